This design comes from an exercise in tuning for small area, a short achievable clock period and few clock cycles on the open sky130 flow, not from production work.
Function was checked by simulation only, so behaviour that the tests miss may differ from the original.
Runs are listed by start time; runs that overlapped did not see each other's results, and the first one shown may already differ from the original design.
The series may have gaps, and a smaller design here may also do less where the tests do not look.

==> flow/design.v <==
module gkm_opu (
    input  wire         clk,
    input  wire         rst_n,
    input  wire         cmd_valid,
    output wire         cmd_ready,
    input  wire [1:0]   cmd_op,        
    input  wire [127:0] cmd_key,       
    input  wire [63:0]  cmd_expect,
    input  wire         in_valid,
    output wire         in_ready,
    input  wire [63:0]  in_data,       
    input  wire [3:0]   in_nbytes,     
    input  wire         in_last,
    output wire         out_valid,
    input  wire         out_ready,
    output wire [63:0]  out_result,
    output wire         out_match
);
    localparam [1:0] OP_CRC32C = 2'd0;
    localparam [1:0] OP_CRC64  = 2'd1;
    localparam [31:0] POLY32 = 32'h82F63B78;            
    localparam [63:0] POLY64 = 64'h9A6C9329AC4BC9B5;    
    localparam [2:0] S_IDLE = 3'd0,
                     S_DATA = 3'd1,
                     S_HLEN = 3'd2,    
                     S_FIN1 = 3'd3,    
                     S_FIN2 = 3'd4,    
                     S_OUT  = 3'd5;
    function [31:0] crc32c_byte(input [31:0] c, input [7:0] b);
        integer k;
        reg [31:0] r;
        begin
            r = c ^ {24'd0, b};
            for (k = 0; k < 8; k = k + 1)
                r = r[0] ? ((r >> 1) ^ POLY32) : (r >> 1);
            crc32c_byte = r;
        end
    endfunction
    function [63:0] crc64_byte(input [63:0] c, input [7:0] b);
        integer k;
        reg [63:0] r;
        begin
            r = c ^ {56'd0, b};
            for (k = 0; k < 8; k = k + 1)
                r = r[0] ? ((r >> 1) ^ POLY64) : (r >> 1);
            crc64_byte = r;
        end
    endfunction
    function [31:0] crc32c_beat(input [31:0] c, input [63:0] d, input [3:0] n);
        integer i;
        reg [31:0] r;
        begin
            r = c;
            for (i = 0; i < 8; i = i + 1)
                if (i < n)
                    r = crc32c_byte(r, d[8*i +: 8]);
            crc32c_beat = r;
        end
    endfunction
    function [63:0] crc64_beat(input [63:0] c, input [63:0] d, input [3:0] n);
        integer i;
        reg [63:0] r;
        begin
            r = c;
            for (i = 0; i < 8; i = i + 1)
                if (i < n)
                    r = crc64_byte(r, d[8*i +: 8]);
            crc64_beat = r;
        end
    endfunction
    function [63:0] rotl(input [63:0] x, input integer s);
        rotl = (x << s) | (x >> (64 - s));
    endfunction
    function [255:0] sipround(input [255:0] v);
        reg [63:0] v0, v1, v2, v3;
        begin
            v0 = v[63:0];   v1 = v[127:64];  v2 = v[191:128]; v3 = v[255:192];
            v0 = v0 + v1;   v1 = rotl(v1, 13); v1 = v1 ^ v0; v0 = rotl(v0, 32);
            v2 = v2 + v3;   v3 = rotl(v3, 16); v3 = v3 ^ v2;
            v0 = v0 + v3;   v3 = rotl(v3, 21); v3 = v3 ^ v0;
            v2 = v2 + v1;   v1 = rotl(v1, 17); v1 = v1 ^ v2; v2 = rotl(v2, 32);
            sipround = {v3, v2, v1, v0};
        end
    endfunction
    function [255:0] sipcompress(input [255:0] v, input [63:0] m);
        reg [255:0] t;
        begin
            t = v ^ {m, 192'd0};
            t = sipround(sipround(t));
            sipcompress = t ^ {192'd0, m};
        end
    endfunction
    reg [2:0]   state;
    reg [1:0]   op;
    reg [63:0]  exp_val;
    reg [63:0]  crc;
    reg [255:0] v;
    reg [7:0]   len;         
    reg [63:0]  result;
    reg         match;
    wire is_crc = (op == OP_CRC32C) || (op == OP_CRC64);
    reg [63:0] tail;
    integer j;
    always @(*) begin
        tail = 64'd0;
        for (j = 0; j < 8; j = j + 1)
            if (j < in_nbytes)
                tail[8*j +: 8] = in_data[8*j +: 8];
    end
    wire [7:0]   len_next  = len + {4'd0, in_nbytes};
    wire [63:0]  sip_m     = (state == S_HLEN)                     ? {len, 56'd0} :
                             (in_last && in_nbytes != 4'd8)        ? (tail | {len_next, 56'd0}) :
                                                                     in_data;
    wire [255:0] v_comp    = sipcompress(v, sip_m);
    wire [255:0] v_fin_in  = (state == S_FIN1) ? (v ^ {64'd0, 64'hFF, 128'd0}) : v;
    wire [255:0] v_fin     = sipround(sipround(v_fin_in));
    wire [63:0]  hash      = v_fin[63:0] ^ v_fin[127:64] ^ v_fin[191:128] ^ v_fin[255:192];
    wire [31:0]  crc32_nx  = crc32c_beat(crc[31:0], in_data, in_nbytes);
    wire [63:0]  crc64_nx  = crc64_beat(crc, in_data, in_nbytes);
    wire [63:0]  crc_nx    = (op == OP_CRC32C) ? {32'd0, crc32_nx} : crc64_nx;
    wire [63:0]  crc_res   = (op == OP_CRC32C) ? {32'd0, ~crc32_nx} : ~crc64_nx;
    assign cmd_ready  = (state == S_IDLE);
    assign in_ready   = (state == S_DATA);
    assign out_valid  = (state == S_OUT);
    assign out_result = result;
    assign out_match  = match;
    always @(posedge clk) begin
        if (!rst_n) begin
            state  <= S_IDLE;
            op     <= 2'd0;
            exp_val <= 64'd0;
            crc    <= 64'd0;
            v      <= 256'd0;
            len    <= 8'd0;
            result <= 64'd0;
            match  <= 1'b0;
        end else begin
            case (state)
            S_IDLE: if (cmd_valid) begin
                op     <= cmd_op;
                exp_val <= cmd_expect;
                crc    <= (cmd_op == OP_CRC32C) ? 64'h00000000FFFFFFFF : 64'hFFFFFFFFFFFFFFFF;
                v      <= {cmd_key[127:64] ^ 64'h7465646279746573,
                           cmd_key[63:0]   ^ 64'h6c7967656e657261,
                           cmd_key[127:64] ^ 64'h646f72616e646f6d,
                           cmd_key[63:0]   ^ 64'h736f6d6570736575};
                len    <= 8'd0;
                state  <= S_DATA;
            end
            S_DATA: if (in_valid) begin
                len <= len_next;
                if (is_crc) begin
                    crc <= crc_nx;
                    if (in_last) begin
                        result <= crc_res;
                        match  <= (crc_res == ((op == OP_CRC32C) ? {32'd0, exp_val[31:0]} : exp_val));
                        state  <= S_OUT;
                    end
                end else begin
                    v <= v_comp;
                    if (in_last)
                        state <= (in_nbytes == 4'd8) ? S_HLEN : S_FIN1;
                end
            end
            S_HLEN: begin
                v     <= v_comp;
                state <= S_FIN1;
            end
            S_FIN1: begin
                v     <= v_fin;
                state <= S_FIN2;
            end
            S_FIN2: begin
                result <= hash;
                match  <= (hash == exp_val);
                state  <= S_OUT;
            end
            S_OUT: if (out_ready)
                state <= S_IDLE;
            default: state <= S_IDLE;
            endcase
        end
    end
endmodule
==> flow/run.sh <==
#!/bin/bash
# synth_recipe.tcl (not shown) runs the flow's synth.tcl, then flattens the netlist and writes it again
# the make line also repeats each setting of config.mk as NAME=value (left out here)
make -C /OpenROAD-flow-scripts/flow DESIGN_CONFIG=/design/flow/config.mk WORK_HOME=/design/flow/orfs CLKGATE_MAP_FILE= SYNTH_SCRIPT=/design/flow/synth_recipe.tcl finish
==> flow/config.mk <==
export PLATFORM = sky130hd
export DESIGN_NAME = gkm_opu
export DESIGN_NICKNAME = gkm_opu
export VERILOG_FILES = /design/flow/design.v
export SDC_FILE = /design/flow/constraint.sdc
export NUM_CORES = 4
export LEC_CHECK = 0
export CAP_MARGIN = 20
export CORE_MARGIN = 2
export CORE_UTILIZATION = 30
export PLACE_DENSITY = 0.5
export SLEW_MARGIN = 20
==> flow/constraint.sdc <==
create_clock -name core_clock -period 25.0 [get_ports {clk}]
set_input_delay 5.0000 -clock core_clock [delete_from_list [all_inputs] [get_ports {clk}]]
set_output_delay 5.0000 -clock core_clock [all_outputs]
set_load 0.01 [all_outputs]
==> impl_metrics.tcl, run 1 <==
set metrics [dict create \
    multiInputGateArea_um2 88900 \
    finalSetupViolCount 0 \
    holdCritPathClass "reg -> reg" \
    cp_max_fo 4 \
    clk_latency_ps 730 \
    finalWirelength_mm 865 \
    setup-tns-final_ps 0 \
    synthFlopType "dfxtp_1" \
    rrSetupSlack_ps 1030 \
    num_vias 118000 \
    hold_ws_ps 464 \
    crit_family "compound AO/OA/AOI/OAI gates" \
    drc 0 \
    root_buffer "clkbuf_16" \
    clock.fmax_mhz 41.6 \
    finalHoldViolations 0 \
    period_minus_slack_ps 24040 \
    netlist_top_cells_area "xnor2_1 (21%), xor2_1 (13%), ha_1 (12%)" \
    async_flop_share_pct 0 \
    first_pass_iters 9 \
    crit_slowest_cell "fa_1" \
    grt_pass1_vias 108000 \
    crit_start "in_last" \
    worst_pin_slew_ps 1420 \
    grt_start_max_net_pins 174 \
    io_buffers 335 \
    synthesis.instances 13000 \
    path_buf_inv 8 \
    worst_r2r_path_depth 143 \
    cts_made_buffers 66 \
    place_congestion 1.17 \
    cp_slowest_stage_delay_ps 580 \
    synth_commonest_cells "xnor2_1 (2433), xor2_1 (1448), a21oi_1 (1262)" \
    grt_util_met1_pct 58.0 \
    drt_iter0_drc 16500 \
    synth_edf_count 0 \
    use_met2_pct 69.6 \
    grt_util_all_layers_pct 49.2 \
    dp_hpwl_mm 768 \
    synth_most_common_cell "xnor2_1" \
    slew_violations 0 \
    layout-drive-gt1-share_pct 25.0 \
    core_area_um2 331000 \
    cp.arrival_ps 24640 \
    gr-usage-met3_pct 15.4 \
    status "finished clean" \
    antenna_left 0 \
    wl_per_cell_um 42.3 \
    drv_cap 0 \
    ys_types 112 \
    n_fill_cell 35100 \
    cts_tree "done" \
    area_growth_pct 36.0 \
    ys_ff_latch 462 \
    dieArea_um2 337000 \
    yosysSeqAreaShare_pct 9.28 \
    reg2reg_from "v[0]" \
    core.rowCount 211 \
    busiest_layer "met2" \
    syn_nets 14200 \
    grt_overflow 0 \
    hp-start "result[0]" \
    yosysTopAreaCellShare_pct 21.4 \
    die_y_um 580 \
    cp_data_required_time_ps 25600 \
    syn_area_um2 99700 \
    die_w_um 580 \
    syn_avg_cell_area_um2 7.69 \
    cts_max_level 3 \
    worstReg2RegEnd "v[60]" \
    startpoint_type "input pin" \
    holdPathEnd "result[0]" \
    endpoint_kind "flop" \
    clk_pin_slew_ps 60 \
    worstHoldPathCells 2 \
    io_pins 336 \
    fin_worst_skew_ps 49.3 \
    fin_crit_sh_pct 96.2 \
    grt_antenna_before_repair 128 \
    clk_path_buf_depth 3 \
    nets 17200 \
    relSlewSlack_pct 4.79 \
    seq_area_um2 9250 \
    grt_first_pass_wirelength_mm 1090 \
    yosysWarnings 1 \
    critPathKind "in -> reg" \
    cpMostUsedCell "a21oi_2" \
    clkSinkCount 462 \
    vias_per_cell 5.76 \
    initial_utilization_pct 30.2 \
    synth.largest_area_cell "xnor2_1" \
]
==> worst register-to-register path, delay by kind of cell, from the launching register on <==
kind / cells / cell delay (ps)
AOI/OAI and AO/OA: 99 / 16110
buffers and inverters: 16 / 2490
adders and majority gates: 4 / 1330
xor gates and xnor gates: 4 / 1090
and+or+nand+nor: 20 / 2530
DFF: 1 / 340
==> layout make-up <==
| cell class | count | area share (%) |
|---|---|---|
| Clock buffer | 92 | 1.37 |
| Clock inverter | 22 | 0.264 |
| Timing Repair Buffer | 3401 | 20.1 |
| Tap cell | 4366 | 4.03 |
| Multi-Input combinational cell | 11400 | 65.5 |
| Sequential cell | 462 | 6.82 |
| Antenna cell | 67 | 0.124 |
| Inverter | 648 | 1.80 |
==> worst max-delay path by stage <==
stage | to | depth (start not counted)
floorplan | v[126] | 122
global placement | v[126] | 120
detailed placement | v[126] | 120
CTS | v[126] | 121
global route | v[127] | 122
finish | v[126] | 112
==> through the flow <==
| stage | util (%) | setup WS [ps] | area [µm²] | instances |
|---|---|---|---|---|
| 2_1_floorplan | - | 76.4 | 99700 | 13000 |
| 3_3_place_gp | 39.7 | -2500 | 131000 | 20200 |
| 3_5_place_dp | 39.8 | -2440 | 131000 | 20200 |
| 4_1_cts | 40.5 | -21.8 | 134000 | 20300 |
| 5_1_grt | 41.0 | -176 | 135000 | 20400 |
| 6_report | 41.0 | 958 | 136000 | 20500 |
==> cell usage in the layout (no fill, tap or decap), types with 43 or more instances in the layout <==
cell                n
a21o_1            197
o21ai_1            84
xnor2_2           190
nor3_1             91
a21oi_2           185
buf_12             65
nand2b_1          122
xnor2_1          2308
diode_2            67
a221oi_1          188
nand2_1           867
a31oi_1            57
xor2_2            130
o21a_1            138
o21ai_0           884
o221a_2            45
xnor2_4            43
mux2i_1            54
dfxtp_1           461
and2_1             96
nand3_1            73
inv_1             645
clkdlybuf4s50_1   330
ha_1              948
nor2b_1           121
buf_4            2994
clkbuf_16          66
a21oi_1          1087
a21boi_0          119
nor2_1            941
o21bai_1          362
xor2_1           1364
==> per-layer routing <==
layer,part of all wire [%],wire length [µm]
met4,12,102000
met3,11,93900
met2,40,343000
met1,38,326000
met5,0.025,212
==> cells by family after synthesis <==
family                   synth area share [%]
AO/OA/AOI/OAI                            23.3
buffers and inverters                    4.64
AND/OR/NAND/NOR                          11.0
multiplexers                             1.00
adder cells (fa/ha/maj)                  12.2
flip-flops                               9.28
XOR/XNOR                                 38.5
==> sequential cells by signal, indices dropped and copies added, names as in the netlist <==
| signal | count |
|---|---|
| state | 3 |
| match | 1 |
| len | 8 |
| op | 2 |
| exp_val | 64 |
| crc | 64 |
| result | 64 |
| v | 256 |
==> repair_timing <==
item,in CTS,in global routing
pin swaps,15,103
endpoints found under the setup margin,59,97
hold buffers,0,0
setup buffers,8,43
gates resized for setup,58,299
Testbench counts, summed over its fixed seeds: cycles 54,314.
Power of run 1 is not shown: default switching activity piles up to over one toggle a cycle in this logic, so the estimate is an artifact.
==> run 2, diff against run 1 <==
==> flow/design.v (replaced) <==
module gkm_opu (
    input  wire         clk,
    input  wire         rst_n,
    input  wire         cmd_valid,
    output wire         cmd_ready,
    input  wire [1:0]   cmd_op,        
    input  wire [127:0] cmd_key,       
    input  wire [63:0]  cmd_expect,
    input  wire         in_valid,
    output wire         in_ready,
    input  wire [63:0]  in_data,       
    input  wire [3:0]   in_nbytes,     
    input  wire         in_last,
    output wire         out_valid,
    input  wire         out_ready,
    output wire [63:0]  out_result,
    output wire         out_match
);
    localparam [3:0] S_IDLE = 4'd0,
                     S_CRC  = 4'd1,
                     S_HA   = 4'd2,    
                     S_HB   = 4'd3,    
                     S_LA   = 4'd4,    
                     S_LB   = 4'd5,    
                     S_F1   = 4'd6,
                     S_F2   = 4'd7,
                     S_F3   = 4'd8,
                     S_F4   = 4'd9,
                     S_FOLD = 4'd10;
    reg  [3:0]   st;
    reg  [1:0]   op;           
    reg          pend;         
    reg          cmd_pres;     
    reg  [1:0]   cop;          
    reg          cmd_rdy, in_rdy, ov;
    reg          ir_full, ir_last;
    reg  [3:0]   ir_n;
    reg  [63:0]  ir_d;         
    reg  [255:0] v;            
    reg  [63:0]  res;
    reg          match;
    reg  [4:0]   lenq;         
    wire [63:0] v0 = v[63:0];
    wire [63:0] v1 = v[127:64];
    wire [63:0] v2 = v[191:128];
    wire [63:0] v3 = v[255:192];
    wire st_la_lb = (st == S_LA) || (st == S_LB);
    wire [63:0] m_beat = ir_d | ((ir_last && !ir_n[3]) ? {lenq, ir_n[2:0], 56'd0} : 64'd0);
    wire [63:0] m      = st_la_lb ? {lenq, 3'b000, 56'd0} : m_beat;
    wire sel_a  = (st == S_HA) || (st == S_LA);
    wire sel_b  = (st == S_HB) || (st == S_LB);
    wire sel_ff = (st == S_HB && ir_last && !ir_n[3]) || (st == S_LB);
    wire round_run = (st == S_HA && ir_full) || (st == S_HB) || st_la_lb ||
                     (st == S_F1) || (st == S_F2) || (st == S_F3) || (st == S_F4);
    wire [63:0] r0, r1, r2, r3;
    gkm_sipround u_round (
        .i0(v0), .i1(v1), .i2(v2), .i3(v3 ^ (sel_a ? m : 64'd0)),
        .o0(r0), .o1(r1), .o2(r2), .o3(r3));
    wire [255:0] v_round = {r3, r2 ^ {56'd0, {8{sel_ff}}}, r1, r0 ^ (sel_b ? m : 64'd0)};
    wire [63:0] hsh = v0 ^ v1 ^ v2 ^ v3;
    wire        op32 = (op == 2'd0);
    wire [63:0] cx   = v2 ^ ir_d;
    wire [2:0]  rb   = ir_n[2:0];            
    wire [63:0] cx1  = rb[0] ? {cx[7:0],   cx[63:8]}  : cx;
    wire [63:0] cx2  = rb[1] ? {cx1[15:0], cx1[63:16]} : cx1;
    wire [63:0] crt  = rb[2] ? {cx2[31:0], cx2[63:32]} : cx2;
    wire [7:0]  lob;
    genvar gj;
    generate
        for (gj = 0; gj < 8; gj = gj + 1) begin : g_lob
            assign lob[gj] = (ir_n <= 4'd7 - gj);
        end
    endgenerate
    wire [63:0] lom;
    generate
        for (gj = 0; gj < 8; gj = gj + 1) begin : g_lom
            assign lom[8*gj +: 8] = {8{lob[gj]}};
        end
    endgenerate
    wire [63:0] g64;
    wire [31:0] g32;
    gkm_crc_g u_crc (.t(crt & ~lom), .g64(g64), .g32(g32));
    wire [63:0] s_hi   = crt & lom;
    wire [63:0] c64n   = s_hi ^ g64;
    wire [31:0] c32n   = s_hi[31:0] ^ g32;
    wire [63:0] crc_nx = op32 ? {32'd0, c32n} : c64n;
    wire [63:0] crc_rs = op32 ? {32'd0, ~c32n} : ~c64n;
    wire        crc_mt = op32 ? (~c32n == v0[31:0]) : (~c64n == v0);
    wire take      = cmd_valid && cmd_rdy;
    wire accept    = in_valid && in_rdy;
    wire crc_beat  = (st == S_CRC) && ir_full;
    wire crc_go    = crc_beat && !(ir_last && ov && !out_ready);
    wire crc_done  = crc_go && ir_last;
    wire fold_go   = (st == S_FOLD) && !pend && (!ov || out_ready);
    wire pop       = crc_go || (st == S_HB);
    wire free      = (st == S_IDLE) || crc_done || fold_go;
    wire start     = free && cmd_pres && !pend;
    reg [3:0] st_n;
    always @(*) begin
        st_n = st;
        case (st)
            S_CRC:  if (crc_done) st_n = S_IDLE;
            S_HA:   if (ir_full) st_n = S_HB;
            S_HB:   st_n = !ir_last ? S_HA : (ir_n[3] ? S_LA : S_F1);
            S_LA:   st_n = S_LB;
            S_LB:   st_n = S_F1;
            S_F1:   st_n = S_F2;
            S_F2:   st_n = S_F3;
            S_F3:   st_n = S_F4;
            S_F4:   st_n = S_FOLD;
            S_FOLD: if (fold_go) st_n = S_IDLE;
            default: st_n = S_IDLE;
        endcase
        if (start) st_n = cop[1] ? S_HA : S_CRC;
    end
    wire       ir_full_n = accept || (ir_full && !pop);
    wire       ir_last_n = in_rdy ? in_last : ir_last;
    wire       ov_n      = (crc_done || fold_go) || (ov && !out_ready);
    wire       pend_n    = start || (pend && !take);
    wire [1:0] op_n      = start ? cop : op;
    wire       fin_n     = (st_n == S_LA) || (st_n == S_LB) || (st_n == S_F1) || (st_n == S_F2) ||
                           (st_n == S_F3) || (st_n == S_F4) || (st_n == S_FOLD);
    wire [63:0] in_m;
    generate
        for (gj = 0; gj < 8; gj = gj + 1) begin : g_inm
            assign in_m[8*gj +: 8] = in_data[8*gj +: 8] & {8{in_nbytes > gj}};
        end
    endgenerate
    always @(posedge clk) begin
        if (!rst_n) begin
            st       <= S_IDLE;
            pend     <= 1'b0;
            cmd_pres <= 1'b0;
            cmd_rdy  <= 1'b0;
            in_rdy   <= 1'b0;
            ov       <= 1'b0;
            ir_full  <= 1'b0;
        end else begin
            st       <= st_n;
            pend     <= pend_n;
            cmd_pres <= cmd_valid && !take;
            cmd_rdy  <= pend_n && (!op_n[1] || (fin_n && !ov_n));
            in_rdy   <= !ir_full_n || (st_n == S_CRC && !(ir_last_n && ov_n)) || (st_n == S_HB);
            ov       <= ov_n;
            ir_full  <= ir_full_n;
        end
    end
    always @(posedge clk) begin
        cop <= cmd_op;
        if (start) op <= cop;
        if (in_rdy) begin
            ir_d    <= in_m;
            ir_n    <= in_nbytes;
            ir_last <= in_last;
        end
        if (start)
            lenq <= 5'd0;
        else if (st == S_HB)
            lenq <= lenq + 5'd1;
        if (start) begin
            v[255:192] <= cmd_key[127:64] ^ 64'h7465646279746573;
            v[191:128] <= cop[1] ? (cmd_key[63:0] ^ 64'h6c7967656e657261) :
                          (cop[0] ? 64'hFFFFFFFFFFFFFFFF : 64'h00000000FFFFFFFF);
            v[127:64]  <= cmd_key[127:64] ^ 64'h646f72616e646f6d;
            v[63:0]    <= cop[1] ? (cmd_key[63:0] ^ 64'h736f6d6570736575) : cmd_expect;
        end else if (round_run) begin
            v <= v_round;
        end else if (crc_go) begin
            v[191:128] <= crc_nx;
        end
        if (crc_done) begin
            res   <= crc_rs;
            match <= crc_mt;
        end else if (fold_go) begin
            res   <= hsh;
            match <= (hsh == res);
        end else if (take && op[1]) begin
            res   <= cmd_expect;
        end
    end
    assign cmd_ready  = cmd_rdy;
    assign in_ready   = in_rdy;
    assign out_valid  = ov;
    assign out_result = res;
    assign out_match  = match;
endmodule
module gkm_sipround (
    input  wire [63:0] i0, i1, i2, i3,
    output wire [63:0] o0, o1, o2, o3
);
    wire [63:0] a0, a2, c0, c2;
    gkm_add64 u_a0 (.a(i0), .b(i1), .s(a0));
    gkm_add64 u_a2 (.a(i2), .b(i3), .s(a2));
    wire [63:0] b1 = {i1[50:0], i1[63:51]} ^ a0;           
    wire [63:0] b3 = {i3[47:0], i3[63:48]} ^ a2;           
    gkm_add64 u_c0 (.a({a0[31:0], a0[63:32]}), .b(b3), .s(c0));
    gkm_add64 u_c2 (.a(a2), .b(b1), .s(c2));
    assign o0 = c0;
    assign o3 = {b3[42:0], b3[63:43]} ^ c0;                
    assign o1 = {b1[46:0], b1[63:47]} ^ c2;                
    assign o2 = {c2[31:0], c2[63:32]};                     
endmodule
module gkm_add64 (
    input  wire [63:0] a,
    input  wire [63:0] b,
    output wire [63:0] s
);
    wire [63:0] g [0:6];
    wire [63:0] p [0:6];
    assign g[0] = a & b;
    assign p[0] = a ^ b;
    genvar l, i;
    generate
        for (l = 0; l < 6; l = l + 1) begin : g_lv
            for (i = 0; i < 64; i = i + 1) begin : g_bit
                if ((i >> l) & 1) begin : g_op
                    assign g[l+1][i] = g[l][i] | (p[l][i] & g[l][((i >> l) << l) - 1]);
                    assign p[l+1][i] = p[l][i] & p[l][((i >> l) << l) - 1];
                end else begin : g_pass
                    assign g[l+1][i] = g[l][i];
                    assign p[l+1][i] = p[l][i];
                end
            end
        end
    endgenerate
    assign s = p[0] ^ {g[6][62:0], 1'b0};
endmodule
module gkm_crc_g (input wire [63:0] t, output wire [63:0] g64, output wire [31:0] g32);
    wire [427:0] x;
    assign x[63:0] = t;
    assign x[64] = x[38] ^ x[48];
    assign x[65] = x[8] ^ x[43];
    assign x[66] = x[52] ^ x[53];
    assign x[67] = x[60] ^ x[61];
    assign x[68] = x[14] ^ x[62];
    assign x[69] = x[18] ^ x[47];
    assign x[70] = x[16] ^ x[45];
    assign x[71] = x[21] ^ x[37];
    assign x[72] = x[11] ^ x[44];
    assign x[73] = x[27] ^ x[55];
    assign x[74] = x[10] ^ x[28];
    assign x[75] = x[12] ^ x[35];
    assign x[76] = x[15] ^ x[34];
    assign x[77] = x[25] ^ x[39];
    assign x[78] = x[26] ^ x[40];
    assign x[79] = x[29] ^ x[50];
    assign x[80] = x[30] ^ x[51];
    assign x[81] = x[13] ^ x[24];
    assign x[82] = x[19] ^ x[58];
    assign x[83] = x[20] ^ x[49];
    assign x[84] = x[22] ^ x[59];
    assign x[85] = x[17] ^ x[46];
    assign x[86] = x[33] ^ x[54];
    assign x[87] = x[56] ^ x[57];
    assign x[88] = x[41] ^ x[63];
    assign x[89] = x[1] ^ x[23];
    assign x[90] = x[4] ^ x[36];
    assign x[91] = x[9] ^ x[31];
    assign x[92] = x[32] ^ x[42];
    assign x[93] = x[0] ^ x[72];
    assign x[94] = x[5] ^ x[6];
    assign x[95] = x[3] ^ x[67];
    assign x[96] = x[2] ^ x[64];
    assign x[97] = x[7] ^ x[65];
    assign x[98] = x[69] ^ x[71];
    assign x[99] = x[74] ^ x[77];
    assign x[100] = x[66] ^ x[86];
    assign x[101] = x[57] ^ x[76];
    assign x[102] = x[70] ^ x[75];
    assign x[103] = x[80] ^ x[81];
    assign x[104] = x[63] ^ x[68];
    assign x[105] = x[1] ^ x[84];
    assign x[106] = x[9] ^ x[85];
    assign x[107] = x[39] ^ x[83];
    assign x[108] = x[73] ^ x[82];
    assign x[109] = x[78] ^ x[79];
    assign x[110] = x[7] ^ x[89];
    assign x[111] = x[3] ^ x[61];
    assign x[112] = x[22] ^ x[38];
    assign x[113] = x[36] ^ x[92];
    assign x[114] = x[0] ^ x[2];
    assign x[115] = x[5] ^ x[40];
    assign x[116] = x[6] ^ x[14];
    assign x[117] = x[30] ^ x[49];
    assign x[118] = x[31] ^ x[55];
    assign x[119] = x[33] ^ x[52];
    assign x[120] = x[11] ^ x[87];
    assign x[121] = x[35] ^ x[70];
    assign x[122] = x[54] ^ x[66];
    assign x[123] = x[91] ^ x[93];
    assign x[124] = x[12] ^ x[41];
    assign x[125] = x[13] ^ x[45];
    assign x[126] = x[15] ^ x[19];
    assign x[127] = x[18] ^ x[43];
    assign x[128] = x[21] ^ x[59];
    assign x[129] = x[23] ^ x[27];
    assign x[130] = x[16] ^ x[88];
    assign x[131] = x[24] ^ x[65];
    assign x[132] = x[32] ^ x[73];
    assign x[133] = x[37] ^ x[69];
    assign x[134] = x[51] ^ x[90];
    assign x[135] = x[42] ^ x[95];
    assign x[136] = x[62] ^ x[96];
    assign x[137] = x[0] ^ x[29];
    assign x[138] = x[17] ^ x[44];
    assign x[139] = x[25] ^ x[34];
    assign x[140] = x[3] ^ x[64];
    assign x[141] = x[8] ^ x[68];
    assign x[142] = x[50] ^ x[71];
    assign x[143] = x[53] ^ x[87];
    assign x[144] = x[58] ^ x[78];
    assign x[145] = x[60] ^ x[94];
    assign x[146] = x[67] ^ x[79];
    assign x[147] = x[82] ^ x[84];
    assign x[148] = x[4] ^ x[23];
    assign x[149] = x[6] ^ x[48];
    assign x[150] = x[28] ^ x[47];
    assign x[151] = x[13] ^ x[80];
    assign x[152] = x[18] ^ x[87];
    assign x[153] = x[31] ^ x[111];
    assign x[154] = x[33] ^ x[66];
    assign x[155] = x[35] ^ x[83];
    assign x[156] = x[49] ^ x[74];
    assign x[157] = x[56] ^ x[73];
    assign x[158] = x[58] ^ x[79];
    assign x[159] = x[77] ^ x[85];
    assign x[160] = x[78] ^ x[88];
    assign x[161] = x[10] ^ x[97];
    assign x[162] = x[44] ^ x[106];
    assign x[163] = x[91] ^ x[100];
    assign x[164] = x[2] ^ x[46];
    assign x[165] = x[4] ^ x[41];
    assign x[166] = x[22] ^ x[56];
    assign x[167] = x[24] ^ x[38];
    assign x[168] = x[7] ^ x[75];
    assign x[169] = x[15] ^ x[92];
    assign x[170] = x[21] ^ x[69];
    assign x[171] = x[32] ^ x[70];
    assign x[172] = x[50] ^ x[76];
    assign x[173] = x[55] ^ x[83];
    assign x[174] = x[59] ^ x[68];
    assign x[175] = x[62] ^ x[119];
    assign x[176] = x[81] ^ x[90];
    assign x[177] = x[28] ^ x[93];
    assign x[178] = x[81] ^ x[100];
    assign x[179] = x[102] ^ x[107];
    assign x[180] = x[104] ^ x[109];
    assign x[181] = x[5] ^ x[26];
    assign x[182] = x[10] ^ x[61];
    assign x[183] = x[12] ^ x[29];
    assign x[184] = x[17] ^ x[34];
    assign x[185] = x[40] ^ x[51];
    assign x[186] = x[43] ^ x[52];
    assign x[187] = x[1] ^ x[87];
    assign x[188] = x[2] ^ x[88];
    assign x[189] = x[9] ^ x[76];
    assign x[190] = x[11] ^ x[118];
    assign x[191] = x[20] ^ x[89];
    assign x[192] = x[22] ^ x[90];
    assign x[193] = x[23] ^ x[94];
    assign x[194] = x[26] ^ x[88];
    assign x[195] = x[27] ^ x[90];
    assign x[196] = x[45] ^ x[126];
    assign x[197] = x[48] ^ x[65];
    assign x[198] = x[54] ^ x[72];
    assign x[199] = x[60] ^ x[127];
    assign x[200] = x[75] ^ x[117];
    assign x[201] = x[79] ^ x[84];
    assign x[202] = x[86] ^ x[112];
    assign x[203] = x[30] ^ x[107];
    assign x[204] = x[36] ^ x[98];
    assign x[205] = x[42] ^ x[140];
    assign x[206] = x[47] ^ x[105];
    assign x[207] = x[77] ^ x[103];
    assign x[208] = x[98] ^ x[134];
    assign x[209] = x[99] ^ x[130];
    assign x[210] = x[128] ^ x[146];
    assign x[211] = x[4] ^ x[12];
    assign x[212] = x[5] ^ x[20];
    assign x[213] = x[10] ^ x[46];
    assign x[214] = x[14] ^ x[38];
    assign x[215] = x[15] ^ x[25];
    assign x[216] = x[16] ^ x[58];
    assign x[217] = x[18] ^ x[53];
    assign x[218] = x[25] ^ x[44];
    assign x[219] = x[26] ^ x[51];
    assign x[220] = x[33] ^ x[46];
    assign x[221] = x[34] ^ x[39];
    assign x[222] = x[37] ^ x[50];
    assign x[223] = x[45] ^ x[57];
    assign x[224] = x[0] ^ x[82];
    assign x[225] = x[5] ^ x[137];
    assign x[226] = x[19] ^ x[76];
    assign x[227] = x[27] ^ x[92];
    assign x[228] = x[29] ^ x[116];
    assign x[229] = x[37] ^ x[92];
    assign x[230] = x[39] ^ x[138];
    assign x[231] = x[40] ^ x[75];
    assign x[232] = x[44] ^ x[83];
    assign x[233] = x[48] ^ x[91];
    assign x[234] = x[55] ^ x[75];
    assign x[235] = x[55] ^ x[82];
    assign x[236] = x[56] ^ x[125];
    assign x[237] = x[57] ^ x[72];
    assign x[238] = x[59] ^ x[86];
    assign x[239] = x[62] ^ x[114];
    assign x[240] = x[63] ^ x[89];
    assign x[241] = x[68] ^ x[89];
    assign x[242] = x[85] ^ x[94];
    assign x[243] = x[112] ^ x[129];
    assign x[244] = x[3] ^ x[143];
    assign x[245] = x[6] ^ x[96];
    assign x[246] = x[9] ^ x[97];
    assign x[247] = x[11] ^ x[99];
    assign x[248] = x[12] ^ x[95];
    assign x[249] = x[13] ^ x[108];
    assign x[250] = x[17] ^ x[96];
    assign x[251] = x[19] ^ x[101];
    assign x[252] = x[20] ^ x[141];
    assign x[253] = x[22] ^ x[151];
    assign x[254] = x[28] ^ x[145];
    assign x[255] = x[29] ^ x[98];
    assign x[256] = x[30] ^ x[131];
    assign x[257] = x[36] ^ x[121];
    assign x[258] = x[50] ^ x[98];
    assign x[259] = x[51] ^ x[122];
    assign x[260] = x[52] ^ x[101];
    assign x[261] = x[57] ^ x[102];
    assign x[262] = x[67] ^ x[109];
    assign x[263] = x[73] ^ x[99];
    assign x[264] = x[78] ^ x[103];
    assign x[265] = x[80] ^ x[152];
    assign x[266] = x[81] ^ x[97];
    assign x[267] = x[84] ^ x[120];
    assign x[268] = x[95] ^ x[113];
    assign x[269] = x[101] ^ x[156];
    assign x[270] = x[108] ^ x[149];
    assign x[271] = x[110] ^ x[144];
    assign x[272] = x[121] ^ x[154];
    assign x[273] = x[139] ^ x[171];
    assign x[274] = x[37] ^ x[123];
    assign x[275] = x[148] ^ x[179];
    assign x[276] = x[153] ^ x[161];
    assign x[277] = x[1] ^ x[54];
    assign x[278] = x[3] ^ x[42];
    assign x[279] = x[4] ^ x[27];
    assign x[280] = x[4] ^ x[32];
    assign x[281] = x[8] ^ x[10];
    assign x[282] = x[9] ^ x[26];
    assign x[283] = x[14] ^ x[40];
    assign x[284] = x[16] ^ x[41];
    assign x[285] = x[26] ^ x[41];
    assign x[286] = x[27] ^ x[33];
    assign x[287] = x[30] ^ x[32];
    assign x[288] = x[31] ^ x[54];
    assign x[289] = x[36] ^ x[42];
    assign x[290] = x[42] ^ x[48];
    assign x[291] = x[49] ^ x[62];
    assign x[292] = x[53] ^ x[59];
    assign x[293] = x[5] ^ x[80];
    assign x[294] = x[6] ^ x[64];
    assign x[295] = x[7] ^ x[150];
    assign x[296] = x[8] ^ x[80];
    assign x[297] = x[11] ^ x[115];
    assign x[298] = x[12] ^ x[114];
    assign x[299] = x[16] ^ x[92];
    assign x[300] = x[16] ^ x[124];
    assign x[301] = x[23] ^ x[115];
    assign x[302] = x[28] ^ x[115];
    assign x[303] = x[31] ^ x[185];
    assign x[304] = x[35] ^ x[85];
    assign x[305] = x[38] ^ x[65];
    assign x[306] = x[46] ^ x[72];
    assign x[307] = x[46] ^ x[129];
    assign x[308] = x[47] ^ x[71];
    assign x[309] = x[52] ^ x[138];
    assign x[310] = x[53] ^ x[215];
    assign x[311] = x[56] ^ x[71];
    assign x[312] = x[56] ^ x[116];
    assign x[313] = x[60] ^ x[74];
    assign x[314] = x[60] ^ x[83];
    assign x[315] = x[62] ^ x[183];
    assign x[316] = x[63] ^ x[77];
    assign x[317] = x[64] ^ x[71];
    assign x[318] = x[65] ^ x[137];
    assign x[319] = x[66] ^ x[212];
    assign x[320] = x[68] ^ x[76];
    assign x[321] = x[78] ^ x[117];
    assign x[322] = x[82] ^ x[85];
    assign x[323] = x[83] ^ x[129];
    assign x[324] = x[84] ^ x[94];
    assign x[325] = x[86] ^ x[150];
    assign x[326] = x[88] ^ x[112];
    assign x[327] = x[118] ^ x[218];
    assign x[328] = x[119] ^ x[290];
    assign x[329] = x[167] ^ x[181];
    assign x[330] = x[0] ^ x[104];
    assign x[331] = x[1] ^ x[157];
    assign x[332] = x[18] ^ x[101];
    assign x[333] = x[19] ^ x[96];
    assign x[334] = x[20] ^ x[160];
    assign x[335] = x[21] ^ x[102];
    assign x[336] = x[21] ^ x[122];
    assign x[337] = x[25] ^ x[95];
    assign x[338] = x[34] ^ x[104];
    assign x[339] = x[39] ^ x[202];
    assign x[340] = x[40] ^ x[153];
    assign x[341] = x[45] ^ x[158];
    assign x[342] = x[46] ^ x[134];
    assign x[343] = x[47] ^ x[108];
    assign x[344] = x[54] ^ x[105];
    assign x[345] = x[59] ^ x[154];
    assign x[346] = x[61] ^ x[132];
    assign x[347] = x[64] ^ x[110];
    assign x[348] = x[64] ^ x[133];
    assign x[349] = x[67] ^ x[202];
    assign x[350] = x[68] ^ x[198];
    assign x[351] = x[69] ^ x[113];
    assign x[352] = x[70] ^ x[93];
    assign x[353] = x[71] ^ x[155];
    assign x[354] = x[73] ^ x[102];
    assign x[355] = x[74] ^ x[95];
    assign x[356] = x[74] ^ x[105];
    assign x[357] = x[75] ^ x[103];
    assign x[358] = x[85] ^ x[313];
    assign x[359] = x[87] ^ x[238];
    assign x[360] = x[88] ^ x[174];
    assign x[361] = x[91] ^ x[130];
    assign x[362] = x[93] ^ x[187];
    assign x[363] = x[96] ^ x[225];
    assign x[364] = x[97] ^ x[283];
    assign x[365] = x[99] ^ x[122];
    assign x[366] = x[99] ^ x[173];
    assign x[367] = x[101] ^ x[124];
    assign x[368] = x[103] ^ x[128];
    assign x[369] = x[103] ^ x[188];
    assign x[370] = x[104] ^ x[142];
    assign x[371] = x[105] ^ x[130];
    assign x[372] = x[106] ^ x[293];
    assign x[373] = x[108] ^ x[172];
    assign x[374] = x[110] ^ x[127];
    assign x[375] = x[110] ^ x[133];
    assign x[376] = x[111] ^ x[132];
    assign x[377] = x[113] ^ x[150];
    assign x[378] = x[113] ^ x[236];
    assign x[379] = x[116] ^ x[120];
    assign x[380] = x[120] ^ x[124];
    assign x[381] = x[125] ^ x[175];
    assign x[382] = x[125] ^ x[192];
    assign x[383] = x[139] ^ x[147];
    assign x[384] = x[141] ^ x[142];
    assign x[385] = x[144] ^ x[323];
    assign x[386] = x[151] ^ x[308];
    assign x[387] = x[152] ^ x[327];
    assign x[388] = x[159] ^ x[176];
    assign x[389] = x[160] ^ x[169];
    assign x[390] = x[165] ^ x[297];
    assign x[391] = x[166] ^ x[189];
    assign x[392] = x[184] ^ x[240];
    assign x[393] = x[190] ^ x[201];
    assign x[394] = x[194] ^ x[196];
    assign x[395] = x[195] ^ x[200];
    assign x[396] = x[217] ^ x[229];
    assign x[397] = x[15] ^ x[203];
    assign x[398] = x[24] ^ x[250];
    assign x[399] = x[41] ^ x[136];
    assign x[400] = x[63] ^ x[260];
    assign x[401] = x[68] ^ x[135];
    assign x[402] = x[106] ^ x[208];
    assign x[403] = x[123] ^ x[145];
    assign x[404] = x[124] ^ x[208];
    assign x[405] = x[131] ^ x[263];
    assign x[406] = x[134] ^ x[272];
    assign x[407] = x[135] ^ x[147];
    assign x[408] = x[135] ^ x[191];
    assign x[409] = x[157] ^ x[247];
    assign x[410] = x[159] ^ x[259];
    assign x[411] = x[161] ^ x[214];
    assign x[412] = x[162] ^ x[168];
    assign x[413] = x[162] ^ x[182];
    assign x[414] = x[163] ^ x[204];
    assign x[415] = x[176] ^ x[340];
    assign x[416] = x[178] ^ x[321];
    assign x[417] = x[197] ^ x[265];
    assign x[418] = x[198] ^ x[209];
    assign x[419] = x[200] ^ x[331];
    assign x[420] = x[206] ^ x[355];
    assign x[421] = x[206] ^ x[365];
    assign x[422] = x[210] ^ x[224];
    assign x[423] = x[222] ^ x[273];
    assign x[424] = x[227] ^ x[394];
    assign x[425] = x[253] ^ x[318];
    assign x[426] = x[261] ^ x[351];
    assign x[427] = x[252] ^ x[274];
    assign g64[0] = (((x[270] ^ x[358]) ^ x[414]) ^ (x[360] ^ ((((x[11] ^ x[23]) ^ x[278]) ^ x[107]) ^ (x[236] ^ x[97]))));
    assign g64[1] = (x[415] ^ ((((x[32] ^ x[6]) ^ x[175]) ^ (x[230] ^ x[243])) ^ (x[341] ^ x[367])));
    assign g64[2] = ((x[207] ^ x[360]) ^ (x[396] ^ ((((x[0] ^ x[34]) ^ (x[58] ^ x[7])) ^ (x[148] ^ x[220])) ^ (x[121] ^ x[302]))));
    assign g64[3] = (((x[225] ^ (x[140] ^ x[189])) ^ x[409]) ^ (x[353] ^ ((x[81] ^ ((x[45] ^ x[62]) ^ x[217])) ^ x[271])));
    assign g64[4] = ((x[379] ^ x[395]) ^ ((x[109] ^ ((x[164] ^ x[167]) ^ (x[8] ^ (x[19] ^ x[21])))) ^ (x[209] ^ x[344])));
    assign g64[5] = (x[417] ^ (((x[100] ^ x[196]) ^ (x[213] ^ (x[49] ^ (x[21] ^ x[25])))) ^ ((x[298] ^ x[324]) ^ x[180])));
    assign g64[6] = (x[417] ^ (((x[70] ^ ((x[26] ^ x[33]) ^ x[289])) ^ x[356]) ^ (x[320] ^ (x[142] ^ x[230]))));
    assign g64[7] = (((x[243] ^ x[322]) ^ ((x[121] ^ x[199]) ^ (x[185] ^ (x[49] ^ (x[29] ^ x[2]))))) ^ (x[274] ^ x[400]));
    assign g64[8] = (((x[299] ^ ((x[67] ^ x[86]) ^ x[294])) ^ x[419]) ^ (x[370] ^ (x[123] ^ x[266])));
    assign g64[9] = (((x[245] ^ x[258]) ^ (x[259] ^ x[337])) ^ (x[367] ^ ((x[147] ^ x[191]) ^ (x[227] ^ x[306]))));
    assign g64[10] = (((x[136] ^ x[178]) ^ (x[295] ^ (x[219] ^ (x[55] ^ (x[21] ^ x[43]))))) ^ (x[275] ^ x[407]));
    assign g64[11] = ((x[338] ^ x[388]) ^ (((x[157] ^ x[197]) ^ (x[201] ^ x[232])) ^ ((x[301] ^ x[95]) ^ x[336])));
    assign g64[12] = (((x[328] ^ (x[147] ^ x[159])) ^ x[276]) ^ (x[264] ^ ((x[195] ^ x[237]) ^ (x[212] ^ (x[50] ^ (x[15] ^ x[35]))))));
    assign g64[13] = (((x[254] ^ x[273]) ^ x[404]) ^ (x[385] ^ (((x[65] ^ x[66]) ^ x[174]) ^ x[123])));
    assign g64[14] = (((x[178] ^ x[356]) ^ (x[317] ^ (x[94] ^ x[146]))) ^ (x[412] ^ x[424]));
    assign g64[15] = ((x[311] ^ (x[80] ^ ((x[29] ^ x[52]) ^ x[111]))) ^ (x[383] ^ (x[250] ^ x[361])));
    assign g64[16] = ((x[379] ^ x[382]) ^ (((x[194] ^ x[317]) ^ x[246]) ^ (x[325] ^ (((x[35] ^ x[46]) ^ x[287]) ^ x[108]))));
    assign g64[17] = (((x[326] ^ x[93]) ^ x[251]) ^ (x[336] ^ ((x[127] ^ ((x[17] ^ x[3]) ^ x[125])) ^ (x[145] ^ x[315]))));
    assign g64[18] = (x[420] ^ ((((x[17] ^ x[284]) ^ x[175]) ^ (x[197] ^ x[311])) ^ (x[123] ^ x[395])));
    assign g64[19] = ((x[392] ^ x[396]) ^ (((((x[12] ^ x[5]) ^ x[91]) ^ x[146]) ^ (x[156] ^ x[237])) ^ (x[136] ^ x[382])));
    assign g64[20] = (((x[319] ^ ((x[41] ^ x[91]) ^ x[157])) ^ x[398]) ^ (x[377] ^ ((x[168] ^ x[296]) ^ x[210])));
    assign g64[21] = (x[425] ^ (((x[152] ^ x[99]) ^ (x[71] ^ (x[149] ^ x[291]))) ^ (x[163] ^ x[268])));
    assign g64[22] = (((x[235] ^ x[237]) ^ x[163]) ^ (x[180] ^ (((x[112] ^ x[117]) ^ (x[182] ^ x[280])) ^ ((x[43] ^ (x[34] ^ x[37])) ^ x[110]))));
    assign g64[23] = ((((x[186] ^ (x[49] ^ (x[14] ^ x[3]))) ^ x[254]) ^ x[412]) ^ (x[333] ^ ((x[103] ^ x[113]) ^ (x[172] ^ x[98]))));
    assign g64[24] = ((x[276] ^ x[406]) ^ (x[348] ^ (((x[116] ^ x[126]) ^ (x[22] ^ (x[0] ^ x[13]))) ^ ((x[77] ^ x[79]) ^ x[232]))));
    assign g64[25] = ((x[372] ^ x[384]) ^ (((x[107] ^ x[122]) ^ (x[171] ^ x[226])) ^ ((x[90] ^ (x[72] ^ x[78])) ^ x[347])));
    assign g64[26] = ((x[326] ^ ((x[185] ^ x[281]) ^ x[242])) ^ (((x[73] ^ ((x[15] ^ x[24]) ^ x[114])) ^ x[163]) ^ (x[179] ^ x[258])));
    assign g64[27] = (x[423] ^ ((x[305] ^ x[314]) ^ (((x[58] ^ x[286]) ^ x[104]) ^ (x[105] ^ x[303]))));
    assign g64[28] = (((x[155] ^ ((x[53] ^ x[219]) ^ x[133])) ^ (x[245] ^ x[350])) ^ ((x[373] ^ x[378]) ^ x[276]));
    assign g64[29] = (((x[140] ^ ((x[52] ^ x[126]) ^ x[132])) ^ (x[177] ^ x[179])) ^ ((x[246] ^ x[342]) ^ (x[359] ^ x[370])));
    assign g64[30] = ((x[350] ^ x[374]) ^ ((((x[279] ^ x[94]) ^ x[201]) ^ (x[300] ^ x[303])) ^ (x[205] ^ x[251])));
    assign g64[31] = (x[275] ^ (((x[169] ^ x[235]) ^ (x[309] ^ x[97])) ^ (x[254] ^ x[369])));
    assign g64[32] = (x[418] ^ (x[343] ^ ((x[146] ^ x[301]) ^ (x[291] ^ (x[48] ^ (x[24] ^ x[37]))))));
    assign g64[33] = (((x[207] ^ x[248]) ^ (x[307] ^ (x[109] ^ x[224]))) ^ (x[411] ^ x[414]));
    assign g64[34] = (x[427] ^ (x[421] ^ (x[346] ^ (((x[165] ^ x[64]) ^ x[226]) ^ x[264]))));
    assign g64[35] = (((x[335] ^ x[363]) ^ x[409]) ^ (x[389] ^ ((x[241] ^ x[314]) ^ x[163])));
    assign g64[36] = (((x[260] ^ x[262]) ^ (x[298] ^ ((x[24] ^ x[30]) ^ x[147]))) ^ (x[375] ^ ((x[171] ^ x[233]) ^ x[252])));
    assign g64[37] = ((x[361] ^ x[368]) ^ ((((x[286] ^ x[89]) ^ (x[32] ^ x[281])) ^ (x[155] ^ x[310])) ^ ((x[322] ^ x[95]) ^ x[136])));
    assign g64[38] = (x[423] ^ (((x[164] ^ x[166]) ^ (x[285] ^ ((x[53] ^ x[61]) ^ x[148]))) ^ (x[266] ^ x[270])));
    assign g64[39] = (((x[295] ^ x[329]) ^ x[162]) ^ (x[359] ^ ((x[141] ^ x[155]) ^ (x[278] ^ ((x[25] ^ x[51]) ^ x[129])))));
    assign g64[40] = ((x[341] ^ (x[170] ^ ((x[282] ^ x[90]) ^ (x[60] ^ x[149])))) ^ (x[400] ^ x[405]));
    assign g64[41] = ((x[334] ^ ((x[86] ^ (x[118] ^ x[77])) ^ x[257])) ^ (x[425] ^ ((x[309] ^ (x[170] ^ x[193])) ^ x[401])));
    assign g64[42] = (x[420] ^ (((x[86] ^ (x[76] ^ x[81])) ^ x[203]) ^ (x[93] ^ ((x[8] ^ x[280]) ^ x[144]))));
    assign g64[43] = ((x[241] ^ (((x[2] ^ x[33]) ^ x[139]) ^ x[233])) ^ (x[390] ^ (x[210] ^ x[354])));
    assign g64[44] = ((x[242] ^ ((x[166] ^ x[76]) ^ x[156])) ^ (x[357] ^ ((x[194] ^ x[239]) ^ x[268])));
    assign g64[45] = (x[422] ^ (((x[277] ^ ((x[48] ^ x[8]) ^ x[165])) ^ x[366]) ^ (x[143] ^ (x[106] ^ x[121]))));
    assign g64[46] = ((x[344] ^ x[372]) ^ (((x[170] ^ x[173]) ^ x[262]) ^ (x[239] ^ (((x[10] ^ x[58]) ^ x[289]) ^ x[120]))));
    assign g64[47] = ((x[267] ^ x[270]) ^ ((((x[62] ^ (x[10] ^ x[31])) ^ x[188]) ^ (x[89] ^ (x[186] ^ x[80]))) ^ (x[248] ^ x[258])));
    assign g64[48] = ((x[339] ^ ((x[131] ^ x[132]) ^ (x[223] ^ (x[114] ^ x[116])))) ^ (x[404] ^ x[413]));
    assign g64[49] = ((x[381] ^ x[391]) ^ (((x[115] ^ x[235]) ^ (x[306] ^ x[99])) ^ (x[205] ^ x[375])));
    assign g64[50] = (x[275] ^ (((x[120] ^ x[131]) ^ (x[160] ^ x[228])) ^ ((x[292] ^ ((x[34] ^ x[47]) ^ x[213])) ^ x[333])));
    assign g64[51] = ((x[345] ^ x[387]) ^ ((((x[222] ^ x[74]) ^ x[193]) ^ (x[196] ^ x[231])) ^ (x[256] ^ x[330])));
    assign g64[52] = (((x[299] ^ ((x[49] ^ x[119]) ^ x[101])) ^ x[405]) ^ (x[255] ^ ((x[140] ^ x[174]) ^ (x[89] ^ (x[138] ^ x[219])))));
    assign g64[53] = ((((x[82] ^ (x[117] ^ x[279])) ^ x[177]) ^ (x[272] ^ x[391])) ^ ((x[316] ^ (x[109] ^ x[199])) ^ x[398]));
    assign g64[54] = ((x[362] ^ x[386]) ^ ((((x[139] ^ x[216]) ^ (x[67] ^ x[94])) ^ (x[234] ^ x[328])) ^ (x[180] ^ x[246])));
    assign g64[55] = (((x[177] ^ x[251]) ^ x[408]) ^ (x[339] ^ ((x[234] ^ x[98]) ^ (x[80] ^ (x[26] ^ x[164])))));
    assign g64[56] = (((x[191] ^ ((x[137] ^ x[166]) ^ (x[186] ^ x[221]))) ^ x[415]) ^ (x[343] ^ (x[136] ^ x[335])));
    assign g64[57] = ((x[353] ^ x[388]) ^ (((x[84] ^ ((x[44] ^ x[48]) ^ x[287])) ^ x[244]) ^ (x[302] ^ (x[188] ^ x[241]))));
    assign g64[58] = ((x[266] ^ x[267]) ^ ((((x[4] ^ x[126]) ^ x[106]) ^ (x[109] ^ x[319])) ^ (x[136] ^ x[263])));
    assign g64[59] = (x[418] ^ (((((x[14] ^ x[9]) ^ x[183]) ^ x[145]) ^ (x[170] ^ x[296])) ^ (x[244] ^ x[385])));
    assign g64[60] = (((x[192] ^ ((x[23] ^ x[220]) ^ x[131])) ^ x[397]) ^ (x[248] ^ ((x[133] ^ x[143]) ^ x[180])));
    assign g64[61] = (((x[135] ^ x[265]) ^ (x[242] ^ ((x[167] ^ x[90]) ^ x[172]))) ^ ((x[345] ^ x[352]) ^ (x[364] ^ x[366])));
    assign g64[62] = ((((x[94] ^ (x[62] ^ x[165])) ^ (x[97] ^ x[98])) ^ x[410]) ^ (x[262] ^ (((x[72] ^ x[76]) ^ (x[82] ^ x[91])) ^ (x[102] ^ x[187]))));
    assign g64[63] = ((x[334] ^ ((x[122] ^ x[151]) ^ x[136])) ^ (x[426] ^ ((x[324] ^ ((x[7] ^ x[8]) ^ x[108])) ^ x[413])));
    assign g32[0] = ((x[358] ^ x[363]) ^ ((((x[221] ^ x[284]) ^ (x[43] ^ x[119])) ^ x[204]) ^ (x[249] ^ x[267])));
    assign g32[1] = (((x[177] ^ x[203]) ^ x[407]) ^ (x[348] ^ (((x[184] ^ x[89]) ^ x[143]) ^ (x[228] ^ x[231]))));
    assign g32[2] = ((x[397] ^ x[399]) ^ (x[422] ^ (x[374] ^ (x[231] ^ ((x[223] ^ x[288]) ^ x[176])))));
    assign g32[3] = ((x[371] ^ x[384]) ^ ((x[207] ^ x[268]) ^ (x[232] ^ ((x[115] ^ x[118]) ^ (x[164] ^ x[82])))));
    assign g32[4] = (((x[180] ^ x[247]) ^ (x[249] ^ x[332])) ^ (x[342] ^ (((x[20] ^ x[111]) ^ (x[70] ^ x[92])) ^ (x[193] ^ x[233]))));
    assign g32[5] = ((x[330] ^ x[332]) ^ ((((x[60] ^ (x[32] ^ x[55])) ^ x[107]) ^ (x[168] ^ x[192])) ^ (x[245] ^ x[264])));
    assign g32[6] = ((x[364] ^ x[393]) ^ (((x[304] ^ x[96]) ^ (x[69] ^ x[240])) ^ (x[269] ^ x[337])));
    assign g32[7] = (((x[269] ^ x[357]) ^ (x[305] ^ (x[142] ^ x[175]))) ^ (x[376] ^ ((x[84] ^ (x[148] ^ x[181])) ^ x[162])));
    assign g32[8] = ((((x[81] ^ (x[56] ^ x[69])) ^ x[338]) ^ (x[99] ^ (x[158] ^ x[243]))) ^ (x[403] ^ x[406]));
    assign g32[9] = ((x[349] ^ x[369]) ^ (((x[132] ^ x[170]) ^ (x[310] ^ x[312])) ^ ((x[43] ^ x[102]) ^ x[271])));
    assign g32[10] = (x[401] ^ (((x[288] ^ ((x[23] ^ x[58]) ^ x[215])) ^ (x[329] ^ x[93])) ^ (x[161] ^ x[255])));
    assign g32[11] = ((x[346] ^ x[352]) ^ (((x[105] ^ x[294]) ^ x[256]) ^ (x[316] ^ ((x[211] ^ x[282]) ^ (x[62] ^ x[126])))));
    assign g32[12] = ((x[347] ^ x[383]) ^ ((((x[186] ^ x[223]) ^ x[160]) ^ (x[173] ^ x[315])) ^ (x[123] ^ x[204])));
    assign g32[13] = (((x[177] ^ x[256]) ^ x[426]) ^ (x[392] ^ (x[173] ^ ((x[181] ^ x[79]) ^ x[154]))));
    assign g32[14] = (x[421] ^ ((((x[167] ^ x[80]) ^ (x[55] ^ (x[41] ^ x[50]))) ^ x[261]) ^ x[403]));
    assign g32[15] = (x[410] ^ ((x[190] ^ (((x[10] ^ x[2]) ^ x[149]) ^ (x[183] ^ x[67]))) ^ (x[271] ^ x[378])));
    assign g32[16] = (x[416] ^ (((x[164] ^ x[133]) ^ (x[174] ^ x[97])) ^ (x[376] ^ x[380])));
    assign g32[17] = ((x[325] ^ ((x[60] ^ x[211]) ^ x[141])) ^ (((x[143] ^ x[172]) ^ (x[91] ^ (x[218] ^ x[88]))) ^ (x[205] ^ x[249])));
    assign g32[18] = ((x[349] ^ (x[155] ^ (x[114] ^ (x[52] ^ (x[11] ^ x[14]))))) ^ (x[402] ^ x[424]));
    assign g32[19] = (x[408] ^ (x[380] ^ ((x[158] ^ x[239]) ^ (x[292] ^ (x[17] ^ (x[13] ^ x[15]))))));
    assign g32[20] = ((((x[127] ^ x[211]) ^ (x[216] ^ x[277])) ^ ((x[57] ^ x[114]) ^ x[104])) ^ (x[135] ^ x[368]));
    assign g32[21] = ((x[209] ^ x[255]) ^ (x[362] ^ (((x[220] ^ x[64]) ^ x[153]) ^ (x[195] ^ x[320]))));
    assign g32[22] = (x[419] ^ ((x[199] ^ (x[90] ^ (x[128] ^ x[213]))) ^ (x[381] ^ x[389])));
    assign g32[23] = ((x[66] ^ ((x[14] ^ x[18]) ^ (x[42] ^ x[63]))) ^ (((x[118] ^ x[128]) ^ (x[182] ^ x[64])) ^ (x[158] ^ x[230])));
    assign g32[24] = (((x[132] ^ ((x[137] ^ x[70]) ^ x[100])) ^ x[399]) ^ (x[386] ^ ((x[85] ^ ((x[36] ^ x[58]) ^ x[115])) ^ x[269])));
    assign g32[25] = ((x[205] ^ x[371]) ^ (((x[100] ^ x[133]) ^ (x[158] ^ x[190])) ^ ((x[221] ^ (x[28] ^ x[117])) ^ (x[304] ^ x[312]))));
    assign g32[26] = ((x[307] ^ ((x[31] ^ x[216]) ^ x[100])) ^ (((x[142] ^ x[156]) ^ (x[168] ^ x[169])) ^ (x[253] ^ x[390])));
    assign g32[27] = ((x[178] ^ x[377]) ^ (x[393] ^ ((((x[0] ^ x[51]) ^ x[184]) ^ (x[214] ^ x[65])) ^ (x[193] ^ x[300]))));
    assign g32[28] = (((x[199] ^ x[228]) ^ (x[229] ^ x[234])) ^ (x[207] ^ ((((x[48] ^ x[56]) ^ x[138]) ^ x[100]) ^ (x[110] ^ x[189]))));
    assign g32[29] = ((x[387] ^ (((x[2] ^ x[61]) ^ x[226]) ^ x[257])) ^ (x[411] ^ x[416]));
    assign g32[30] = ((((((x[32] ^ x[54]) ^ x[285]) ^ x[159]) ^ x[244]) ^ (x[257] ^ x[373])) ^ x[427]);
    assign g32[31] = (x[402] ^ (((x[144] ^ x[169]) ^ (x[187] ^ x[238])) ^ ((x[74] ^ (x[63] ^ (x[20] ^ x[38]))) ^ x[354])));
endmodule
==> impl_metrics.tcl, run 2 <==
set metrics [dict create \
    yosysTopAreaCellShare_pct 20.8 \
    fin_worst_skew_ps 39.1 \
    reg2reg_from "st[1]" \
    setup_ws_ps 12960 \
    place_ws_ps 13420 \
    clk_latency_ps 700 \
    relSlewSlack_pct 11.1 \
    antenna_left 0 \
    area_growth_pct 16.5 \
    rrSetupSlack_ps 12960 \
    worst_r2r_path_depth 33 \
    syn_avg_cell_area_um2 9.32 \
    layout-drive-gt1-share_pct 8.98 \
    hold_ws_ps 484 \
    final_common_cell "xnor2_1" \
    reg_top3 "v: 256 flops, ir_d: 64 flops, res: 64 flops" \
    cp_data_required_time_ps 25400 \
    regMostFlops "v" \
    cts_made_buffers 51 \
    drv_cap 0 \
    root_buffer "clkbuf_16" \
    grt_overflow 0 \
    grt_first_pass_wirelength_mm 553 \
    vias_per_cell 6.30 \
    dieArea_um2 191000 \
    die_w_um 437 \
    clkSinkCount 409 \
    cp_max_fo 31 \
    synth.largest_area_cell "edfxtp_1" \
    startpoint_type "flop" \
    cts_resized 0 \
    core_area_um2 187000 \
    dp_hpwl_mm 370 \
    io_pins 336 \
    finalSetupViolCount 0 \
    largest_reg_flops 256 \
    drc 0 \
    fin_crit_sh_pct 48.2 \
    clock.fmax_mhz 83.1 \
    nets 6963 \
    async_flop_share_pct 0 \
    cp_slowest_stage_delay_ps 900 \
    worstReg2RegEnd "v[61]" \
    yosysSeqAreaShare_pct 21.5 \
    syn_area_um2 56400 \
    place_congestion 1.16 \
    synthesis.instances 6048 \
    initial_utilization_pct 30.1 \
    yosysWarnings 2 \
    syn_nets 6590 \
    grt_util_all_layers_pct 44.4 \
    first_pass_iters 8 \
    io_buffers 335 \
    clk_path_buf_depth 3 \
    rsz0062_at_grt "no" \
    critPathKind "reg -> reg" \
    ys_types 116 \
    slew_violations 0 \
    final_cell_mix "xnor2_1 (1281), xor2_1 (601), nand2_1 (424)" \
    cp.arrival_ps 12440 \
    place_inst 8860 \
    grt_start_max_net_pins 130 \
    ys_ff_latch 409 \
    synthFlopType "edfxtp_1" \
    grt_antenna_before_repair 32 \
    cts_tree "done" \
    finalWirelength_mm 440 \
    worst_pin_slew_ps 1320 \
    cpMostUsedCell "xnor2_1" \
    cts_setup_buffers 0 \
    grt_pass1_vias 52700 \
    hold_buffers 0 \
    crit_slowest_cell "a211oi_1" \
    cts_max_level 2 \
    core.rowCount 159 \
    hp-start "cmd_rdy" \
    endpoint_kind "flop" \
    synth_edf_count 390 \
    setup-tns-final_ps 0 \
    finalHoldViolations 0 \
    period_minus_slack_ps 12040 \
    die_y_um 437 \
    holdCritPathClass "reg -> reg" \
    holdPathEnd "cmd_pres" \
    num_vias 56600 \
    drt_iter0_drc 9516 \
    worstHoldPathCells 1 \
    netlist_top_cells_area "edfxtp_1 (21%), xnor2_1 (20%), xor2_1 (9.4%)" \
    synth_commonest_cells "xnor2_1 (1294), xor2_1 (603), nand2_1 (424)" \
    clk_pin_slew_ps 70 \
    status "finished clean" \
    final_cells 8975 \
    wl_per_cell_um 49.1 \
    synth_most_common_cell "xnor2_1" \
]
-- run 2: cell count changes after synthesis, sizes merged, moves of 207 or more --
cell    change
clkbuf    -207
a21oi     -855
xnor2    -1227
nor2      -537
xor2      -927
inv       -518
edfxtp    +390
o21bai    -333
ha        -699
dfxtp     -443
o21ai     -767
nand2     -446
-- run 2: worst max path at each step --
stage / from / to / slack, ps / cells after the start
2_1_floorplan: out_ready / v[130] / 12120 / 10
3_3_place_gp: st[1] / v[61] / 13420 / 33
3_5_place_dp: st[1] / v[61] / 13420 / 33
4_1_cts: st[1] / v[61] / 13350 / 33
5_1_grt: st[1] / v[253] / 12650 / 33
6_report: st[1] / v[61] / 12960 / 33
-- run 2: cell families after synthesis --
logic type,count (synthesis),synth area share [%]
flip-flops,409,21.5
adder cells (fa/ha/maj),274,6.40
buffers and inverters,396,3.07
XOR/XNOR,2108,37.8
AO/OA/AOI/OAI,1329,15.6
multiplexers,194,4.80
AND/OR/NAND/NOR,1338,10.9
-- run 2: cell type report --
cell class	count	area, µm²
Inverter	130	504
Clock buffer	55	1310
Tap cell	2495	3120
Fill cell	19400	122000
Timing Repair Buffer	586	5290
Multi-Input combinational cell	5243	42900
Sequential cell	409	12100
Antenna cell	19	47.5
Clock inverter	38	410
-- run 2: routing by layer --
layer  wire length, µm  track usage, %
met4             58100            46.3
met1            153000            50.4
met3             48700            12.7
met2            181000            64.9
met5                71               0
-- run 2: stage by stage --
| step | instance area [µm²] | util, % |
|---|---|---|
| 6_report | 65700 | 35.1 |
| 5_1_grt | 65600 | 35.1 |
| 4_1_cts | 65500 | 35.0 |
| 3_5_place_dp | 63800 | 34.1 |
| 3_3_place_gp | 63700 | 34.0 |
| 2_1_floorplan | 56400 | - |
-- run 2: worst max-delay path: cells and delay by family (launching register included) --
| family | cells | cell delay, ps |
|---|---|---|
| AO/OA/AOI/OAI | 15 | 6180 |
| buffers and inverters | 3 | 1230 |
| XOR/XNOR | 5 | 1050 |
| AND/OR/NAND/NOR | 7 | 1440 |
| flip-flops | 1 | 700 |
| adder cells (fa/ha/maj) | 3 | 1060 |
Testbench counts for the RTL of run 2, summed over its fixed seeds: cycles 67,736.
Power of run 2 is left out for the same reason.
==> run 3, diff against run 2 <==
--- a/flow/design.v
+++ b/flow/design.v
@@ -29,6 +29,7 @@
                      S_FOLD = 4'd10;
     reg  [3:0]   st;
     reg  [1:0]   op;           
+    reg          op32;         
     reg          pend;         
     reg          cmd_pres;     
     reg  [1:0]   cop;          
@@ -40,25 +41,47 @@
     reg  [63:0]  res;
     reg          match;
     reg  [4:0]   lenq;         
+    reg          c_start;      
+    reg          c_run;        
+    reg          c_crc;        
+    reg          c_done;       
+    reg          c_fold;       
+    reg          c_b, c_ff, c_len, c_hb;
+    reg          c_wait;       
+    reg          c_inj;        
+    reg          c_sir;        
+    reg          c_sin;        
+    reg          c_linj;       
+    reg          c_rtake;      
     wire [63:0] v0 = v[63:0];
     wire [63:0] v1 = v[127:64];
     wire [63:0] v2 = v[191:128];
     wire [63:0] v3 = v[255:192];
-    wire st_la_lb = (st == S_LA) || (st == S_LB);
     wire [63:0] m_beat = ir_d | ((ir_last && !ir_n[3]) ? {lenq, ir_n[2:0], 56'd0} : 64'd0);
-    wire [63:0] m      = st_la_lb ? {lenq, 3'b000, 56'd0} : m_beat;
-    wire sel_a  = (st == S_HA) || (st == S_LA);
-    wire sel_b  = (st == S_HB) || (st == S_LB);
-    wire sel_ff = (st == S_HB && ir_last && !ir_n[3]) || (st == S_LB);
-    wire round_run = (st == S_HA && ir_full) || (st == S_HB) || st_la_lb ||
-                     (st == S_F1) || (st == S_F2) || (st == S_F3) || (st == S_F4);
+    wire [63:0] m      = c_len ? {lenq, 3'b000, 56'd0} : m_beat;
     wire [63:0] r0, r1, r2, r3;
     gkm_sipround u_round (
-        .i0(v0), .i1(v1), .i2(v2), .i3(v3 ^ (sel_a ? m : 64'd0)),
+        .i0(v0), .i1(v1), .i2(v2), .i3(v3),
         .o0(r0), .o1(r1), .o2(r2), .o3(r3));
-    wire [255:0] v_round = {r3, r2 ^ {56'd0, {8{sel_ff}}}, r1, r0 ^ (sel_b ? m : 64'd0)};
+    wire [255:0] v_round = {r3, r2 ^ {56'd0, {8{c_ff}}}, r1, r0 ^ (m & {64{c_b}})};
+    wire        in_short = in_valid && in_last && !in_nbytes[3];
+    wire [4:0]  widx     = c_inj ? lenq + 5'd1 : (c_wait ? lenq : 5'd0);
+    wire [63:0] in_mv;        
+    genvar gk;
+    generate
+        for (gk = 0; gk < 8; gk = gk + 1) begin : g_inmv
+            if (gk < 7) begin : g_lo
+                assign in_mv[8*gk +: 8] = in_data[8*gk +: 8] & {8{in_valid && (in_nbytes > gk)}};
+            end else begin : g_hi
+                assign in_mv[63:56] = (in_data[63:56] & {8{in_valid && in_nbytes[3]}}) |
+                                      ({widx, in_nbytes[2:0]} & {8{in_short}});
+            end
+        end
+    endgenerate
+    wire [63:0] inj = ({64{c_sir}} & (ir_d | ((ir_last && !ir_n[3]) ? {5'd0, ir_n[2:0], 56'd0} : 64'd0))) |
+                      ({64{c_sin || c_inj || c_wait}} & in_mv) |
+                      ({64{c_linj}} & {lenq + 5'd1, 3'b000, 56'd0});
     wire [63:0] hsh = v0 ^ v1 ^ v2 ^ v3;
-    wire        op32 = (op == 2'd0);
     wire [63:0] cx   = v2 ^ ir_d;
     wire [2:0]  rb   = ir_n[2:0];            
     wire [63:0] cx1  = rb[0] ? {cx[7:0],   cx[63:8]}  : cx;
@@ -86,20 +109,14 @@
     wire [63:0] crc_nx = op32 ? {32'd0, c32n} : c64n;
     wire [63:0] crc_rs = op32 ? {32'd0, ~c32n} : ~c64n;
     wire        crc_mt = op32 ? (~c32n == v0[31:0]) : (~c64n == v0);
-    wire take      = cmd_valid && cmd_rdy;
-    wire accept    = in_valid && in_rdy;
-    wire crc_beat  = (st == S_CRC) && ir_full;
-    wire crc_go    = crc_beat && !(ir_last && ov && !out_ready);
-    wire crc_done  = crc_go && ir_last;
-    wire fold_go   = (st == S_FOLD) && !pend && (!ov || out_ready);
-    wire pop       = crc_go || (st == S_HB);
-    wire free      = (st == S_IDLE) || crc_done || fold_go;
-    wire start     = free && cmd_pres && !pend;
+    wire take   = cmd_valid && cmd_rdy;
+    wire accept = in_valid && in_rdy;
+    wire pop    = c_crc || c_hb;
     reg [3:0] st_n;
     always @(*) begin
         st_n = st;
         case (st)
-            S_CRC:  if (crc_done) st_n = S_IDLE;
+            S_CRC:  if (c_done) st_n = S_IDLE;
             S_HA:   if (ir_full) st_n = S_HB;
             S_HB:   st_n = !ir_last ? S_HA : (ir_n[3] ? S_LA : S_F1);
             S_LA:   st_n = S_LB;
@@ -108,18 +125,26 @@
             S_F2:   st_n = S_F3;
             S_F3:   st_n = S_F4;
             S_F4:   st_n = S_FOLD;
-            S_FOLD: if (fold_go) st_n = S_IDLE;
+            S_FOLD: if (c_fold) st_n = S_IDLE;
             default: st_n = S_IDLE;
         endcase
-        if (start) st_n = cop[1] ? S_HA : S_CRC;
+        if (c_start) st_n = cop[1] ? S_HA : S_CRC;
     end
     wire       ir_full_n = accept || (ir_full && !pop);
     wire       ir_last_n = in_rdy ? in_last : ir_last;
-    wire       ov_n      = (crc_done || fold_go) || (ov && !out_ready);
-    wire       pend_n    = start || (pend && !take);
-    wire [1:0] op_n      = start ? cop : op;
+    wire [3:0] ir_n_n    = in_rdy ? in_nbytes : ir_n;
+    wire       ov_n      = c_done || c_fold || (ov && !out_ready);
+    wire       pend_n    = c_start || (pend && !take);
+    wire       pres_n    = cmd_valid && !take;
+    wire [1:0] op_n      = c_start ? cop : op;
     wire       fin_n     = (st_n == S_LA) || (st_n == S_LB) || (st_n == S_F1) || (st_n == S_F2) ||
                            (st_n == S_F3) || (st_n == S_F4) || (st_n == S_FOLD);
+    wire       crc_n     = (st_n == S_CRC) && ir_full_n && !(ir_last_n && ov_n);
+    wire       done_n    = crc_n && ir_last_n;
+    wire       fold_n    = (st_n == S_FOLD) && !pend_n && !ov_n;
+    wire       start_n   = ((st_n == S_IDLE) || done_n || fold_n) && pres_n && !pend_n;
+    wire       rdy_n     = pend_n && (!op_n[1] || (fin_n && !ov_n));
+    wire       in_rdy_n  = !ir_full_n || crc_n || (st_n == S_HB);
     wire [63:0] in_m;
     generate
         for (gj = 0; gj < 8; gj = gj + 1) begin : g_inm
@@ -132,50 +157,89 @@
             pend     <= 1'b0;
             cmd_pres <= 1'b0;
             cmd_rdy  <= 1'b0;
-            in_rdy   <= 1'b0;
+            in_rdy   <= 1'b1;
             ov       <= 1'b0;
             ir_full  <= 1'b0;
+            c_start  <= 1'b0;
+            c_run    <= 1'b0;
+            c_crc    <= 1'b0;
+            c_done   <= 1'b0;
+            c_fold   <= 1'b0;
+            c_wait   <= 1'b0;
+            c_inj    <= 1'b0;
+            c_sir    <= 1'b0;
+            c_sin    <= 1'b0;
+            c_linj   <= 1'b0;
+            c_b      <= 1'b0;
+            c_ff     <= 1'b0;
+            c_len    <= 1'b0;
+            c_hb     <= 1'b0;
+            c_rtake  <= 1'b0;
         end else begin
             st       <= st_n;
             pend     <= pend_n;
-            cmd_pres <= cmd_valid && !take;
-            cmd_rdy  <= pend_n && (!op_n[1] || (fin_n && !ov_n));
-            in_rdy   <= !ir_full_n || (st_n == S_CRC && !(ir_last_n && ov_n)) || (st_n == S_HB);
+            cmd_pres <= pres_n;
+            cmd_rdy  <= rdy_n;
+            in_rdy   <= in_rdy_n;
             ov       <= ov_n;
             ir_full  <= ir_full_n;
+            c_start  <= start_n;
+            c_run    <= (st_n == S_HA && ir_full_n) || (st_n == S_HB) || (st_n == S_LA) ||
+                        (st_n == S_LB) || (st_n == S_F1) || (st_n == S_F2) ||
+                        (st_n == S_F3) || (st_n == S_F4);
+            c_crc    <= crc_n;
+            c_done   <= done_n;
+            c_fold   <= fold_n;
+            c_wait   <= (st_n == S_HA) && !ir_full_n;
+            c_inj    <= (st_n == S_HB) && !ir_last_n;
+            c_sir    <= start_n && ir_full_n && !crc_n;
+            c_sin    <= start_n && in_rdy_n;
+            c_linj   <= (st_n == S_HB) && ir_last_n && ir_n_n[3];
+            c_b      <= (st_n == S_HB) || (st_n == S_LB);
+            c_ff     <= (st_n == S_HB && ir_last_n && !ir_n_n[3]) || (st_n == S_LB);
+            c_len    <= (st_n == S_LA) || (st_n == S_LB);
+            c_hb     <= (st_n == S_HB);
+            c_rtake  <= rdy_n && op_n[1];
         end
     end
     always @(posedge clk) begin
         cop <= cmd_op;
-        if (start) op <= cop;
+        if (c_start) begin
+            op   <= cop;
+            op32 <= (cop == 2'd0);
+        end
         if (in_rdy) begin
             ir_d    <= in_m;
             ir_n    <= in_nbytes;
             ir_last <= in_last;
         end
-        if (start)
+        if (c_start)
             lenq <= 5'd0;
-        else if (st == S_HB)
+        else if (c_hb)
             lenq <= lenq + 5'd1;
-        if (start) begin
-            v[255:192] <= cmd_key[127:64] ^ 64'h7465646279746573;
-            v[191:128] <= cop[1] ? (cmd_key[63:0] ^ 64'h6c7967656e657261) :
-                          (cop[0] ? 64'hFFFFFFFFFFFFFFFF : 64'h00000000FFFFFFFF);
-            v[127:64]  <= cmd_key[127:64] ^ 64'h646f72616e646f6d;
-            v[63:0]    <= cop[1] ? (cmd_key[63:0] ^ 64'h736f6d6570736575) : cmd_expect;
-        end else if (round_run) begin
-            v <= v_round;
-        end else if (crc_go) begin
-            v[191:128] <= crc_nx;
-        end
-        if (crc_done) begin
+        if (c_start || c_run || c_wait)
+            v[255:192] <= (({64{c_start}} & (cmd_key[127:64] ^ 64'h7465646279746573)) |
+                           ({64{c_run}}   & v_round[255:192]) |
+                           ({64{c_wait}}  & v3)) ^ inj;
+        if (c_start || c_run) begin
+            v[127:64]  <= ({64{c_start}} & (cmd_key[127:64] ^ 64'h646f72616e646f6d)) |
+                          ({64{c_run}}   & v_round[127:64]);
+            v[63:0]    <= ({64{c_start}} & (cop[1] ? (cmd_key[63:0] ^ 64'h736f6d6570736575) : cmd_expect)) |
+                          ({64{c_run}}   & v_round[63:0]);
+        end
+        if (c_start || c_run || c_crc)
+            v[191:128] <= ({64{c_start}} & (cop[1] ? (cmd_key[63:0] ^ 64'h6c7967656e657261) :
+                                            (cop[0] ? 64'hFFFFFFFFFFFFFFFF : 64'h00000000FFFFFFFF))) |
+                          ({64{c_run}}   & v_round[191:128]) |
+                          ({64{c_crc && !c_start}} & crc_nx);
+        if (c_rtake) begin
+            res   <= cmd_expect;
+        end else if (c_done) begin
             res   <= crc_rs;
             match <= crc_mt;
-        end else if (fold_go) begin
+        end else if (c_fold) begin
             res   <= hsh;
             match <= (hsh == res);
-        end else if (take && op[1]) begin
-            res   <= cmd_expect;
         end
     end
     assign cmd_ready  = cmd_rdy;
--- a/flow/config.mk
+++ b/flow/config.mk
@@ -7,6 +7,6 @@
 export LEC_CHECK = 0
 export CAP_MARGIN = 20
 export CORE_MARGIN = 2
-export CORE_UTILIZATION = 30
-export PLACE_DENSITY = 0.5
+export CORE_UTILIZATION = 72
+export PLACE_DENSITY = 0.85
 export SLEW_MARGIN = 20
==> impl_metrics.tcl, run 3 <==
set metrics [dict create \
    async_flop_share_pct 0 \
    yosysSeqAreaShare_pct 22.9 \
    die_w_um 278 \
    initial_utilization_pct 72.6 \
    syn_avg_cell_area_um2 9.11 \
    status "aborted with a tool error" \
    stop_stage "global routing" \
    clk_path_buf_depth 3 \
    syn_area_um2 53900 \
    ys_types 118 \
    synth.largest_area_cell "edfxtp_1" \
    error "[ERROR GRT-0116] Global routing finished with congestion. Check the congestion regions in the DRC Viewer." \
    syn_nets 6464 \
    core.rowCount 100 \
    grt_overflow 203 \
    grt_pass1_vias 58400 \
    cts_max_level 2 \
    synthFlopType "edfxtp_1" \
    io_buffers 335 \
    yosysWarnings 2 \
    root_buffer "clkbuf_16" \
    netlist_top_cells_area "edfxtp_1 (22%), xnor2_1 (21%), xor2_1 (12%)" \
    cts_resized 0 \
    cts_made_buffers 49 \
    hold_buffers 0 \
    io_pins 336 \
    ys_ff_latch 423 \
    synth_edf_count 389 \
    synthesis.instances 5922 \
    yosysTopAreaCellShare_pct 21.7 \
    die_y_um 278 \
    synth_commonest_cells "xnor2_1 (1291), xor2_1 (727), nand2_1 (433)" \
    cts_setup_buffers 0 \
    synth_most_common_cell "xnor2_1" \
    place_ws_ps 16600 \
    grt_start_max_net_pins 131 \
    grt_util_all_layers_pct 80.5 \
    clkSinkCount 423 \
    place_congestion 1.60 \
    grt_first_pass_wirelength_mm 443 \
    dp_hpwl_mm 241 \
]
[run 3: changes by cell type after synthesis, moves of 35 or more]
| cell | previous run | this run |
|---|---|---|
| a222oi_1 | 5 | 40 |
| a22oi_1 | 37 | 102 |
| o22ai_1 | 75 | 125 |
| xor2_1 | 603 | 727 |
| a21oi_1 | 421 | 278 |
| o21ai_0 | 230 | 312 |
| xnor3_1 | 164 | 52 |
| nor2_1 | 417 | 361 |
| mux2i_1 | 114 | 53 |
[run 3: per-layer routing]
| metal | GRT overflow | GRT usage, % |
|---|---|---|
| met1 | 13 | 82.7 |
| met2 | 86 | 90.6 |
| met3 | 15 | 72.4 |
| met4 | 85 | 71.5 |
| met5 | 4 | 56.4 |
[run 3: through the flow]
step | std cells | hold slack [ps] | area [µm²]
after floorplan | 5922 | 444 | 53900
after global placement | 7070 | 459 | 58200
after detailed placement | 7071 | 459 | 58200
after CTS | 7161 | 463 | 59900
[run 3: cell families after synthesis]
logic type / count (synthesis) / synth area share [%]
flops: 423 / 22.9
fa+ha+maj: 274 / 6.69
mux: 107 / 3.05
buf+inv: 381 / 3.00
xor+xnor: 2111 / 36.5
compound gates: 1365 / 17.1
simple gates: 1261 / 10.8
[run 3: worst max path at each step]
stage	start	end	slack (ps)
4_1_cts	v[128]	v[127]	16520
3_5_place_dp	v[128]	v[127]	16600
3_3_place_gp	v[128]	v[127]	16830
2_1_floorplan	v[128]	v[127]	17800
Testbench counts for the RTL of run 3, summed over its fixed seeds: cycles 67,736.
==> run 4, diff against run 3 <==
--- a/flow/design.v
+++ b/flow/design.v
@@ -34,6 +34,7 @@
     reg          cmd_pres;     
     reg  [1:0]   cop;          
     reg          cmd_rdy, in_rdy, ov;
+    reg          in_rdy_o;     
     reg          ir_full, ir_last;
     reg  [3:0]   ir_n;
     reg  [63:0]  ir_d;         
@@ -158,6 +159,7 @@
             cmd_pres <= 1'b0;
             cmd_rdy  <= 1'b0;
             in_rdy   <= 1'b1;
+            in_rdy_o <= 1'b1;
             ov       <= 1'b0;
             ir_full  <= 1'b0;
             c_start  <= 1'b0;
@@ -181,6 +183,8 @@
             cmd_pres <= pres_n;
             cmd_rdy  <= rdy_n;
             in_rdy   <= in_rdy_n;
+            in_rdy_o <= !ir_full_n || (st_n == S_HB) ||
+                        ((st_n == S_CRC) && !(ir_last_n && ov_n));
             ov       <= ov_n;
             ir_full  <= ir_full_n;
             c_start  <= start_n;
@@ -243,7 +247,7 @@
         end
     end
     assign cmd_ready  = cmd_rdy;
-    assign in_ready   = in_rdy;
+    assign in_ready   = in_rdy_o;
     assign out_valid  = ov;
     assign out_result = res;
     assign out_match  = match;
--- a/flow/config.mk
+++ b/flow/config.mk
@@ -7,6 +7,6 @@
 export LEC_CHECK = 0
 export CAP_MARGIN = 20
 export CORE_MARGIN = 2
-export CORE_UTILIZATION = 72
-export PLACE_DENSITY = 0.85
+export CORE_UTILIZATION = 40
+export PLACE_DENSITY = 0.6
 export SLEW_MARGIN = 20
==> impl_metrics.tcl, run 4 <==
set metrics [dict create \
    clk_pin_slew_ps 60 \
    io_pins 336 \
    dp_hpwl_mm 336 \
    ys_types 116 \
    grt_start_max_net_pins 88 \
    cts_max_level 2 \
    grt_first_pass_wirelength_mm 500 \
    worst_pin_slew_ps 1370 \
    nets 6896 \
    yosysWarnings 2 \
    fin_worst_skew_ps 114 \
    grt_overflow 0 \
    synth_most_common_cell "xnor2_1" \
    endpoint_kind "flop" \
    final_common_cell "xnor2_1" \
    num_vias 57700 \
    synthesis.instances 6016 \
    netlist_top_cells_area "edfxtp_1 (21%), xnor2_1 (20%), xor2_1 (12%)" \
    async_flop_share_pct 0 \
    cp_slowest_stage_delay_ps 810 \
    cp_max_fo 6 \
    final_cell_mix "xnor2_1 (1264), xor2_1 (746), nand2_1 (436)" \
    status "finished clean" \
    cts_tree "done" \
    place_congestion 1.22 \
    synth_commonest_cells "xnor2_1 (1280), xor2_1 (749), nand2_1 (437)" \
    regMostFlops "v" \
    wl_per_cell_um 48.5 \
    ys_ff_latch 424 \
    clkSinkCount 424 \
    hold_buffers 0 \
    yosysSeqAreaShare_pct 22.4 \
    die_w_um 376 \
    finalWirelength_mm 399 \
    synth_edf_count 389 \
    rsz0062_at_grt "no" \
    place_inst 8089 \
    critPathKind "reg -> reg" \
    drv_cap 0 \
    cts_setup_buffers 0 \
    antenna_left 0 \
    synthFlopType "edfxtp_1" \
    final_cells 8221 \
    drt_iter0_drc 13500 \
    n_fill_cell 13300 \
    dieArea_um2 141000 \
    cts_resized 0 \
    reg_top3 "v: 256 flops, ir_d: 64 flops, res: 64 flops" \
    clock.fmax_mhz 102 \
    finalSetupViolCount 0 \
    clk_latency_ps 740 \
    die_y_um 376 \
    holdCritPathClass "reg -> reg" \
    root_buffer "clkbuf_16" \
    area_growth_pct 14.9 \
    crit_slowest_cell "a2111oi_1" \
    startpoint_type "flop" \
    cp.arrival_ps 10270 \
    period_minus_slack_ps 9850 \
    io_buffers 335 \
    relSlewSlack_pct 7.84 \
    clk_path_buf_depth 3 \
    cp_data_required_time_ps 25420 \
    fin_crit_sh_pct 39.4 \
    first_pass_iters 10 \
    cts_made_buffers 54 \
    drc 0 \
    grt_antenna_before_repair 34 \
    slew_violations 0 \
    synth.largest_area_cell "edfxtp_1" \
    syn_area_um2 55200 \
    initial_utilization_pct 40.2 \
    syn_avg_cell_area_um2 9.18 \
    vias_per_cell 7.02 \
    core_area_um2 137000 \
    hold_ws_ps 483 \
    syn_nets 6558 \
    largest_reg_flops 256 \
    yosysTopAreaCellShare_pct 21.2 \
    cpMostUsedCell "a21oi_1" \
    grt_pass1_vias 50500 \
    finalHoldViolations 0 \
    core.rowCount 136 \
    setup-tns-final_ps 0 \
    grt_util_all_layers_pct 54.2 \
    layout-drive-gt1-share_pct 8.19 \
    dpl-instance-area_um2 61400 \
    final_area_um2 63500 \
]
run 4: stage by stage:
step                      setup WS, ps  util, %
after floorplan                  17520        -
after global placement           15250     44.7
after detailed placement         15330     44.7
after CTS                        15290     46.0
after global routing             14720     46.2
final                            15150     46.2
run 4: path summary, 6_finish.rpt:
check             startpoint  cells after the start  slack [ps]     end
hold reg to reg        op[1]                      2         480   op[1]
setup / recovery      v[209]                     29       15150  v[255]
setup reg to reg      v[209]                     29       15150  v[255]
hold / removal         op[1]                      2         480   op[1]
run 4: area by class of cell:
type / instances / area, µm² / share of cell area [%]
sequential: 424 / 12400 / 19.6
inverter: 128 / 493 / 0.777
antenna: 30 / 75.1 / 0.118
timing repair buffer: 541 / 4940 / 7.78
clock inverter: 36 / 475 / 0.749
tap: 1794 / 2240 / 3.54
multi-input combinational: 5205 / 41400 / 65.3
clock buffer: 63 / 1390 / 2.18
run 4: kinds of logic after synthesis:
logic type	share of synthesized area (%)
compound gates	17.0
xor+xnor	36.9
fa+ha+maj	6.54
flops	22.4
simple gates	10.5
buf+inv	3.02
mux	3.60
run 4: worst max-delay path, delay by kind of cell, from the launching register on:
family / cells / cell delay [ps]
xor+xnor: 4 / 1240
flops: 1 / 500
fa+ha+maj: 3 / 1180
simple gates: 1 / 150
compound gates: 21 / 6460
run 4: metal layers:
layer  track usage [%]  part of all wire [%]  up-vias
li1                  -                     -    22000
met1              68.9                    38    28400
met2              65.7                    35     6154
met3              35.4                    19     1125
met4              32.8                   7.8       38
met5              2.23                  0.25        -
Testbench counts for the RTL of run 4, summed over its fixed seeds: cycles 67,736.
Power of run 4 is left out for the same reason.
==> run 5, diff against run 4 <==
--- a/flow/design.v
+++ b/flow/design.v
@@ -28,6 +28,8 @@
                      S_F4   = 4'd9,
                      S_FOLD = 4'd10;
     reg  [3:0]   st;
+    reg          ph;           
+    reg          cfin;         
     reg  [1:0]   op;           
     reg          op32;         
     reg          pend;         
@@ -43,8 +45,11 @@
     reg          match;
     reg  [4:0]   lenq;         
     reg          c_start;      
-    reg          c_run;        
+    reg          c_p1;         
+    reg          c_p2;         
+    reg          c_ph;         
     reg          c_crc;        
+    reg          c_crot;       
     reg          c_done;       
     reg          c_fold;       
     reg          c_b, c_ff, c_len, c_hb;
@@ -54,17 +59,17 @@
     reg          c_sin;        
     reg          c_linj;       
     reg          c_rtake;      
+    reg          c_h01, c_h2, c_h3, c_hres;
     wire [63:0] v0 = v[63:0];
     wire [63:0] v1 = v[127:64];
     wire [63:0] v2 = v[191:128];
     wire [63:0] v3 = v[255:192];
     wire [63:0] m_beat = ir_d | ((ir_last && !ir_n[3]) ? {lenq, ir_n[2:0], 56'd0} : 64'd0);
     wire [63:0] m      = c_len ? {lenq, 3'b000, 56'd0} : m_beat;
-    wire [63:0] r0, r1, r2, r3;
-    gkm_sipround u_round (
-        .i0(v0), .i1(v1), .i2(v2), .i3(v3),
-        .o0(r0), .o1(r1), .o2(r2), .o3(r3));
-    wire [255:0] v_round = {r3, r2 ^ {56'd0, {8{c_ff}}}, r1, r0 ^ (m & {64{c_b}})};
+    wire [63:0] ha, hb, hy, hz;
+    gkm_halfround u_half (
+        .s0(v0), .s1(v1), .s2(v2), .s3(v3), .ph(c_ph),
+        .a(ha), .b(hb), .y(hy), .z(hz));
     wire        in_short = in_valid && in_last && !in_nbytes[3];
     wire [4:0]  widx     = c_inj ? lenq + 5'd1 : (c_wait ? lenq : 5'd0);
     wire [63:0] in_mv;        
@@ -83,7 +88,7 @@
                       ({64{c_sin || c_inj || c_wait}} & in_mv) |
                       ({64{c_linj}} & {lenq + 5'd1, 3'b000, 56'd0});
     wire [63:0] hsh = v0 ^ v1 ^ v2 ^ v3;
-    wire [63:0] cx   = v2 ^ ir_d;
+    wire [63:0] cx   = v2 ^ (ir_d & {64{!cfin}});
     wire [2:0]  rb   = ir_n[2:0];            
     wire [63:0] cx1  = rb[0] ? {cx[7:0],   cx[63:8]}  : cx;
     wire [63:0] cx2  = rb[1] ? {cx1[15:0], cx1[63:16]} : cx1;
@@ -103,8 +108,8 @@
     endgenerate
     wire [63:0] g64;
     wire [31:0] g32;
-    gkm_crc_g u_crc (.t(crt & ~lom), .g64(g64), .g32(g32));
-    wire [63:0] s_hi   = crt & lom;
+    gkm_crc_g u_crc (.t(cx & ~lom), .g64(g64), .g32(g32));
+    wire [63:0] s_hi   = cx & lom;
     wire [63:0] c64n   = s_hi ^ g64;
     wire [31:0] c32n   = s_hi[31:0] ^ g32;
     wire [63:0] crc_nx = op32 ? {32'd0, c32n} : c64n;
@@ -113,23 +118,34 @@
     wire take   = cmd_valid && cmd_rdy;
     wire accept = in_valid && in_rdy;
     wire pop    = c_crc || c_hb;
+    wire hr     = (st == S_HA) || (st == S_HB) || (st == S_LA) || (st == S_LB) ||
+                  (st == S_F1) || (st == S_F2) || (st == S_F3) || (st == S_F4);
     reg [3:0] st_n;
+    reg       ph_n;
     always @(*) begin
         st_n = st;
-        case (st)
-            S_CRC:  if (c_done) st_n = S_IDLE;
-            S_HA:   if (ir_full) st_n = S_HB;
-            S_HB:   st_n = !ir_last ? S_HA : (ir_n[3] ? S_LA : S_F1);
-            S_LA:   st_n = S_LB;
-            S_LB:   st_n = S_F1;
-            S_F1:   st_n = S_F2;
-            S_F2:   st_n = S_F3;
-            S_F3:   st_n = S_F4;
-            S_F4:   st_n = S_FOLD;
-            S_FOLD: if (c_fold) st_n = S_IDLE;
-            default: st_n = S_IDLE;
-        endcase
-        if (c_start) st_n = cop[1] ? S_HA : S_CRC;
+        ph_n = 1'b0;
+        if (hr && !ph) begin
+            ph_n = (st != S_HA) || ir_full;
+        end else begin
+            case (st)
+                S_CRC:  if (c_done) st_n = S_IDLE;
+                S_HA:   st_n = S_HB;
+                S_HB:   st_n = !ir_last ? S_HA : (ir_n[3] ? S_LA : S_F1);
+                S_LA:   st_n = S_LB;
+                S_LB:   st_n = S_F1;
+                S_F1:   st_n = S_F2;
+                S_F2:   st_n = S_F3;
+                S_F3:   st_n = S_F4;
+                S_F4:   st_n = S_FOLD;
+                S_FOLD: if (c_fold) st_n = S_IDLE;
+                default: st_n = S_IDLE;
+            endcase
+        end
+        if (c_start) begin
+            st_n = cop[1] ? S_HA : S_CRC;
+            ph_n = 1'b0;
+        end
     end
     wire       ir_full_n = accept || (ir_full && !pop);
     wire       ir_last_n = in_rdy ? in_last : ir_last;
@@ -138,14 +154,24 @@
     wire       pend_n    = c_start || (pend && !take);
     wire       pres_n    = cmd_valid && !take;
     wire [1:0] op_n      = c_start ? cop : op;
+    wire       cfin_n    = c_crot || (cfin && !c_done && !c_start);
     wire       fin_n     = (st_n == S_LA) || (st_n == S_LB) || (st_n == S_F1) || (st_n == S_F2) ||
                            (st_n == S_F3) || (st_n == S_F4) || (st_n == S_FOLD);
-    wire       crc_n     = (st_n == S_CRC) && ir_full_n && !(ir_last_n && ov_n);
+    wire       hr_n      = (st_n == S_HA) || (st_n == S_HB) || (st_n == S_LA) || (st_n == S_LB) ||
+                           (st_n == S_F1) || (st_n == S_F2) || (st_n == S_F3) || (st_n == S_F4);
+    wire       beat_n    = (st_n == S_CRC) && ir_full_n;
+    wire       crot_n    = beat_n && ir_last_n && !ir_n_n[3] && !cfin_n;
+    wire       crc_n     = beat_n && !crot_n && !(ir_last_n && ov_n);
     wire       done_n    = crc_n && ir_last_n;
     wire       fold_n    = (st_n == S_FOLD) && !pend_n && !ov_n;
     wire       start_n   = ((st_n == S_IDLE) || done_n || fold_n) && pres_n && !pend_n;
     wire       rdy_n     = pend_n && (!op_n[1] || (fin_n && !ov_n));
-    wire       in_rdy_n  = !ir_full_n || crc_n || (st_n == S_HB);
+    wire       hb2_n     = (st_n == S_HB) && ph_n;
+    wire       in_rdy_n  = !ir_full_n || crc_n || hb2_n;
+    wire       p1_n      = hr_n && !ph_n && !((st_n == S_HA) && !ir_full_n);
+    wire       p2_n      = hr_n && ph_n;
+    wire       wait_n    = (st_n == S_HA) && !ph_n && !ir_full_n;
+    wire       rtake_n   = rdy_n && op_n[1];
     wire [63:0] in_m;
     generate
         for (gj = 0; gj < 8; gj = gj + 1) begin : g_inm
@@ -155,6 +181,8 @@
     always @(posedge clk) begin
         if (!rst_n) begin
             st       <= S_IDLE;
+            ph       <= 1'b0;
+            cfin     <= 1'b0;
             pend     <= 1'b0;
             cmd_pres <= 1'b0;
             cmd_rdy  <= 1'b0;
@@ -163,8 +191,11 @@
             ov       <= 1'b0;
             ir_full  <= 1'b0;
             c_start  <= 1'b0;
-            c_run    <= 1'b0;
+            c_p1     <= 1'b0;
+            c_p2     <= 1'b0;
+            c_ph     <= 1'b0;
             c_crc    <= 1'b0;
+            c_crot   <= 1'b0;
             c_done   <= 1'b0;
             c_fold   <= 1'b0;
             c_wait   <= 1'b0;
@@ -177,33 +208,45 @@
             c_len    <= 1'b0;
             c_hb     <= 1'b0;
             c_rtake  <= 1'b0;
+            c_h01    <= 1'b0;
+            c_h2     <= 1'b0;
+            c_h3     <= 1'b0;
+            c_hres   <= 1'b0;
         end else begin
             st       <= st_n;
+            ph       <= ph_n;
+            cfin     <= cfin_n;
             pend     <= pend_n;
             cmd_pres <= pres_n;
             cmd_rdy  <= rdy_n;
             in_rdy   <= in_rdy_n;
-            in_rdy_o <= !ir_full_n || (st_n == S_HB) ||
-                        ((st_n == S_CRC) && !(ir_last_n && ov_n));
+            in_rdy_o <= !ir_full_n || ((st_n == S_HB) && ph_n) ||
+                        ((st_n == S_CRC) && !(ir_last_n && ov_n) &&
+                         !(ir_last_n && !ir_n_n[3] && !cfin_n));
             ov       <= ov_n;
             ir_full  <= ir_full_n;
             c_start  <= start_n;
-            c_run    <= (st_n == S_HA && ir_full_n) || (st_n == S_HB) || (st_n == S_LA) ||
-                        (st_n == S_LB) || (st_n == S_F1) || (st_n == S_F2) ||
-                        (st_n == S_F3) || (st_n == S_F4);
+            c_p1     <= p1_n;
+            c_p2     <= p2_n;
+            c_ph     <= ph_n;
             c_crc    <= crc_n;
+            c_crot   <= crot_n;
             c_done   <= done_n;
             c_fold   <= fold_n;
-            c_wait   <= (st_n == S_HA) && !ir_full_n;
-            c_inj    <= (st_n == S_HB) && !ir_last_n;
+            c_wait   <= wait_n;
+            c_inj    <= hb2_n && !ir_last_n;
             c_sir    <= start_n && ir_full_n && !crc_n;
             c_sin    <= start_n && in_rdy_n;
-            c_linj   <= (st_n == S_HB) && ir_last_n && ir_n_n[3];
-            c_b      <= (st_n == S_HB) || (st_n == S_LB);
-            c_ff     <= (st_n == S_HB && ir_last_n && !ir_n_n[3]) || (st_n == S_LB);
+            c_linj   <= hb2_n && ir_last_n && ir_n_n[3];
+            c_b      <= ((st_n == S_HB) || (st_n == S_LB)) && ph_n;
+            c_ff     <= ((st_n == S_HB && ir_last_n && !ir_n_n[3]) || (st_n == S_LB)) && ph_n;
             c_len    <= (st_n == S_LA) || (st_n == S_LB);
-            c_hb     <= (st_n == S_HB);
-            c_rtake  <= rdy_n && op_n[1];
+            c_hb     <= hb2_n;
+            c_rtake  <= rtake_n;
+            c_h01    <= !(start_n || p1_n || p2_n);
+            c_h2     <= !(start_n || p1_n || p2_n || crc_n || crot_n);
+            c_h3     <= !(start_n || p1_n || p2_n || wait_n);
+            c_hres   <= !(rtake_n || done_n || fold_n);
         end
     end
     always @(posedge clk) begin
@@ -221,30 +264,32 @@
             lenq <= 5'd0;
         else if (c_hb)
             lenq <= lenq + 5'd1;
-        if (c_start || c_run || c_wait)
-            v[255:192] <= (({64{c_start}} & (cmd_key[127:64] ^ 64'h7465646279746573)) |
-                           ({64{c_run}}   & v_round[255:192]) |
-                           ({64{c_wait}}  & v3)) ^ inj;
-        if (c_start || c_run) begin
-            v[127:64]  <= ({64{c_start}} & (cmd_key[127:64] ^ 64'h646f72616e646f6d)) |
-                          ({64{c_run}}   & v_round[127:64]);
-            v[63:0]    <= ({64{c_start}} & (cop[1] ? (cmd_key[63:0] ^ 64'h736f6d6570736575) : cmd_expect)) |
-                          ({64{c_run}}   & v_round[63:0]);
-        end
-        if (c_start || c_run || c_crc)
-            v[191:128] <= ({64{c_start}} & (cop[1] ? (cmd_key[63:0] ^ 64'h6c7967656e657261) :
-                                            (cop[0] ? 64'hFFFFFFFFFFFFFFFF : 64'h00000000FFFFFFFF))) |
-                          ({64{c_run}}   & v_round[191:128]) |
-                          ({64{c_crc && !c_start}} & crc_nx);
-        if (c_rtake) begin
-            res   <= cmd_expect;
-        end else if (c_done) begin
-            res   <= crc_rs;
+        v[255:192] <= ({64{c_start}} & (cmd_key[127:64] ^ 64'h7465646279746573 ^ inj)) |
+                      ({64{c_p1 || c_p2}} & (hy ^ inj)) |
+                      ({64{c_wait}}  & (v3 ^ inj)) |
+                      ({64{c_h3}}    & v3);
+        v[127:64]  <= ({64{c_start}} & (cmd_key[127:64] ^ 64'h646f72616e646f6d)) |
+                      ({64{c_p1 || c_p2}} & hz) |
+                      ({64{c_h01}}   & v1);
+        v[63:0]    <= ({64{c_start}} & (cop[1] ? (cmd_key[63:0] ^ 64'h736f6d6570736575) : cmd_expect)) |
+                      ({64{c_p1}}    & {ha[31:0], ha[63:32]}) |
+                      ({64{c_p2}}    & (ha ^ (m & {64{c_b}}))) |
+                      ({64{c_h01}}   & v0);
+        v[191:128] <= ({64{c_start}} & (cop[1] ? (cmd_key[63:0] ^ 64'h6c7967656e657261) :
+                                        (cop[0] ? 64'hFFFFFFFFFFFFFFFF : 64'h00000000FFFFFFFF))) |
+                      ({64{c_p1}}    & hb) |
+                      ({64{c_p2}}    & ({hb[31:0], hb[63:32]} ^ {56'd0, {8{c_ff}}})) |
+                      ({64{c_crc && !c_start}} & crc_nx) |
+                      ({64{c_crot}}  & crt) |
+                      ({64{c_h2}}    & v2);
+        res <= ({64{c_rtake}} & cmd_expect) |
+               ({64{c_done}}  & crc_rs) |
+               ({64{c_fold}}  & hsh) |
+               ({64{c_hres}}  & res);
+        if (c_done)
             match <= crc_mt;
-        end else if (c_fold) begin
-            res   <= hsh;
+        else if (c_fold)
             match <= (hsh == res);
-        end
     end
     assign cmd_ready  = cmd_rdy;
     assign in_ready   = in_rdy_o;
@@ -252,21 +297,17 @@
     assign out_result = res;
     assign out_match  = match;
 endmodule
-module gkm_sipround (
-    input  wire [63:0] i0, i1, i2, i3,
-    output wire [63:0] o0, o1, o2, o3
+module gkm_halfround (
+    input  wire [63:0] s0, s1, s2, s3,
+    input  wire        ph,
+    output wire [63:0] a, b, y, z
 );
-    wire [63:0] a0, a2, c0, c2;
-    gkm_add64 u_a0 (.a(i0), .b(i1), .s(a0));
-    gkm_add64 u_a2 (.a(i2), .b(i3), .s(a2));
-    wire [63:0] b1 = {i1[50:0], i1[63:51]} ^ a0;           
-    wire [63:0] b3 = {i3[47:0], i3[63:48]} ^ a2;           
-    gkm_add64 u_c0 (.a({a0[31:0], a0[63:32]}), .b(b3), .s(c0));
-    gkm_add64 u_c2 (.a(a2), .b(b1), .s(c2));
-    assign o0 = c0;
-    assign o3 = {b3[42:0], b3[63:43]} ^ c0;                
-    assign o1 = {b1[46:0], b1[63:47]} ^ c2;                
-    assign o2 = {c2[31:0], c2[63:32]};                     
+    gkm_add64 u_a (.a(s0), .b(s1), .s(a));
+    gkm_add64 u_b (.a(s2), .b(s3), .s(b));
+    wire [63:0] r1 = ph ? {s1[42:0], s1[63:43]} : {s1[50:0], s1[63:51]};
+    wire [63:0] r3 = ph ? {s3[46:0], s3[63:47]} : {s3[47:0], s3[63:48]};
+    assign y = a ^ r1;
+    assign z = b ^ r3;
 endmodule
 module gkm_add64 (
     input  wire [63:0] a,
==> flow/flow/run.sh (new file) <==
#!/bin/bash
# The standard layout (standard.sh: ORFS synthesis to finish, unchanged
# steps and settings), except that the buffers ORFS puts on every input and
# output port are sky130_fd_sc_hd__buf_2 instead of the default delay buffer.
set -euo pipefail
export BUFFER_PORTS_ARGS="-buffer_cell sky130_fd_sc_hd__buf_2"
bash standard.sh > standard_flow.log 2>&1
==> flow/standard.sh (new file) <==
#!/bin/bash
# synth_recipe.tcl (not shown) runs the flow's synth.tcl, then flattens the netlist and writes it again
# the make line also repeats each setting of config.mk as NAME=value (left out here)
make -C /OpenROAD-flow-scripts/flow DESIGN_CONFIG=/design/flow/config.mk WORK_HOME=/design/flow/orfs CLKGATE_MAP_FILE= SYNTH_SCRIPT=/design/flow/synth_recipe.tcl "${@:-finish}"
--- a/flow/config.mk
+++ b/flow/config.mk
@@ -5,8 +5,8 @@
 export SDC_FILE = /design/flow/constraint.sdc
 export NUM_CORES = 4
 export LEC_CHECK = 0
-export CAP_MARGIN = 20
+export CAP_MARGIN = 25
 export CORE_MARGIN = 2
 export CORE_UTILIZATION = 40
 export PLACE_DENSITY = 0.6
-export SLEW_MARGIN = 20
+export SLEW_MARGIN = 25
removed: flow/run.sh
==> impl_metrics.tcl, run 5 <==
set metrics [dict create \
    grt_util_all_layers_pct 64.7 \
    core.rowCount 129 \
    synth_commonest_cells "xnor2_1 (1199), nand2_1 (503), xor2_1 (466)" \
    cts_max_level 2 \
    stop_stage "global routing" \
    syn_nets 6175 \
    cts_setup_buffers 0 \
    synth_comb_area_leader "XOR/XNOR gates" \
    synth_most_common_cell "xnor2_1" \
    synth_xor_xnor_area_share_pct 38.5 \
    place_congestion 1.24 \
    synth.largest_area_cell "xnor2_1" \
    cts_made_buffers 52 \
    initial_utilization_pct 40.5 \
    syn_avg_cell_area_um2 8.70 \
    error "[ERROR GRT-0116] Global routing finished with congestion. Check the congestion regions in the DRC Viewer." \
    yosysWarnings 2 \
    status "aborted with a tool error" \
    root_buffer "clkbuf_16" \
    clk_path_buf_depth 3 \
    yosys.area_share.simple_pct 11.9 \
    synth_edf_count 69 \
    synth_compound_area_share_pct 18.7 \
    die_w_um 358 \
    grt_first_pass_wirelength_mm 557 \
    io_buffers 335 \
    yosysTopAreaCellShare_pct 20.9 \
    ys_ff_latch 432 \
    clkSinkCount 432 \
    synth_fa_ha_area_share_pct 3.62 \
    ys_types 89 \
    grt_start_max_net_pins 164 \
    async_flop_share_pct 0 \
    synthesis.instances 5769 \
    io_pins 336 \
    hold_buffers 0 \
    die_y_um 358 \
    synth_mux_area_share_pct 4.92 \
    syn_area_um2 50200 \
    synthFlopType "dfxtp_1" \
    netlist_top_cells_area "xnor2_1 (21%), dfxtp_1 (14%), xor2_1 (8.1%)" \
    yosysSeqAreaShare_pct 18.6 \
    cts_resized 0 \
    grt_pass1_vias 54300 \
    dp_hpwl_mm 319 \
    grt_overflow 120 \
]
==> run 5: cell count changes after synthesis, moves of 99 or more <==
| cell | before | now |
|---|---|---|
| xor2_1 | 749 | 466 |
| dfxtp_1 | 35 | 363 |
| ha_1 | 250 | 126 |
| o21ai_0 | 306 | 409 |
| a21oi_1 | 293 | 194 |
| edfxtp_1 | 389 | 69 |
| nor2_1 | 365 | 238 |
| a222oi_1 | 38 | 156 |
| mux2i_1 | 74 | 201 |
==> run 5: stage by stage <==
step | instances | util, % | worst slack, ps | hold slack, ps | area, µm²
2_1_floorplan | 5769 | - | 18300 | 442 | 50200
3_3_place_gp | 7659 | 44.2 | 17510 | 481 | 54800
4_1_cts | 7759 | 45.7 | 18180 | 501 | 56700
3_5_place_dp | 7662 | 44.3 | 17520 | 490 | 54900
==> run 5: how the worst max path moves through the flow <==
stage	from	endpoint	cells after the start
after detailed placement	in_nbytes[3]	v[247]	8
after global placement	in_nbytes[1]	v[242]	8
after floorplan	in_nbytes[3]	v[199]	8
after CTS	in_nbytes[3]	v[247]	8
==> run 5: routing by layer <==
layer / overflow / global-route usage, %
met1: 0 / 69.7
met2: 70 / 83.7
met3: 0 / 39.3
met4: 50 / 64.4
met5: 0 / 9.15
==> run 5: logic make-up after synthesis <==
kind of cell | after synthesis
XOR/XNOR | 1883
AO/OA/AOI/OAI | 1357
AND/OR/NAND/NOR | 1245
buffers and inverters | 479
flip-flops | 432
multiplexers | 235
adder cells (fa/ha/maj) | 138
Testbench counts for the RTL of run 5, summed over its fixed seeds: cycles 96,990.
==> run 6, diff against run 5 <==
--- a/flow/config.mk
+++ b/flow/config.mk
@@ -7,6 +7,6 @@
 export LEC_CHECK = 0
 export CAP_MARGIN = 25
 export CORE_MARGIN = 2
-export CORE_UTILIZATION = 40
-export PLACE_DENSITY = 0.6
+export CORE_UTILIZATION = 35
+export PLACE_DENSITY = 0.55
 export SLEW_MARGIN = 25
==> impl_metrics.tcl, run 6 <==
set metrics [dict create \
    initial_utilization_pct 35.4 \
    holdCritPathClass "reg -> reg" \
    cts_tree "done" \
    period_minus_slack_ps 7260 \
    reg2reg_from "cfin" \
    clk_path_buf_depth 3 \
    clk_pin_slew_ps 70 \
    crit_family "XOR/XNOR gates" \
    crit_slowest_cell "xnor2_1" \
    cp_slowest_stage_delay_ps 990 \
    status "finished clean" \
    grt_overflow 0 \
    largest_reg_flops 256 \
    fin_worst_skew_ps 64.2 \
    synth_most_common_cell "xnor2_1" \
    relSlewSlack_pct 13.4 \
    worst_pin_slew_ps 1290 \
    setup-tns-final_ps 0 \
    die_w_um 383 \
    ys_ff_latch 432 \
    core_area_um2 142000 \
    hold_buffers 0 \
    grt_pass1_vias 52300 \
    cts_resized 0 \
    netlist_top_cells_area "xnor2_1 (21%), dfxtp_1 (14%), xor2_1 (8.1%)" \
    place_congestion 1.18 \
    antenna_left 0 \
    synth_commonest_cells "xnor2_1 (1199), nand2_1 (503), xor2_1 (466)" \
    root_buffer "clkbuf_16" \
    crit_chain "buf_4 -> buf_4 -> nand2b_1 -> xor2_1 -> nor2_1 -> buf_4 -> xnor2_2 -> xnor3_1 -> xnor2_1 -> xnor2_1 -> xnor2_1 -> xnor2_1 -> nor4_1 -> nand4_1 -> o41ai_1 -> a31o_1" \
    final_common_cell "xnor2_1" \
    dieArea_um2 147000 \
    synthesis.instances 5769 \
    reg_top3 "v: 256 flops, ir_d: 64 flops, res: 64 flops" \
    grt_start_max_net_pins 107 \
    die_y_um 383 \
    endpoint_kind "flop" \
    grt_first_pass_wirelength_mm 563 \
    regMostFlops "v" \
    layout-drive-gt1-share_pct 15.6 \
    area_growth_pct 15.2 \
    yosysSeqAreaShare_pct 18.6 \
    async_flop_share_pct 0 \
    first_pass_iters 15 \
    syn_avg_cell_area_um2 8.70 \
    nets 6537 \
    finalSetupViolCount 0 \
    clkSinkCount 432 \
    synth_edf_count 69 \
    hp-start "op[1]" \
    num_vias 57200 \
    crit_start "cfin" \
    finalHoldViolations 0 \
    cp_data_required_time_ps 25420 \
    dp_hpwl_mm 353 \
    drv_cap 0 \
    vias_per_cell 7.06 \
    cts_max_level 2 \
    io_pins 336 \
    yosysWarnings 2 \
    n_fill_cell 14600 \
    synth.largest_area_cell "xnor2_1" \
    io_buffers 335 \
    clock.fmax_mhz 138 \
    syn_nets 6175 \
    grt_antenna_before_repair 45 \
    drc 0 \
    grt_util_all_layers_pct 58.2 \
    ys_types 89 \
    cts_made_buffers 53 \
    core.rowCount 138 \
    critPathKind "reg -> reg" \
    path_buf_inv 3 \
    finalWirelength_mm 436 \
    cpMostUsedCell "xnor2_1" \
    final_cell_mix "xnor2_1 (1149), nand2_1 (503), xor2_1 (462)" \
    cts_setup_buffers 0 \
    cp.arrival_ps 7680 \
    wl_per_cell_um 53.9 \
    rsz0062_at_grt "no" \
    clk_latency_ps 710 \
    startpoint_type "flop" \
    drt_iter0_drc 12100 \
    syn_area_um2 50200 \
    cp_max_fo 33 \
    yosysTopAreaCellShare_pct 20.9 \
    fin_crit_sh_pct 29.0 \
    synthFlopType "dfxtp_1" \
    slew_violations 0 \
]
==> run 6: cell counts after synthesis <==
No cell type changed its count.
==> run 6: worst paths after layout <==
kind | slack [ps] | to | depth (start not counted)
setup / recovery | 17740 | match | 16
hold / removal | 500 | op[1] | 1
setup reg to reg | 17740 | match | 16
hold reg to reg | 500 | op[1] | 1
==> run 6: logic make-up (layout without fill, tap and decap cells) <==
kind of cell / after synthesis / in the layout / synth area share (%)
compound gates: 1357 / 1357 / 18.7
xor+xnor: 1883 / 1883 / 38.5
fa+ha+maj: 138 / 138 / 3.62
buf+inv: 479 / 884 / 3.73
flops: 432 / 432 / 18.6
mux: 235 / 235 / 4.92
other cells: 0 / 32 / 0
simple gates: 1245 / 1245 / 11.9
==> run 6: worst reg2reg max path, stage by stage, from the launching register on <==
cell	delay (ps)
dfxtp_2	490
buf_4	510
buf_4	490
nand2b_1	240
xor2_1	280
nor2_1	70
buf_4	270
xnor2_2	840
xnor3_1	850
xnor2_1	770
xnor2_1	370
xnor2_1	280
xnor2_1	990
nor4_1	110
nand4_1	180
o41ai_1	90
a31o_1	190
==> run 6: cell type report <==
| type | count | area, µm² | share of cell area [%] |
|---|---|---|---|
| timing repair buffer | 637 | 4030 | 6.96 |
| clock buffer | 70 | 1510 | 2.61 |
| clock inverter | 28 | 328 | 0.567 |
| antenna | 32 | 80.1 | 0.138 |
| sequential | 432 | 9380 | 16.2 |
| multi-input combinational | 4858 | 39600 | 68.5 |
| inverter | 149 | 559 | 0.967 |
| tap | 1890 | 2360 | 4.09 |
==> run 6: stage by stage <==
step	worst slack [ps]	util (%)	hold WS [ps]	instances	instance area [µm²]
final	17740	40.8	500	8096	57900
after global routing	17940	40.7	524	8070	57800
after CTS	18290	40.5	500	8053	57500
after detailed placement	17630	39.2	485	7955	55700
after global placement	17630	39.1	486	7953	55500
after floorplan	18300	-	442	5769	50200
==> run 6: metal layers <==
metal	vias to the layer above	track usage, %	wire (µm)
met2	6270	81.5	172000
met1	27500	60.8	138000
li1	21200	-	-
met5	-	2.35	414
met4	20	63.4	63800
met3	2219	27.9	62300
Power of run 6 is left out for the same reason.
==> run 7, diff against run 6 <==
--- a/flow/design.v
+++ b/flow/design.v
@@ -30,6 +30,7 @@
     reg  [3:0]   st;
     reg          ph;           
     reg          cfin;         
+    reg  [1:0]   rc;           
     reg  [1:0]   op;           
     reg          op32;         
     reg          pend;         
@@ -49,7 +50,8 @@
     reg          c_p2;         
     reg          c_ph;         
     reg          c_crc;        
-    reg          c_crot;       
+    reg          c_crotr;      
+    reg          c_crotl;      
     reg          c_done;       
     reg          c_fold;       
     reg          c_b, c_ff, c_len, c_hb;
@@ -59,7 +61,7 @@
     reg          c_sin;        
     reg          c_linj;       
     reg          c_rtake;      
-    reg          c_h01, c_h2, c_h3, c_hres;
+    reg          c_h01, c_h2, c_h3, c_hres;    
     wire [63:0] v0 = v[63:0];
     wire [63:0] v1 = v[127:64];
     wire [63:0] v2 = v[191:128];
@@ -88,11 +90,7 @@
                       ({64{c_sin || c_inj || c_wait}} & in_mv) |
                       ({64{c_linj}} & {lenq + 5'd1, 3'b000, 56'd0});
     wire [63:0] hsh = v0 ^ v1 ^ v2 ^ v3;
-    wire [63:0] cx   = v2 ^ (ir_d & {64{!cfin}});
-    wire [2:0]  rb   = ir_n[2:0];            
-    wire [63:0] cx1  = rb[0] ? {cx[7:0],   cx[63:8]}  : cx;
-    wire [63:0] cx2  = rb[1] ? {cx1[15:0], cx1[63:16]} : cx1;
-    wire [63:0] crt  = rb[2] ? {cx2[31:0], cx2[63:32]} : cx2;
+    wire [63:0] cx   = v2 ^ ir_d;
     wire [7:0]  lob;
     genvar gj;
     generate
@@ -154,13 +152,17 @@
     wire       pend_n    = c_start || (pend && !take);
     wire       pres_n    = cmd_valid && !take;
     wire [1:0] op_n      = c_start ? cop : op;
+    wire       c_crot    = c_crotr || c_crotl;
     wire       cfin_n    = c_crot || (cfin && !c_done && !c_start);
+    wire [1:0] rsteps    = ir_n[2] ? (ir_n[1:0] == 2'd0 ? 2'd3 : ~ir_n[1:0]) : ir_n[1:0] - 2'd1;
+    wire [1:0] rc_n      = c_crot ? (cfin ? rc - 2'd1 : rsteps) : rc;
     wire       fin_n     = (st_n == S_LA) || (st_n == S_LB) || (st_n == S_F1) || (st_n == S_F2) ||
                            (st_n == S_F3) || (st_n == S_F4) || (st_n == S_FOLD);
     wire       hr_n      = (st_n == S_HA) || (st_n == S_HB) || (st_n == S_LA) || (st_n == S_LB) ||
                            (st_n == S_F1) || (st_n == S_F2) || (st_n == S_F3) || (st_n == S_F4);
     wire       beat_n    = (st_n == S_CRC) && ir_full_n;
-    wire       crot_n    = beat_n && ir_last_n && !ir_n_n[3] && !cfin_n;
+    wire       crot_n    = beat_n && ir_last_n && !ir_n_n[3] && (!cfin_n || rc_n != 2'd0);
+    wire       rleft_n   = ir_n_n[2] && (ir_n_n[1:0] != 2'd0);
     wire       crc_n     = beat_n && !crot_n && !(ir_last_n && ov_n);
     wire       done_n    = crc_n && ir_last_n;
     wire       fold_n    = (st_n == S_FOLD) && !pend_n && !ov_n;
@@ -183,6 +185,7 @@
             st       <= S_IDLE;
             ph       <= 1'b0;
             cfin     <= 1'b0;
+            rc       <= 2'd0;
             pend     <= 1'b0;
             cmd_pres <= 1'b0;
             cmd_rdy  <= 1'b0;
@@ -195,7 +198,8 @@
             c_p2     <= 1'b0;
             c_ph     <= 1'b0;
             c_crc    <= 1'b0;
-            c_crot   <= 1'b0;
+            c_crotr  <= 1'b0;
+            c_crotl  <= 1'b0;
             c_done   <= 1'b0;
             c_fold   <= 1'b0;
             c_wait   <= 1'b0;
@@ -216,13 +220,14 @@
             st       <= st_n;
             ph       <= ph_n;
             cfin     <= cfin_n;
+            rc       <= rc_n;
             pend     <= pend_n;
             cmd_pres <= pres_n;
             cmd_rdy  <= rdy_n;
             in_rdy   <= in_rdy_n;
             in_rdy_o <= !ir_full_n || ((st_n == S_HB) && ph_n) ||
                         ((st_n == S_CRC) && !(ir_last_n && ov_n) &&
-                         !(ir_last_n && !ir_n_n[3] && !cfin_n));
+                         !(ir_last_n && !ir_n_n[3] && (!cfin_n || rc_n != 2'd0)));
             ov       <= ov_n;
             ir_full  <= ir_full_n;
             c_start  <= start_n;
@@ -230,7 +235,8 @@
             c_p2     <= p2_n;
             c_ph     <= ph_n;
             c_crc    <= crc_n;
-            c_crot   <= crot_n;
+            c_crotr  <= crot_n && !rleft_n;
+            c_crotl  <= crot_n && rleft_n;
             c_done   <= done_n;
             c_fold   <= fold_n;
             c_wait   <= wait_n;
@@ -245,7 +251,7 @@
             c_rtake  <= rtake_n;
             c_h01    <= !(start_n || p1_n || p2_n);
             c_h2     <= !(start_n || p1_n || p2_n || crc_n || crot_n);
-            c_h3     <= !(start_n || p1_n || p2_n || wait_n);
+            c_h3     <= !(start_n || p1_n || p2_n);      
             c_hres   <= !(rtake_n || done_n || fold_n);
         end
     end
@@ -256,18 +262,18 @@
             op32 <= (cop == 2'd0);
         end
         if (in_rdy) begin
-            ir_d    <= in_m;
             ir_n    <= in_nbytes;
             ir_last <= in_last;
         end
+        if (in_rdy || c_crot)
+            ir_d    <= in_m & {64{in_rdy}};
         if (c_start)
             lenq <= 5'd0;
         else if (c_hb)
             lenq <= lenq + 5'd1;
-        v[255:192] <= ({64{c_start}} & (cmd_key[127:64] ^ 64'h7465646279746573 ^ inj)) |
-                      ({64{c_p1 || c_p2}} & (hy ^ inj)) |
-                      ({64{c_wait}}  & (v3 ^ inj)) |
-                      ({64{c_h3}}    & v3);
+        v[255:192] <= (({64{c_start}} & (cmd_key[127:64] ^ 64'h7465646279746573)) |
+                       ({64{c_p1 || c_p2}} & hy) |
+                       ({64{c_h3}}    & v3)) ^ inj;
         v[127:64]  <= ({64{c_start}} & (cmd_key[127:64] ^ 64'h646f72616e646f6d)) |
                       ({64{c_p1 || c_p2}} & hz) |
                       ({64{c_h01}}   & v1);
@@ -280,7 +286,8 @@
                       ({64{c_p1}}    & hb) |
                       ({64{c_p2}}    & ({hb[31:0], hb[63:32]} ^ {56'd0, {8{c_ff}}})) |
                       ({64{c_crc && !c_start}} & crc_nx) |
-                      ({64{c_crot}}  & crt) |
+                      ({64{c_crotr}} & {cx[7:0], cx[63:8]}) |
+                      ({64{c_crotl}} & {cx[55:0], cx[63:56]}) |
                       ({64{c_h2}}    & v2);
         res <= ({64{c_rtake}} & cmd_expect) |
                ({64{c_done}}  & crc_rs) |
==> impl_metrics.tcl, run 7 <==
set metrics [dict create \
    use_met2_pct 65.6 \
    cts_max_level 2 \
    grt_pass1_vias 44900 \
    cts_resized 0 \
    synthesis.instances 5267 \
    fin_worst_skew_ps 43.7 \
    grt_antenna_before_repair 40 \
    final_common_cell "xnor2_1" \
    clk_latency_ps 670 \
    first_pass_iters 12 \
    ys_ff_latch 434 \
    synthFlopType "dfxtp_1" \
    netlist_top_cells_area "xnor2_1 (24%), dfxtp_1 (16%), xor2_1 (10%)" \
    finalHoldViolations 0 \
    die_y_um 366 \
    startpoint_type "flop" \
    yosysWarnings 2 \
    slew_violations 0 \
    period_minus_slack_ps 6960 \
    cp_max_fo 36 \
    reg_top3 "v: 256 flops, ir_d: 64 flops, res: 64 flops" \
    initial_utilization_pct 35.3 \
    drc 0 \
    io_buffers 335 \
    drt_iter0_drc 12200 \
    clock.fmax_mhz 144 \
    synth_edf_count 66 \
    antenna_left 0 \
    io_pins 336 \
    holdCritPathClass "reg -> reg" \
    nets 6067 \
    clk_pin_slew_ps 80 \
    drv_cap 0 \
    hold_buffers 0 \
    crit_start "ir_n[3]" \
    worst_pin_slew_ps 1320 \
    reg2reg_from "ir_n[3]" \
    finalSetupViolCount 0 \
    syn_nets 5676 \
    wl_per_cell_um 50.8 \
    layout-drive-gt1-share_pct 16.4 \
    cp.arrival_ps 7440 \
    clkSinkCount 434 \
    status "finished clean" \
    yosysTopAreaCellShare_pct 23.9 \
    rrSetupSlack_ps 18040 \
    vias_per_cell 6.89 \
    dieArea_um2 134000 \
    worstReg2RegEnd "match" \
    critPathKind "reg -> reg" \
    root_buffer "clkbuf_16" \
    grt_util_all_layers_pct 53.9 \
    yosysSeqAreaShare_pct 20.4 \
    dp_hpwl_mm 315 \
    num_vias 51500 \
    core.rowCount 132 \
    cts_tree "done" \
    dpl-instance-area_um2 51200 \
    fin_crit_sh_pct 27.8 \
    syn_area_um2 45900 \
    die_w_um 366 \
    finalWirelength_mm 380 \
    area_growth_pct 16.0 \
    cp-endpoint "match" \
    cts_made_buffers 50 \
    relSlewSlack_pct 11.4 \
    final_area_um2 53200 \
    largest_reg_flops 256 \
    worst_r2r_path_depth 17 \
    rsz0062_at_grt "no" \
    gr-usage-met3_pct 36.9 \
    place_congestion 1.20 \
    synth_commonest_cells "xnor2_1 (1254), xor2_1 (549), nand2_1 (422)" \
    endpoint_kind "flop" \
    cp_data_required_time_ps 25480 \
    clk_path_buf_depth 3 \
    synth_most_common_cell "xnor2_1" \
    busiest_layer "met1" \
    syn_avg_cell_area_um2 8.71 \
    grt_start_max_net_pins 108 \
    async_flop_share_pct 0 \
    core_area_um2 130000 \
    setup-tns-final_ps 0 \
    ys_types 97 \
    regMostFlops "v" \
    grt_util_met1_pct 67.9 \
    final_cell_mix "xnor2_1 (1203), xor2_1 (530), nand2_1 (421)" \
    synth.largest_area_cell "xnor2_1" \
    grt_first_pass_wirelength_mm 474 \
    cts_setup_buffers 0 \
    grt_overflow 0 \
]
-- run 7: changes by cell type after synthesis, moves of 39 or more --
| cell | previous run | this run |
|---|---|---|
| o21ai_0 | 409 | 269 |
| xnor3_1 | 166 | 33 |
| xor2_1 | 466 | 549 |
| nand2_1 | 503 | 422 |
| nor2_1 | 238 | 183 |
| xnor2_1 | 1199 | 1254 |
| nand2b_1 | 70 | 25 |
| a21o_1 | 102 | 61 |
| a21oi_1 | 194 | 233 |
-- run 7: cells by family (layout without fill, tap and decap cells) --
| family | Yosys count | in the layout | synth area share, % |
|---|---|---|---|
| XOR/XNOR | 1890 | 1890 | 38.5 |
| AO/OA/AOI/OAI | 1218 | 1218 | 19.0 |
| AND/OR/NAND/NOR | 993 | 993 | 10.2 |
| flip-flops | 434 | 434 | 20.4 |
| buffers and inverters | 400 | 833 | 3.50 |
| multiplexers | 191 | 191 | 4.27 |
| adder cells (fa/ha/maj) | 141 | 141 | 4.04 |
| other | 0 | 38 | 0 |
-- run 7: through the flow --
stage               worst slack, ps  util [%]  hold slack [ps]  instances
floorplan                     18350         -              477       5267
global placement              17770      39.3              504       7344
detailed placement            17860      39.4              524       7346
CTS                           18370      40.7              539       7440
global route                  18090      40.9              578       7452
finish                        18040      41.0              552       7480
-- run 7: worst min path at each step --
stage,start,to,depth (start not counted)
3_5_place_dp,v[2],v[2],2
5_1_grt,res[33],res[33],2
3_3_place_gp,op[1],op[1],2
2_1_floorplan,op[1],op[1],2
6_report,res[33],res[33],2
4_1_cts,v[2],v[2],2
-- run 7: routing by layer --
layer | part of all wire (%) | wire length, µm | vias up
li1 | - | - | 19500
met1 | 38 | 146000 | 25200
met2 | 34 | 131000 | 5633
met3 | 19 | 72700 | 1227
met4 | 7.5 | 28400 | 42
met5 | 0.43 | 1630 | -
-- run 7: final cells by class --
cell class	count	area [µm²]
Clock inverter	24	221
Multi-Input combinational cell	4433	35600
Fill cell	13300	76600
Antenna cell	38	95.1
Tap cell	1742	2180
Timing Repair Buffer	610	3750
Sequential cell	434	9380
Clock buffer	70	1490
Inverter	129	484
-- run 7: critical path: stages (launching register included) --
cell	delay, ps
dfxtp_4	530
buf_4	390
buf_4	570
or2_1	190
buf_4	310
and2_1	190
buf_4	280
xnor2_4	340
xnor2_4	920
xor2_2	640
xnor2_1	190
xnor2_1	170
xnor2_1	240
xnor2_1	920
xor2_1	230
and3_1	200
nand4b_1	120
o31ai_1	260
Testbench counts for the RTL of run 7, summed over its fixed seeds: cycles 97,537.
Power of run 7 is left out for the same reason.
==> run 8, diff against run 7 <==
--- a/flow/design.v
+++ b/flow/design.v
@@ -26,7 +26,8 @@
                      S_F2   = 4'd7,
                      S_F3   = 4'd8,
                      S_F4   = 4'd9,
-                     S_FOLD = 4'd10;
+                     S_FOLD = 4'd10,
+                     S_CMP  = 4'd11;   
     reg  [3:0]   st;
     reg          ph;           
     reg          cfin;         
@@ -54,6 +55,7 @@
     reg          c_crotl;      
     reg          c_done;       
     reg          c_fold;       
+    reg          c_cmp;        
     reg          c_b, c_ff, c_len, c_hb;
     reg          c_wait;       
     reg          c_inj;        
@@ -61,7 +63,7 @@
     reg          c_sin;        
     reg          c_linj;       
     reg          c_rtake;      
-    reg          c_h01, c_h2, c_h3, c_hres;    
+    reg          c_h01, c_h2, c_h3, c_hres, c_hir;    
     wire [63:0] v0 = v[63:0];
     wire [63:0] v1 = v[127:64];
     wire [63:0] v2 = v[191:128];
@@ -112,7 +114,7 @@
     wire [31:0] c32n   = s_hi[31:0] ^ g32;
     wire [63:0] crc_nx = op32 ? {32'd0, c32n} : c64n;
     wire [63:0] crc_rs = op32 ? {32'd0, ~c32n} : ~c64n;
-    wire        crc_mt = op32 ? (~c32n == v0[31:0]) : (~c64n == v0);
+    wire        res_eq = op32 ? (res[31:0] == v0[31:0]) : (res == v0);
     wire take   = cmd_valid && cmd_rdy;
     wire accept = in_valid && in_rdy;
     wire pop    = c_crc || c_hb;
@@ -127,7 +129,7 @@
             ph_n = (st != S_HA) || ir_full;
         end else begin
             case (st)
-                S_CRC:  if (c_done) st_n = S_IDLE;
+                S_CRC:  if (c_done) st_n = S_CMP;
                 S_HA:   st_n = S_HB;
                 S_HB:   st_n = !ir_last ? S_HA : (ir_n[3] ? S_LA : S_F1);
                 S_LA:   st_n = S_LB;
@@ -136,7 +138,8 @@
                 S_F2:   st_n = S_F3;
                 S_F3:   st_n = S_F4;
                 S_F4:   st_n = S_FOLD;
-                S_FOLD: if (c_fold) st_n = S_IDLE;
+                S_FOLD: if (c_fold) st_n = S_CMP;
+                S_CMP:  st_n = S_IDLE;
                 default: st_n = S_IDLE;
             endcase
         end
@@ -148,7 +151,7 @@
     wire       ir_full_n = accept || (ir_full && !pop);
     wire       ir_last_n = in_rdy ? in_last : ir_last;
     wire [3:0] ir_n_n    = in_rdy ? in_nbytes : ir_n;
-    wire       ov_n      = c_done || c_fold || (ov && !out_ready);
+    wire       ov_n      = c_cmp || (ov && !out_ready);
     wire       pend_n    = c_start || (pend && !take);
     wire       pres_n    = cmd_valid && !take;
     wire [1:0] op_n      = c_start ? cop : op;
@@ -166,7 +169,7 @@
     wire       crc_n     = beat_n && !crot_n && !(ir_last_n && ov_n);
     wire       done_n    = crc_n && ir_last_n;
     wire       fold_n    = (st_n == S_FOLD) && !pend_n && !ov_n;
-    wire       start_n   = ((st_n == S_IDLE) || done_n || fold_n) && pres_n && !pend_n;
+    wire       start_n   = ((st_n == S_IDLE) || (st_n == S_CMP)) && pres_n && !pend_n;
     wire       rdy_n     = pend_n && (!op_n[1] || (fin_n && !ov_n));
     wire       hb2_n     = (st_n == S_HB) && ph_n;
     wire       in_rdy_n  = !ir_full_n || crc_n || hb2_n;
@@ -202,6 +205,7 @@
             c_crotl  <= 1'b0;
             c_done   <= 1'b0;
             c_fold   <= 1'b0;
+            c_cmp    <= 1'b0;
             c_wait   <= 1'b0;
             c_inj    <= 1'b0;
             c_sir    <= 1'b0;
@@ -216,6 +220,7 @@
             c_h2     <= 1'b0;
             c_h3     <= 1'b0;
             c_hres   <= 1'b0;
+            c_hir    <= 1'b0;
         end else begin
             st       <= st_n;
             ph       <= ph_n;
@@ -239,6 +244,7 @@
             c_crotl  <= crot_n && rleft_n;
             c_done   <= done_n;
             c_fold   <= fold_n;
+            c_cmp    <= (st_n == S_CMP);
             c_wait   <= wait_n;
             c_inj    <= hb2_n && !ir_last_n;
             c_sir    <= start_n && ir_full_n && !crc_n;
@@ -249,10 +255,11 @@
             c_len    <= (st_n == S_LA) || (st_n == S_LB);
             c_hb     <= hb2_n;
             c_rtake  <= rtake_n;
-            c_h01    <= !(start_n || p1_n || p2_n);
+            c_h01    <= !(start_n || p1_n || p2_n || fold_n);
             c_h2     <= !(start_n || p1_n || p2_n || crc_n || crot_n);
             c_h3     <= !(start_n || p1_n || p2_n);      
             c_hres   <= !(rtake_n || done_n || fold_n);
+            c_hir    <= !in_rdy_n && !crot_n;
         end
     end
     always @(posedge clk) begin
@@ -265,8 +272,7 @@
             ir_n    <= in_nbytes;
             ir_last <= in_last;
         end
-        if (in_rdy || c_crot)
-            ir_d    <= in_m & {64{in_rdy}};
+        ir_d <= ({64{in_rdy}} & in_m) | ({64{c_hir}} & ir_d);
         if (c_start)
             lenq <= 5'd0;
         else if (c_hb)
@@ -280,6 +286,7 @@
         v[63:0]    <= ({64{c_start}} & (cop[1] ? (cmd_key[63:0] ^ 64'h736f6d6570736575) : cmd_expect)) |
                       ({64{c_p1}}    & {ha[31:0], ha[63:32]}) |
                       ({64{c_p2}}    & (ha ^ (m & {64{c_b}}))) |
+                      ({64{c_fold}}  & res) |
                       ({64{c_h01}}   & v0);
         v[191:128] <= ({64{c_start}} & (cop[1] ? (cmd_key[63:0] ^ 64'h6c7967656e657261) :
                                         (cop[0] ? 64'hFFFFFFFFFFFFFFFF : 64'h00000000FFFFFFFF))) |
@@ -293,10 +300,8 @@
                ({64{c_done}}  & crc_rs) |
                ({64{c_fold}}  & hsh) |
                ({64{c_hres}}  & res);
-        if (c_done)
-            match <= crc_mt;
-        else if (c_fold)
-            match <= (hsh == res);
+        if (c_cmp)
+            match <= res_eq;
     end
     assign cmd_ready  = cmd_rdy;
     assign in_ready   = in_rdy_o;
==> impl_metrics.tcl, run 8 <==
set metrics [dict create \
    synth_comb_area_leader "XOR/XNOR gates" \
    finalHoldViolations 0 \
    reg_top3 "v: 256 flops, ir_d: 64 flops, res: 64 flops" \
    wl_per_cell_um 44.2 \
    cp_slowest_stage_delay_ps 650 \
    place_ws_ps 17990 \
    final_common_cell "xnor2_1" \
    synthesis.instances 5006 \
    setup_ws_ps 18460 \
    netlist_top_cells_area "xnor2_1 (24%), dfxtp_1 (20%), xor2_1 (11%)" \
    drv_cap 0 \
    layout-drive-gt1-share_pct 15.2 \
    finalWirelength_mm 310 \
    clkSinkCount 437 \
    grt_overflow 0 \
    synth.largest_area_cell "xnor2_1" \
    dp_hpwl_mm 247 \
    slew_violations 0 \
    syn_avg_cell_area_um2 8.69 \
    core.rowCount 129 \
    synth_mux_area_share_pct 4.18 \
    synth_commonest_cells "xnor2_1 (1190), xor2_1 (563), dfxtp_1 (435)" \
    drc 0 \
    period_minus_slack_ps 6540 \
    die_y_um 357 \
    crit_chain "buf_2" \
    setup-tns-final_ps 0 \
    cts_made_buffers 53 \
    cts_max_level 2 \
    cts_tree "done" \
    grt_first_pass_wirelength_mm 399 \
    synth_most_common_cell "xnor2_1" \
    clk_pin_slew_ps 60 \
    largest_reg_flops 256 \
    antenna_left 0 \
    yosys.area_share.simple_pct 8.88 \
    status "finished clean" \
    dpl-instance-area_um2 47900 \
    regMostFlops "v" \
    fin_worst_skew_ps 24.9 \
    clk_path_buf_depth 3 \
    place_congestion 1.14 \
    syn_nets 5415 \
    first_pass_iters 15 \
    die_w_um 357 \
    finalSetupViolCount 0 \
    clk_latency_ps 670 \
    area_growth_pct 14.6 \
    path_buf_inv 1 \
    num_vias 45900 \
    io_buffers 335 \
    holdCritPathClass "reg -> reg" \
    yosysWarnings 2 \
    final_cell_mix "xnor2_1 (1169), xor2_1 (547), dfxtp_1 (419)" \
    fin_crit_sh_pct 26.2 \
    grt_pass1_vias 41900 \
    endpoint_kind "output port" \
    final_area_um2 49900 \
    synth_xor_xnor_area_share_pct 38.3 \
    hold_ws_ps 493 \
    relSlewSlack_pct 14.1 \
    cp_data_required_time_ps 20000 \
    clock.fmax_mhz 153 \
    grt_antenna_before_repair 30 \
    yosysSeqAreaShare_pct 20.2 \
    critPathKind "reg -> out" \
    vias_per_cell 6.55 \
    synthFlopType "dfxtp_1" \
    initial_utilization_pct 35.2 \
    hold_buffers 0 \
    startpoint_type "flop" \
    crit_slowest_cell "dfxtp_1" \
    async_flop_share_pct 0 \
    core_area_um2 123000 \
    crit_family "flip-flops" \
    ys_ff_latch 437 \
    io_pins 336 \
    seq_area_um2 8800 \
    synth_compound_area_share_pct 20.8 \
    cp_max_fo 4 \
    root_buffer "clkbuf_16" \
    synth_fa_ha_area_share_pct 4.26 \
    rsz0062_at_grt "no" \
    cts_setup_buffers 0 \
    syn_area_um2 43500 \
    cp.arrival_ps 1540 \
    cts_resized 0 \
    grt_util_all_layers_pct 46.9 \
    ys_types 87 \
    drt_iter0_drc 9334 \
    n_fill_cell 12800 \
    yosysTopAreaCellShare_pct 24.0 \
    grt_start_max_net_pins 110 \
    worst_pin_slew_ps 1280 \
    dieArea_um2 127000 \
    multiInputGateArea_um2 33600 \
    nets 5729 \
    synth_edf_count 2 \
]
-- run 8: path summary, 6_finish.rpt --
kind              cells after the start     from  slack (ps)        endpoint
hold / removal                        0    c_cmp         490           match
setup / recovery                      1  res[29]       18460  out_result[29]
setup reg to reg                     13  ir_n[0]       18880          v[131]
hold reg to reg                       0    c_cmp         490           match
-- run 8: cells by family after synthesis --
kind of cell,after synthesis
simple gates,839
fa+ha+maj,141
xor+xnor,1813
compound gates,1223
flops,437
mux,177
buf+inv,376
-- run 8: routing by layer --
layer | global-route usage [%] | up-vias | wire (µm) | share of wire (%)
met4 | 44.1 | 16 | 36700 | 12
met1 | 57.1 | 22300 | 113000 | 36
met5 | 0 | - | 119 | 0.038
met3 | 12.4 | 1110 | 36100 | 12
li1 | - | 18400 | - | -
met2 | 66.8 | 4044 | 124000 | 40
-- run 8: final cells by class --
cell class	instances	share of cell area, %
multi-input cells	4193	67.4
clock inverters	22	0.497
inverters	108	0.813
clock buffers	71	3.10
diodes	14	0.0702
flip-flops and latches	437	17.6
repair buffers	527	6.32
well taps	1637	4.11
-- run 8: metrics by stage --
stage               std cells  utilization [%]
detailed placement       6900             38.8
global route             6997             40.4
CTS                      6993             40.3
global placement         6899             38.7
floorplan                5006                -
finish                   7009             40.4
Testbench counts for the RTL of run 8, summed over its fixed seeds: cycles 98,169.
Power of run 8 is left out for the same reason.
==> run 9, diff against run 8 <==
--- a/flow/config.mk
+++ b/flow/config.mk
@@ -7,6 +7,6 @@
 export LEC_CHECK = 0
 export CAP_MARGIN = 25
 export CORE_MARGIN = 2
-export CORE_UTILIZATION = 35
-export PLACE_DENSITY = 0.55
+export CORE_UTILIZATION = 40
+export PLACE_DENSITY = 0.6
 export SLEW_MARGIN = 25
==> impl_metrics.tcl, run 9 <==
set metrics [dict create \
    status "finished clean" \
    crit_chain "buf_2 -> nor4_4 -> nor2_1 -> a22oi_1 -> xor2_1" \
    place_congestion 1.16 \
    io_buffers 335 \
    cts_max_level 2 \
    critPathKind "in -> reg" \
    path_depth 5 \
    io_pins 336 \
    use_met2_pct 75.4 \
    core.rowCount 120 \
    hp-start "op[1]" \
    cts_tree "done" \
    synth_fa_ha_area_share_pct 4.26 \
    syn_avg_cell_area_um2 8.69 \
    cts_setup_buffers 0 \
    synth_mux_area_share_pct 4.18 \
    synth_most_common_cell "xnor2_1" \
    antenna_left 0 \
    syn_area_um2 43500 \
    regMostFlops "v" \
    synth_xor_xnor_area_share_pct 38.3 \
    rsz0062_at_grt "no" \
    final_common_cell "xnor2_1" \
    synthesis.instances 5006 \
    finalSetupViolCount 0 \
    crit_family "simple AND/OR/NAND/NOR gates" \
    finalWirelength_mm 310 \
    reg_top3 "v: 256 flops, ir_d: 64 flops, res: 64 flops" \
    synth_compound_area_share_pct 20.8 \
    clk_pin_slew_ps 60 \
    vias_per_cell 6.85 \
    clock.fmax_mhz 152 \
    synth.largest_area_cell "xnor2_1" \
    yosysWarnings 2 \
    yosysTopAreaCellShare_pct 24.0 \
    path_buf_inv 1 \
    fin_crit_sh_pct 26.3 \
    finalHoldViolations 0 \
    netlist_top_cells_area "xnor2_1 (24%), dfxtp_1 (20%), xor2_1 (11%)" \
    reg2reg_from "ir_n[0]" \
    dp_hpwl_mm 247 \
    worst_r2r_path_depth 15 \
    fin_worst_skew_ps 74.2 \
    synth_comb_area_leader "XOR/XNOR gates" \
    cp.arrival_ps 7220 \
    grt_antenna_before_repair 24 \
    startpoint_type "input pin" \
    cp_slowest_stage_delay_ps 1090 \
    nets 5756 \
    relSlewSlack_pct 7.20 \
    cp_max_fo 10 \
    period_minus_slack_ps 6580 \
    holdCritPathClass "reg -> reg" \
    ys_types 87 \
    yosysSeqAreaShare_pct 20.2 \
    initial_utilization_pct 40.5 \
    synth_edf_count 2 \
    grt_pass1_vias 42900 \
    rrSetupSlack_ps 18830 \
    setup-tns-final_ps 0 \
    yosys.area_share.simple_pct 8.88 \
    grt_util_met1_pct 62.7 \
    async_flop_share_pct 0 \
    crit_slowest_cell "nor4_4" \
    n_fill_cell 10800 \
    clk_latency_ps 740 \
    holdPathEnd "op[1]" \
    synthFlopType "dfxtp_1" \
    hold_buffers 0 \
    area_growth_pct 14.8 \
    busiest_layer "met2" \
    cp_data_required_time_ps 25640 \
    wl_per_cell_um 45.6 \
    worstHoldPathCells 1 \
    layout-drive-gt1-share_pct 15.7 \
    root_buffer "clkbuf_16" \
    synth_commonest_cells "xnor2_1 (1190), xor2_1 (563), dfxtp_1 (435)" \
    grt_util_all_layers_pct 53.8 \
    final_cell_mix "xnor2_1 (1166), xor2_1 (554), dfxtp_1 (419)" \
    drv_cap 0 \
    dieArea_um2 111000 \
    core_area_um2 108000 \
    worstReg2RegEnd "v[131]" \
    drc 0 \
    num_vias 46600 \
    clkSinkCount 437 \
    grt_start_max_net_pins 105 \
    clk_path_buf_depth 3 \
    ys_ff_latch 437 \
    endpoint_kind "flop" \
    die_y_um 334 \
    grt_overflow 0 \
    cts_made_buffers 55 \
    largest_reg_flops 256 \
    gr-usage-met3_pct 18.4 \
    cts_resized 0 \
    drt_iter0_drc 9482 \
    first_pass_iters 13 \
    syn_nets 5415 \
    slew_violations 0 \
    worst_pin_slew_ps 1390 \
    die_w_um 334 \
    grt_first_pass_wirelength_mm 404 \
]
## run 9: cell types whose count changed in the layout (fill, tap and decap cells not counted), moves of 5 or more
cell | before | now
bufinv_16 | 4 | 9
clkbuf_8 | 13 | 8
clkinv_2 | 8 | 15
xor2_2 | 30 | 24
buf_4 | 187 | 211
xor2_1 | 547 | 554
## run 9: logic make-up after synthesis
family | after synthesis
multiplexers | 177
adder cells (fa/ha/maj) | 141
XOR/XNOR | 1813
AO/OA/AOI/OAI | 1223
flip-flops | 437
AND/OR/NAND/NOR | 839
buffers and inverters | 376
## run 9: layout make-up
type,count,area [µm²],area share (%)
Multi-Input combinational cell,4193,33600,67.3
Sequential cell,437,8800,17.6
Timing Repair Buffer,552,3350,6.71
Tap cell,1403,1760,3.52
Clock buffer,70,1510,3.03
Clock inverter,34,465,0.932
Inverter,108,407,0.814
Antenna cell,15,37.5,0.0752
## run 9: metrics by stage
| step | hold WS [ps] | area (µm²) | setup WS (ps) | instances | util (%) |
|---|---|---|---|---|---|
| floorplan | 435 | 43500 | 18580 | 5006 | - |
| global placement | 481 | 47600 | 17740 | 6687 | 44.3 |
| detailed placement | 489 | 47800 | 18000 | 6692 | 44.4 |
| CTS | 503 | 49800 | 18520 | 6796 | 46.3 |
| global route | 532 | 49900 | 18490 | 6800 | 46.4 |
| finish | 506 | 49900 | 18420 | 6812 | 46.4 |
## run 9: how the worst max path moves through the flow
stage	start	endpoint	slack [ps]
floorplan	in_nbytes[3]	c_hir	18580
global placement	in_nbytes[3]	v[215]	17740
detailed placement	in_nbytes[3]	c_hir	18000
CTS	res[29]	out_result[29]	18520
global route	res[29]	out_result[29]	18490
finish	in_nbytes[2]	v[198]	18420
## run 9: routing by layer
| metal | vias up | part of all wire [%] |
|---|---|---|
| li1 | 18500 | - |
| met1 | 22400 | 35 |
| met2 | 4342 | 39 |
| met3 | 1389 | 13 |
| met4 | 10 | 13 |
| met5 | - | 0.023 |
## run 9: worst register-to-register path, stage by stage (launching register included)
cell      delay [ps]
dfxtp_1          490
inv_1            140
ha_1             210
and3b_1          850
o21ai_2          100
buf_4            240
xor2_2           560
buf_4            320
xor2_4           640
xnor2_1          250
xnor2_1          800
xnor2_1          280
xnor2_1          190
mux2i_1          520
xnor2_1          240
o221ai_1         160
Power of run 9 is left out for the same reason.
==> run 10, diff against run 9 <==
--- a/flow/config.mk
+++ b/flow/config.mk
@@ -7,6 +7,6 @@
 export LEC_CHECK = 0
 export CAP_MARGIN = 25
 export CORE_MARGIN = 2
-export CORE_UTILIZATION = 40
-export PLACE_DENSITY = 0.6
+export CORE_UTILIZATION = 45
+export PLACE_DENSITY = 0.62
 export SLEW_MARGIN = 25
==> impl_metrics.tcl, run 10 <==
set metrics [dict create \
    wl_met3_mm 45.9 \
    synthFlopType "dfxtp_1" \
    cp_data_required_time_ps 20000 \
    io_pins 336 \
    root_buffer "clkbuf_16" \
    rrSetupSlack_ps 18580 \
    hold_buffers 0 \
    syn_nets 5415 \
    drt_iter0_drc 10800 \
    wirelength_met1_mm 98.9 \
    synth_edf_count 2 \
    synth.largest_area_cell "xnor2_1" \
    num_vias 48100 \
    syn_avg_cell_area_um2 8.69 \
    netlist_top_cells_area "xnor2_1 (24%), dfxtp_1 (20%), xor2_1 (11%)" \
    finalWirelength_mm 303 \
    core.rowCount 114 \
    synthesis.instances 5006 \
    area_growth_pct 14.9 \
    place_congestion 1.19 \
    cp.arrival_ps 1560 \
    status "finished clean" \
    die_w_um 315 \
    cts_setup_buffers 0 \
    cts_resized 0 \
    routed.top_layer "met5" \
    clk_path_buf_depth 3 \
    synth_most_common_cell "xnor2_1" \
    finalSetupViolCount 0 \
    cts_max_level 2 \
    vias_per_cell 7.19 \
    fin_worst_skew_ps 42.6 \
    fin_crit_sh_pct 26.2 \
    yosysWarnings 2 \
    cp_max_fo 4 \
    final_area_um2 50000 \
    grt_start_max_net_pins 76 \
    async_flop_share_pct 0 \
    largest_reg_flops 256 \
    finalHoldViolations 0 \
    clk_latency_ps 720 \
    wl_per_cell_um 45.3 \
    initial_utilization_pct 45.2 \
    dpl-instance-area_um2 47600 \
    layout-drive-gt1-share_pct 15.9 \
    syn_area_um2 43500 \
    final_cell_mix "xnor2_1 (1164), xor2_1 (547), dfxtp_1 (419)" \
    nets 5752 \
    relSlewSlack_pct 13.7 \
    worst_pin_slew_ps 1290 \
    antenna_left 0 \
    crit_slowest_cell "dfxtp_1" \
    grt_util_all_layers_pct 59.3 \
    holdCritPathClass "reg -> reg" \
    first_pass_iters 15 \
    grt_overflow 0 \
    yosysTopAreaCellShare_pct 24.0 \
    dieArea_um2 99200 \
    period_minus_slack_ps 6560 \
    grt_pass1_vias 43500 \
    clock.fmax_mhz 152 \
    core_area_um2 96300 \
    clkSinkCount 437 \
    cp_slowest_stage_delay_ps 600 \
    path_buf_inv 1 \
    drc 0 \
    regMostFlops "v" \
    final_common_cell "xnor2_1" \
    reg_top3 "v: 256 flops, ir_d: 64 flops, res: 64 flops" \
    crit_chain "buf_2" \
    ys_types 87 \
    cts_tree "done" \
    startpoint_type "flop" \
    critPathKind "reg -> out" \
    ys_ff_latch 437 \
    setup-tns-final_ps 0 \
    cts_made_buffers 54 \
    route.met2.wl_mm 117 \
    io_buffers 335 \
    grt_first_pass_wirelength_mm 396 \
    yosysSeqAreaShare_pct 20.2 \
    final_cells 6694 \
    drv_cap 0 \
    grt_antenna_before_repair 31 \
    slew_violations 0 \
    die_y_um 315 \
    crit_family "flip-flops" \
    endpoint_kind "output port" \
    rsz0062_at_grt "no" \
    clk_pin_slew_ps 70 \
    place_inst 6556 \
    dp_hpwl_mm 237 \
    synth_commonest_cells "xnor2_1 (1190), xor2_1 (563), dfxtp_1 (435)" \
]
run 10: changes by cell type in the layout (fill, tap and decap cells not counted), moves of 4 or more:
cell      previous run  this run
clkinv_2            15         8
buf_4              211       206
diode_2             15        31
clkbuf_1             7         2
buf_6                1         5
xor2_2              24        31
xor2_1             554       547
run 10: worst paths after layout:
path | start | end | cells after the start
max | res[63] | out_result[63] | 1
min | op[1] | op[1] | 1
max reg2reg | v[78] | v[252] | 13
min reg2reg | op[1] | op[1] | 1
run 10: kinds of logic after synthesis:
group / share of synthesized area (%)
multiplexers: 4.18
buffers and inverters: 3.46
AND/OR/NAND/NOR: 8.88
XOR/XNOR: 38.3
flip-flops: 20.2
AO/OA/AOI/OAI: 20.8
adder cells (fa/ha/maj): 4.26
run 10: layout make-up:
type                       count  area [µm²]
fill                        9224       46300
multi-input combinational   4193       33700
sequential                   437        8800
timing repair buffer         549        3340
tap                         1276        1600
clock buffer                  68        1550
clock inverter                32         517
inverter                     108         407
antenna                       31        77.6
run 10: metrics by stage:
| stage | setup slack, ps | utilization, % | hold WS [ps] |
|---|---|---|---|
| 6_report | 18440 | 51.9 | 506 |
| 5_1_grt | 18500 | 51.8 | 524 |
| 4_1_cts | 18540 | 51.5 | 506 |
| 3_5_place_dp | 17950 | 49.4 | 492 |
| 3_3_place_gp | 18000 | 49.2 | 476 |
| 2_1_floorplan | 18580 | - | 435 |
run 10: metal layers:
| layer | up-vias | track usage, % |
|---|---|---|
| li1 | 18500 | - |
| met1 | 22700 | 65.1 |
| met2 | 5164 | 80.9 |
| met3 | 1750 | 27.0 |
| met4 | 8 | 62.8 |
| met5 | - | 2.08 |
Power of run 10 is left out for the same reason.
==> run 11, diff against run 10 <==
--- a/flow/config.mk
+++ b/flow/config.mk
@@ -7,6 +7,6 @@
 export LEC_CHECK = 0
 export CAP_MARGIN = 25
 export CORE_MARGIN = 2
-export CORE_UTILIZATION = 45
-export PLACE_DENSITY = 0.62
+export CORE_UTILIZATION = 30
+export PLACE_DENSITY = 0.5
 export SLEW_MARGIN = 25
==> impl_metrics.tcl, run 11 <==
set metrics [dict create \
    status "finished clean" \
    cts_setup_buffers 0 \
    syn_area_um2 43500 \
    die_w_um 385 \
    vias_per_cell 6.21 \
    ys_types 87 \
    finalWirelength_mm 340 \
    grt_overflow 0 \
    cts_made_buffers 57 \
    layout-drive-gt1-share_pct 16.6 \
    crit_family "flip-flops" \
    drc 0 \
    critPathKind "reg -> out" \
    die_y_um 385 \
    root_buffer "clkbuf_16" \
    synth_commonest_cells "xnor2_1 (1190), xor2_1 (563), dfxtp_1 (435)" \
    antenna_left 0 \
    first_pass_iters 12 \
    synthFlopType "dfxtp_1" \
    path_buf_inv 1 \
    grt_pass1_vias 42400 \
    worst_pin_slew_ps 1290 \
    cts_resized 0 \
    wl_per_cell_um 46.0 \
    n_fill_cell 15200 \
    gr-usage-met3_pct 8.29 \
    crit_chain "buf_2" \
    num_vias 45900 \
    place_congestion 1.08 \
    syn_avg_cell_area_um2 8.69 \
    synth_edf_count 2 \
    finalHoldViolations 0 \
    fin_worst_skew_ps 20.0 \
    io_buffers 335 \
    yosysWarnings 2 \
    cp_data_required_time_ps 20000 \
    dp_hpwl_mm 276 \
    grt_util_met1_pct 54.4 \
    finalSetupViolCount 0 \
    area_growth_pct 17.5 \
    clk_pin_slew_ps 60 \
    setup-tns-final_ps 0 \
    clk_latency_ps 690 \
    largest_reg_flops 256 \
    synthesis.instances 5006 \
    rsz0062_at_grt "no" \
    ys_ff_latch 437 \
    use_met2_pct 65.6 \
    clock.fmax_mhz 151 \
    holdCritPathClass "reg -> reg" \
    cts_max_level 2 \
    core.rowCount 139 \
    endpoint_kind "output port" \
    drt_iter0_drc 7923 \
    synth.largest_area_cell "xnor2_1" \
    busiest_layer "met2" \
    cp.arrival_ps 1630 \
    reg_top3 "v: 256 flops, ir_d: 64 flops, res: 64 flops" \
    multiInputGateArea_um2 33600 \
    async_flop_share_pct 0 \
    dieArea_um2 148000 \
    fin_crit_sh_pct 26.5 \
    clk_path_buf_depth 3 \
    hold_buffers 0 \
    final_cell_mix "xnor2_1 (1168), xor2_1 (551), dfxtp_1 (419)" \
    cp_max_fo 4 \
    cts_tree "done" \
    relSlewSlack_pct 13.7 \
    clkSinkCount 437 \
    grt_util_all_layers_pct 44.3 \
    grt_first_pass_wirelength_mm 431 \
    drv_cap 0 \
    cp_slowest_stage_delay_ps 660 \
    yosysSeqAreaShare_pct 20.2 \
    period_minus_slack_ps 6630 \
    startpoint_type "flop" \
    seq_area_um2 8800 \
    netlist_top_cells_area "xnor2_1 (24%), dfxtp_1 (20%), xor2_1 (11%)" \
    grt_antenna_before_repair 40 \
    nets 5820 \
    io_pins 336 \
    core_area_um2 144000 \
    initial_utilization_pct 30.2 \
    regMostFlops "v" \
    syn_nets 5415 \
    yosysTopAreaCellShare_pct 24.0 \
    synth_most_common_cell "xnor2_1" \
    grt_start_max_net_pins 118 \
    final_common_cell "xnor2_1" \
    crit_slowest_cell "dfxtp_1" \
    slew_violations 0 \
]
## run 11: cell count changes in the layout (fill, tap and decap cells not counted), sizes merged
cell,change
inv,+2
clkinv,-3
buf,+65
bufinv,+1
clkinvlp,+5
clkbuf,+1
diode,-8
## run 11: stage by stage
stage	cells	hold WS (ps)	util (%)	setup WS (ps)	instance area, µm²
floorplan	5006	435	-	18580	43500
global placement	7254	478	33.9	18000	48800
detailed placement	7254	493	34.0	17980	48900
CTS	7360	493	35.4	18420	51000
global route	7365	497	35.5	18430	51100
finish	7384	479	35.6	18370	51100
## run 11: logic make-up after synthesis
group	synth area share [%]
buf+inv	3.46
fa+ha+maj	4.26
mux	4.18
compound gates	20.8
xor+xnor	38.3
simple gates	8.88
flops	20.2
## run 11: area by class of cell
cell class	count	area share, %
multi-input combinational	4193	65.7
sequential	437	17.2
timing repair buffer	614	7.41
clock buffer	69	3.03
inverter	108	0.793
tap	1903	4.66
clock inverter	37	1.07
antenna	23	0.113
## run 11: worst paths after layout
| path | start | endpoint | slack [ps] | cells after the start |
|---|---|---|---|---|
| setup / recovery | res[54] | out_result[54] | 18370 | 1 |
| hold / removal | c_cmp | match | 480 | 0 |
| setup reg to reg | ir_n[3] | res[9] | 19030 | 13 |
| hold reg to reg | c_cmp | match | 480 | 0 |
## run 11: per-layer routing
metal  share of wire (%)  wire, µm
met1                  38    129000
met2                  41    141000
met3                 9.3     31700
met4                  11     37800
met5               0.015        51
Power of run 11 is left out for the same reason.
==> run 12, diff against run 11 <==
==> flow/flow/run.sh (replaced) <==
#!/bin/bash
# The standard layout (standard.sh: ORFS synthesis to finish, unchanged
# steps and settings), except that the buffers ORFS puts on every input and
# output port are sky130_fd_sc_hd__buf_1 instead of the default delay buffer.
set -euo pipefail
export BUFFER_PORTS_ARGS="-buffer_cell sky130_fd_sc_hd__buf_1"
bash standard.sh > standard_flow.log 2>&1
--- a/flow/config.mk
+++ b/flow/config.mk
@@ -7,6 +7,6 @@
 export LEC_CHECK = 0
 export CAP_MARGIN = 25
 export CORE_MARGIN = 2
-export CORE_UTILIZATION = 30
-export PLACE_DENSITY = 0.5
+export CORE_UTILIZATION = 35
+export PLACE_DENSITY = 0.55
 export SLEW_MARGIN = 25
==> impl_metrics.tcl, run 12 <==
set metrics [dict create \
    first_pass_iters 13 \
    n_fill_cell 12900 \
    vias_per_cell 6.50 \
    synth_edf_count 2 \
    grt_first_pass_wirelength_mm 425 \
    drc 0 \
    crit_chain "buf_1 -> nor4_2 -> nor2_1 -> a22oi_1 -> xor2_1" \
    holdCritPathClass "reg -> reg" \
    nets 5792 \
    antenna_left 0 \
    fin_worst_skew_ps 41.1 \
    rsz0062_at_grt "no" \
    reg2reg_from "ir_n[3]" \
    crit_start "in_nbytes[2]" \
    synth_most_common_cell "xnor2_1" \
    place_inst 6957 \
    grt_antenna_before_repair 30 \
    grt_overflow 0 \
    final_common_cell "xnor2_1" \
    reg_top3 "v: 256 flops, ir_d: 64 flops, res: 64 flops" \
    yosysTopAreaCellShare_pct 24.0 \
    syn_nets 5415 \
    grt_pass1_vias 42700 \
    clk_path_buf_depth 3 \
    synth.largest_area_cell "xnor2_1" \
    root_buffer "clkbuf_16" \
    slew_violations 0 \
    async_flop_share_pct 0 \
    area_growth_pct 15.2 \
    die_y_um 357 \
    crit_slowest_cell "nor4_2" \
    wl_per_cell_um 46.8 \
    netlist_top_cells_area "xnor2_1 (24%), dfxtp_1 (20%), xor2_1 (11%)" \
    clkSinkCount 437 \
    dp_hpwl_mm 270 \
    cts_tree "done" \
    synth_commonest_cells "xnor2_1 (1190), xor2_1 (563), dfxtp_1 (435)" \
    ys_ff_latch 437 \
    initial_utilization_pct 35.2 \
    period_minus_slack_ps 6790 \
    clk_pin_slew_ps 60 \
    regMostFlops "v" \
    grt_util_all_layers_pct 50.5 \
    dieArea_um2 127000 \
    num_vias 46000 \
    multiInputGateArea_um2 33700 \
    largest_reg_flops 256 \
    ys_types 87 \
    core.rowCount 129 \
    final_cell_mix "xnor2_1 (1163), xor2_1 (544), dfxtp_1 (419)" \
    seq_area_um2 8800 \
    die_w_um 357 \
    cp.arrival_ps 7330 \
    clk_latency_ps 690 \
    hold_buffers 0 \
    cp_slowest_stage_delay_ps 1090 \
    syn_area_um2 43500 \
    drv_cap 0 \
    fin_crit_sh_pct 27.1 \
    critPathKind "in -> reg" \
    final_cells 7085 \
    layout-drive-gt1-share_pct 10.2 \
    io_pins 336 \
    synthFlopType "dfxtp_1" \
    yosysSeqAreaShare_pct 20.2 \
    relSlewSlack_pct 15.9 \
    synthesis.instances 5006 \
    startpoint_type "input pin" \
    core_area_um2 123000 \
    cp_data_required_time_ps 25540 \
    cp_max_fo 10 \
    finalSetupViolCount 0 \
    cts_made_buffers 57 \
    finalWirelength_mm 331 \
    grt_start_max_net_pins 68 \
    place_congestion 1.10 \
    clock.fmax_mhz 147 \
    endpoint_kind "flop" \
    yosysWarnings 2 \
    worst_pin_slew_ps 1250 \
    cts_setup_buffers 0 \
    syn_avg_cell_area_um2 8.69 \
    io_buffers 335 \
    cts_resized 0 \
    setup-tns-final_ps 0 \
    cts_max_level 2 \
    finalHoldViolations 0 \
    status "finished clean" \
    hp-start "op[1]" \
    drt_iter0_drc 8478 \
]
-- run 12: cell counts after synthesis --
Identical to the previous run, type by type.
-- run 12: worst max-delay path: cells and delay by family --
kind / cells / cell delay [ps]
AND/OR/NAND/NOR: 2 / 1510
buffers and inverters: 1 / 410
AO/OA/AOI/OAI: 1 / 310
XOR/XNOR: 1 / 100
-- run 12: worst paths after layout --
path / end / slack (ps) / cells past startpoint
worst max-delay path: v[192] / 18210 / 5
worst max register to register: v[154] / 18390 / 14
worst min-delay path: op[1] / 510 / 1
worst min register to register: op[1] / 510 / 1
-- run 12: metal layers --
layer	share of wire [%]	up-vias	GRT usage, %
li1	-	18500	-
met1	37	22600	60.7
met2	40	3775	72.6
met3	10	1128	11.9
met4	13	16	50.1
met5	0.034	-	0
-- run 12: stage by stage --
step	instance area (µm²)	setup WS, ps	utilization, %	hold slack, ps
2_1_floorplan	43500	18580	-	435
3_3_place_gp	47800	17750	38.7	498
3_5_place_dp	47900	17710	38.8	498
4_1_cts	49900	18410	40.4	512
5_1_grt	50100	18280	40.6	528
6_report	50100	18210	40.6	512
-- run 12: logic make-up (layout without fill, tap and decap cells) --
kind of cell    Yosys count  count (layout)  synth area share (%)
compound gates         1223            1223                  20.8
xor+xnor               1813            1813                  38.3
fa+ha+maj               141             141                  4.26
buf+inv                 376             798                  3.46
flops                   437             437                  20.2
mux                     177             177                  4.18
other cells               0              20                     0
simple gates            839             839                  8.88
-- run 12: layout make-up --
class,count,area share (%)
multi-input cells,4193,67.2
flip-flops and latches,437,17.6
repair buffers,586,6.28
well taps,1637,4.09
clock buffers,83,3.44
inverters,108,0.809
clock inverters,21,0.514
diodes,20,0.0998
Power of run 12 is left out for the same reason.

[afterwards: timing with drivers on the ports]
The results above use ideal ports. As a check the final layouts listed here were re-extracted and re-timed, cells and wires unchanged.
Step 1: set_driving_cell puts a clkbuf_16 on clk and a buf_2 on each other input, an assumption about the parent block.
Step 2 times the ports against the registers' clock, not the clock port: input delays grow and output delays shrink by t, the midpoint of the rising clock arrivals with the driver on.
Three values: no drivers, after step 1, after step 2; two values: the first two.
run	t (ns)	setup slack, ns	pins driven straight from the clock port
run 1	0.811	0.958 / 1.030 / 0.225	1
run 2	0.756	12.960 / 12.960 / 12.960	1
run 4	0.765	15.152 / 15.152 / 15.152	1
run 6	0.766	17.741 / 17.741 / 17.548	1
run 7	0.728	18.040 / 18.040 / 17.673	1
run 8	0.735	18.459 / 18.382 / 17.937	1
run 9	0.787	18.416 / 18.354 / 17.699	1
run 10	0.786	18.440 / 18.354 / 17.939	1
run 11	0.767	18.368 / 18.285 / 17.920	1
run 12	0.758	18.213 / 18.281 / 17.522	1
After both steps setup and hold are still met in every run listed. For run 1, which loses most, drivers alone change the setup slack by +0.072 ns; drivers and shift together by -0.733 ns.
